This design comes from an exercise in tuning for small area and a short achievable clock period on the open sky130 flow, not from production work. RTL that was checked went through simulation tests only; none was proved equivalent to the original. Order is by start time. A run may have started before the one above it ended, and the first run may already hold edits. Not every run is shown, and edits may drop behaviour that the tests do not exercise. For runs 2 to 6, 8 to 10 and 21, only the layout was checked, not whether the RTL still works. Power and IR drop assume default switching activity.

File: flow/constraint.sdc
create_clock -name core_clock -period 12.0 [get_ports {clk}]
set_input_delay 2.4000 -clock core_clock [delete_from_list [all_inputs] [get_ports {clk}]]
set_output_delay 2.4000 -clock core_clock [all_outputs]
set_load 0.01 [all_outputs]
File: flow/design.v
module cvt_narrow (
    input  wire [2:0]  rm,
    input  wire        neg,
    input  wire        n0,
    input  wire [15:0] f,
    input  wire        sticky,
    input  wire [15:0] g,
    output reg         up
);
    wire        inexact = (f != 16'd0) || sticky;
    wire [16:0] sum     = {1'b0, f} + {1'b0, g};
    always @* begin
        case (rm)
            3'd0:    up = f[15] && ((f[14:0] != 15'd0) || sticky || n0);
            3'd1:    up = 1'b0;
            3'd2:    up = neg && inexact;
            3'd3:    up = !neg && inexact;
            default: up = sum[16];
        endcase
    end
endmodule
module cvt_lane (
    input  wire [31:0] x,
    input  wire [15:0] g,
    input  wire [2:0]  fmt,       
    input  wire [2:0]  rm,
    input  wire        denorm,
    output reg  [15:0] res,
    output reg         ovf,
    output reg         flushed,
    output reg         nan_lost
);
    wire        s = x[31];
    wire [7:0]  e = x[30:23];
    wire [22:0] m = x[22:0];
    wire e_zero = (e == 8'h00);
    wire e_ones = (e == 8'hFF);
    wire m_zero = (m == 23'd0);
    wire is_nan  = e_ones && !m_zero;
    wire is_inf  = e_ones && m_zero;
    wire is_zero = e_zero && m_zero;
    wire in_flush = e_zero && !m_zero && !denorm;    
    wire f_bf = (fmt == 3'd0);
    wire f_fp = (fmt == 3'd1);
    wire f_e4 = (fmt == 3'd2);
    wire f_e5 = (fmt == 3'd3);
    wire f_e2 = !(f_bf || f_fp || f_e4 || f_e5);
    wire keep_sub = denorm || f_e2;                  
    wire [23:0] sig = {!e_zero, m};
    wire [7:0]  ee  = {e[7:1], e[0] | e_zero};
    reg [6:0] k;
    reg [3:0] t0;                                    
    always @* begin
        case (1'b1)
            f_bf:    begin k = 7'd1;   t0 = 4'd3; end
            f_fp:    begin k = 7'd113; t0 = 4'd0; end
            f_e4:    begin k = 7'd121; t0 = 4'd7; end
            f_e5:    begin k = 7'd113; t0 = 4'd8; end
            default: begin k = 7'd127; t0 = 4'd9; end
        endcase
    end
    wire signed [9:0] eb = $signed({2'b00, ee}) - $signed({3'b000, k});
    wire              below = eb[9];                 
    wire              sub   = keep_sub && below;
    wire [9:0]        neb = -eb;
    wire [5:0]        dsub = (sub ? ((neb > 10'd27) ? 6'd27 : neb[5:0]) : 6'd0);
    wire [5:0]        tsum = {2'b00, t0} + dsub;
    wire [4:0]        t    = (tsum > 6'd27) ? 5'd27 : tsum[4:0];
    wire [26:0] z = {sig, 3'b000} >> t;
    wire [10:0] n = z[26:16];
    wire [15:0] f = z[15:0];
    reg [4:0] tz;
    integer i;
    always @* begin
        tz = 5'd24;
        for (i = 23; i >= 0; i = i - 1)
            if (sig[i]) tz = i[4:0];
    end
    wire sticky = ({1'b0, tz} + 6'd3) < {1'b0, t};
    wire up;
    cvt_narrow u_rnd (.rm(rm), .neg(s), .n0(n[0]), .f(f), .sticky(sticky), .g(g), .up(up));
    wire [11:0] nr = {1'b0, n} + {11'd0, up};
    reg [1:0] h;
    always @* begin
        case (1'b1)
            f_bf:    h = nr[8:7];
            f_fp:    h = nr[11:10];
            f_e4:    h = nr[4:3];
            f_e5:    h = nr[3:2];
            default: h = nr[2:1];
        endcase
    end
    wire signed [9:0] base = sub ? 10'sd0 : eb;
    wire signed [9:0] fe   = base + $signed({8'd0, h});    
    wire              fe_le0 = (fe <= 10'sd0);
    reg over;
    reg [2:0] mlow;
    always @* begin
        mlow = nr[2:0];
        case (1'b1)
            f_bf:    over = (fe >= 10'sd255);
            f_fp:    over = (fe >= 10'sd31);
            f_e4:    over = (fe >= 10'sd16) || ((fe == 10'sd15) && (mlow == 3'd7));
            f_e5:    over = (fe >= 10'sd31);
            default: over = (fe >= 10'sd4);
        endcase
    end
    wire mant_zero = (nr[9:0] & (f_fp ? 10'h3FF : f_bf ? 10'h07F : f_e4 ? 10'h007 :
                                 f_e5 ? 10'h003 : 10'h001)) == 10'd0;
    wire tiny_zero = fe_le0 && (!keep_sub || mant_zero);
    wire inf_res = (rm == 3'd0) || (rm == 3'd4) || ((rm == 3'd2) && s) || ((rm == 3'd3) && !s);
    always @* begin
        res      = 16'd0;
        ovf      = 1'b0;
        flushed  = 1'b0;
        nan_lost = 1'b0;
        if (is_nan) begin
            case (1'b1)
                f_bf:    res = {s, 15'h7FC0};
                f_fp:    res = {s, 15'h7E00};
                f_e4:    res = {8'd0, s, 7'h7F};
                f_e5:    res = {8'd0, s, 7'h7E};
                default: nan_lost = 1'b1;
            endcase
        end else if (is_zero || in_flush || (!is_inf && !over && tiny_zero)) begin
            flushed = !is_zero;
            case (1'b1)
                f_bf, f_fp: res = {s, 15'd0};
                f_e4, f_e5: res = {8'd0, s, 7'd0};
                default:    res = {12'd0, s, 3'd0};
            endcase
        end else if (is_inf || over) begin
            ovf = is_inf || (rm != 3'd1);
            if (is_inf || inf_res)
                case (1'b1)
                    f_bf:    res = {s, 15'h7F80};
                    f_fp:    res = {s, 15'h7C00};
                    f_e4:    res = {8'd0, s, 7'h7E};
                    f_e5:    res = {8'd0, s, 7'h7C};
                    default: res = {12'd0, s, 3'h7};
                endcase
            else
                case (1'b1)
                    f_bf:    res = {s, 15'h7F7F};
                    f_fp:    res = {s, 15'h7BFF};
                    f_e4:    res = {8'd0, s, 7'h7E};
                    f_e5:    res = {8'd0, s, 7'h7B};
                    default: res = {12'd0, s, 3'h7};
                endcase
        end else begin
            case (1'b1)
                f_bf:    res = {s, fe[7:0], nr[6:0]};
                f_fp:    res = {s, fe[4:0], nr[9:0]};
                f_e4:    res = {8'd0, s, fe[3:0], nr[2:0]};
                f_e5:    res = {8'd0, s, fe[4:0], nr[1:0]};
                default: res = {12'd0, s, fe[1:0], nr[0]};
            endcase
        end
    end
endmodule
module cvtn_slice #(
    parameter LANES = 4
) (
    input  wire                 clk,
    input  wire                 rst_n,
    input  wire                 in_valid,
    input  wire [2:0]           in_fmt,
    input  wire [2:0]           in_rm,
    input  wire                 in_denorm,
    input  wire [32*LANES-1:0]  in_x,
    input  wire [16*LANES-1:0]  in_g,
    output reg                  out_valid,
    output reg  [16*LANES-1:0]  out_res,
    output reg  [LANES-1:0]     out_ovf,
    output reg  [LANES-1:0]     out_flushed,
    output reg  [LANES-1:0]     out_nan_lost
);
    wire [16*LANES-1:0] res;
    wire [LANES-1:0]    ovf, flushed, nan_lost;
    genvar l;
    generate
        for (l = 0; l < LANES; l = l + 1) begin : g_lane
            cvt_lane u_lane (
                .x(in_x[32*l +: 32]), .g(in_g[16*l +: 16]),
                .fmt(in_fmt), .rm(in_rm), .denorm(in_denorm),
                .res(res[16*l +: 16]), .ovf(ovf[l]), .flushed(flushed[l]),
                .nan_lost(nan_lost[l]));
        end
    endgenerate
    always @(posedge clk) begin
        if (!rst_n) out_valid <= 1'b0;
        else        out_valid <= in_valid;
        out_res      <= res;
        out_ovf      <= ovf;
        out_flushed  <= flushed;
        out_nan_lost <= nan_lost;
    end
endmodule
File: flow/run.sh
#!/bin/bash
# synth_recipe.tcl (not shown) runs the flow's synth.tcl, then flattens the netlist and writes it again
# the make line also repeats each setting of config.mk as NAME=value (left out here)
make -C /OpenROAD-flow-scripts/flow DESIGN_CONFIG=/design/flow/config.mk WORK_HOME=/design/flow/orfs CLKGATE_MAP_FILE= SYNTH_SCRIPT=/design/flow/synth_recipe.tcl finish
File: flow/config.mk
export PLATFORM = sky130hd
export DESIGN_NAME = cvtn_slice
export DESIGN_NICKNAME = cvtn_slice
export VERILOG_FILES = /design/flow/design.v
export SDC_FILE = /design/flow/constraint.sdc
export NUM_CORES = 4
export LEC_CHECK = 0
export CAP_MARGIN = 20
export CORE_MARGIN = 2
export CORE_UTILIZATION = 35
export PLACE_DENSITY = 0.5
export SLEW_MARGIN = 20
==> metrics.sh, run 1 <==
DRT_FIRST_PASS_ITERS=8
GRT_PASS1_VIAS=28700
CHIPHEIGHT_UM=247
REMAINING_DRC_ERRORS=0
FMAX_GHz=0.0710
TNS_NS=-113.56
MET3_LENGTH_MM=5.68
GRT_SETUP_UNREPAIRED='yes'
DRT_FIRST_ITER_VIOLATIONS=2158
POST-ROUTE-MIN-PERIOD_NS=14.09
DRV_CAP=0
SYNTH-SEQ-CELLS=77
AVGROUTEDWIREPERCELL_UM=20.9
AREA.GROWTH.SYNTH_TO_FINAL_PCT=71.7
CELLINTERNALPOWER_mW=2.36
ANTENNA_FOUND_INITIAL=1
DPL.CELL_COUNT=4893
POST-ROUTE-UTIL_PCT=60.6
NUM_ROWS=89
STARTPOINT_TYPE='input port'
DRT-TOTAL-WL_MM=105
SLEW_HEADROOM_PCT=24.3
ANT_NETS=0
ROUTED-VIA-COUNT=29600
ROUTE.LAYER.MET1.WL_MM=44.7
CLOCK_POWER_SHARE_PCT=6.9
CRIT_FANOUT=6
POST-SYNTH-TOP-AREA-FRACTION_PCT=8.69
TIMING.FINAL.WS_SETUP_NS=-2.09
ROUTE.TOP_LAYER_USED='met4'
SYNTH_SEQ_AREA_SHARE_PCT=7.43
LAYOUT.FAILED_CHECKS='negative setup slack'
FINAL-SETUP-VIOL-COUNT=68
POST_SYNTH_MAIN_AREA_CONTRIBUTORS='ha_1 (8.7%), dfxtp_1 (7.4%), mux2i_1 (5.9%)'
SEQUENTIAL_CELL_FRACTION_OF_TOTAL_POWER_PCT=7.9
FINAL-HOLD-VIOLATION-COUNT=0
FP.COREAREA_UM2=58800
SYNTH_ASYNC_SR_FLOP_SHARE_PCT=0
FINAL_MAX_SLEW_VIOL_COUNT=0
NUMBER_OF_ENABLE_TYPE_REGISTER_CELLS_IN_THE_SYNTHESIZED_NETLIST=0
SYNTH-WARNING-COUNT=3
VDD.IR_DROP.WORST_V=0.0000907
SLOWEST_STAGE='or3_4'
TRACK_USAGE_PCT=32.1
MET2ROUTEDLENGTH_MM=50.4
CTS_BUFFERS=9
FIRST_PASS_GRT_WIRE_LENGTH_MM=157
TIMING_WORST_SLEW_PIN_VALUE_NS=1.13
VIASPERCELL=5.88
CRITICAL_PATH.ENDPOINT_TYPE='register'
PWR_DENSITY_CELL_nW_PER_UM2=126
CLOCK_TREE.HTREE_LEVEL_COUNT=3
FILLER_CELL_COUNT=5394
NUM_IO_PINS=279
POSTSYNTHCELLCOUNT=3076
SYN-NUM-NETS=3434
SYN_AVG_CELL_AREA_UM2=6.74
PERIOD_UTILIZATION_PCT=117
P_LEAK_nW=15.3
SHARE_OF_FINAL_LAYOUT_STANDARD_CELLS_STRONGER_THAN_DRIVE_STRENGTH_1_PCT=39.5
CLOCK-ROOT-BUFFER='clkbuf_16'
CRITICAL-PATH-TOP-CELL-BY-COUNT='or3_4'
GP_CONGESTION=0.956
YOSYSUNIQUECELLTYPES=131
BUFFER_PORTS.INSERTED=278
GRT_START_MAX_NET_PINS=27
COMB_POWER_SHARE_PCT=85.3
FINAL_DESIGN_AREA_NO_FILL_UM2=35600
DIE_AREA_UM2=61200
TIMING.CRITICAL_PATH.SLOWEST_CELL_DELAY_NS=0.43
PATH_CLASS='input port to register'
CLOCK_TREE_FROM_TRITONCTS='built'
YOSYS_MOST_USED_DFF='dfxtp_1'
CRITICAL_PATH_RT_NS=12.22
TRITONCTS_NUM_SINKS=77
SWITCHING_PART_OF_THE_TOTAL_PCT=47.4
INITIAL_CORE_UTIL_PCT=35.3
N_DIODES=0
CRITICAL_PATH_ARRIVAL_NS=14.31
STATUS='finished with violations'
HOLD_CLASS='input port to register'
POST_DP_CELL_AREA_UM2=31700
P_SWITCHING_mW=2.13
CLKTRANSATPATHREGS_NS=0.07
SYNTH_LARGEST_AREA_CELL='ha_1'
DIE_W_UM=247
DP_HPWL_MM=83.7
GRT-OVFL-TOTAL=0
FIN_TOTAL_PWR_mW=4.48
FINAL_NET_COUNT=4610
FINAL-INSTANCE-COUNT-EXCL-FILL=5030
CLOCK_PATH_BUFFERS=2
POST_SYNTH_INSTANCE_AREA_UM2=20700
-- power by group through the flow --
stage	clock network (mW)	logic (mW)	registers [mW]
5_1_grt	0.319	4.09	0.354
2_1_floorplan	0	1.68	0.361
4_1_cts	0.313	3.44	0.351
3_3_place_gp	0	3.26	0.356
6_report	0.308	3.82	0.352
3_5_place_dp	0	3.29	0.356
-- final timing paths --
kind	to	start	depth (start not counted)
worst min-delay path	out_valid	in_valid	2
worst max-delay path	out_res[1]	in_fmt[2]	65
-- layout make-up --
| class | instances | area (um^2) | area share [%] |
|---|---|---|---|
| timing repair buffer | 1342 | 11300 | 31.6 |
| multi-input combinational | 2708 | 21100 | 59.1 |
| tap | 773 | 967 | 2.72 |
| inverter | 114 | 478 | 1.34 |
| sequential | 77 | 1540 | 4.33 |
| clock inverter | 7 | 80.1 | 0.225 |
| clock buffer | 9 | 225 | 0.632 |
-- synth_stat cells, types with 24 or more instances --
cell and instances:
o22ai_1 50, a31oi_1 44, mux2i_1 123, nand2_1 316, o221ai_1 26, a221oi_1 24
a211o_1 26, dfxtp_1 77, inv_1 106, ha_1 144, a21o_1 50, nor3_1 118
o31ai_1 40, and2_1 29, xnor2_1 58, xor2_1 45, nand3_1 94, nand4_1 54
o21ai_1 31, nor4_1 52, a21oi_1 242, nor2b_1 29, a22oi_1 29, clkbuf_1 138
nand2b_1 31, nor2_1 323, and3_1 25, o21ai_0 184, or3_1 31, o211ai_1 29
mux2_2 25, a211oi_1 68, o21a_1 27
-- layer usage --
layer / global-route usage [%] / up-vias
li1: - / 14100
met1: 40.3 / 14100
met2: 55.9 / 1067
met3: 3.29 / 256
met4: 13.1 / 0
met5: 0 / -
-- critical path: cells and delay by family --
| family | cells | cell delay, ns |
|---|---|---|
| AOI/OAI and AO/OA | 22 | 4.12 |
| and+or+nand+nor | 18 | 3.38 |
| adders and majority gates | 7 | 1.78 |
| buffers and inverters | 12 | 1.45 |
| muxes | 3 | 0.62 |
| xor gates and xnor gates | 3 | 0.53 |
-- through the flow --
stage	hold slack, ns	setup slack, ns
after CTS	2.58	-2.05
after floorplan	2.52	-1.83
after global placement	2.98	-3.22
after detailed placement	3.00	-3.35
final	2.58	-2.09
after global routing	2.61	-2.47
-- cell usage in the layout, fill, tap and decap left out, drive strengths merged, types with 30 or more instances in the layout --
| master | instances |
|---|---|
| nand4 | 55 |
| o211ai | 30 |
| nor2 | 324 |
| nand3 | 96 |
| o31ai | 42 |
| inv | 113 |
| nor3 | 122 |
| buf | 1066 |
| xor2 | 45 |
| o21ai | 220 |
| dfxtp | 77 |
| or3 | 32 |
| a211oi | 72 |
| ha | 144 |
| clkdlybuf4s50 | 243 |
| mux2i | 124 |
| a21o | 50 |
| o22ai | 51 |
| nor4 | 62 |
| xnor2 | 58 |
| a31oi | 46 |
| a21oi | 247 |
| nand2 | 319 |
| nand2b | 32 |
-- cells by family after synthesis --
family / count (synthesis) / share of synthesized area (%)
multiplexers: 152 / 7.64
adder cells (fa/ha/maj): 157 / 9.89
flip-flops: 77 / 7.43
XOR/XNOR: 103 / 4.35
AND/OR/NAND/NOR: 1214 / 29.3
AO/OA/AOI/OAI: 1081 / 35.8
buffers and inverters: 292 / 5.58
-- what timing repair did --
item                                    4_1_cts  5_1_grt
hold buffers                                  0        0
endpoints found under the setup margin       68       68
setup buffers                                26       97
gates resized for setup                     153      477
pin swaps                                    41      280
gates cloned                                  1        4
-- state kept, by name, indices dropped and copies added (netlist names) --
name          flops
out_ovf           4
out_flushed       4
out_res          64
out_valid         1
out_nan_lost      4
==> run 2: changes to the inputs <==
==> flow/design.v (replaced) <==
module cvt_narrow (
    input  wire [2:0]  rm,
    input  wire        neg,
    input  wire        n0,
    input  wire [15:0] f,
    input  wire        sticky,
    input  wire [15:0] g,
    output wire        up
);
    wire low     = (f[14:0] != 15'd0) || sticky;
    wire inexact = f[15] || low;
    wire [16:0] cc;
    assign cc[0] = 1'b0;
    genvar gi;
    generate for (gi = 0; gi < 16; gi = gi + 1) begin : g_c
        assign cc[gi+1] = (f[gi] & g[gi]) | (cc[gi] & (f[gi] | g[gi]));
    end endgenerate
    wire sr_up = cc[16];
    assign up = rm[2] ? sr_up :
                rm[1] ? (inexact && (rm[0] ^ neg)) :
                        (!rm[0] && f[15] && (low || n0));
endmodule
module cvt_lane (
    input  wire [31:0] x,
    input  wire [15:0] g,
    input  wire [2:0]  fmt,       
    input  wire [2:0]  rm,
    input  wire        denorm,
    output reg  [15:0] res,
    output reg         ovf,
    output reg         flushed,
    output reg         nan_lost
);
    wire        s = x[31];
    wire [7:0]  e = x[30:23];
    wire [22:0] m = x[22:0];
    wire e_zero  = (e == 8'h00);
    wire e_ones  = (e == 8'hFF);
    wire m_zero  = (m == 23'd0);
    wire is_nan  = e_ones && !m_zero;
    wire is_inf  = e_ones && m_zero;
    wire is_zero = e_zero && m_zero;
    wire in_flush = e_zero && !m_zero && !denorm;    
    wire f_e2 = fmt[2];
    wire f_bf = !fmt[2] && (fmt[1:0] == 2'd0);
    wire f_fp = !fmt[2] && (fmt[1:0] == 2'd1);
    wire f_e4 = !fmt[2] && (fmt[1:0] == 2'd2);
    wire f_e5 = !fmt[2] && (fmt[1:0] == 2'd3);
    wire keep_sub = denorm || f_e2;                  
    wire [23:0] sig = {!e_zero, m};
    wire [7:0]  ee  = {e[7:1], e[0] | e_zero};
    wire lo_fp = (ee < 8'd113);                      
    wire lo_e4 = (ee < 8'd121);
    wire lo_e2 = (ee < 8'd127);
    wire shsub = keep_sub && ((f_fp || f_e5) ? lo_fp : f_e4 ? lo_e4 : f_e2 && lo_e2);
    wire sub   = shsub || e_zero;
    wire [4:0] c5   = f_fp ? 5'd17 : f_e5 ? 5'd25 : f_e4 ? 5'd0 : 5'd8;
    wire [4:0] dsub = c5 - ee[4:0];
    wire       tbig = f_fp ? (ee < 8'd82) : f_e5 ? (ee < 8'd90) : f_e4 ? (ee < 8'd97) : (ee < 8'd105);
    wire [4:0] t0   = f_bf ? 5'd3 : f_fp ? 5'd0 : f_e4 ? 5'd7 : f_e5 ? 5'd8 : 5'd9;
    wire       tsat = shsub && tbig;
    wire [4:0] t    = shsub ? dsub : t0;
    wire [26:0] a0 = {sig, 3'b000};
    wire [26:0] a1 = t[0] ? {1'b0,  a0[26:1]}  : a0;
    wire [26:0] a2 = t[1] ? {2'b0,  a1[26:2]}  : a1;
    wire [26:0] a3 = t[2] ? {4'b0,  a2[26:4]}  : a2;
    wire [26:0] a4 = t[3] ? {8'b0,  a3[26:8]}  : a3;
    wire [26:0] a5 = t[4] ? {16'b0, a4[26:16]} : a4;
    wire sticky = tsat || (t[0] && a0[0]) || (t[1] && (a1[1:0] != 2'd0)) ||
                  (t[2] && (a2[3:0] != 4'd0)) || (t[3] && (a3[7:0] != 8'd0)) ||
                  (t[4] && (a4[15:0] != 16'd0));
    wire [26:0] z = tsat ? 27'd0 : a5;
    wire [10:0] n = z[26:16];
    wire [15:0] f = z[15:0];
    wire up;
    cvt_narrow u_rnd (.rm(rm), .neg(s), .n0(n[0]), .f(f), .sticky(sticky), .g(g), .up(up));
    wire [7:0] ebf = sub ? 8'd0 :
                     f_bf ? ee :
                     (f_fp || f_e5) ? {3'd0, ~ee[4], ee[3:0]} :
                     f_e4 ? {4'd0, ~ee[3], ee[2:0]} :
                            {6'd0, ~ee[1], ee[0]};
    reg [14:0] body;
    always @* begin
        case (1'b1)
            f_bf:    body = {ebf[7:0], n[6:0]};
            f_fp:    body = {ebf[4:0], n[9:0]};
            f_e4:    body = {8'd0, ebf[3:0], n[2:0]};
            f_e5:    body = {8'd0, ebf[4:0], n[1:0]};
            default: body = {12'd0, ebf[1:0], n[0]};
        endcase
    end
    reg  [14:0] pre;                                 
    integer k;
    always @* begin
        pre[0] = 1'b1;
        for (k = 1; k < 15; k = k + 1)
            pre[k] = pre[k-1] && body[k-1];
    end
    wire [14:0] rbody = body ^ (pre & {15{up}});
    reg  ones;
    always @* begin
        case (1'b1)
            f_bf:    ones = &n[6:0];
            f_fp:    ones = &n[9:0];
            f_e4:    ones = &n[2:0];
            f_e5:    ones = &n[1:0];
            default: ones = n[0];
        endcase
    end
    wire c = up && ones;
    reg ov_big, ov_edge;
    always @* begin
        case (1'b1)
            f_bf:    begin ov_big = 1'b0;          ov_edge = (ee == 8'd254) && c; end
            f_fp,
            f_e5:    begin ov_big = (ee >= 8'd143); ov_edge = (ee == 8'd142) && c; end
            f_e4:    begin ov_big = (ee >= 8'd136);
                           ov_edge = (ee == 8'd135) && ((n[2:0] == 3'd7) || ((n[2:0] == 3'd6) && up)); end
            default: begin ov_big = (ee >= 8'd130); ov_edge = (ee == 8'd129) && c; end
        endcase
    end
    wire over = !e_zero && (ov_big || ov_edge);
    reg fl_lo, fl_edge;
    always @* begin
        case (1'b1)
            f_fp, f_e5: begin fl_lo = (ee < 8'd112); fl_edge = (ee == 8'd112); end
            f_e4:       begin fl_lo = (ee < 8'd120); fl_edge = (ee == 8'd120); end
            default:    begin fl_lo = 1'b0;          fl_edge = 1'b0; end
        endcase
    end
    wire tiny_zero = keep_sub ? (sub && (n[9:0] == 10'd0) && !up)
                              : (fl_lo || (fl_edge && !c));
    wire inf_res = rm[2] || (rm[1:0] == 2'd0) || ((rm[1:0] == 2'd2) && s) || ((rm[1:0] == 2'd3) && !s);
    always @* begin
        res      = 16'd0;
        ovf      = 1'b0;
        flushed  = 1'b0;
        nan_lost = 1'b0;
        if (is_nan) begin
            case (1'b1)
                f_bf:    res = {s, 15'h7FC0};
                f_fp:    res = {s, 15'h7E00};
                f_e4:    res = {8'd0, s, 7'h7F};
                f_e5:    res = {8'd0, s, 7'h7E};
                default: nan_lost = 1'b1;
            endcase
        end else if (is_zero || in_flush || (!is_inf && tiny_zero)) begin
            flushed = !is_zero;
            case (1'b1)
                f_bf, f_fp: res = {s, 15'd0};
                f_e4, f_e5: res = {8'd0, s, 7'd0};
                default:    res = {12'd0, s, 3'd0};
            endcase
        end else if (is_inf || over) begin
            ovf = is_inf || (rm != 3'd1);
            if (is_inf || inf_res)
                case (1'b1)
                    f_bf:    res = {s, 15'h7F80};
                    f_fp:    res = {s, 15'h7C00};
                    f_e4:    res = {8'd0, s, 7'h7E};
                    f_e5:    res = {8'd0, s, 7'h7C};
                    default: res = {12'd0, s, 3'h7};
                endcase
            else
                case (1'b1)
                    f_bf:    res = {s, 15'h7F7F};
                    f_fp:    res = {s, 15'h7BFF};
                    f_e4:    res = {8'd0, s, 7'h7E};
                    f_e5:    res = {8'd0, s, 7'h7B};
                    default: res = {12'd0, s, 3'h7};
                endcase
        end else begin
            case (1'b1)
                f_bf, f_fp: res = {s, rbody};
                f_e4, f_e5: res = {8'd0, s, rbody[6:0]};
                default:    res = {12'd0, s, rbody[2:0]};
            endcase
        end
    end
endmodule
module cvtn_slice #(
    parameter LANES = 4
) (
    input  wire                 clk,
    input  wire                 rst_n,
    input  wire                 in_valid,
    input  wire [2:0]           in_fmt,
    input  wire [2:0]           in_rm,
    input  wire                 in_denorm,
    input  wire [32*LANES-1:0]  in_x,
    input  wire [16*LANES-1:0]  in_g,
    output reg                  out_valid,
    output reg  [16*LANES-1:0]  out_res,
    output reg  [LANES-1:0]     out_ovf,
    output reg  [LANES-1:0]     out_flushed,
    output reg  [LANES-1:0]     out_nan_lost
);
    wire [16*LANES-1:0] res;
    wire [LANES-1:0]    ovf, flushed, nan_lost;
    genvar l;
    generate
        for (l = 0; l < LANES; l = l + 1) begin : g_lane
            cvt_lane u_lane (
                .x(in_x[32*l +: 32]), .g(in_g[16*l +: 16]),
                .fmt(in_fmt), .rm(in_rm), .denorm(in_denorm),
                .res(res[16*l +: 16]), .ovf(ovf[l]), .flushed(flushed[l]),
                .nan_lost(nan_lost[l]));
        end
    endgenerate
    always @(posedge clk) begin
        if (!rst_n) out_valid <= 1'b0;
        else        out_valid <= in_valid;
        out_res      <= res;
        out_ovf      <= ovf;
        out_flushed  <= flushed;
        out_nan_lost <= nan_lost;
    end
endmodule
==> run 2 against run 1 <==
- now clean on timing, DRC and antenna
- via count down 15%
- sequential power down 15%
- clock-buffer cell count up 1
- synthesized cell count down 7.9%
- utilization down 19 points
- wire length down 9.3%
- total power down 54%
- synthesized area down 7.7%
- fmax up 39%
- worst setup slack better by 3.9 ns
==> metrics.sh, run 2 <==
STATUS='no timing/DRC/antenna violations'
NUMBER_OF_ENABLE_TYPE_REGISTER_CELLS_IN_THE_SYNTHESIZED_NETLIST=0
SYNTH_XOR_AREA_SHARE_PCT=3.06
FINAL-SETUP-VIOL-COUNT=0
GRT-OVFL-TOTAL=0
DIE_AREA_UM2=56600
PWR_DENSITY_CELL_nW_PER_UM2=91.1
CLOCK_TREE.HTREE_LEVEL_COUNT=3
FINAL.HOLD.WORST_SLACK_NS=2.60
TNS_NS=0
CRITICAL_PATH.ENDPOINT_TYPE='register'
POST_DP_CELL_AREA_UM2=22300
TRACK_USAGE_PCT=32.5
FINAL_MAX_SLEW_VIOL_COUNT=0
TRITONCTS_NUM_SINKS=77
DRT_FIRST_PASS_ITERS=6
CTS.REPAIR_TIMING.SETUP_BUFFER_COUNT=0
FMAX_GHz=0.0986
SYN_AVG_CELL_AREA_UM2=6.76
DRV_CAP=0
ROUTED-VIA-COUNT=25000
STARTPOINT_TYPE='input port'
GRT_PASS1_VIAS=23700
SYNTH_COMB_AREA_LEADER='compound AO/OA/AOI/OAI gates'
SYN-NUM-NETS=3054
REGISTERS.TOP_BY_FF_COUNT='out_res'
DPL.CELL_COUNT=3655
DIE_W_UM=238
YOSYS_MOST_USED_DFF='dfxtp_1'
AREA.GROWTH.SYNTH_TO_FINAL_PCT=18.2
SYNTH_LARGEST_AREA_CELL='dfxtp_1'
CRITICAL_PATH_ARRIVAL_NS=10.40
SHARE_OF_FINAL_LAYOUT_STANDARD_CELLS_STRONGER_THAN_DRIVE_STRENGTH_1_PCT=8.40
SYNTHMUXAREASHARE_PCT=11.7
CRIT_FANOUT=25
COMPOUND_CELL_AREA_SHARE_OF_THE_YOSYS_NETLIST_PCT=38.8
FINAL_COMMON_CELL='clkdlybuf4s50_1'
FINAL-HOLD-VIOLATION-COUNT=0
FP.COREAREA_UM2=53900
CLOCK-ROOT-BUFFER='clkbuf_16'
YOSYSUNIQUECELLTYPES=120
INITIAL_CORE_UTIL_PCT=35.5
DRT_FIRST_ITER_VIOLATIONS=2901
SYNTHMOSTINSTANTIATEDCELL='nand2_1'
LARGEST_REG_FLOPS=64
POST-SYNTH-TOP-AREA-FRACTION_PCT=8.05
WORST_HOLD_PATH.ENDPOINT='out_valid'
POSTSYNTHCELLCOUNT=2832
PATH_CLASS='input port to register'
LAYOUT.CELLS.MOST_COMMON_LIST='clkdlybuf4s50_1 (276), nand2_1 (261), nor2_1 (203)'
CTS_BUFFERS=9
AVGROUTEDWIREPERCELL_UM=26.0
DP_HPWL_MM=72.9
NUM_ROWS=85
FINAL-INSTANCE-COUNT-EXCL-FILL=3673
FIN_TOTAL_PWR_mW=2.06
HOLD_CLASS='input port to register'
SYNTH-SEQ-CELLS=77
POST_SYNTH_MAIN_AREA_CONTRIBUTORS='dfxtp_1 (8.0%), mux2i_1 (5.8%), nand2_1 (5.1%)'
SYNTHADDERAREAFRAC_PCT=1.83
SYNTH_SIMPLE_GATE_AREA_SHARE_PCT=29.4
DRT-TOTAL-WL_MM=95.5
CRITICAL_PATH_RT_NS=12.27
FINAL_DESIGN_AREA_NO_FILL_UM2=22600
VIASPERCELL=6.82
ANTENNA_FOUND_INITIAL=6
CLOCK_TREE_FROM_TRITONCTS='built'
PERIOD_UTILIZATION_PCT=84.5
SLEW_HEADROOM_PCT=30.3
POST_SYNTH_INSTANCE_AREA_UM2=19200
POST-ROUTE-MIN-PERIOD_NS=10.14
NETLIST_TOP_CELLS_COUNT='nand2_1 (261), nor2_1 (204), o21ai_0 (191), a21oi_1 (189), nand3_1 (182)'
HOLD_BUFFERS=0
P_LEAK_nW=8.13
MIN_PATH_CELLS=2
TIMING.HOLD.WORST.START='in_valid'
FINAL_NET_COUNT=3192
TIMING_WORST_SLEW_PIN_VALUE_NS=1.04
ANT_NETS=0
GRT_SETUP_UNREPAIRED='no'
CLKTRANSATPATHREGS_NS=0.07
SYNTH_ASYNC_SR_FLOP_SHARE_PCT=0
COUNT_OF_INSTANCES_RESIZED_AFTER_THE_CLOCK_TREE_IS_BUILT=0
REMAINING_DRC_ERRORS=0
CHIPHEIGHT_UM=238
SYNTH_SEQ_AREA_SHARE_PCT=8.05
FIRST_PASS_GRT_WIRE_LENGTH_MM=146
BUFFER_PORTS.INSERTED=278
CLOCK_PATH_BUFFERS=2
GP_CONGESTION=0.968
GRT_START_MAX_NET_PINS=45
SYNTH-WARNING-COUNT=2
NUM_IO_PINS=279
VDD.IR_DROP.WORST_V=0.0000703
run 2: changes by cell type in the layout (fill, tap and decap cells not counted), sizes merged, moves of 27 or more:
cell,previous run,this run
buf,1066,63
nand2,319,264
mux4,1,28
nor2,324,209
nand3,96,183
a21oi,247,197
ha,144,20
clkdlybuf4s50,243,276
and2,29,59
o211ai,30,86
run 2: metal layers:
metal	track usage, %	vias up	wire [um]	share of wire (%)
met5	0	-	51	0.053
met2	52.9	1367	43200	45
met4	12.5	8	3720	3.9
met1	43.9	12100	41600	44
li1	-	11400	-	-
met3	3.82	233	7000	7.3
run 2: critical path, stage by stage:
cell and delay (ns):
clkdlybuf4s50_1 0.72, or4_1 0.63, or2_2 0.45, nand2b_1 0.13, ha_1 0.17, inv_1 0.05, ha_1 0.33, o31ai_2 0.65
nand3_2 0.55, buf_4 0.43, a211o_1 0.33, a22o_1 0.23, a2111oi_0 0.68, o32ai_1 0.21, a2111oi_0 0.41, nand4_1 0.15
o2111a_1 0.18, a211o_1 0.31, o21ai_2 0.57, inv_1 0.15, ha_1 0.23, xnor2_1 0.13, a211o_1 0.30
run 2: cells by family after synthesis:
logic type,count (synthesis)
compound gates,1054
buf+inv,311
simple gates,1110
xor+xnor,67
fa+ha+maj,30
flops,77
mux,183
run 2: worst max-delay path by stage:
stage	slack, ns	end	startpoint	cells past startpoint
floorplan	3.71	out_res[1]	in_x[23]	29
global placement	1.36	out_res[1]	in_x[30]	23
detailed placement	1.24	out_res[1]	in_x[30]	23
CTS	1.62	out_res[1]	in_x[30]	23
global route	1.39	out_res[9]	in_x[30]	23
finish	1.86	out_res[1]	in_x[30]	23
run 2: layout make-up:
type	instances	area (um^2)
multi-input combinational	2444	16300
antenna	2	5.00
clock inverter	6	70.1
inverter	99	372
sequential	77	1540
fill	5698	31300
tap	696	871
timing repair buffer	339	3230
clock buffer	10	239
run 2: through the flow:
| stage | setup WS [ns] | util, % |
|---|---|---|
| floorplan | 3.71 | - |
| global placement | 1.36 | 41.4 |
| detailed placement | 1.24 | 41.4 |
| CTS | 1.62 | 42.0 |
| global route | 1.39 | 42.0 |
| finish | 1.86 | 42.0 |
run 2: where the power goes:
part	switching, mW	leakage, nW	total [mW]	internal (mW)
combinational	0.908	7.34	1.46	0.549
clock	0.137	0.153	0.306	0.169
sequential	0.0155	0.636	0.300	0.285
total	1.06	8.13	2.06	1.00
==> run 3: changes to the inputs <==
--- a/flow/design.v
+++ b/flow/design.v
@@ -98,14 +98,5 @@
     end
     wire [14:0] rbody = body ^ (pre & {15{up}});
-    reg  ones;
-    always @* begin
-        case (1'b1)
-            f_bf:    ones = &n[6:0];
-            f_fp:    ones = &n[9:0];
-            f_e4:    ones = &n[2:0];
-            f_e5:    ones = &n[1:0];
-            default: ones = n[0];
-        endcase
-    end
+    wire ones = f_bf ? pre[7] : f_fp ? pre[10] : f_e4 ? pre[3] : f_e5 ? pre[2] : pre[1];
     wire c = up && ones;
     reg ov_big, ov_edge;
@@ -131,50 +122,32 @@
     wire tiny_zero = keep_sub ? (sub && (n[9:0] == 10'd0) && !up)
                               : (fl_lo || (fl_edge && !c));
-    wire inf_res = rm[2] || (rm[1:0] == 2'd0) || ((rm[1:0] == 2'd2) && s) || ((rm[1:0] == 2'd3) && !s);
+    wire fin     = !e_ones;
+    wire over_f  = fin && over;
+    wire k_zero  = is_zero || in_flush || (fin && tiny_zero);
+    wire k_const = e_ones || over_f;
+    wire inf_res = rm[2] || (rm[1:0] == 2'd0) || (rm[1] && (rm[0] ^ s));
+    wire to_inf  = is_inf || inf_res;
+    reg [14:0] cm;
     always @* begin
-        res      = 16'd0;
-        ovf      = 1'b0;
-        flushed  = 1'b0;
-        nan_lost = 1'b0;
-        if (is_nan) begin
-            case (1'b1)
-                f_bf:    res = {s, 15'h7FC0};
-                f_fp:    res = {s, 15'h7E00};
-                f_e4:    res = {8'd0, s, 7'h7F};
-                f_e5:    res = {8'd0, s, 7'h7E};
-                default: nan_lost = 1'b1;
-            endcase
-        end else if (is_zero || in_flush || (!is_inf && tiny_zero)) begin
-            flushed = !is_zero;
-            case (1'b1)
-                f_bf, f_fp: res = {s, 15'd0};
-                f_e4, f_e5: res = {8'd0, s, 7'd0};
-                default:    res = {12'd0, s, 3'd0};
-            endcase
-        end else if (is_inf || over) begin
-            ovf = is_inf || (rm != 3'd1);
-            if (is_inf || inf_res)
-                case (1'b1)
-                    f_bf:    res = {s, 15'h7F80};
-                    f_fp:    res = {s, 15'h7C00};
-                    f_e4:    res = {8'd0, s, 7'h7E};
-                    f_e5:    res = {8'd0, s, 7'h7C};
-                    default: res = {12'd0, s, 3'h7};
-                endcase
-            else
-                case (1'b1)
-                    f_bf:    res = {s, 15'h7F7F};
-                    f_fp:    res = {s, 15'h7BFF};
-                    f_e4:    res = {8'd0, s, 7'h7E};
-                    f_e5:    res = {8'd0, s, 7'h7B};
-                    default: res = {12'd0, s, 3'h7};
-                endcase
-        end else begin
-            case (1'b1)
-                f_bf, f_fp: res = {s, rbody};
-                f_e4, f_e5: res = {8'd0, s, rbody[6:0]};
-                default:    res = {12'd0, s, rbody[2:0]};
-            endcase
-        end
+        case (1'b1)
+            f_bf:    cm = is_nan ? 15'h7FC0 : to_inf ? 15'h7F80 : 15'h7F7F;
+            f_fp:    cm = is_nan ? 15'h7E00 : to_inf ? 15'h7C00 : 15'h7BFF;
+            f_e4:    cm = is_nan ? 15'h007F : 15'h007E;
+            f_e5:    cm = is_nan ? 15'h007E : to_inf ? 15'h007C : 15'h007B;
+            default: cm = is_nan ? 15'h0000 : 15'h0007;
+        endcase
+    end
+    wire [14:0] mag = k_const ? cm : (rbody & {15{!k_zero}});
+    wire s8 = f_e4 || f_e5;
+    always @* begin
+        res[15]   = s && (f_bf || f_fp);
+        res[14:8] = mag[14:8];
+        res[7]    = s8 ? s : mag[7];
+        res[6:4]  = mag[6:4];
+        res[3]    = f_e2 ? (s && !is_nan) : mag[3];
+        res[2:0]  = mag[2:0];
+        ovf       = is_inf || (over_f && (rm != 3'd1));
+        flushed   = in_flush || (fin && !is_zero && tiny_zero);
+        nan_lost  = is_nan && f_e2;
     end
 endmodule
--- a/flow/config.mk
+++ b/flow/config.mk
@@ -6,4 +6,5 @@
 export NUM_CORES = 4
 export LEC_CHECK = 0
+export ABC_AREA = 1
 export CAP_MARGIN = 20
 export CORE_MARGIN = 2
==> run 3 against run 2 <==
- still clean on timing, DRC and antenna
- wire length down 27%
- die area fell by 17%
- clock-buffer cell count is the same
- total power down 12%
- critical path depth grew 12
- sequential share of layout area increased by 1.3 points
- combinational power shrank 15%
- non-clock buffer count is 43 lower
- cell area is 16% lower
- critical endpoint is now out_res[36]
- largest power group unchanged
==> metrics.sh, run 3 <==
FIN_TOTAL_PWR_mW=1.82
CTS_BUFFERS=9
AREA.GROWTH.SYNTH_TO_FINAL_PCT=20.9
DIE_W_UM=217
YOSYS_MOST_USED_DFF='dfxtp_1'
POST-ROUTE-UTIL_PCT=43.1
FINAL_DESIGN_AREA_NO_FILL_UM2=19100
TRACK_USAGE_PCT=29.0
SYNTH-SEQ-CELLS=77
PWR_DENSITY_CELL_nW_PER_UM2=95.4
MET2ROUTEDLENGTH_MM=30.4
FINAL_NET_COUNT=3493
SYN_AVG_CELL_AREA_UM2=5.14
FIRST_PASS_GRT_WIRE_LENGTH_MM=109
CRITICAL_PATH_RT_NS=12.24
LAYOUT.CELLS.MOST_COMMON_LIST='nand2_1 (1006), nand3_1 (577), inv_1 (294)'
FINAL-SEQ-AREA_UM2=1540
FINAL_COMMON_CELL='nand2_1'
P_LEAK_nW=8.98
SYNTH_SEQ_AREA_SHARE_PCT=9.75
POST_DP_CELL_AREA_UM2=18800
CRITICAL_PATH_ARRIVAL_NS=9.45
NUM_ROWS=77
CRITICAL-PATH-TOP-CELL-BY-COUNT='nand2_1'
DRT_FIRST_ITER_VIOLATIONS=2226
YOSYSUNIQUECELLTYPES=62
NUMBER_OF_ENABLE_TYPE_REGISTER_CELLS_IN_THE_SYNTHESIZED_NETLIST=0
TIMING.CRITICAL_PATH.SLOWEST_CELL_DELAY_NS=0.73
ROUTE.TOP_LAYER_USED='met5'
POST-SYNTH-TOP-AREA-FRACTION_PCT=23.9
MULTI_INPUT_AREA_UM2=12400
SYNTH_LARGEST_AREA_CELL='nand2_1'
ROUTE.LAYER.MET1.WL_MM=31.9
TRITONCTS_NUM_SINKS=77
TNS_NS=0
VIASPERCELL=5.51
GRT_START_MAX_NET_PINS=35
PATH_CLASS='input port to register'
GRT-OVFL-TOTAL=0
SHARE_OF_FINAL_LAYOUT_STANDARD_CELLS_STRONGER_THAN_DRIVE_STRENGTH_1_PCT=6.23
HOLD_CLASS='input port to register'
BUFFER_PORTS.INSERTED=278
CLOCK_TREE.HTREE_LEVEL_COUNT=3
GRT_PASS1_VIAS=20100
PERIOD_UTILIZATION_PCT=76.8
MET3_LENGTH_MM=5.60
POSTSYNTHCELLCOUNT=3077
TIMING.FINAL.WS_SETUP_NS=2.79
CLOCK_PATH_BUFFERS=2
ANTENNA_FOUND_INITIAL=1
DPL_WORST_SLACK_NS=2.46
POST-ROUTE-MIN-PERIOD_NS=9.21
P_SWITCHING_mW=0.954
CTS.REPAIR_TIMING.SETUP_BUFFER_COUNT=0
FINAL-SETUP-VIOL-COUNT=0
CHIPHEIGHT_UM=217
AVGROUTEDWIREPERCELL_UM=18.0
CLKTRANSATPATHREGS_NS=0.06
CLOCK_TREE_FROM_TRITONCTS='built'
VDD.IR_DROP.WORST_V=0.0000900
POST_SYNTH_MAIN_AREA_CONTRIBUTORS='nand2_1 (24%), nand3_1 (18%), dfxtp_1 (9.7%)'
HOLD_BUFFERS=0
CELLINTERNALPOWER_mW=0.871
NETLIST_TOP_CELLS_COUNT='nand2_1 (1006), nand3_1 (577), inv_1 (294), nor2_1 (237), o21ai_0 (110)'
FP.COREAREA_UM2=44400
DRT-TOTAL-WL_MM=69.7
SYNTHMOSTINSTANTIATEDCELL='nand2_1'
FINAL-HOLD-VIOLATION-COUNT=0
CLOCK-ROOT-BUFFER='clkbuf_16'
N_DIODES=0
DRV_CAP=0
NUM_IO_PINS=279
GP_CONGESTION=0.953
FINAL-INSTANCE-COUNT-EXCL-FILL=3868
DRT_FIRST_PASS_ITERS=8
SYNTH-WARNING-COUNT=2
DIE_AREA_UM2=46900
ROUTED-VIA-COUNT=21300
REMAINING_DRC_ERRORS=0
SEQUENTIAL_CELL_FRACTION_OF_TOTAL_POWER_PCT=16.0
COUNT_OF_INSTANCES_RESIZED_AFTER_THE_CLOCK_TREE_IS_BUILT=0
FMAX_GHz=0.109
CRIT_FANOUT=30
SYNTH_ASYNC_SR_FLOP_SHARE_PCT=0
CLOCK_POWER_SHARE_PCT=15.9
SLOWEST_STAGE='o21ai_2'
CRITICAL_PATH.ENDPOINT_TYPE='register'
DPL.CELL_COUNT=3852
TIMING_WORST_SLEW_PIN_VALUE_NS=1.06
FINAL.HOLD.WORST_SLACK_NS=2.56
GRT_SETUP_UNREPAIRED='no'
STARTPOINT_TYPE='input port'
REGISTERS.TOP_BY_FF_COUNT='out_res'
INITIAL_CORE_UTIL_PCT=35.6
DP_HPWL_MM=56.3
STATUS='no timing/DRC/antenna violations'
LARGEST_REG_FLOPS=64
COMB_POWER_SHARE_PCT=68.1
SLEW_HEADROOM_PCT=29.4
SYN-NUM-NETS=3299
FILLER_CELL_COUNT=5047
ANT_NETS=0
POST_SYNTH_INSTANCE_AREA_UM2=15800
SWITCHING_PART_OF_THE_TOTAL_PCT=52.3
FINAL_MAX_SLEW_VIOL_COUNT=0
## run 3: cell count changes after synthesis, moves of 44 or more
cell      previous run  this run
o21ai_0            191       110
a211oi_1            61         5
mux2_2              44         0
a31oi_1             63        18
mux2i_1            111         0
clkbuf_1           118        31
inv_1               96       294
o21ai_1             16        74
nor3_1             110        49
nand2_1            261      1006
a21oi_1            189        64
nand3_1            182       577
o211ai_1            86        14
and2_1              59         6
## run 3: cell families after synthesis
group | share of synthesized area (%)
AOI/OAI and AO/OA | 14.7
xor gates and xnor gates | 2.33
adders and majority gates | 1.58
buffers and inverters | 12.1
DFF | 9.75
and+or+nand+nor | 59.5
## run 3: power groups by stage
stage	sequential (mW)	combinational, mW	clock (mW)
2_1_floorplan	0.312	0.823	0
3_3_place_gp	0.298	1.22	0
3_5_place_dp	0.299	1.22	0
4_1_cts	0.293	1.22	0.295
5_1_grt	0.295	1.39	0.302
6_report	0.293	1.24	0.289
## run 3: routing by layer
metal  up-vias  GRT usage [%]
met3       106           4.81
met5         -              0
met4         2           8.79
li1      10600              -
met1      9635           40.0
met2       944           46.0
## run 3: layout make-up
cell class / instances / share of cell area (%)
multi-input combinational: 2550 / 64.6
timing repair buffer: 296 / 15.3
sequential: 77 / 8.06
inverter: 337 / 6.65
tap: 592 / 3.87
clock buffer: 10 / 1.20
clock inverter: 6 / 0.334
## run 3: path summary, 6_finish.rpt
path	start	to	depth (start not counted)
min	in_valid	out_valid	3
max	in_fmt[2]	out_res[36]	35
## run 3: critical path, delay by kind of cell
kind | cells | cell delay, ns
compound gates | 7 | 1.73
xor+xnor | 1 | 0.12
fa+ha+maj | 2 | 0.51
buf+inv | 9 | 2.15
simple gates | 16 | 2.46
==> run 4: changes to the inputs <==
--- a/flow/config.mk
+++ b/flow/config.mk
@@ -9,5 +9,6 @@
 export CAP_MARGIN = 20
 export CORE_MARGIN = 2
-export CORE_UTILIZATION = 35
-export PLACE_DENSITY = 0.5
+export CORE_UTILIZATION = 55
+export PLACE_DENSITY = 0.65
+export SETUP_SLACK_MARGIN = 4
 export SLEW_MARGIN = 20
==> run 4 against run 3 <==
- first-iteration DRC count grew 50%
- die area shrank 36%
- via count grew 8.6%
- total power grew 3.4%
- clock power grew 5%
- combinational power grew 4%
- clock-buffer cell count grew 2
- sequential power is essentially flat
- worst hold slack gained 0.025 ns
- sequential share of layout area shrank 0.22 points
- utilization grew 26 points
- worst setup slack gained 1.4 ns
- critical path type unchanged
- critical endpoint is now out_res[18]
- largest cell class unchanged
- largest power group unchanged
==> metrics.sh, run 4 <==
NETLIST_TOP_CELLS_COUNT='nand2_1 (1006), nand3_1 (577), inv_1 (294), nor2_1 (237), o21ai_0 (110)'
CLOCK_TREE_FROM_TRITONCTS='built'
AREA.GROWTH.SYNTH_TO_FINAL_PCT=24.3
FIRST_PASS_GRT_WIRE_LENGTH_MM=102
VDD.IR_DROP.WORST_V=0.0000819
MET2ROUTEDLENGTH_MM=28.8
FINAL_NET_COUNT=3546
SLOWEST_STAGE='clkdlybuf4s50_1'
P_LEAK_nW=9.31
GRT_SETUP_UNREPAIRED='no'
SYNTH-SEQ-CELLS=77
NUM_ROWS=62
SYN_AVG_CELL_AREA_UM2=5.14
POST_SYNTH_INSTANCE_AREA_UM2=15800
VIASPERCELL=6.24
ROUTE.LAYER.MET1.WL_MM=25.6
GP_CONGESTION=1.07
POSTSYNTHCELLCOUNT=3077
ANT_NETS=0
CRITICAL_PATH_ARRIVAL_NS=8.09
CLOCK_TREE.HTREE_LEVEL_COUNT=3
AVGROUTEDWIREPERCELL_UM=17.8
CHIPHEIGHT_UM=174
PATH_CLASS='input port to register'
MIN_PATH_CELLS=3
TRACK_USAGE_PCT=40.7
CRITICAL_PATH_RT_NS=12.29
REGISTERS.TOP_BY_FF_COUNT='out_res'
ROUTE.TOP_LAYER_USED='met4'
MET3_LENGTH_MM=8.34
TIMING.CRITICAL_PATH.SLOWEST_CELL_DELAY_NS=0.86
SYNTH_ASYNC_SR_FLOP_SHARE_PCT=0
DIE_W_UM=174
DRT_FIRST_ITER_VIOLATIONS=3348
DPL_WORST_SLACK_NS=2.06
DIE_AREA_UM2=30100
FP.COREAREA_UM2=28500
TRITONCTS_NUM_SINKS=77
DP_HPWL_MM=49.2
STATUS='no timing/DRC/antenna violations'
CLOCK-ROOT-BUFFER='clkbuf_16'
FINAL-HOLD-VIOLATION-COUNT=0
ROUTED-VIA-COUNT=23200
FILLER_CELL_COUNT=2731
SYNTH_LARGEST_AREA_CELL='nand2_1'
SLEW_HEADROOM_PCT=18.8
GRT_START_MAX_NET_PINS=49
TIMING.HOLD.WORST.START='in_valid'
YOSYS_MOST_USED_DFF='dfxtp_1'
SYN-NUM-NETS=3299
PERIOD_UTILIZATION_PCT=65.0
WORST_HOLD_PATH.ENDPOINT='out_valid'
LARGEST_REG_FLOPS=64
CLOCK_PATH_BUFFERS=2
PWR_DENSITY_CELL_nW_PER_UM2=95.9
YOSYSUNIQUECELLTYPES=62
TNS_NS=0
REMAINING_DRC_ERRORS=0
SHARE_OF_FINAL_LAYOUT_STANDARD_CELLS_STRONGER_THAN_DRIVE_STRENGTH_1_PCT=8.59
CTS_BUFFERS=9
INITIAL_CORE_UTIL_PCT=55.4
DRT-TOTAL-WL_MM=66.2
FINAL-SETUP-VIOL-COUNT=0
SYNTHMOSTINSTANTIATEDCELL='nand2_1'
FINAL_COMMON_CELL='nand2_1'
BUFFER_PORTS.INSERTED=278
LAYOUT.CELLS.MOST_COMMON_LIST='nand2_1 (1002), nand3_1 (577), inv_1 (289)'
STARTPOINT_TYPE='input port'
FINAL_MAX_SLEW_VIOL_COUNT=0
POST-SYNTH-TOP-AREA-FRACTION_PCT=23.9
CLKTRANSATPATHREGS_NS=0.06
GRT_PASS1_VIAS=20400
TIMING_WORST_SLEW_PIN_VALUE_NS=1.21
SYNTH_SEQ_AREA_SHARE_PCT=9.75
NUM_IO_PINS=279
FMAX_GHz=0.128
POST-ROUTE-MIN-PERIOD_NS=7.80
HOLD_CLASS='input port to register'
SYNTH-WARNING-COUNT=2
POST-ROUTE-UTIL_PCT=68.9
DRT_FIRST_PASS_ITERS=7
GRT-OVFL-TOTAL=0
NUMBER_OF_ENABLE_TYPE_REGISTER_CELLS_IN_THE_SYNTHESIZED_NETLIST=0
POST_SYNTH_MAIN_AREA_CONTRIBUTORS='nand2_1 (24%), nand3_1 (18%), dfxtp_1 (9.7%)'
CRIT_FANOUT=26
ANTENNA_FOUND_INITIAL=1
CRITICAL_PATH.ENDPOINT_TYPE='register'
TIMING.FINAL.WS_SETUP_NS=4.20
DRV_CAP=0
## run 4: area by class of cell
type	instances	area (um^2)	area share, %
Tap cell	384	480	2.44
Multi-Input combinational cell	2563	12700	64.7
Sequential cell	77	1540	7.84
Clock inverter	4	70.1	0.356
Timing Repair Buffer	334	3240	16.5
Inverter	337	1330	6.78
Timing Repair inverter	2	10.0	0.0509
Clock buffer	12	256	1.30
Antenna cell	1	2.50	0.0127
## run 4: routing by layer
metal | global-route usage (%) | vias to the layer above
met4 | 17.6 | 0
met3 | 8.38 | 357
met5 | 0 | -
li1 | - | 10800
met1 | 52.6 | 10200
met2 | 65.6 | 1801
## run 4: worst max path at each step
| stage | from | endpoint | slack [ns] | depth (start not counted) |
|---|---|---|---|---|
| after floorplan | in_x[57] | out_res[27] | 5.54 | 43 |
| after global placement | in_fmt[2] | out_res[44] | 2.21 | 30 |
| after detailed placement | in_fmt[2] | out_res[34] | 2.06 | 36 |
| after CTS | in_fmt[2] | out_res[19] | 4.00 | 33 |
| after global routing | in_x[126] | out_res[52] | 3.96 | 44 |
| final | in_denorm | out_res[18] | 4.20 | 27 |
## run 4: kinds of logic after synthesis
group           count (synthesis)  synth area share (%)
xor+xnor                       42                  2.33
flops                          77                  9.75
fa+ha+maj                      20                  1.58
compound gates                392                  14.7
buf+inv                       450                  12.1
simple gates                 2096                  59.5
## run 4: where the power goes
group | internal (mW) | total (mW) | leakage (nW) | switching (mW)
Clock | 0.193 | 0.303 | 0.163 | 0.110
Sequential | 0.284 | 0.292 | 0.638 | 0.00828
Combinational | 0.452 | 1.29 | 8.51 | 0.839
Total | 0.929 | 1.89 | 9.31 | 0.957
## run 4: worst max-delay path: cells and delay by family
family / cells / cell delay (ns)
simple gates: 21 / 3.62
buf+inv: 2 / 1.22
compound gates: 4 / 0.84
## run 4: timing repair
action	4_1_cts	5_1_grt
hold buffers	0	0
resized for setup	19	74
cloned	6	9
pin swaps	5	15
setup endpoints to repair	68	68
setup buffers	8	38
## run 4: stage by stage
stage | cell area [um^2] | hold WS (ns) | power (mW) | std cells
final | 19700 | 2.58 | 1.89 | 3714
after floorplan | 15800 | 2.49 | 1.13 | 3077
after CTS | 19000 | 2.58 | 1.80 | 3666
after global placement | 18500 | 2.93 | 1.46 | 3636
after global routing | 19700 | 2.61 | 2.02 | 3714
after detailed placement | 18500 | 2.94 | 1.48 | 3636
==> run 5: changes to the inputs <==
--- a/flow/design.v
+++ b/flow/design.v
@@ -49,5 +49,5 @@
     wire keep_sub = denorm || f_e2;                  
     wire [23:0] sig = {!e_zero, m};
-    wire [7:0]  ee  = {e[7:1], e[0] | e_zero};
+    wire [7:0]  ee  = e;
     wire lo_fp = (ee < 8'd113);                      
     wire lo_e4 = (ee < 8'd121);
==> flow/flow/run.sh (new file) <==
#!/bin/bash
# Standard layout, except that the port buffers are the smallest plain
# buffer (buf_1) instead of the resizer's default choice.
set -euo pipefail
export BUFFER_PORTS_ARGS="-buffer_cell sky130_fd_sc_hd__buf_1"
bash standard.sh finish > standard_finish.log 2>&1
==> flow/standard.sh (new file) <==
#!/bin/bash
# synth_recipe.tcl (not shown) runs the flow's synth.tcl, then flattens the netlist and writes it again
# the make line also repeats each setting of config.mk as NAME=value (left out here)
make -C /OpenROAD-flow-scripts/flow DESIGN_CONFIG=/design/flow/config.mk WORK_HOME=/design/flow/orfs CLKGATE_MAP_FILE= SYNTH_SCRIPT=/design/flow/synth_recipe.tcl "${@:-finish}"
--- a/flow/config.mk
+++ b/flow/config.mk
@@ -11,4 +11,4 @@
 export CORE_UTILIZATION = 55
 export PLACE_DENSITY = 0.65
-export SETUP_SLACK_MARGIN = 4
+export SETUP_SLACK_MARGIN = 5
 export SLEW_MARGIN = 20
removed: flow/run.sh
==> run 5 against run 4 <==
- non-clock buffer count rose by 96
- cell count fell by 1.2%
- combinational power rose by about 10%
- critical path type unchanged
- critical path depth rose by 13
- first-iteration DRC count rose by 13%
- worst hold slack got worse by 0.37 ns
- fmax rose by 12%
- via count rose by 1.6%
- clock-buffer cell count fell by 3
- global-route usage rose by 0.11 points
- sequential power barely moved
- total power rose by 5.5%
==> metrics.sh, run 5 <==
GR-MAX-USAGE-LAYER='met2'
POST_SYNTH_INSTANCE_AREA_UM2=15400
SYNTH-WARNING-COUNT=2
TRACK_USAGE_PCT=40.8
FINAL-SEQ-AREA_UM2=1540
GRTUSAGEMET1_PCT=52.8
DRT_FIRST_ITER_VIOLATIONS=3782
MET2_USAGE_PCT=63.8
STATUS='no timing/DRC/antenna violations'
SYNTH-SEQ-CELLS=77
SYNTHMOSTINSTANTIATEDCELL='nand2_1'
MIN_PATH_CELLS=3
LAYOUT.CELLS.MOST_COMMON_LIST='nand2_1 (878), nand3_1 (425), buf_1 (275)'
DPL.CELL_COUNT=3478
CRITICAL_PATH_ARRIVAL_NS=7.26
FINAL-SETUP-VIOL-COUNT=0
GP_CONGESTION=1.06
TIMING.HOLD.WORST.START='in_valid'
NUM_IO_PINS=279
POSTSYNTHCELLCOUNT=2920
TRITONCTS_NUM_SINKS=77
BUFFER_PORTS.INSERTED=278
POST-ROUTE-MIN-PERIOD_NS=6.98
CLOCK_PATH_BUFFERS=2
DRT_FIRST_PASS_ITERS=21
TIMING.FINAL.WS_SETUP_NS=5.02
SYN_AVG_CELL_AREA_UM2=5.27
ANTENNA_FOUND_INITIAL=2
REMAINING_DRC_ERRORS=0
SYNTH_LARGEST_AREA_CELL='nand2_1'
DIE_AREA_UM2=29400
P_LEAK_nW=9.28
STARTPOINT_TYPE='input port'
FINAL_COMMON_CELL='nand2_1'
GRT_START_MAX_NET_PINS=50
CTS_BUFFERS=9
DRV_CAP=0
YOSYSUNIQUECELLTYPES=70
VDD.IR_DROP.WORST_V=0.0000912
DRT-TOTAL-WL_MM=70.1
FINAL_MAX_SLEW_VIOL_COUNT=0
REGISTERS.TOP_BY_FF_COUNT='out_res'
CLOCK-ROOT-BUFFER='clkbuf_16'
FMAX_GHz=0.143
FINAL-HOLD-VIOLATION-COUNT=0
SLOWEST_STAGE='nor2_4'
CRIT_FANOUT=10
FINAL_NET_COUNT=3508
DIE_W_UM=171
VIASPERCELL=6.41
WORST_HOLD_PATH.ENDPOINT='out_valid'
NUM_ROWS=61
PWR_DENSITY_CELL_nW_PER_UM2=99.5
TIMING.CRITICAL_PATH.SLOWEST_CELL_DELAY_NS=0.41
FINAL-INSTANCE-COUNT-EXCL-FILL=3671
CLOCK_TREE.HTREE_LEVEL_COUNT=3
GRT_PASS1_VIAS=19000
CRITICAL_PATH.ENDPOINT_TYPE='register'
FIRST_PASS_GRT_WIRE_LENGTH_MM=96.4
POST_SYNTH_MAIN_AREA_CONTRIBUTORS='nand2_1 (23%), nand3_1 (18%), dfxtp_1 (10%)'
ROUTED-VIA-COUNT=23500
FINAL.HOLD.WORST_SLACK_NS=2.21
CRITICAL-PATH-TOP-CELL-BY-COUNT='nand2_2'
TIMING_WORST_SLEW_PIN_VALUE_NS=1.16
GRT_USE_MET3_PCT=9.18
NUMBER_OF_ENABLE_TYPE_REGISTER_CELLS_IN_THE_SYNTHESIZED_NETLIST=0
GRT_SETUP_UNREPAIRED='yes'
FILLER_CELL_COUNT=2479
LARGEST_REG_FLOPS=64
SYN-NUM-NETS=3142
CRITICAL_PATH_RT_NS=12.28
POST-SYNTH-TOP-AREA-FRACTION_PCT=22.6
NETLIST_TOP_CELLS_COUNT='nand2_1 (929), nand3_1 (539), inv_1 (277), nor2_1 (216), o21ai_0 (120)'
AREA.GROWTH.SYNTH_TO_FINAL_PCT=29.9
SYNTH_SEQ_AREA_SHARE_PCT=10.0
FP.COREAREA_UM2=27700
CLOCK_TREE_FROM_TRITONCTS='built'
CHIPHEIGHT_UM=171
SLEW_HEADROOM_PCT=22.1
INITIAL_CORE_UTIL_PCT=55.6
YOSYS_MOST_USED_DFF='dfxtp_1'
SYNTH_ASYNC_SR_FLOP_SHARE_PCT=0
PERIOD_UTILIZATION_PCT=58.1
TNS_NS=0
SHARE_OF_FINAL_LAYOUT_STANDARD_CELLS_STRONGER_THAN_DRIVE_STRENGTH_1_PCT=19.5
MULTI_INPUT_AREA_UM2=13800
GRT-OVFL-TOTAL=0
PATH_CLASS='input port to register'
AVGROUTEDWIREPERCELL_UM=19.1
HOLD_CLASS='input port to register'
CLKTRANSATPATHREGS_NS=0.07
DPL_WORST_SLACK_NS=3.04
ANT_NETS=0
DP_HPWL_MM=47.2
==> run 5: changes by cell type after synthesis, sizes merged, moves of 6 or more <==
cell	previous run	this run
nor3	49	42
a21oi	69	47
o21ai	199	190
o221ai	3	14
inv	332	322
nor2	272	241
o22ai	41	47
a31oi	19	28
nand2	1043	970
nand3	586	555
buf	82	89
clkbuf	31	19
==> run 5: report_power, final <==
| part | internal, mW | switching [mW] | leakage, nW |
|---|---|---|---|
| Combinational | 0.479 | 0.942 | 8.51 |
| Clock | 0.145 | 0.132 | 0.136 |
| Sequential | 0.282 | 0.00986 | 0.637 |
| Total | 0.906 | 1.08 | 9.28 |
==> run 5: cell type report <==
cell class	instances	area share [%]
inverter	326	7.06
timing repair buffer	430	12.3
antenna	2	0.0250
multi-input combinational	2433	68.8
timing repair inverter	9	0.331
tap	378	2.36
sequential	77	7.71
clock buffer	9	1.13
clock inverter	7	0.319
==> run 5: cells by family after synthesis <==
logic type / Yosys count / synth area share, %
simple gates: 1959 / 58.0
xor+xnor: 43 / 2.45
buf+inv: 434 / 12.3
mux: 1 / 0.0650
compound gates: 386 / 15.6
fa+ha+maj: 20 / 1.63
flops: 77 / 10.0
==> run 5: worst max path at each step <==
stage | startpoint | slack [ns] | to
6_report | in_fmt[2] | 5.02 | out_res[2]
5_1_grt | in_fmt[2] | 4.82 | out_res[2]
3_5_place_dp | in_fmt[2] | 3.04 | out_res[24]
3_3_place_gp | in_fmt[2] | 3.07 | out_res[27]
4_1_cts | in_fmt[2] | 4.97 | out_res[10]
2_1_floorplan | in_fmt[1] | 5.07 | out_res[10]
==> run 5: repair_timing <==
action,4_1_cts,5_1_grt
hold endpoints to repair,0,0
gates resized for setup,69,412
hold buffers,0,0
pin swaps,22,78
cloned,14,25
setup buffers,31,105
setup endpoints to repair,68,68
==> run 5: worst max-delay path, delay by kind of cell <==
kind,cells,cell delay (ns)
AOI/OAI and AO/OA,5,0.50
and+or+nand+nor,26,3.30
buffers and inverters,9,1.05
==> run 5: through the flow <==
| stage | area, um^2 | utilization, % | power (mW) |
|---|---|---|---|
| floorplan | 15400 | - | 1.11 |
| global placement | 16300 | 59.0 | 1.36 |
| detailed placement | 16300 | 59.0 | 1.37 |
| CTS | 17300 | 62.3 | 1.69 |
| global route | 20000 | 72.2 | 2.11 |
| finish | 20000 | 72.2 | 1.99 |
==> run 5: metal layers <==
layer	up-vias	wire, um
met3	557	9670
met5	-	103
met4	6	5500
met2	2018	29600
met1	10400	25300
li1	10600	-
==> run 6: changes to the inputs <==
--- a/flow/design.v
+++ b/flow/design.v
@@ -22,9 +22,12 @@
 endmodule
 module cvt_lane (
+    input  wire        clk,
     input  wire [31:0] x,
     input  wire [15:0] g,
     input  wire [2:0]  fmt,       
-    input  wire [2:0]  rm,
     input  wire        denorm,
+    input  wire [2:0]  fmt_q,     
+    input  wire [2:0]  rm_q,
+    input  wire        denorm_q,
     output reg  [15:0] res,
     output reg         ovf,
@@ -32,8 +35,51 @@
     output reg         nan_lost
 );
-    wire        s = x[31];
-    wire [7:0]  e = x[30:23];
-    wire [22:0] m = x[22:0];
-    wire e_zero  = (e == 8'h00);
+    wire [7:0]  e1 = x[30:23];
+    wire        e1_zero = (e1 == 8'h00);
+    wire a_e2 = fmt[2];
+    wire a_bf = !fmt[2] && (fmt[1:0] == 2'd0);
+    wire a_fp = !fmt[2] && (fmt[1:0] == 2'd1);
+    wire a_e4 = !fmt[2] && (fmt[1:0] == 2'd2);
+    wire a_e5 = !fmt[2] && (fmt[1:0] == 2'd3);
+    wire a_keep = denorm || a_e2;                    
+    wire lo_fp = (e1 < 8'd113);                      
+    wire lo_e4 = (e1 < 8'd121);
+    wire lo_e2 = (e1 < 8'd127);
+    wire sb_fp = a_keep && a_fp && lo_fp;
+    wire sb_e5 = a_keep && a_e5 && lo_fp;
+    wire sb_e4 = a_keep && a_e4 && lo_e4;
+    wire sb_e2 = a_e2 && lo_e2;
+    wire shsub = sb_fp || sb_e5 || sb_e4 || sb_e2;
+    wire [4:0] d_fp = 5'd17 - e1[4:0];
+    wire [4:0] d_e5 = 5'd25 - e1[4:0];
+    wire [4:0] d_e4 = 5'd0  - e1[4:0];
+    wire [4:0] d_e2 = 5'd8  - e1[4:0];
+    wire [4:0] tsel = ({5{sb_fp}} & d_fp) | ({5{sb_e5}} & d_e5) |
+                      ({5{sb_e4}} & d_e4) | ({5{sb_e2}} & d_e2) |
+                      ({5{a_bf}} & 5'd3) |
+                      ({5{a_e5 && !sb_e5}} & 5'd8) |
+                      ({5{a_e4 && !sb_e4}} & 5'd7) |
+                      ({5{a_e2 && !sb_e2}} & 5'd9);
+    wire       tbig = (sb_fp && (e1 < 8'd82)) || (sb_e5 && (e1 < 8'd90)) ||
+                      (sb_e4 && (e1 < 8'd97)) || (sb_e2 && (e1 < 8'd105));
+    reg        s;
+    reg [7:0]  e;
+    reg [23:0] sig;
+    reg [4:0]  t;
+    reg        tsat, sub;
+    reg [15:0] gq;
+    always @(posedge clk) begin
+        s    <= x[31];
+        e    <= e1;
+        sig  <= {!e1_zero, x[22:0]};
+        t    <= tsel;
+        tsat <= tbig;
+        sub  <= shsub || e1_zero;
+        gq   <= g;
+    end
+    wire [2:0]  rm = rm_q;
+    wire [22:0] m  = sig[22:0];
+    wire [7:0]  ee = e;
+    wire e_zero  = !sig[23];
     wire e_ones  = (e == 8'hFF);
     wire m_zero  = (m == 23'd0);
@@ -41,24 +87,11 @@
     wire is_inf  = e_ones && m_zero;
     wire is_zero = e_zero && m_zero;
-    wire in_flush = e_zero && !m_zero && !denorm;    
-    wire f_e2 = fmt[2];
-    wire f_bf = !fmt[2] && (fmt[1:0] == 2'd0);
-    wire f_fp = !fmt[2] && (fmt[1:0] == 2'd1);
-    wire f_e4 = !fmt[2] && (fmt[1:0] == 2'd2);
-    wire f_e5 = !fmt[2] && (fmt[1:0] == 2'd3);
-    wire keep_sub = denorm || f_e2;                  
-    wire [23:0] sig = {!e_zero, m};
-    wire [7:0]  ee  = e;
-    wire lo_fp = (ee < 8'd113);                      
-    wire lo_e4 = (ee < 8'd121);
-    wire lo_e2 = (ee < 8'd127);
-    wire shsub = keep_sub && ((f_fp || f_e5) ? lo_fp : f_e4 ? lo_e4 : f_e2 && lo_e2);
-    wire sub   = shsub || e_zero;
-    wire [4:0] c5   = f_fp ? 5'd17 : f_e5 ? 5'd25 : f_e4 ? 5'd0 : 5'd8;
-    wire [4:0] dsub = c5 - ee[4:0];
-    wire       tbig = f_fp ? (ee < 8'd82) : f_e5 ? (ee < 8'd90) : f_e4 ? (ee < 8'd97) : (ee < 8'd105);
-    wire [4:0] t0   = f_bf ? 5'd3 : f_fp ? 5'd0 : f_e4 ? 5'd7 : f_e5 ? 5'd8 : 5'd9;
-    wire       tsat = shsub && tbig;
-    wire [4:0] t    = shsub ? dsub : t0;
+    wire in_flush = e_zero && !m_zero && !denorm_q;  
+    wire f_e2 = fmt_q[2];
+    wire f_bf = !fmt_q[2] && (fmt_q[1:0] == 2'd0);
+    wire f_fp = !fmt_q[2] && (fmt_q[1:0] == 2'd1);
+    wire f_e4 = !fmt_q[2] && (fmt_q[1:0] == 2'd2);
+    wire f_e5 = !fmt_q[2] && (fmt_q[1:0] == 2'd3);
+    wire keep_sub = denorm_q || f_e2;
     wire [26:0] a0 = {sig, 3'b000};
     wire [26:0] a1 = t[0] ? {1'b0,  a0[26:1]}  : a0;
@@ -74,5 +107,5 @@
     wire [15:0] f = z[15:0];
     wire up;
-    cvt_narrow u_rnd (.rm(rm), .neg(s), .n0(n[0]), .f(f), .sticky(sticky), .g(g), .up(up));
+    cvt_narrow u_rnd (.rm(rm), .neg(s), .n0(n[0]), .f(f), .sticky(sticky), .g(gq), .up(up));
     wire [7:0] ebf = sub ? 8'd0 :
                      f_bf ? ee :
@@ -169,4 +202,14 @@
     output reg  [LANES-1:0]     out_nan_lost
 );
+    reg       v_q;
+    reg [2:0] fmt_q, rm_q;
+    reg       denorm_q;
+    always @(posedge clk) begin
+        if (!rst_n) v_q <= 1'b0;
+        else        v_q <= in_valid;
+        fmt_q    <= in_fmt;
+        rm_q     <= in_rm;
+        denorm_q <= in_denorm;
+    end
     wire [16*LANES-1:0] res;
     wire [LANES-1:0]    ovf, flushed, nan_lost;
@@ -175,6 +218,8 @@
         for (l = 0; l < LANES; l = l + 1) begin : g_lane
             cvt_lane u_lane (
+                .clk(clk),
                 .x(in_x[32*l +: 32]), .g(in_g[16*l +: 16]),
-                .fmt(in_fmt), .rm(in_rm), .denorm(in_denorm),
+                .fmt(in_fmt), .denorm(in_denorm),
+                .fmt_q(fmt_q), .rm_q(rm_q), .denorm_q(denorm_q),
                 .res(res[16*l +: 16]), .ovf(ovf[l]), .flushed(flushed[l]),
                 .nan_lost(nan_lost[l]));
@@ -183,5 +228,5 @@
     always @(posedge clk) begin
         if (!rst_n) out_valid <= 1'b0;
-        else        out_valid <= in_valid;
+        else        out_valid <= v_q;
         out_res      <= res;
         out_ovf      <= ovf;
==> flow/flow/run.sh (replaced) <==
#!/bin/bash
set -euo pipefail
export BUFFER_PORTS_ARGS="-buffer_cell sky130_fd_sc_hd__buf_1"
bash standard.sh SETUP_SLACK_MARGIN=8.5 finish > standard_finish.log 2>&1
--- a/flow/config.mk
+++ b/flow/config.mk
@@ -9,6 +9,6 @@
 export CAP_MARGIN = 20
 export CORE_MARGIN = 2
-export CORE_UTILIZATION = 55
-export PLACE_DENSITY = 0.65
+export CORE_UTILIZATION = 45
+export PLACE_DENSITY = 0.6
 export SETUP_SLACK_MARGIN = 5
 export SLEW_MARGIN = 20
==> run 6 against run 5 <==
- combinational power barely moved
- clock power grew to 3.8 times the previous value
- first-iteration DRC count shrank 34%
- non-clock buffer count up 99
- critical path depth decreased by 8
- still clean
- sequential share of layout area increased by 14 points
- critical endpoint unchanged
- total power grew 82%
==> metrics.sh, run 6 <==
HOLD_BUFFERS=0
HOLD_CLASS='register to register'
TIMING.HOLD.WORST.START='v_q'
CRITICAL_PATH.ENDPOINT_TYPE='register'
NUMBER_OF_ENABLE_TYPE_REGISTER_CELLS_IN_THE_SYNTHESIZED_NETLIST=0
NUM_IO_PINS=279
STATUS='no timing/DRC/antenna violations'
DP_HPWL_MM=56.7
TIMING.CRITICAL_PATH.SLOWEST_CELL_DELAY_NS=0.37
STARTPOINT_TYPE='register'
CLOCK_PATH_BUFFERS=3
YOSYSUNIQUECELLTYPES=71
LAYOUT.CELLS.MOST_COMMON_LIST='nand2_1 (729), nand3_1 (303), inv_1 (292)'
CTS_BUFFERS=35
SYNTH-SEQ-CELLS=309
P_LEAK_nW=12.6
FINAL-INSTANCE-COUNT-EXCL-FILL=4297
YOSYS_MOST_USED_DFF='dfxtp_1'
GRT_SETUP_UNREPAIRED='yes'
POST-SYNTH-TOP-AREA-FRACTION_PCT=30.8
FINAL_NET_COUNT=3896
SYNTHMUXAREASHARE_PCT=0
SYNTHADDERAREAFRAC_PCT=0.997
SLOWEST_STAGE='dfxtp_4'
PERIOD_UTILIZATION_PCT=31.5
SYNTH_SIMPLE_GATE_AREA_SHARE_PCT=42.9
AREA.GROWTH.SYNTH_TO_FINAL_PCT=41.3
POST_SYNTH_INSTANCE_AREA_UM2=20100
DIE_AREA_UM2=46300
SYN_AVG_CELL_AREA_UM2=6.24
DRV_CAP=0
GRT_START_MAX_NET_PINS=35
GRT-OVFL-TOTAL=0
DRT_FIRST_ITER_VIOLATIONS=2480
SYNTH_LARGEST_AREA_CELL='dfxtp_1'
CRITICAL_PATH_RT_NS=12.49
SYNTHMOSTINSTANTIATEDCELL='nand2_1'
VIASPERCELL=5.83
CRIT-REG2REG-LAUNCH='g_lane[0].u_lane.t[0]'
TNS_NS=0
POSTSYNTHCELLCOUNT=3217
LARGEST_REG_FLOPS=96
TRACK_USAGE_PCT=32.5
FMAX_GHz=0.265
NETLIST_TOP_CELLS_COUNT='nand2_1 (875), nand3_1 (523), inv_1 (333), dfxtp_1 (309), nor2_1 (248)'
GP_CONGESTION=0.976
COMPOUND_CELL_AREA_SHARE_OF_THE_YOSYS_NETLIST_PCT=13.8
TIMING.CRITICAL_PATH.FROM='g_lane[0].u_lane.t[0]'
SLEW_HEADROOM_PCT=43.8
FINAL_MAX_SLEW_VIOL_COUNT=0
POST_SYNTH_MAIN_AREA_CONTRIBUTORS='dfxtp_1 (31%), nand2_1 (16%), nand3_1 (13%)'
WORSTSKEWPAIRLATENCY_NS=0.57
REGISTERS.TOP_BY_FF_COUNT='g_lane.u_lane.sig'
TRITONCTS_NUM_SINKS=309
POST-ROUTE-MIN-PERIOD_NS=3.78
SYNTH_COMB_AREA_LEADER='simple AND/OR/NAND/NOR gates'
NUM_ROWS=77
FIN_TOTAL_PWR_mW=3.62
SHARE_OF_FINAL_LAYOUT_STANDARD_CELLS_STRONGER_THAN_DRIVE_STRENGTH_1_PCT=29.7
CHIPHEIGHT_UM=215
SYNTH_XOR_AREA_SHARE_PCT=1.40
CRITICAL-PATH-TOP-CELL-BY-COUNT='nand2_1'
DRT_FIRST_PASS_ITERS=9
ROUTED-VIA-COUNT=25000
CLOCK_TREE_FROM_TRITONCTS='built'
ANTENNA_FOUND_INITIAL=5
VDD.IR_DROP.WORST_V=0.000121
TIMING_WORST_SLEW_PIN_VALUE_NS=0.835
CLKTRANSATPATHREGS_NS=0.06
FINAL_COMMON_CELL='nand2_1'
FP.COREAREA_UM2=44100
PATH_CLASS='register to register'
FINAL-HOLD-VIOLATION-COUNT=0
INITIAL_CORE_UTIL_PCT=45.5
SYNTH_SEQ_AREA_SHARE_PCT=30.8
CLOCK-ROOT-BUFFER='clkbuf_16'
FINAL-SETUP-VIOL-COUNT=0
DPL.CELL_COUNT=3981
TIMING.CLOCK.SKEW_NS=0.0205
GRT_PASS1_VIAS=23000
CLOCK_TREE.HTREE_LEVEL_COUNT=2
AVGROUTEDWIREPERCELL_UM=19.5
DRT-TOTAL-WL_MM=83.9
FIRST_PASS_GRT_WIRE_LENGTH_MM=121
PWR_DENSITY_CELL_nW_PER_UM2=128
SYNTH_ASYNC_SR_FLOP_SHARE_PCT=0
SYNTH-WARNING-COUNT=2
CRITICAL_PATH_ARRIVAL_NS=4.27
REMAINING_DRC_ERRORS=0
SYN-NUM-NETS=3435
CRIT_FANOUT=8
LARGEST_REGISTERS='g_lane.u_lane.sig x96, g_lane.u_lane.gq x64, out_res x64'
ANT_NETS=0
DIE_W_UM=215
BUFFER_PORTS.INSERTED=278
-- run 6: logic make-up (layout without fill, tap and decap cells) --
logic type,after synthesis,in the layout
AND/OR/NAND/NOR,1924,1928
buffers and inverters,479,961
AO/OA/AOI/OAI,457,457
flip-flops,309,309
XOR/XNOR,32,32
adder cells (fa/ha/maj),16,16
other,0,2
-- run 6: path summary, 6_finish.rpt --
| path | to | slack (ns) | depth (start not counted) |
|---|---|---|---|
| setup / recovery | out_res[2] | 8.22 | 32 |
| hold / removal | out_valid | 0.42 | 2 |
| setup reg to reg | out_res[2] | 8.22 | 32 |
| hold reg to reg | out_valid | 0.42 | 2 |
-- run 6: routing by layer --
layer	vias up	track usage, %	wire length [um]
li1	11800	-	-
met1	11700	40.1	33600
met2	1260	54.9	39100
met3	338	5.19	6480
met4	6	16.5	4700
met5	-	0	40
-- run 6: worst max-delay path: cells and delay by family, from the launching register on --
kind	cells	cell delay, ns
AOI/OAI and AO/OA	4	0.67
DFF	1	0.37
buffers and inverters	6	0.71
and+or+nand+nor	22	1.95
-- run 6: what timing repair did --
| item | in CTS | in global routing |
|---|---|---|
| pin swaps | 89 | 172 |
| hold endpoints to repair | 0 | 0 |
| setup endpoints to repair | 112 | 88 |
| resized for setup | 372 | 553 |
| setup buffers | 86 | 138 |
| gates cloned | 16 | 12 |
-- run 6: power by group --
part,internal [mW],switching [mW],total (mW)
Combinational,0.528,0.866,1.39
Sequential,1.10,0.0733,1.17
Clock,0.608,0.445,1.05
-- run 6: layout make-up --
class,instances,area [um^2]
clock buffers,50,1040
flip-flops and latches,309,6260
repair inverters,11,81.3
diodes,2,5.00
clock inverters,12,80.1
well taps,592,741
inverters,359,1580
fillers,4078,15700
repair buffers,529,3600
multi-input cells,2433,15000
-- run 6: metrics by stage --
step	instance area [um^2]	hold slack (ns)	setup WS (ns)	utilization (%)
3_3_place_gp	21500	0.393	7.07	48.7
6_report	28400	0.416	8.22	64.3
2_1_floorplan	20300	0.386	8.35	-
5_1_grt	28400	0.445	8.02	64.3
4_1_cts	24800	0.418	8.38	56.3
3_5_place_dp	21500	0.409	6.93	48.7
==> run 7: changes to the inputs <==
--- a/flow/design.v
+++ b/flow/design.v
@@ -10,11 +10,24 @@
     wire low     = (f[14:0] != 15'd0) || sticky;
     wire inexact = f[15] || low;
-    wire [16:0] cc;
-    assign cc[0] = 1'b0;
-    genvar gi;
-    generate for (gi = 0; gi < 16; gi = gi + 1) begin : g_c
-        assign cc[gi+1] = (f[gi] & g[gi]) | (cc[gi] & (f[gi] | g[gi]));
-    end endgenerate
-    wire sr_up = cc[16];
+    wire [15:0] g0 = f & g, p0 = f | g;
+    wire [7:0]  g1, p1;
+    wire [3:0]  g2, p2;
+    wire [1:0]  g3, p3;
+    genvar i;
+    generate
+        for (i = 0; i < 8; i = i + 1) begin : l1
+            assign g1[i] = g0[2*i+1] | (p0[2*i+1] & g0[2*i]);
+            assign p1[i] = p0[2*i+1] & p0[2*i];
+        end
+        for (i = 0; i < 4; i = i + 1) begin : l2
+            assign g2[i] = g1[2*i+1] | (p1[2*i+1] & g1[2*i]);
+            assign p2[i] = p1[2*i+1] & p1[2*i];
+        end
+        for (i = 0; i < 2; i = i + 1) begin : l3
+            assign g3[i] = g2[2*i+1] | (p2[2*i+1] & g2[2*i]);
+            assign p3[i] = p2[2*i+1] & p2[2*i];
+        end
+    endgenerate
+    wire sr_up = g3[1] | (p3[1] & g3[0]);
     assign up = rm[2] ? sr_up :
                 rm[1] ? (inexact && (rm[0] ^ neg)) :
==> run 7 against run 6 <==
- wire length shrank 4.9%
- total power shrank 4.8%
- global-route usage shrank 0.64 points
- clock-buffer cell count shrank 4
- sequential share of layout area grew 2.6 points
- via count shrank 1.9%
- non-clock buffer count shrank 122
- first-iteration DRC count shrank 16%
- register-to-register slack gained 0.44 ns
- cell area shrank 10%
- critical path depth shrank 31
- clock skew grew 0.0016 ns
- critical path type is now register to primary output
- largest cell class unchanged
- largest power group is now registers
- highest routed layer unchanged
==> metrics.sh, run 7 <==
TIMING.FINAL.WS_SETUP_NS=8.51
VDD.IR_DROP.WORST_V=0.000132
CLOCK-ROOT-BUFFER='clkbuf_16'
REG2REG_DEPTH=20
FINAL_MAX_SLEW_VIOL_COUNT=0
ANT_NETS=0
CLOCK_TREE.HTREE_LEVEL_COUNT=2
TIMING.HOLD.WORST.START='v_q'
LARGEST_REGISTERS='g_lane.u_lane.sig x96, g_lane.u_lane.gq x64, out_res x64'
POST_SYNTH_INSTANCE_AREA_UM2=20700
TRITONCTS_NUM_SINKS=309
DRT_FIRST_PASS_ITERS=5
SYNTH-SEQ-CELLS=309
STATUS='no timing/DRC/antenna violations'
GRT_PASS1_VIAS=22900
NUM_IO_PINS=279
TRACK_USAGE_PCT=31.9
FIRST_PASS_GRT_WIRE_LENGTH_MM=121
FMAX_GHz=0.286
DIE_AREA_UM2=47700
SLOWEST_STAGE='dfxtp_2'
BUFFER_PORTS.INSERTED=278
FINAL_COMMON_CELL='nand2_1'
CRIT-REG2REG-LAUNCH='fmt_q[2]'
TIMING.CRITICAL_PATH.SLOWEST_CELL_DELAY_NS=0.38
P_LEAK_nW=11.8
FINAL-INSTANCE-COUNT-EXCL-FILL=4351
FP.COREAREA_UM2=45400
DRT_FIRST_ITER_VIOLATIONS=2085
YOSYSUNIQUECELLTYPES=70
SWITCHING_PART_OF_THE_TOTAL_PCT=36.8
PATH_CLASS='register to primary output'
POSTSYNTHCELLCOUNT=3399
SLEW_HEADROOM_PCT=38.0
SYNTH_LARGEST_AREA_CELL='dfxtp_1'
FINAL-SETUP-VIOL-COUNT=0
CHIPHEIGHT_UM=218
SHARE_OF_FINAL_LAYOUT_STANDARD_CELLS_STRONGER_THAN_DRIVE_STRENGTH_1_PCT=15.4
LAYOUT.CELLS.MOST_COMMON_LIST='nand2_1 (1012), nand3_1 (456), inv_1 (294)'
LARGEST_REG_FLOPS=96
DRV_CAP=0
GP_CONGESTION=0.983
INITIAL_CORE_UTIL_PCT=45.5
MINIMUM_SETUP_SLACK_AMONG_REG_TO_REG_PATHS_NS=8.66
NUM_ROWS=78
CLOCK_TREE_FROM_TRITONCTS='built'
NUMBER_OF_ENABLE_TYPE_REGISTER_CELLS_IN_THE_SYNTHESIZED_NETLIST=0
CELLINTERNALPOWER_mW=2.18
CLOCK_POWER_SHARE_PCT=33.0
STARTPOINT_TYPE='register'
CRITPATHBUFINV=1
GRT_SETUP_UNREPAIRED='yes'
REMAINING_DRC_ERRORS=0
DRT-TOTAL-WL_MM=79.8
GRT-OVFL-TOTAL=0
CRIT_CHAIN='buf_2'
AVGROUTEDWIREPERCELL_UM=18.3
DPL_WORST_SLACK_NS=6.96
PWR_DENSITY_CELL_nW_PER_UM2=136
NETLIST_TOP_CELLS_COUNT='nand2_1 (1044), nand3_1 (465), inv_1 (324), dfxtp_1 (309), nor2_1 (307)'
CRITICAL_PATH_ARRIVAL_NS=1.09
YOSYS_MOST_USED_DFF='dfxtp_1'
DPL.CELL_COUNT=4158
HOLD_CLASS='register to register'
P_SWITCHING_mW=1.27
DIE_W_UM=218
TIMING.CLOCK.SKEW_NS=0.0221
ANTENNA_FOUND_INITIAL=4
POST_SYNTH_MAIN_AREA_CONTRIBUTORS='dfxtp_1 (30%), nand2_1 (19%), nand3_1 (11%)'
WORSTSKEWPAIRLATENCY_NS=0.57
AREA.GROWTH.SYNTH_TO_FINAL_PCT=23.1
CLKTRANSATPATHREGS_NS=0.06
REGISTERS.TOP_BY_FF_COUNT='g_lane.u_lane.sig'
CRITICAL_PATH.ENDPOINT_TYPE='primary output'
CTS_BUFFERS=36
FINAL-HOLD-VIOLATION-COUNT=0
WORSTSETUPENDPOINT='out_res[52]'
PATH_DELAY_FAMILY='flip-flops'
WORST_R2R_ENDPOINT='out_res[58]'
FINAL_NET_COUNT=3945
ROUTED-VIA-COUNT=24600
POST-ROUTE-MIN-PERIOD_NS=3.49
TIMING_WORST_SLEW_PIN_VALUE_NS=0.925
SYN_AVG_CELL_AREA_UM2=6.08
POST-SYNTH-TOP-AREA-FRACTION_PCT=29.9
PERIOD_UTILIZATION_PCT=29.1
POST-ROUTE-UTIL_PCT=56.1
FILLER_CELL_COUNT=4644
SEQUENTIAL_CELL_FRACTION_OF_TOTAL_POWER_PCT=34.2
MIN_PATH_CELLS=2
DP_HPWL_MM=58.5
TNS_NS=0
TIMING.CRITICAL_PATH.FROM='out_res[52]'
FINAL.HOLD.WORST_SLACK_NS=0.411
CRITICAL_PATH_RT_NS=9.60
GRT_START_MAX_NET_PINS=51
SYNTH_ASYNC_SR_FLOP_SHARE_PCT=0
SYNTH-WARNING-COUNT=2
CLOCK_PATH_BUFFERS=3
HOLD_BUFFERS=0
SYNTHMOSTINSTANTIATEDCELL='nand2_1'
CRIT_FANOUT=1
SYNTH_SEQ_AREA_SHARE_PCT=29.9
VIASPERCELL=5.65
COMB_POWER_SHARE_PCT=32.8
SYN-NUM-NETS=3617
CRITICAL_PATH_CELL_COUNT=1
[run 7: cell count changes in the layout (fill, tap and decap cells not counted), moves of 17 or more]
cell     before   now
nand3_1     303   456
nand2_2     126    42
o21ai_2      65    47
or2_2        25     8
nand2_4      36    13
o21ai_1      34    85
o21ai_0      71   142
nand2_1     729  1012
buf_6        40    11
nand3_2     203    19
buf_4       184   108
nor2_1      199   273
[run 7: kinds of logic after synthesis]
family | Yosys count | synth area share [%]
buffers and inverters | 479 | 9.73
flip-flops | 309 | 29.9
adder cells (fa/ha/maj) | 16 | 0.969
AND/OR/NAND/NOR | 2063 | 43.7
XOR/XNOR | 35 | 1.48
multiplexers | 1 | 0.0484
AO/OA/AOI/OAI | 496 | 14.1
[run 7: final cells by class]
class                   instances  area (um^2)  share of cell area, %
multi-input cells            2615        13300                   52.4
flip-flops and latches        309         6280                   24.7
repair buffers                407         2350                   9.23
inverters                     348         1440                   5.65
clock buffers                  46         1030                   4.05
well taps                     600          751                   2.95
clock inverters                14          186                  0.733
repair inverters               10         72.6                  0.285
diodes                          2         5.00                 0.0197
[run 7: timing repair]
| item | in CTS | in global routing |
|---|---|---|
| pin swaps | 5 | 39 |
| endpoints found under the setup margin | 118 | 95 |
| setup buffers | 32 | 78 |
| cloned | 9 | 12 |
| resized for setup | 134 | 229 |
[run 7: worst min path at each step]
stage / endpoint / slack (ns)
2_1_floorplan: out_valid / 0.39
3_3_place_gp: out_valid / 0.40
3_5_place_dp: out_valid / 0.41
4_1_cts: out_valid / 0.41
5_1_grt: out_valid / 0.47
6_report: out_valid / 0.41
[run 7: power by group through the flow]
stage | registers, mW | logic [mW] | clock network [mW]
global route | 1.19 | 1.25 | 1.20
finish | 1.18 | 1.13 | 1.14
global placement | 1.20 | 0.946 | 0
CTS | 1.18 | 0.994 | 1.16
detailed placement | 1.20 | 0.951 | 0
floorplan | 1.16 | 0.723 | 0
[run 7: metal layers]
layer | share of wire, % | global-route usage (%)
met2 | 46 | 54.1
met1 | 42 | 39.4
met3 | 6.8 | 5.21
met5 | 0.030 | 0
met4 | 5.3 | 14.9
[run 7: through the flow]
stage               cell area (um^2)  power, mW
floorplan                      21000       1.89
global placement               22100       2.15
detailed placement             22100       2.15
CTS                            24000       3.34
global route                   25400       3.64
finish                         25400       3.45
[run 7: tightest hold or removal path: cells and delay by family (launching register included)]
family	cells	cell delay (ns)
buf+inv	1	0.03
flops	1	0.30
simple gates	1	0.05
==> run 8: changes to the inputs <==
--- a/flow/design.v
+++ b/flow/design.v
@@ -80,5 +80,5 @@
     reg [23:0] sig;
     reg [4:0]  t;
-    reg        tsat, sub;
+    reg        sub;
     reg [15:0] gq;
     always @(posedge clk) begin
@@ -86,6 +86,5 @@
         e    <= e1;
         sig  <= {!e1_zero, x[22:0]};
-        t    <= tsel;
-        tsat <= tbig;
+        t    <= tsel | {5{tbig}};                     
         sub  <= shsub || e1_zero;
         gq   <= g;
@@ -113,8 +112,8 @@
     wire [26:0] a4 = t[3] ? {8'b0,  a3[26:8]}  : a3;
     wire [26:0] a5 = t[4] ? {16'b0, a4[26:16]} : a4;
-    wire sticky = tsat || (t[0] && a0[0]) || (t[1] && (a1[1:0] != 2'd0)) ||
+    wire sticky = (t[0] && a0[0]) || (t[1] && (a1[1:0] != 2'd0)) ||
                   (t[2] && (a2[3:0] != 4'd0)) || (t[3] && (a3[7:0] != 8'd0)) ||
                   (t[4] && (a4[15:0] != 16'd0));
-    wire [26:0] z = tsat ? 27'd0 : a5;
+    wire [26:0] z = a5;
     wire [10:0] n = z[26:16];
     wire [15:0] f = z[15:0];
--- a/flow/config.mk
+++ b/flow/config.mk
@@ -10,4 +10,5 @@
 export CORE_MARGIN = 2
 export CORE_UTILIZATION = 45
+export CTS_BUF_LIST = sky130_fd_sc_hd__clkbuf_4
 export PLACE_DENSITY = 0.6
 export SETUP_SLACK_MARGIN = 5
==> run 8 against run 7 <==
- largest cell class unchanged
- global-route usage is 1.2 points lower
- worst hold slack worse by 0.0063 ns
- non-clock buffer count is 38 lower
- still clean
- wire length is 5.0% lower
- via count is 0.88% lower
- combinational power is 4% higher
==> metrics.sh, run 8 <==
STATUS='no timing/DRC/antenna violations'
CLKTRANSATPATHREGS_NS=0.06
FINAL-HOLD-VIOLATION-COUNT=0
SLOWEST_STAGE='dfxtp_2'
BUFFER_PORTS.INSERTED=278
AREA.GROWTH.SYNTH_TO_FINAL_PCT=21.0
DRT_FIRST_ITER_VIOLATIONS=1971
INITIAL_CORE_UTIL_PCT=45.6
CLOCK_TREE.HTREE_LEVEL_COUNT=3
FINAL-SETUP-VIOL-COUNT=0
SYN_AVG_CELL_AREA_UM2=6.08
REGISTERS.TOP_BY_FF_COUNT='g_lane.u_lane.sig'
CRITICAL_PATH_RT_NS=9.60
CRIT-REG2REG-LAUNCH='fmt_q[2]'
REMAINING_DRC_ERRORS=0
FP.COREAREA_UM2=45500
P_LEAK_nW=11.9
DIE_W_UM=219
PATH_DELAY_FAMILY='flip-flops'
TRACK_USAGE_PCT=30.7
SYNTH_LARGEST_AREA_CELL='dfxtp_1'
SYNTH_ASYNC_SR_FLOP_SHARE_PCT=0
POST_SYNTH_INSTANCE_AREA_UM2=20700
CRIT_CHAIN='buf_6'
DRV_CAP=0
GRT_START_MAX_NET_PINS=30
REG2REG_DEPTH=22
CHIPHEIGHT_UM=219
CTS_BUFFERS=80
GRT-OVFL-TOTAL=0
PERIOD_UTILIZATION_PCT=30.9
SYNTH-SEQ-CELLS=305
NUMBER_OF_ENABLE_TYPE_REGISTER_CELLS_IN_THE_SYNTHESIZED_NETLIST=0
SYNTH_SEQ_AREA_SHARE_PCT=29.4
MULTI_INPUT_AREA_UM2=13300
POST-SYNTH-TOP-AREA-FRACTION_PCT=29.4
FILLER_CELL_COUNT=4726
DIE_AREA_UM2=47800
NUM_IO_PINS=279
DRT-TOTAL-WL_MM=75.8
LARGEST_REG_FLOPS=96
CRITICAL_PATH.ENDPOINT_TYPE='primary output'
SYNTH-WARNING-COUNT=2
CLOCK_TREE_FROM_TRITONCTS='built'
CLOCK-ROOT-BUFFER='clkbuf_4'
DP_HPWL_MM=56.3
HOLD_CLASS='register to register'
TIMING.CLOCK.SKEW_NS=0.0290
POST_SYNTH_MAIN_AREA_CONTRIBUTORS='dfxtp_1 (29%), nand2_1 (20%), nand3_1 (14%)'
SYNTHMOSTINSTANTIATEDCELL='nand2_1'
FINAL_MAX_SLEW_VIOL_COUNT=0
AVGROUTEDWIREPERCELL_UM=17.2
CLOCK_PATH_BUFFERS=3
SYN-NUM-NETS=3628
YOSYSUNIQUECELLTYPES=69
CRIT_FANOUT=1
YOSYS_MOST_USED_DFF='dfxtp_1'
WORST_HOLD_PATH.ENDPOINT='out_valid'
LAYOUT.CELLS.MOST_COMMON_LIST='nand2_1 (1075), nand3_1 (574), inv_1 (269), nor2_1 (269), dfxtp_1 (234)'
LARGEST_REGISTERS='g_lane.u_lane.sig x96, g_lane.u_lane.gq x64, out_res x64'
CRITICAL_PATH_ARRIVAL_NS=1.30
PATH_CLASS='register to primary output'
SLEW_HEADROOM_PCT=18.0
SHARE_OF_FINAL_LAYOUT_STANDARD_CELLS_STRONGER_THAN_DRIVE_STRENGTH_1_PCT=17.2
FMAX_GHz=0.270
STARTPOINT_TYPE='register'
DRT_FIRST_PASS_ITERS=8
VIASPERCELL=5.53
TIMING.CRITICAL_PATH.SLOWEST_CELL_DELAY_NS=0.37
NETLIST_TOP_CELLS_COUNT='nand2_1 (1096), nand3_1 (578), dfxtp_1 (305), nor2_1 (300), inv_1 (292)'
ANT_NETS=0
WORST_R2R_ENDPOINT='out_res[30]'
POST-ROUTE-MIN-PERIOD_NS=3.70
NUM_ROWS=78
FIRST_PASS_GRT_WIRE_LENGTH_MM=117
FINAL-SEQ-AREA_UM2=6250
ANTENNA_FOUND_INITIAL=2
FINAL_NET_COUNT=3960
POSTSYNTHCELLCOUNT=3410
POST-ROUTE-UTIL_PCT=55.2
ROUTED-VIA-COUNT=24300
TIMING_WORST_SLEW_PIN_VALUE_NS=1.22
TNS_NS=0
VDD.IR_DROP.WORST_V=0.0000989
WORSTSKEWPAIRLATENCY_NS=0.83
CRITPATHBUFINV=1
TIMING.HOLD.WORST.START='v_q'
MINIMUM_SETUP_SLACK_AMONG_REG_TO_REG_PATHS_NS=8.71
GRT_SETUP_UNREPAIRED='yes'
GP_CONGESTION=0.994
PWR_DENSITY_CELL_nW_PER_UM2=131
FINAL_COMMON_CELL='nand2_1'
GRT_PASS1_VIAS=23100
TRITONCTS_NUM_SINKS=305
MIN_PATH_CELLS=2
run 8: changes by cell type after synthesis, moves of 11 or more:
cell	delta
nand2_1	+52
nand3_1	+113
a22oi_1	-12
o21ai_0	-71
clkbuf_1	-22
inv_1	-32
o21ai_1	-37
o211ai_1	-11
run 8: tightest hold or removal path: stages (launching register included):
cell     delay [ns]
dfxtp_1        0.29
nand2_1        0.05
inv_1          0.03
run 8: worst max path at each step:
stage                           start                     to  slack, ns  depth (start not counted)
final                     out_res[55]            out_res[55]       8.30                          1
after global routing      out_res[28]            out_res[28]       8.22                          1
after CTS                 out_res[57]            out_res[57]       8.22                          1
after detailed placement    in_fmt[1]  g_lane[1].u_lane.t[0]       6.81                         11
after global placement      in_fmt[1]  g_lane[1].u_lane.t[0]       6.86                         11
after floorplan              in_x[56]  g_lane[1].u_lane.t[0]       7.85                         14
run 8: layer usage:
| layer | global-route usage (%) | up-vias | share of wire, % |
|---|---|---|---|
| met5 | 0 | - | 0 |
| met4 | 12.5 | 0 | 3.8 |
| met3 | 6.07 | 190 | 7.6 |
| met2 | 49.8 | 1010 | 45 |
| met1 | 39.8 | 11100 | 44 |
| li1 | - | 12000 | - |
run 8: logic make-up after synthesis:
| group | share of synthesized area [%] |
|---|---|
| flops | 29.4 |
| mux | 0.0482 |
| compound gates | 10.8 |
| buf+inv | 9.83 |
| simple gates | 47.6 |
| fa+ha+maj | 0.965 |
| xor+xnor | 1.27 |
run 8: area by class of cell:
| type | count | share of cell area, % |
|---|---|---|
| clock buffers | 114 | 3.41 |
| repair buffers | 369 | 9.33 |
| flip-flops and latches | 305 | 24.9 |
| well taps | 600 | 2.99 |
| multi-input cells | 2651 | 52.8 |
| clock inverters | 25 | 0.613 |
| diodes | 2 | 0.0199 |
| inverters | 331 | 5.81 |
| repair inverters | 4 | 0.120 |
run 8: timing repair:
item | 4_1_cts | 5_1_grt
pin swaps | 13 | 33
endpoints found under the setup margin | 169 | 161
gates resized for setup | 254 | 187
setup buffers | 19 | 62
cloned | 2 | 8
hold buffers | 0 | 0
run 8: where the power goes:
group | switching (mW) | total, mW | internal, mW | leakage, nW
registers | 0.0996 | 1.19 | 1.09 | 2.58
logic | 0.763 | 1.17 | 0.406 | 8.73
clock network | 0.442 | 0.921 | 0.478 | 0.603
run 8: stage by stage:
stage	power (mW)	std cells	setup WS, ns	cell area (um^2)	hold slack [ns]
2_1_floorplan	1.98	3410	7.85	20900	0.386
3_3_place_gp	2.23	4169	6.86	22000	0.392
3_5_place_dp	2.23	4169	6.81	22000	0.403
4_1_cts	3.23	4329	8.22	23900	0.407
5_1_grt	3.52	4401	8.22	25100	0.444
6_report	3.28	4401	8.30	25100	0.405
==> run 9: changes to the inputs <==
==> flow/flow/run.sh (replaced) <==
#!/bin/bash
set -euo pipefail
rm -rf scripts_abc
cp -r "$FLOW_HOME/scripts" scripts_abc
cp flow/abc_area.script scripts_abc/abc_area.script
export BUFFER_PORTS_ARGS="-buffer_cell sky130_fd_sc_hd__buf_1"
bash standard.sh SCRIPTS_DIR="$PWD/scripts_abc" SETUP_SLACK_MARGIN=8.5 finish > standard_finish.log 2>&1
==> flow/flow/abc_area.script (new file) <==
strash
dch
map -B 0.9
topo
==> run 9 against run 8 <==
- cell count down 0.41%
- still clean on timing, DRC and antenna
- synthesized area decreased by 5.8%
- wire length grew 1.9%
- synthesized cell count decreased by 3.7%
- critical path type unchanged
- worst setup slack got worse by 0.041 ns
- first-iteration DRC count increased by 26%
- largest power group is now combinational cells
- total power grew 0.72%
==> metrics.sh, run 9 <==
POSTSYNTHCELLCOUNT=3283
SHARE_OF_FINAL_LAYOUT_STANDARD_CELLS_STRONGER_THAN_DRIVE_STRENGTH_1_PCT=17.7
FINAL_DESIGN_AREA_NO_FILL_UM2=25300
FINAL_COMMON_CELL='nand2_1'
BUFFER_PORTS.INSERTED=278
CRIT_FANOUT=1
TIMING.CLOCK.SKEW_NS=0.0496
HOLD_BUFFERS=0
DRT-TOTAL-WL_MM=77.3
SYNTH_ASYNC_SR_FLOP_SHARE_PCT=0
YOSYS_MOST_USED_DFF='dfxtp_1'
REMAINING_DRC_ERRORS=0
YOSYSUNIQUECELLTYPES=41
FMAX_GHz=0.267
VDD.IR_DROP.WORST_V=0.0000879
TRACK_USAGE_PCT=32.7
CTS_BUFFERS=78
MIN_PATH_CELLS=2
FINAL-SEQ-AREA_UM2=6260
CHIPHEIGHT_UM=212
GRT_SETUP_UNREPAIRED='yes'
STARTPOINT_TYPE='register'
SYN_AVG_CELL_AREA_UM2=5.95
FINAL-SETUP-VIOL-COUNT=0
STATUS='no timing/DRC/antenna violations'
FINAL-HOLD-VIOLATION-COUNT=0
ANTENNA_FOUND_INITIAL=6
SLEW_HEADROOM_PCT=15.1
VIASPERCELL=5.63
DIE_W_UM=212
FP.COREAREA_UM2=43000
TIMING.HOLD.WORST.START='v_q'
GRT_START_MAX_NET_PINS=31
DRT_FIRST_ITER_VIOLATIONS=2480
SYNTH_SEQ_AREA_SHARE_PCT=31.2
SYNTH_LARGEST_AREA_CELL='dfxtp_1'
FIRST_PASS_GRT_WIRE_LENGTH_MM=116
FILLER_CELL_COUNT=4381
HOLD_CLASS='register to register'
TIMING_WORST_SLEW_PIN_VALUE_NS=1.27
AREA.GROWTH.SYNTH_TO_FINAL_PCT=29.3
SYN-NUM-NETS=3501
INITIAL_CORE_UTIL_PCT=45.5
NUM_IO_PINS=279
NETLIST_TOP_CELLS_COUNT='nand2_1 (1131), nand3_1 (593), clkinv_1 (331), nor2_1 (321), dfxtp_1 (305)'
DIE_AREA_UM2=45100
DP_HPWL_MM=56.6
CRITICAL_PATH.ENDPOINT_TYPE='primary output'
CRITPATHBUFINV=1
NUM_ROWS=76
NUMBER_OF_ENABLE_TYPE_REGISTER_CELLS_IN_THE_SYNTHESIZED_NETLIST=0
MINIMUM_SETUP_SLACK_AMONG_REG_TO_REG_PATHS_NS=8.67
LARGEST_REG_FLOPS=96
TNS_NS=0
WORST_R2R_ENDPOINT='out_res[45]'
FINAL_MAX_SLEW_VIOL_COUNT=0
CLOCK_TREE_FROM_TRITONCTS='built'
TIMING.CRITICAL_PATH.SLOWEST_CELL_DELAY_NS=0.37
POST_SYNTH_MAIN_AREA_CONTRIBUTORS='dfxtp_1 (31%), nand2_1 (22%), nand3_1 (15%)'
PATH_DELAY_FAMILY='flip-flops'
SYNTH-SEQ-CELLS=305
TRITONCTS_NUM_SINKS=305
WORSTSKEWPAIRLATENCY_NS=0.85
SYNTHMOSTINSTANTIATEDCELL='nand2_1'
AVGROUTEDWIREPERCELL_UM=17.6
PWR_DENSITY_CELL_nW_PER_UM2=131
WORST_HOLD_PATH.ENDPOINT='out_valid'
POST_DP_CELL_AREA_UM2=21700
CLOCK_PATH_BUFFERS=3
REG2REG_DEPTH=20
PERIOD_UTILIZATION_PCT=31.2
MULTI_INPUT_AREA_UM2=13300
DRV_CAP=0
ANT_NETS=0
CLOCK-ROOT-BUFFER='clkbuf_4'
POST_SYNTH_INSTANCE_AREA_UM2=19500
FINAL_NET_COUNT=3950
CRIT-REG2REG-LAUNCH='fmt_q[2]'
REGISTERS.TOP_BY_FF_COUNT='g_lane.u_lane.sig'
CLOCK_TREE.HTREE_LEVEL_COUNT=3
PATH_CLASS='register to primary output'
FINAL.HOLD.WORST_SLACK_NS=0.425
GRT_PASS1_VIAS=22100
SYNTH-WARNING-COUNT=2
LAYOUT.CELLS.MOST_COMMON_LIST='nand2_1 (1084), nand3_1 (575), clkinv_1 (276)'
POST-ROUTE-MIN-PERIOD_NS=3.74
CRITICAL_PATH_RT_NS=9.60
POST-SYNTH-TOP-AREA-FRACTION_PCT=31.2
ROUTED-VIA-COUNT=24700
GRT-OVFL-TOTAL=0
GP_CONGESTION=0.981
LARGEST_REGISTERS='g_lane.u_lane.sig x96, g_lane.u_lane.gq x64, out_res x64'
DRT_FIRST_PASS_ITERS=8
CLKTRANSATPATHREGS_NS=0.08
CRIT_CHAIN='buf_6'
FIN_TOTAL_PWR_mW=3.31
P_LEAK_nW=11.1
SLOWEST_STAGE='dfxtp_4'
CRITICAL_PATH_ARRIVAL_NS=1.34
[run 9: changes by cell type in the layout (fill, tap and decap cells not counted), sizes merged, moves of 4 or more]
cell      change
clkbuf        -4
diode         +7
buf           -7
clkinvlp      -8
inv         -276
clkinv      +281
[run 9: worst max-delay path by stage]
stage | start | endpoint | cells after the start
6_report | out_res[3] | out_res[3] | 1
5_1_grt | out_res[3] | out_res[3] | 1
4_1_cts | out_res[3] | out_res[3] | 1
3_5_place_dp | fmt_q[2] | out_res[12] | 22
3_3_place_gp | fmt_q[2] | out_res[1] | 22
2_1_floorplan | in_x[56] | g_lane[1].u_lane.t[0] | 14
[run 9: cell families after synthesis]
group / count (synthesis) / synth area share, %
buffers and inverters: 331 / 6.36
AO/OA/AOI/OAI: 370 / 11.0
XOR/XNOR: 30 / 1.34
flip-flops: 305 / 31.2
multiplexers: 1 / 0.0512
AND/OR/NAND/NOR: 2230 / 49.0
adder cells (fa/ha/maj): 16 / 1.02
[run 9: area by class of cell]
type                    instances  area share (%)
clock inverters                28           0.644
flip-flops and latches        305            24.8
repair buffers                363            9.42
multi-input cells            2653            52.6
clock buffers                 109            3.24
inverters                     331            6.37
diodes                          9          0.0892
well taps                     585            2.90
[run 9: report_power, final]
group	leakage (nW)	switching (mW)	total (mW)	internal, mW
logic	7.94	0.788	1.21	0.417
clock network	0.585	0.442	0.904	0.462
registers	2.58	0.103	1.20	1.09
total	11.1	1.33	3.31	1.97
[run 9: what timing repair did]
| item | in CTS | in global routing |
|---|---|---|
| setup buffers | 27 | 55 |
| gates cloned | 2 | 4 |
| pin swaps | 14 | 51 |
| endpoints found under the setup margin | 166 | 160 |
| resized for setup | 347 | 274 |
| hold endpoints to repair | 0 | 0 |
[run 9: through the flow]
| step | std cells | worst slack [ns] | util (%) |
|---|---|---|---|
| 6_report | 4383 | 8.26 | 58.8 |
| 5_1_grt | 4378 | 8.21 | 58.7 |
| 4_1_cts | 4315 | 8.20 | 55.6 |
| 3_5_place_dp | 4149 | 6.80 | 50.6 |
| 3_3_place_gp | 4149 | 6.80 | 50.6 |
| 2_1_floorplan | 3283 | 7.85 | - |
[run 9: metal layers]
| metal | share of wire, % | global-route usage (%) | vias up |
|---|---|---|---|
| li1 | - | - | 12000 |
| met1 | 44 | 45.5 | 11200 |
| met2 | 42 | 47.9 | 1236 |
| met3 | 9.4 | 7.81 | 207 |
| met4 | 4.0 | 14.2 | 0 |
| met5 | 0 | 0 | - |
==> run 10: changes to the inputs <==
--- a/flow/design.v
+++ b/flow/design.v
@@ -40,7 +40,5 @@
     input  wire [2:0]  fmt,       
     input  wire        denorm,
-    input  wire [2:0]  fmt_q,     
-    input  wire [2:0]  rm_q,
-    input  wire        denorm_q,
+    input  wire [2:0]  rm_q,      
     output reg  [15:0] res,
     output reg         ovf,
@@ -82,4 +80,14 @@
     reg        sub;
     reg [15:0] gq;
+    reg        f_bf, f_fp, f_e4, f_e5, dn;
+    always @(posedge clk) begin
+        f_bf     <= a_bf;
+        f_fp     <= a_fp;
+        f_e4     <= a_e4;
+        f_e5     <= a_e5;
+        dn       <= denorm;
+    end
+    wire       f_e2     = !(f_bf || f_fp || f_e4 || f_e5);
+    wire       keep_sub = dn || f_e2;
     always @(posedge clk) begin
         s    <= x[31];
@@ -99,11 +107,5 @@
     wire is_inf  = e_ones && m_zero;
     wire is_zero = e_zero && m_zero;
-    wire in_flush = e_zero && !m_zero && !denorm_q;  
-    wire f_e2 = fmt_q[2];
-    wire f_bf = !fmt_q[2] && (fmt_q[1:0] == 2'd0);
-    wire f_fp = !fmt_q[2] && (fmt_q[1:0] == 2'd1);
-    wire f_e4 = !fmt_q[2] && (fmt_q[1:0] == 2'd2);
-    wire f_e5 = !fmt_q[2] && (fmt_q[1:0] == 2'd3);
-    wire keep_sub = denorm_q || f_e2;
+    wire in_flush = e_zero && !m_zero && !dn;        
     wire [26:0] a0 = {sig, 3'b000};
     wire [26:0] a1 = t[0] ? {1'b0,  a0[26:1]}  : a0;
@@ -215,12 +217,9 @@
 );
     reg       v_q;
-    reg [2:0] fmt_q, rm_q;
-    reg       denorm_q;
+    reg [2:0] rm_q;
     always @(posedge clk) begin
         if (!rst_n) v_q <= 1'b0;
         else        v_q <= in_valid;
-        fmt_q    <= in_fmt;
         rm_q     <= in_rm;
-        denorm_q <= in_denorm;
     end
     wire [16*LANES-1:0] res;
@@ -233,5 +232,5 @@
                 .x(in_x[32*l +: 32]), .g(in_g[16*l +: 16]),
                 .fmt(in_fmt), .denorm(in_denorm),
-                .fmt_q(fmt_q), .rm_q(rm_q), .denorm_q(denorm_q),
+                .rm_q(rm_q),
                 .res(res[16*l +: 16]), .ovf(ovf[l]), .flushed(flushed[l]),
                 .nan_lost(nan_lost[l]));
==> flow/flow/run.sh (replaced) <==
#!/bin/bash
set -euo pipefail
export BUFFER_PORTS_ARGS="-buffer_cell sky130_fd_sc_hd__buf_1"
bash standard.sh SETUP_SLACK_MARGIN=8.5 finish > standard_finish.log 2>&1
--- a/flow/config.mk
+++ b/flow/config.mk
@@ -10,5 +10,4 @@
 export CORE_MARGIN = 2
 export CORE_UTILIZATION = 45
-export CTS_BUF_LIST = sky130_fd_sc_hd__clkbuf_4
 export PLACE_DENSITY = 0.6
 export SETUP_SLACK_MARGIN = 5
removed: flow/flow/abc_area.script
==> run 10 against run 9 <==
- still clean on timing, DRC and antenna
- fmax increased by 4.4%
- global-route usage shrank 1.5 points
- total power rose by 8.1%
- synthesized cell count rose by 5.9%
- critical endpoint is now g_lane[1].u_lane.t[0]
- largest power group unchanged
==> metrics.sh, run 10 <==
REMAINING_DRC_ERRORS=0
STATUS='no timing/DRC/antenna violations'
AREA.GROWTH.SYNTH_TO_FINAL_PCT=22.8
FMAX_GHz=0.279
TIMING_WORST_SLEW_PIN_VALUE_NS=0.860
FINAL-SETUP-VIOL-COUNT=0
CRITICAL_PATH.ENDPOINT_TYPE='register'
CRITICAL-PATH-TOP-CELL-BY-COUNT='nand2_2'
GRT_PASS1_VIAS=22900
CLOCK-ROOT-BUFFER='clkbuf_16'
P_SWITCHING_mW=1.36
TIMING.CLOCK.SKEW_NS=0.0198
SYNTH_ASYNC_SR_FLOP_SHARE_PCT=0
CLOCK_TREE.HTREE_LEVEL_COUNT=2
GRT-OVFL-TOTAL=0
ROUTED-VIA-COUNT=24800
FILLER_CELL_COUNT=4752
GRT_SETUP_UNREPAIRED='yes'
CTS_BUFFERS=36
DIE_W_UM=220
CLKTRANSATPATHREGS_NS=0.06
MIN_PATH_CELLS=2
CELLINTERNALPOWER_mW=2.21
VIASPERCELL=5.58
GP_CONGESTION=0.978
INITIAL_CORE_UTIL_PCT=45.4
FIRST_PASS_GRT_WIRE_LENGTH_MM=120
WORST_R2R_ENDPOINT='out_res[23]'
PATH_DELAY_FAMILY='compound AO/OA/AOI/OAI gates'
ANTENNA_FOUND_INITIAL=3
STARTPOINT_TYPE='input port'
CHIPHEIGHT_UM=220
VDD.IR_DROP.WORST_V=0.000128
GRT_START_MAX_NET_PINS=38
DRV_CAP=0
SEQUENTIAL_CELL_FRACTION_OF_TOTAL_POWER_PCT=33.1
PATH_CLASS='input port to register'
SYNTH_LARGEST_AREA_CELL='dfxtp_1'
DIE_AREA_UM2=48400
TNS_NS=0
REG2REG_DEPTH=24
DRT_FIRST_ITER_VIOLATIONS=2295
WORSTSKEWPAIRLATENCY_NS=0.56
POST-SYNTH-TOP-AREA-FRACTION_PCT=29.2
PERIOD_UTILIZATION_PCT=29.9
SYNTH-WARNING-COUNT=2
REGISTERS.TOP_BY_FF_COUNT='g_lane.u_lane.sig'
DRT_FIRST_PASS_ITERS=8
LARGEST_REGISTERS='g_lane.u_lane.sig x96, g_lane.u_lane.gq x64, out_res x64'
FIN_TOTAL_PWR_mW=3.58
SYN-NUM-NETS=3696
POSTSYNTHCELLCOUNT=3478
DP_HPWL_MM=58.2
FINAL-HOLD-VIOLATION-COUNT=0
LARGEST_REG_FLOPS=96
NUM_ROWS=79
BUFFER_PORTS.INSERTED=278
CRITICAL_PATH_RT_NS=12.41
POST-ROUTE-MIN-PERIOD_NS=3.59
CRIT_FANOUT=5
CRIT_CHAIN='buf_12 > inv_12 > ha_4 > nand2_2 > nor2_1 > inv_1 > nand2_2 > o21ai_4 > nor2_4 > inv_2 > o32ai_2 > a21oi_2 > nand2_2 > a21oi_4 > o2111ai_2'
FP.COREAREA_UM2=46300
FINAL_MAX_SLEW_VIOL_COUNT=0
COMB_POWER_SHARE_PCT=34.9
CRIT-REG2REG-LAUNCH='g_lane[2].u_lane.f_e4'
NETLIST_TOP_CELLS_COUNT='nand2_1 (1180), nand3_1 (538), dfxtp_1 (306), nor2_1 (303), inv_1 (281)'
YOSYSUNIQUECELLTYPES=71
DRT-TOTAL-WL_MM=80.1
NUMBER_OF_ENABLE_TYPE_REGISTER_CELLS_IN_THE_SYNTHESIZED_NETLIST=0
SYNTHMOSTINSTANTIATEDCELL='nand2_1'
CLOCK_TREE_FROM_TRITONCTS='built'
ANT_NETS=0
FINAL_NET_COUNT=4026
CLOCK_PATH_BUFFERS=3
AVGROUTEDWIREPERCELL_UM=18.0
TRACK_USAGE_PCT=31.3
P_LEAK_nW=12.1
CRITICAL_PATH_ARRIVAL_NS=4.00
MINIMUM_SETUP_SLACK_AMONG_REG_TO_REG_PATHS_NS=8.69
YOSYS_MOST_USED_DFF='dfxtp_1'
SYN_AVG_CELL_AREA_UM2=6.04
SLOWEST_STAGE='o21ai_4'
TIMING.HOLD.WORST.START='v_q'
FINAL_COMMON_CELL='nand2_1'
PWR_DENSITY_CELL_nW_PER_UM2=139
SWITCHING_PART_OF_THE_TOTAL_PCT=38.1
CRITPATHBUFINV=4
HOLD_CLASS='register to register'
WORST_HOLD_PATH.ENDPOINT='out_valid'
NUM_IO_PINS=279
TIMING.CRITICAL_PATH.FROM='in_x[56]'
POST_SYNTH_INSTANCE_AREA_UM2=21000
SHARE_OF_FINAL_LAYOUT_STANDARD_CELLS_STRONGER_THAN_DRIVE_STRENGTH_1_PCT=15.2
SLEW_HEADROOM_PCT=42.6
SYNTH_SEQ_AREA_SHARE_PCT=29.2
TIMING.CRITICAL_PATH.SLOWEST_CELL_DELAY_NS=0.27
SYNTH-SEQ-CELLS=306
LAYOUT.CELLS.MOST_COMMON_LIST='nand2_1 (1148), nand3_1 (525), dfxtp_1 (280)'
POST_SYNTH_MAIN_AREA_CONTRIBUTORS='dfxtp_1 (29%), nand2_1 (21%), nand3_1 (13%)'
CLOCK_POWER_SHARE_PCT=32.0
TRITONCTS_NUM_SINKS=306
==> run 10: changes by cell type in the layout (fill, tap and decap cells not counted), sizes merged, moves of 8 or more <==
cell / previous run / this run
clkinv: 312 / 10
inv: 41 / 312
nand2: 1135 / 1214
clkbuf: 123 / 60
nand3: 594 / 543
buf: 349 / 395
clkinvlp: 2 / 22
nand4: 57 / 75
nor2: 322 / 332
nor3: 41 / 50
nor4: 38 / 30
o22ai: 36 / 44
==> run 10: timing repair <==
action,4_1_cts,5_1_grt
hold buffers,0,0
hold endpoints to repair,0,0
cloned,5,12
setup buffers,34,84
endpoints found under the setup margin,101,89
pin swaps,35,60
gates resized for setup,150,224
==> run 10: power groups by stage <==
stage | logic [mW] | registers (mW) | clock network, mW
4_1_cts | 1.10 | 1.20 | 1.17
3_3_place_gp | 1.06 | 1.22 | 0
6_report | 1.25 | 1.18 | 1.14
3_5_place_dp | 1.07 | 1.22 | 0
2_1_floorplan | 0.852 | 1.16 | 0
5_1_grt | 1.40 | 1.19 | 1.21
==> run 10: worst min-delay path, cell delays in order (launching register included) <==
cell and delay (ns):
dfxtp_1 0.30, nand2_1 0.05, inv_1 0.04
==> run 10: stage by stage <==
step                hold WS (ns)  area, um^2  utilization [%]  instances  setup slack [ns]
finish                     0.439       25800             55.7       4441              8.41
global route               0.453       25800             55.7       4438              8.33
CTS                        0.441       24200             52.3       4342              8.49
detailed placement         0.432       22300             48.2       4242              7.19
global placement           0.390       22300             48.2       4242              7.27
floorplan                  0.386       21200                -       3478              8.10
==> run 10: cell families after synthesis <==
kind of cell | share of synthesized area [%]
fa+ha+maj | 0.953
simple gates | 48.1
compound gates | 11.0
mux | 0.0477
flops | 29.2
buf+inv | 9.62
xor+xnor | 1.13
==> run 10: per-layer routing <==
layer	GRT usage, %	up-vias	wire length, um
li1	-	12200	-
met3	5.07	213	6460
met4	14.3	4	3920
met5	0	-	24
met2	52.9	1043	36400
met1	38.9	11300	33300
==> run 10: worst max-delay path by stage <==
stage                     cells past startpoint  slack, ns                    end
after detailed placement                      8       7.19  g_lane[3].u_lane.t[1]
after global routing                         15       8.33  g_lane[1].u_lane.t[0]
after CTS                                    15       8.49  g_lane[1].u_lane.t[4]
after global placement                        9       7.27  g_lane[0].u_lane.t[0]
final                                        15       8.41  g_lane[1].u_lane.t[0]
after floorplan                              14       8.10  g_lane[1].u_lane.t[0]
==> run 10: layout make-up <==
cell class	instances	area, um^2	area share [%]
Clock inverter	16	224	0.869
Timing Repair Buffer	410	2380	9.24
Clock buffer	45	1010	3.90
Multi-Input combinational cell	2721	13700	53.3
Antenna cell	3	7.51	0.0291
Inverter	324	1390	5.39
Tap cell	607	759	2.95
Timing Repair inverter	9	67.6	0.262
Sequential cell	306	6200	24.0
==> run 11: changes to the inputs <==
==> flow/design.v: back to that of run 7 <==
--- a/flow/config.mk
+++ b/flow/config.mk
@@ -10,4 +10,7 @@
 export CORE_MARGIN = 2
 export CORE_UTILIZATION = 45
+export CTS_BUF_LIST = sky130_fd_sc_hd__clkbuf_16
+export CTS_CLUSTER_DIAMETER = 70
+export CTS_CLUSTER_SIZE = 40
 export PLACE_DENSITY = 0.6
 export SETUP_SLACK_MARGIN = 5
==> run 11 against run 10 <==
- total power down 9.0%
- critical path type is now register to primary output
- clock-buffer cell count is 20 lower
- wire length down 1.5%
- worst setup slack better by 0.088 ns
- global-route usage increased by 0.27 points
- synthesized area fell by 1.6%
- fmax increased by 2.5%
- cell area shrank 2.3%
- via count is 2.1% lower
- sequential power is essentially flat
- sequential cell count increased by 3
==> metrics.sh, run 11 <==
DRV_CAP=0
DRT_FIRST_ITER_VIOLATIONS=2239
NUM_ROWS=78
PATH_CLASS='register to primary output'
ROUTED-VIA-COUNT=24200
SWITCHING_PART_OF_THE_TOTAL_PCT=40.6
SYNTH-WARNING-COUNT=2
HOLD_CLASS='register to register'
DPL.CELL_COUNT=4158
TRITONCTS_NUM_SINKS=309
CRITICAL_PATH_ARRIVAL_NS=1.10
LARGEST_REG_FLOPS=96
CLOCK_TREE_FROM_TRITONCTS='built'
CTS_BUFFERS=25
CRIT_CHAIN='buf_6'
BUFFER_PORTS.INSERTED=278
SYNTH_SEQ_AREA_SHARE_PCT=29.9
POST_SYNTH_INSTANCE_AREA_UM2=20700
FINAL_COMMON_CELL='nand2_1'
ANT_NETS=0
SYN-NUM-NETS=3617
LAYOUT.CELLS.MOST_COMMON_LIST='nand2_1 (1011), nand3_1 (455), inv_1 (293)'
SYNTH-SEQ-CELLS=309
FINAL_DESIGN_AREA_NO_FILL_UM2=25200
CHIPHEIGHT_UM=218
CLOCK_POWER_SHARE_PCT=29.2
PERIOD_UTILIZATION_PCT=29.1
CLOCK_PATH_BUFFERS=3
FIRST_PASS_GRT_WIRE_LENGTH_MM=120
CLKTRANSATPATHREGS_NS=0.11
ANTENNA_FOUND_INITIAL=3
TIMING.FINAL.WS_SETUP_NS=8.50
REGISTERS.TOP_BY_FF_COUNT='g_lane.u_lane.sig'
FINAL-SEQ-AREA_UM2=6310
COMB_POWER_SHARE_PCT=34.5
POST_DP_CELL_AREA_UM2=22100
DIE_W_UM=218
FINAL_NET_COUNT=3911
AVGROUTEDWIREPERCELL_UM=18.3
SYN_AVG_CELL_AREA_UM2=6.08
CRITICAL_PATH.ENDPOINT_TYPE='primary output'
CRIT_FANOUT=1
TIMING.CLOCK.SKEW_NS=0.0199
DPL_WORST_SLACK_NS=6.96
INITIAL_CORE_UTIL_PCT=45.5
P_LEAK_nW=11.7
CLOCK-ROOT-BUFFER='clkbuf_16'
TRACK_USAGE_PCT=31.5
NETLIST_TOP_CELLS_COUNT='nand2_1 (1044), nand3_1 (465), inv_1 (324), dfxtp_1 (309), nor2_1 (307)'
MULTI_INPUT_AREA_UM2=13300
FINAL-INSTANCE-COUNT-EXCL-FILL=4313
SYNTH_ASYNC_SR_FLOP_SHARE_PCT=0
CELLINTERNALPOWER_mW=1.93
GP_CONGESTION=0.983
POST-ROUTE-MIN-PERIOD_NS=3.50
FIN_TOTAL_PWR_mW=3.26
GRT-OVFL-TOTAL=0
CLOCK_TREE.HTREE_LEVEL_COUNT=1
VIASPERCELL=5.62
PATH_DELAY_FAMILY='flip-flops'
SEQUENTIAL_CELL_FRACTION_OF_TOTAL_POWER_PCT=36.3
STATUS='no timing/DRC/antenna violations'
CRITPATHBUFINV=1
POST-ROUTE-UTIL_PCT=55.5
PWR_DENSITY_CELL_nW_PER_UM2=129
SHARE_OF_FINAL_LAYOUT_STANDARD_CELLS_STRONGER_THAN_DRIVE_STRENGTH_1_PCT=15.7
HOLD_BUFFERS=0
CRITICAL_PATH_RT_NS=9.60
SYNTH_LARGEST_AREA_CELL='dfxtp_1'
TNS_NS=0
POST_SYNTH_MAIN_AREA_CONTRIBUTORS='dfxtp_1 (30%), nand2_1 (19%), nand3_1 (11%)'
SLEW_HEADROOM_PCT=38.9
WORSTSKEWPAIRLATENCY_NS=0.59
DIE_AREA_UM2=47700
FINAL-SETUP-VIOL-COUNT=0
SLOWEST_STAGE='dfxtp_4'
GRT_START_MAX_NET_PINS=51
VDD.IR_DROP.WORST_V=0.000140
GRT_SETUP_UNREPAIRED='yes'
FMAX_GHz=0.286
POST-SYNTH-TOP-AREA-FRACTION_PCT=29.9
TIMING_WORST_SLEW_PIN_VALUE_NS=0.912
GRT_PASS1_VIAS=22700
FINAL.HOLD.WORST_SLACK_NS=0.416
NUM_IO_PINS=279
FINAL-HOLD-VIOLATION-COUNT=0
DP_HPWL_MM=58.5
FILLER_CELL_COUNT=4680
TIMING.CRITICAL_PATH.SLOWEST_CELL_DELAY_NS=0.38
P_SWITCHING_mW=1.32
NUMBER_OF_ENABLE_TYPE_REGISTER_CELLS_IN_THE_SYNTHESIZED_NETLIST=0
DRT-TOTAL-WL_MM=78.8
AREA.GROWTH.SYNTH_TO_FINAL_PCT=21.8
FINAL_MAX_SLEW_VIOL_COUNT=0
POSTSYNTHCELLCOUNT=3399
SYNTHMOSTINSTANTIATEDCELL='nand2_1'
YOSYSUNIQUECELLTYPES=70
DRT_FIRST_PASS_ITERS=6
YOSYS_MOST_USED_DFF='dfxtp_1'
REMAINING_DRC_ERRORS=0
STARTPOINT_TYPE='register'
FP.COREAREA_UM2=45400
LARGEST_REGISTERS='g_lane.u_lane.sig x96, g_lane.u_lane.gq x64, out_res x64'
-- run 11: final timing paths --
| check | from | endpoint | slack [ns] | cells past startpoint |
|---|---|---|---|---|
| setup / recovery | out_res[30] | out_res[30] | 8.50 | 1 |
| hold / removal | v_q | out_valid | 0.42 | 2 |
| setup reg to reg | g_lane[2].u_lane.t[0] | out_res[43] | 8.67 | 18 |
| hold reg to reg | v_q | out_valid | 0.42 | 2 |
-- run 11: repair_timing --
item | CTS | global route
pin swaps | 4 | 33
setup endpoints to repair | 151 | 107
setup buffers | 28 | 60
gates resized for setup | 199 | 234
cloned | 10 | 10
endpoints found under the hold margin | 0 | 0
-- run 11: kinds of logic (layout without fill, tap and decap cells) --
kind of cell / after synthesis / in the layout / share of synthesized area, %
AND/OR/NAND/NOR: 2063 / 2067 / 43.7
adder cells (fa/ha/maj): 16 / 16 / 0.969
other: 0 / 2 / 0
XOR/XNOR: 35 / 35 / 1.48
flip-flops: 309 / 309 / 29.9
AO/OA/AOI/OAI: 496 / 496 / 14.1
buffers and inverters: 479 / 787 / 9.73
multiplexers: 1 / 1 / 0.0484
-- run 11: routing by layer --
layer	global-route usage, %	share of wire, %	routed length (um)	vias to the layer above
met5	0	0.033	26	-
met3	4.18	6.9	5430	187
met1	39.6	42	33100	11200
li1	-	-	-	11900
met2	53.9	46	36700	967
met4	13.7	4.6	3650	4
-- run 11: layout make-up --
class                           instances  share of cell area (%)
Antenna cell                            2                  0.0199
Inverter                              348                    5.72
Sequential cell                       309                    25.1
Timing Repair inverter                 11                   0.318
Tap cell                              600                    2.98
Multi-Input combinational cell       2615                    52.8
Timing Repair Buffer                  383                    9.11
Clock inverter                         20                    1.49
Clock buffer                           25                    2.48
-- run 11: power groups by stage --
stage | combinational, mW | clock [mW] | sequential (mW)
after floorplan | 0.723 | 0 | 1.16
after global placement | 0.946 | 0 | 1.20
after detailed placement | 0.951 | 0 | 1.20
after CTS | 1.00 | 0.977 | 1.18
after global routing | 1.25 | 1.01 | 1.19
final | 1.12 | 0.952 | 1.18
==> run 12: changes to the inputs <==
--- a/flow/design.v
+++ b/flow/design.v
@@ -40,7 +40,5 @@
     input  wire [2:0]  fmt,       
     input  wire        denorm,
-    input  wire [2:0]  fmt_q,     
-    input  wire [2:0]  rm_q,
-    input  wire        denorm_q,
+    input  wire [2:0]  rm_q,      
     output reg  [15:0] res,
     output reg         ovf,
@@ -82,4 +80,14 @@
     reg        tsat, sub;
     reg [15:0] gq;
+    reg        f_bf, f_fp, f_e4, f_e5, dn;
+    always @(posedge clk) begin
+        f_bf     <= a_bf;
+        f_fp     <= a_fp;
+        f_e4     <= a_e4;
+        f_e5     <= a_e5;
+        dn       <= denorm;
+    end
+    wire       f_e2     = !(f_bf || f_fp || f_e4 || f_e5);
+    wire       keep_sub = dn || f_e2;
     always @(posedge clk) begin
         s    <= x[31];
@@ -100,11 +108,5 @@
     wire is_inf  = e_ones && m_zero;
     wire is_zero = e_zero && m_zero;
-    wire in_flush = e_zero && !m_zero && !denorm_q;  
-    wire f_e2 = fmt_q[2];
-    wire f_bf = !fmt_q[2] && (fmt_q[1:0] == 2'd0);
-    wire f_fp = !fmt_q[2] && (fmt_q[1:0] == 2'd1);
-    wire f_e4 = !fmt_q[2] && (fmt_q[1:0] == 2'd2);
-    wire f_e5 = !fmt_q[2] && (fmt_q[1:0] == 2'd3);
-    wire keep_sub = denorm_q || f_e2;
+    wire in_flush = e_zero && !m_zero && !dn;        
     wire [26:0] a0 = {sig, 3'b000};
     wire [26:0] a1 = t[0] ? {1'b0,  a0[26:1]}  : a0;
@@ -216,12 +218,9 @@
 );
     reg       v_q;
-    reg [2:0] fmt_q, rm_q;
-    reg       denorm_q;
+    reg [2:0] rm_q;
     always @(posedge clk) begin
         if (!rst_n) v_q <= 1'b0;
         else        v_q <= in_valid;
-        fmt_q    <= in_fmt;
         rm_q     <= in_rm;
-        denorm_q <= in_denorm;
     end
     wire [16*LANES-1:0] res;
@@ -234,5 +233,5 @@
                 .x(in_x[32*l +: 32]), .g(in_g[16*l +: 16]),
                 .fmt(in_fmt), .denorm(in_denorm),
-                .fmt_q(fmt_q), .rm_q(rm_q), .denorm_q(denorm_q),
+                .rm_q(rm_q),
                 .res(res[16*l +: 16]), .ovf(ovf[l]), .flushed(flushed[l]),
                 .nan_lost(nan_lost[l]));
--- a/flow/config.mk
+++ b/flow/config.mk
@@ -10,7 +10,4 @@
 export CORE_MARGIN = 2
 export CORE_UTILIZATION = 45
-export CTS_BUF_LIST = sky130_fd_sc_hd__clkbuf_16
-export CTS_CLUSTER_DIAMETER = 70
-export CTS_CLUSTER_SIZE = 40
 export PLACE_DENSITY = 0.6
 export SETUP_SLACK_MARGIN = 5
==> run 12 against run 11 <==
- still clean on timing, DRC and antenna
- sequential power is essentially flat
- cell area fell by 2.2%
- first-iteration DRC count rose by 12%
==> metrics.sh, run 12 <==
STATUS='no timing/DRC/antenna violations'
PATH_CLASS='register to primary output'
LARGEST_REG_FLOPS=96
CTS_BUFFERS=36
SYNTHADDERAREAFRAC_PCT=0.959
SYN-NUM-NETS=3610
SLEW_HEADROOM_PCT=32.7
FMAX_GHz=0.287
CLOCK_TREE.HTREE_LEVEL_COUNT=2
P_LEAK_nW=11.5
CLOCK_PATH_BUFFERS=3
SEQUENTIAL_CELL_FRACTION_OF_TOTAL_POWER_PCT=35.2
SYNTH-WARNING-COUNT=2
GRT_SETUP_UNREPAIRED='yes'
SYNTH_SEQ_AREA_SHARE_PCT=29.7
PATH_DELAY_FAMILY='flip-flops'
CLOCK_POWER_SHARE_PCT=33.0
YOSYSUNIQUECELLTYPES=68
FILLER_CELL_COUNT=4644
BUFFER_PORTS.INSERTED=278
VIASPERCELL=5.65
DP_HPWL_MM=58.4
CLKTRANSATPATHREGS_NS=0.06
FIN_TOTAL_PWR_mW=3.39
ANT_NETS=0
SYNTH_ASYNC_SR_FLOP_SHARE_PCT=0
AVGROUTEDWIREPERCELL_UM=18.5
ANTENNA_FOUND_INITIAL=0
VDD.IR_DROP.WORST_V=0.000157
NUM_ROWS=78
FINAL_MAX_SLEW_VIOL_COUNT=0
CRIT_CHAIN='buf_2'
POST_SYNTH_INSTANCE_AREA_UM2=20900
FINAL-SEQ-AREA_UM2=6290
POST-ROUTE-UTIL_PCT=54.0
GP_CONGESTION=1.00
CRIT_FANOUT=1
SYNTH_LARGEST_AREA_CELL='dfxtp_1'
STARTPOINT_TYPE='register'
CRITPATHBUFINV=1
SYNTH_SIMPLE_GATE_AREA_SHARE_PCT=47.4
DRT-TOTAL-WL_MM=79.1
SYNTH_COMB_AREA_LEADER='simple AND/OR/NAND/NOR gates'
NUM_IO_PINS=279
COMB_POWER_SHARE_PCT=31.8
POST-SYNTH-TOP-AREA-FRACTION_PCT=29.7
DIE_AREA_UM2=48100
PWR_DENSITY_CELL_nW_PER_UM2=138
REGISTERS.TOP_BY_FF_COUNT='g_lane.u_lane.sig'
TRACK_USAGE_PCT=31.5
FP.COREAREA_UM2=45600
TNS_NS=0
MULTI_INPUT_AREA_UM2=13200
DRT_FIRST_PASS_ITERS=6
POST_SYNTH_MAIN_AREA_CONTRIBUTORS='dfxtp_1 (30%), nand2_1 (19%), nand3_1 (14%)'
TIMING.CRITICAL_PATH.SLOWEST_CELL_DELAY_NS=0.36
TIMING_WORST_SLEW_PIN_VALUE_NS=1.00
SHARE_OF_FINAL_LAYOUT_STANDARD_CELLS_STRONGER_THAN_DRIVE_STRENGTH_1_PCT=11.9
LAYOUT.CELLS.MOST_COMMON_LIST='nand2_1 (1045), nand3_1 (600), dfxtp_1 (278)'
SYNTH-SEQ-CELLS=310
POST-ROUTE-MIN-PERIOD_NS=3.48
GRT_PASS1_VIAS=22900
SWITCHING_PART_OF_THE_TOTAL_PCT=37.0
P_SWITCHING_mW=1.25
CRITICAL_PATH.ENDPOINT_TYPE='primary output'
FINAL_NET_COUNT=3883
NUMBER_OF_ENABLE_TYPE_REGISTER_CELLS_IN_THE_SYNTHESIZED_NETLIST=0
FINAL-HOLD-VIOLATION-COUNT=0
PERIOD_UTILIZATION_PCT=29.0
CLOCK-ROOT-BUFFER='clkbuf_16'
SYNTH_XOR_AREA_SHARE_PCT=1.47
CELLINTERNALPOWER_mW=2.13
DRV_CAP=0
HOLD_BUFFERS=0
TRITONCTS_NUM_SINKS=310
SLOWEST_STAGE='dfxtp_2'
GRT-OVFL-TOTAL=0
DRT_FIRST_ITER_VIOLATIONS=2501
INITIAL_CORE_UTIL_PCT=45.8
CLOCK_TREE_FROM_TRITONCTS='built'
CRITICAL_PATH_RT_NS=9.60
DIE_W_UM=219
FIRST_PASS_GRT_WIRE_LENGTH_MM=120
POSTSYNTHCELLCOUNT=3392
FINAL-SETUP-VIOL-COUNT=0
REMAINING_DRC_ERRORS=0
CHIPHEIGHT_UM=219
SYNTHMUXAREASHARE_PCT=0
SYNTHMOSTINSTANTIATEDCELL='nand2_1'
COMPOUND_CELL_AREA_SHARE_OF_THE_YOSYS_NETLIST_PCT=11.0
LARGEST_REGISTERS='g_lane.u_lane.sig x96, g_lane.u_lane.gq x64, out_res x64'
TIMING.CLOCK.SKEW_NS=0.0120
AREA.GROWTH.SYNTH_TO_FINAL_PCT=17.9
CRITICAL_PATH_ARRIVAL_NS=1.08
ROUTED-VIA-COUNT=24200
SYN_AVG_CELL_AREA_UM2=6.16
HOLD_CLASS='register to register'
GRT_START_MAX_NET_PINS=35
WORSTSKEWPAIRLATENCY_NS=0.57
N_DIODES=0
FINAL_COMMON_CELL='nand2_1'
YOSYS_MOST_USED_DFF='dfxtp_1'
NETLIST_TOP_CELLS_COUNT='nand2_1 (1058), nand3_1 (603), dfxtp_1 (310), inv_1 (285), nor2_1 (270)'
==> run 12: kinds of logic (layout without fill, tap and decap cells) <==
kind of cell    Yosys count  in the layout
compound gates          380            380
xor+xnor                 35             35
fa+ha+maj                16             16
buf+inv                 449            738
flops                   310            310
simple gates           2202           2207
==> run 12: cell type report <==
type / count / area share [%]
well taps: 600 / 3.05
clock buffers: 48 / 4.25
inverters: 321 / 5.47
repair inverters: 2 / 0.0610
flip-flops and latches: 310 / 25.6
multi-input cells: 2638 / 53.7
repair buffers: 356 / 7.35
clock inverters: 11 / 0.595
==> run 12: repair_timing <==
action | CTS | global route
cloned | 2 | 7
endpoints found under the setup margin | 114 | 95
gates resized for setup | 96 | 119
pin swaps | 4 | 23
setup buffers | 6 | 64
==> run 12: metal layers <==
metal / global-route usage [%] / routed length (um) / up-vias
met3: 6.07 / 6280 / 228
met5: 0 / 0 / -
met1: 39.5 / 33100 / 11100
li1: - / - / 11900
met2: 52.2 / 36000 / 1028
met4: 14.2 / 3720 / 0
==> run 12: final timing paths <==
check | from | end | slack, ns | cells past startpoint
hold reg to reg | v_q | out_valid | 0.41 | 2
setup / recovery | out_res[60] | out_res[60] | 8.52 | 1
hold / removal | v_q | out_valid | 0.41 | 2
setup reg to reg | g_lane[3].u_lane.f_bf | out_res[33] | 8.64 | 23
==> run 12: stage by stage <==
step / setup slack [ns] / hold slack, ns / area (um^2) / std cells
detailed placement: 7.19 / 0.395 / 22200 / 4148
finish: 8.52 / 0.408 / 24600 / 4286
floorplan: 8.39 / 0.386 / 21100 / 3392
CTS: 8.47 / 0.408 / 23700 / 4215
global route: 8.47 / 0.470 / 24600 / 4286
global placement: 7.10 / 0.397 / 22200 / 4148
==> run 12: power groups by stage <==
stage	sequential [mW]	combinational [mW]	clock, mW
after floorplan	1.17	0.752	0
after global placement	1.22	0.956	0
after detailed placement	1.22	0.963	0
after CTS	1.21	0.978	1.14
after global routing	1.20	1.20	1.19
final	1.19	1.08	1.12
==> run 13: changes to the inputs <==
--- a/flow/design.v
+++ b/flow/design.v
@@ -40,5 +40,7 @@
     input  wire [2:0]  fmt,       
     input  wire        denorm,
-    input  wire [2:0]  rm_q,      
+    input  wire [2:0]  fmt_q,     
+    input  wire [2:0]  rm_q,
+    input  wire        denorm_q,
     output reg  [15:0] res,
     output reg         ovf,
@@ -80,14 +82,4 @@
     reg        tsat, sub;
     reg [15:0] gq;
-    reg        f_bf, f_fp, f_e4, f_e5, dn;
-    always @(posedge clk) begin
-        f_bf     <= a_bf;
-        f_fp     <= a_fp;
-        f_e4     <= a_e4;
-        f_e5     <= a_e5;
-        dn       <= denorm;
-    end
-    wire       f_e2     = !(f_bf || f_fp || f_e4 || f_e5);
-    wire       keep_sub = dn || f_e2;
     always @(posedge clk) begin
         s    <= x[31];
@@ -108,5 +100,11 @@
     wire is_inf  = e_ones && m_zero;
     wire is_zero = e_zero && m_zero;
-    wire in_flush = e_zero && !m_zero && !dn;        
+    wire in_flush = e_zero && !m_zero && !denorm_q;  
+    wire f_e2 = fmt_q[2];
+    wire f_bf = !fmt_q[2] && (fmt_q[1:0] == 2'd0);
+    wire f_fp = !fmt_q[2] && (fmt_q[1:0] == 2'd1);
+    wire f_e4 = !fmt_q[2] && (fmt_q[1:0] == 2'd2);
+    wire f_e5 = !fmt_q[2] && (fmt_q[1:0] == 2'd3);
+    wire keep_sub = denorm_q || f_e2;
     wire [26:0] a0 = {sig, 3'b000};
     wire [26:0] a1 = t[0] ? {1'b0,  a0[26:1]}  : a0;
@@ -218,9 +216,12 @@
 );
     reg       v_q;
-    reg [2:0] rm_q;
+    reg [2:0] fmt_q, rm_q;
+    reg       denorm_q;
     always @(posedge clk) begin
         if (!rst_n) v_q <= 1'b0;
         else        v_q <= in_valid;
+        fmt_q    <= in_fmt;
         rm_q     <= in_rm;
+        denorm_q <= in_denorm;
     end
     wire [16*LANES-1:0] res;
@@ -233,5 +234,5 @@
                 .x(in_x[32*l +: 32]), .g(in_g[16*l +: 16]),
                 .fmt(in_fmt), .denorm(in_denorm),
-                .rm_q(rm_q),
+                .fmt_q(fmt_q), .rm_q(rm_q), .denorm_q(denorm_q),
                 .res(res[16*l +: 16]), .ovf(ovf[l]), .flushed(flushed[l]),
                 .nan_lost(nan_lost[l]));
--- a/flow/config.mk
+++ b/flow/config.mk
@@ -10,4 +10,7 @@
 export CORE_MARGIN = 2
 export CORE_UTILIZATION = 45
+export CTS_BUF_LIST = sky130_fd_sc_hd__clkbuf_16
+export CTS_CLUSTER_DIAMETER = 100
+export CTS_CLUSTER_SIZE = 30
 export PLACE_DENSITY = 0.6
 export SETUP_SLACK_MARGIN = 5
==> run 13 against run 12 <==
- sequential share of layout area shrank 0.13 points
- global-route usage barely moved
- non-clock buffer count rose by 46
- clock power down 42%
- first-iteration DRC count down 15%
- worst setup slack hardly changed
- fmax about the same
- synthesized cell count grew 0.21%
- die area is 0.99% lower
- synthesized area decreased by 1.0%
==> metrics.sh, run 13 <==
PWR_DENSITY_CELL_nW_PER_UM2=120
NUM_IO_PINS=279
CLOCK_TREE.HTREE_LEVEL_COUNT=1
CLOCK_PATH_BUFFERS=3
NUM_ROWS=78
SYNTH_SEQ_AREA_SHARE_PCT=29.9
STARTPOINT_TYPE='register'
POSTSYNTHCELLCOUNT=3399
PATH_DELAY_FAMILY='flip-flops'
DRT_FIRST_PASS_ITERS=5
SYN-NUM-NETS=3617
INITIAL_CORE_UTIL_PCT=45.5
SYNTHMOSTINSTANTIATEDCELL='nand2_1'
LARGEST_REGISTERS='g_lane.u_lane.sig x96, g_lane.u_lane.gq x64, out_res x64'
GRT-OVFL-TOTAL=0
SYN_AVG_CELL_AREA_UM2=6.08
TIMING.CRITICAL_PATH.SLOWEST_CELL_DELAY_NS=0.37
FMAX_GHz=0.287
SHARE_OF_FINAL_LAYOUT_STANDARD_CELLS_STRONGER_THAN_DRIVE_STRENGTH_1_PCT=14.8
POST_SYNTH_INSTANCE_AREA_UM2=20700
YOSYSUNIQUECELLTYPES=70
POST_SYNTH_MAIN_AREA_CONTRIBUTORS='dfxtp_1 (30%), nand2_1 (19%), nand3_1 (11%)'
ANTENNA_FOUND_INITIAL=4
CRITICAL_PATH_RT_NS=9.60
DP_HPWL_MM=58.5
YOSYS_MOST_USED_DFF='dfxtp_1'
NETLIST_TOP_CELLS_COUNT='nand2_1 (1044), nand3_1 (465), inv_1 (324), dfxtp_1 (309), nor2_1 (307)'
CLOCK_TREE_FROM_TRITONCTS='built'
GRT_PASS1_VIAS=22500
FIN_TOTAL_PWR_mW=2.95
FINAL-SETUP-VIOL-COUNT=0
VDD.IR_DROP.WORST_V=0.000148
TRITONCTS_NUM_SINKS=309
TRACK_USAGE_PCT=31.5
DIE_W_UM=218
POST-ROUTE-MIN-PERIOD_NS=3.48
CHIPHEIGHT_UM=218
CRITICAL_PATH.ENDPOINT_TYPE='primary output'
LARGEST_REG_FLOPS=96
DIE_AREA_UM2=47700
DRV_CAP=0
CTS_BUFFERS=16
MULTI_INPUT_AREA_UM2=13400
GP_CONGESTION=0.983
FP.COREAREA_UM2=45400
SYNTH-WARNING-COUNT=2
AVGROUTEDWIREPERCELL_UM=18.4
FILLER_CELL_COUNT=4755
DRT-TOTAL-WL_MM=79.1
CLKTRANSATPATHREGS_NS=0.10
CLOCK-ROOT-BUFFER='clkbuf_16'
REGISTERS.TOP_BY_FF_COUNT='g_lane.u_lane.sig'
TIMING_WORST_SLEW_PIN_VALUE_NS=0.887
TNS_NS=0
SYNTH_ASYNC_SR_FLOP_SHARE_PCT=0
FINAL-HOLD-VIOLATION-COUNT=0
FINAL_NET_COUNT=3921
GRT_START_MAX_NET_PINS=51
SYNTH_LARGEST_AREA_CELL='dfxtp_1'
TIMING.CLOCK.SKEW_NS=0.0167
GRT_SETUP_UNREPAIRED='yes'
POST-SYNTH-TOP-AREA-FRACTION_PCT=29.9
CRITPATHBUFINV=1
SLEW_HEADROOM_PCT=40.6
ROUTED-VIA-COUNT=24300
HOLD_CLASS='register to register'
WORSTSKEWPAIRLATENCY_NS=0.55
NUMBER_OF_ENABLE_TYPE_REGISTER_CELLS_IN_THE_SYNTHESIZED_NETLIST=0
ANT_NETS=0
DRT_FIRST_ITER_VIOLATIONS=2130
REMAINING_DRC_ERRORS=0
CRITICAL_PATH_ARRIVAL_NS=1.08
FINAL_DESIGN_AREA_NO_FILL_UM2=24700
CRIT_FANOUT=1
VIASPERCELL=5.64
BUFFER_PORTS.INSERTED=278
SYNTH-SEQ-CELLS=309
SLOWEST_STAGE='dfxtp_1'
FIRST_PASS_GRT_WIRE_LENGTH_MM=120
FINAL_COMMON_CELL='nand2_1'
FINAL-SEQ-AREA_UM2=6290
AREA.GROWTH.SYNTH_TO_FINAL_PCT=19.6
P_LEAK_nW=11.4
CRIT_CHAIN='buf_1'
HOLD_BUFFERS=0
PERIOD_UTILIZATION_PCT=29.0
POST_DP_CELL_AREA_UM2=22100
STATUS='no timing/DRC/antenna violations'
PATH_CLASS='register to primary output'
FINAL_MAX_SLEW_VIOL_COUNT=0
LAYOUT.CELLS.MOST_COMMON_LIST='nand2_1 (1015), nand3_1 (454), inv_1 (291)'
[run 13: cell count changes in the layout (fill, tap and decap cells not counted), moves of 30 or more]
cell     change
o21ai_0     +48
nand3_1    -146
nand2_1     -30
o21ai_1     +32
o21ai_2     +37
buf_4       +46
[run 13: timing repair]
item / in CTS / in global routing
hold endpoints to repair: 0 / 0
gates cloned: 10 / 11
setup buffers: 28 / 78
endpoints found under the setup margin: 117 / 100
resized for setup: 142 / 242
pin swaps: 5 / 41
[run 13: stage by stage]
stage	hold WS (ns)	std cells	util (%)	worst slack [ns]
6_report	0.419	4312	54.5	8.52
5_1_grt	0.479	4312	54.5	8.42
4_1_cts	0.421	4221	51.2	8.50
3_5_place_dp	0.409	4158	48.7	6.96
3_3_place_gp	0.399	4158	48.7	7.26
2_1_floorplan	0.386	3399	-	8.39
[run 13: area by class of cell]
| cell class | count | share of cell area [%] |
|---|---|---|
| Antenna cell | 2 | 0.0202 |
| Clock buffer | 17 | 1.72 |
| Clock inverter | 8 | 0.349 |
| Inverter | 348 | 5.82 |
| Multi-Input combinational cell | 2615 | 54.1 |
| Sequential cell | 309 | 25.4 |
| Tap cell | 600 | 3.04 |
| Timing Repair Buffer | 402 | 9.18 |
| Timing Repair inverter | 11 | 0.324 |
[run 13: worst paths after layout]
check	end	cells after the start	from	slack, ns
setup / recovery	out_res[32]	1	out_res[32]	8.52
hold reg to reg	out_valid	2	v_q	0.42
setup reg to reg	out_res[19]	22	fmt_q[2]	8.68
hold / removal	out_valid	2	v_q	0.42
[run 13: kinds of logic (layout without fill, tap and decap cells)]
group	count (synthesis)	count (layout)	synth area share [%]
AO/OA/AOI/OAI	496	496	14.1
XOR/XNOR	35	35	1.48
adder cells (fa/ha/maj)	16	16	0.969
buffers and inverters	479	786	9.73
flip-flops	309	309	29.9
multiplexers	1	1	0.0484
other	0	2	0
AND/OR/NAND/NOR	2063	2067	43.7
[run 13: power breakdown]
group	internal, mW	leakage (nW)	switching (mW)	total [mW]
clock network	0.287	0.260	0.362	0.649
registers	1.10	2.61	0.0794	1.18
logic	0.384	8.56	0.741	1.12
[run 13: per-layer routing]
metal | up-vias | wire [um] | track usage (%)
li1 | 11900 | - | -
met1 | 11200 | 33600 | 39.7
met2 | 993 | 36800 | 54.3
met3 | 199 | 4810 | 3.72
met4 | 4 | 3850 | 13.2
met5 | - | 27 | 0
==> run 14: changes to the inputs <==
--- a/flow/design.v
+++ b/flow/design.v
@@ -40,7 +40,5 @@
     input  wire [2:0]  fmt,       
     input  wire        denorm,
-    input  wire [2:0]  fmt_q,     
-    input  wire [2:0]  rm_q,
-    input  wire        denorm_q,
+    input  wire [2:0]  rm_q,      
     output reg  [15:0] res,
     output reg         ovf,
@@ -82,4 +80,14 @@
     reg        tsat, sub;
     reg [15:0] gq;
+    reg        f_bf, f_fp, f_e4, f_e5, dn;
+    always @(posedge clk) begin
+        f_bf     <= a_bf;
+        f_fp     <= a_fp;
+        f_e4     <= a_e4;
+        f_e5     <= a_e5;
+        dn       <= denorm;
+    end
+    wire       f_e2     = !(f_bf || f_fp || f_e4 || f_e5);
+    wire       keep_sub = dn || f_e2;
     always @(posedge clk) begin
         s    <= x[31];
@@ -100,11 +108,5 @@
     wire is_inf  = e_ones && m_zero;
     wire is_zero = e_zero && m_zero;
-    wire in_flush = e_zero && !m_zero && !denorm_q;  
-    wire f_e2 = fmt_q[2];
-    wire f_bf = !fmt_q[2] && (fmt_q[1:0] == 2'd0);
-    wire f_fp = !fmt_q[2] && (fmt_q[1:0] == 2'd1);
-    wire f_e4 = !fmt_q[2] && (fmt_q[1:0] == 2'd2);
-    wire f_e5 = !fmt_q[2] && (fmt_q[1:0] == 2'd3);
-    wire keep_sub = denorm_q || f_e2;
+    wire in_flush = e_zero && !m_zero && !dn;        
     wire [26:0] a0 = {sig, 3'b000};
     wire [26:0] a1 = t[0] ? {1'b0,  a0[26:1]}  : a0;
@@ -216,12 +218,9 @@
 );
     reg       v_q;
-    reg [2:0] fmt_q, rm_q;
-    reg       denorm_q;
+    reg [2:0] rm_q;
     always @(posedge clk) begin
         if (!rst_n) v_q <= 1'b0;
         else        v_q <= in_valid;
-        fmt_q    <= in_fmt;
         rm_q     <= in_rm;
-        denorm_q <= in_denorm;
     end
     wire [16*LANES-1:0] res;
@@ -234,5 +233,5 @@
                 .x(in_x[32*l +: 32]), .g(in_g[16*l +: 16]),
                 .fmt(in_fmt), .denorm(in_denorm),
-                .fmt_q(fmt_q), .rm_q(rm_q), .denorm_q(denorm_q),
+                .rm_q(rm_q),
                 .res(res[16*l +: 16]), .ovf(ovf[l]), .flushed(flushed[l]),
                 .nan_lost(nan_lost[l]));
--- a/flow/config.mk
+++ b/flow/config.mk
@@ -9,9 +9,9 @@
 export CAP_MARGIN = 20
 export CORE_MARGIN = 2
-export CORE_UTILIZATION = 45
+export CORE_UTILIZATION = 52
 export CTS_BUF_LIST = sky130_fd_sc_hd__clkbuf_16
 export CTS_CLUSTER_DIAMETER = 100
 export CTS_CLUSTER_SIZE = 30
-export PLACE_DENSITY = 0.6
+export PLACE_DENSITY = 0.68
 export SETUP_SLACK_MARGIN = 5
 export SLEW_MARGIN = 20
==> run 14 against run 13 <==
- global-route usage is 3.7 points higher
- fmax is 0.26% lower
- synthesized cell count is 0.21% lower
- sequential cell count is 1 higher
- via count is 1.7% higher
- critical path type unchanged
- largest cell class unchanged
==> metrics.sh, run 14 <==
DP_HPWL_MM=57.2
FINAL-SETUP-VIOL-COUNT=0
FINAL_MAX_SLEW_VIOL_COUNT=0
FMAX_GHz=0.287
POST_DP_CELL_AREA_UM2=22100
SYNTH_ASYNC_SR_FLOP_SHARE_PCT=0
SLEW_HEADROOM_PCT=45.7
CRIT_CHAIN='buf_1'
N_DIODES=0
TNS_NS=0
CRITICAL_PATH_RT_NS=9.60
SYNTH_SEQ_AREA_SHARE_PCT=29.7
FP.COREAREA_UM2=39600
TRITONCTS_NUM_SINKS=310
STATUS='no timing/DRC/antenna violations'
SHARE_OF_FINAL_LAYOUT_STANDARD_CELLS_STRONGER_THAN_DRIVE_STRENGTH_1_PCT=11.2
CHIPHEIGHT_UM=204
CLKTRANSATPATHREGS_NS=0.11
CLOCK_TREE.HTREE_LEVEL_COUNT=1
ANTENNA_FOUND_INITIAL=2
CRITICAL_PATH.ENDPOINT_TYPE='primary output'
CLOCK_PATH_BUFFERS=3
CRITPATHBUFINV=1
PATH_CLASS='register to primary output'
REG2REG_DEPTH=17
MET2_USAGE_PCT=59.6
BUFFER_PORTS.INSERTED=278
FIRST_PASS_GRT_WIRE_LENGTH_MM=118
FINAL_NET_COUNT=3859
CRIT-REG2REG-LAUNCH='g_lane[3].u_lane.f_bf'
WORST_R2R_ENDPOINT='out_res[57]'
NUM_ROWS=73
DIE_AREA_UM2=41800
GRT_PASS1_VIAS=23000
POST-ROUTE-MIN-PERIOD_NS=3.49
REMAINING_DRC_ERRORS=0
GRT_USE_MET3_PCT=4.32
POST_SYNTH_MAIN_AREA_CONTRIBUTORS='dfxtp_1 (30%), nand2_1 (19%), nand3_1 (14%)'
CRITICAL_PATH_ARRIVAL_NS=1.09
STARTPOINT_TYPE='register'
CRITICAL_PATH_CELL_COUNT=1
DRV_CAP=0
SYN_AVG_CELL_AREA_UM2=6.16
SYNTH-WARNING-COUNT=2
AVGROUTEDWIREPERCELL_UM=18.6
TIMING.CRITICAL_PATH.FROM='out_res[49]'
GRT_SETUP_UNREPAIRED='no'
WORSTSETUPENDPOINT='out_res[49]'
TIMING.CRITICAL_PATH.SLOWEST_CELL_DELAY_NS=0.39
DRT-TOTAL-WL_MM=77.6
P_LEAK_nW=11.2
POST_SYNTH_INSTANCE_AREA_UM2=20900
YOSYSUNIQUECELLTYPES=68
SYNTH_LARGEST_AREA_CELL='dfxtp_1'
PERIOD_UTILIZATION_PCT=29.1
TIMING.HOLD.WORST.START='v_q'
ANT_NETS=0
CLOCK-ROOT-BUFFER='clkbuf_16'
POST-ROUTE-UTIL_PCT=60.1
FINAL_COMMON_CELL='nand2_1'
LARGEST_REGISTERS='g_lane.u_lane.sig x96, g_lane.u_lane.gq x64, out_res x64'
VDD.IR_DROP.WORST_V=0.000154
POST-SYNTH-TOP-AREA-FRACTION_PCT=29.7
GRT_START_MAX_NET_PINS=35
FINAL_DESIGN_AREA_NO_FILL_UM2=23800
HOLD_CLASS='register to register'
CLOCK_TREE_FROM_TRITONCTS='built'
DRT_FIRST_ITER_VIOLATIONS=2779
CRIT_FANOUT=1
MINIMUM_SETUP_SLACK_AMONG_REG_TO_REG_PATHS_NS=8.67
NUMBER_OF_ENABLE_TYPE_REGISTER_CELLS_IN_THE_SYNTHESIZED_NETLIST=0
LARGEST_REG_FLOPS=96
GR-MAX-USAGE-LAYER='met2'
GP_CONGESTION=0.990
TIMING_WORST_SLEW_PIN_VALUE_NS=0.813
SYNTH-SEQ-CELLS=310
WORSTSKEWPAIRLATENCY_NS=0.55
LAYOUT.CELLS.MOST_COMMON_LIST='nand2_1 (1043), nand3_1 (598), dfxtp_1 (277)'
TRACK_USAGE_PCT=35.2
AREA.GROWTH.SYNTH_TO_FINAL_PCT=14.2
TIMING.CLOCK.SKEW_NS=0.0338
NUM_IO_PINS=279
FINAL-HOLD-VIOLATION-COUNT=0
ROUTED-VIA-COUNT=24700
VIASPERCELL=5.92
SLOWEST_STAGE='dfxtp_2'
GRT-OVFL-TOTAL=0
DRT_FIRST_PASS_ITERS=6
SYNTHMOSTINSTANTIATEDCELL='nand2_1'
GRTUSAGEMET1_PCT=44.3
PWR_DENSITY_CELL_nW_PER_UM2=121
HOLD_BUFFERS=0
INITIAL_CORE_UTIL_PCT=52.7
DIE_W_UM=204
PATH_DELAY_FAMILY='flip-flops'
FILLER_CELL_COUNT=3945
SYN-NUM-NETS=3610
NETLIST_TOP_CELLS_COUNT='nand2_1 (1058), nand3_1 (603), dfxtp_1 (310), inv_1 (285), nor2_1 (270)'
POSTSYNTHCELLCOUNT=3392
REGISTERS.TOP_BY_FF_COUNT='g_lane.u_lane.sig'
YOSYS_MOST_USED_DFF='dfxtp_1'
CTS_BUFFERS=15
-- run 14: changes by cell type after synthesis, sizes merged, moves of 17 or more --
cell    previous run  this run
o21ai            277       157
inv              346       318
nand2           1068      1085
nand3            477       615
a21oi             70        89
clkbuf            52        33
nor2             326       301
-- run 14: what timing repair did --
| item | 4_1_cts | 5_1_grt |
|---|---|---|
| resized for setup | 82 | 156 |
| endpoints found under the setup margin | 110 | 102 |
| pin swaps | 5 | 27 |
| setup buffers | 6 | 56 |
| cloned | 2 | 9 |
-- run 14: how the worst min path moves through the flow --
| stage | cells past startpoint | endpoint | slack (ns) |
|---|---|---|---|
| floorplan | 2 | out_valid | 0.39 |
| global placement | 2 | out_valid | 0.39 |
| detailed placement | 2 | out_valid | 0.40 |
| CTS | 2 | out_valid | 0.42 |
| global route | 2 | out_valid | 0.46 |
| finish | 2 | out_valid | 0.42 |
-- run 14: final cells by class --
type / count / area [um^2] / area share, %
Multi-Input combinational cell: 2641 / 13300 / 55.9
Sequential cell: 310 / 6290 / 26.4
Timing Repair Buffer: 350 / 1750 / 7.32
Inverter: 321 / 1350 / 5.68
Tap cell: 525 / 657 / 2.76
Clock buffer: 15 / 375 / 1.57
Clock inverter: 10 / 76.3 / 0.320
Timing Repair inverter: 2 / 15.0 / 0.0630
-- run 14: worst register-to-register path: cells and delay by family (launching register included) --
| family | cells | cell delay [ns] |
|---|---|---|
| AO/OA/AOI/OAI | 6 | 1.12 |
| buffers and inverters | 1 | 0.16 |
| flip-flops | 1 | 0.39 |
| AND/OR/NAND/NOR | 10 | 1.56 |
-- run 14: per-stage QoR --
stage                     instances  total power, mW  worst slack (ns)  hold slack, ns
after floorplan                3392             1.93              8.39           0.386
after global placement         4076             2.17              7.53           0.389
after detailed placement       4076             2.18              7.38           0.404
after CTS                      4109             2.79              8.49           0.420
after global routing           4174             3.05              8.46           0.459
final                          4174             2.87              8.51           0.417
-- run 14: kinds of logic (layout without fill, tap and decap cells) --
family                   after synthesis  in the layout  share of synthesized area (%)
AND/OR/NAND/NOR                     2202           2210                           47.4
XOR/XNOR                              35             35                           1.47
adder cells (fa/ha/maj)               16             16                          0.959
buffers and inverters                449            698                           9.47
flip-flops                           310            310                           29.7
AO/OA/AOI/OAI                        380            380                           11.0
-- run 14: report_power, final --
group | switching [mW] | internal (mW)
Sequential | 0.0865 | 1.11
Clock | 0.359 | 0.242
Combinational | 0.731 | 0.350
Total | 1.18 | 1.70
-- run 14: layer usage --
layer / vias to the layer above / routed length (um)
li1: 11800 / -
met1: 11300 / 32100
met2: 1285 / 35200
met3: 271 / 6020
met4: 4 / 4300
met5: - / 25
==> run 15: changes to the inputs <==
==> flow/flow/run.sh (replaced) <==
#!/bin/bash
set -euo pipefail
export BUFFER_PORTS_ARGS="-buffer_cell sky130_fd_sc_hd__buf_1"
bash standard.sh SETUP_SLACK_MARGIN=8.35 finish > standard_finish.log 2>&1
--- a/flow/config.mk
+++ b/flow/config.mk
@@ -9,9 +9,9 @@
 export CAP_MARGIN = 20
 export CORE_MARGIN = 2
-export CORE_UTILIZATION = 52
+export CORE_UTILIZATION = 45
 export CTS_BUF_LIST = sky130_fd_sc_hd__clkbuf_16
 export CTS_CLUSTER_DIAMETER = 100
 export CTS_CLUSTER_SIZE = 30
-export PLACE_DENSITY = 0.68
+export PLACE_DENSITY = 0.6
 export SETUP_SLACK_MARGIN = 5
 export SLEW_MARGIN = 20
==> run 15 against run 14 <==
- clock power increased by 3.5%
- still clean on timing, DRC and antenna
- sequential share of layout area increased by 0.42 points
- total power decreased by 0.75%
- critical endpoint is now g_lane[0].u_lane.t[3]
- sequential power about the same
- clock skew increased by 0.0077 ns
- fmax decreased by 2.4%
==> metrics.sh, run 15 <==
STATUS='no timing/DRC/antenna violations'
CLOCK-ROOT-BUFFER='clkbuf_16'
YOSYSUNIQUECELLTYPES=68
CRIT_FANOUT=9
SLEW_HEADROOM_PCT=22.6
POST_SYNTH_INSTANCE_AREA_UM2=20900
CLOCK_PATH_BUFFERS=3
DRV_CAP=0
NUMBER_OF_ENABLE_TYPE_REGISTER_CELLS_IN_THE_SYNTHESIZED_NETLIST=0
GRT-OVFL-TOTAL=0
POST_SYNTH_MAIN_AREA_CONTRIBUTORS='dfxtp_1 (30%), nand2_1 (19%), nand3_1 (14%)'
VIASPERCELL=5.58
GRT_PASS1_VIAS=22000
NETLIST_TOP_CELLS_COUNT='nand2_1 (1058), nand3_1 (603), dfxtp_1 (310), inv_1 (285), nor2_1 (270)'
TIMING_WORST_SLEW_PIN_VALUE_NS=1.15
FILLER_CELL_COUNT=4811
REGISTERS.TOP_BY_FF_COUNT='g_lane.u_lane.sig'
ROUTED-VIA-COUNT=23600
SYN_AVG_CELL_AREA_UM2=6.16
SYN-NUM-NETS=3610
GP_CONGESTION=0.972
DIE_W_UM=219
P_SWITCHING_mW=1.15
FINAL-INSTANCE-COUNT-EXCL-FILL=4230
SYNTHMOSTINSTANTIATEDCELL='nand2_1'
SYNTH-SEQ-CELLS=310
LARGEST_REG_FLOPS=96
HOLD_CLASS='register to register'
SYNTH-WARNING-COUNT=2
PATH_CLASS='input port to register'
P_LEAK_nW=10.9
CTS_BUFFERS=15
CRITICAL_PATH_RT_NS=12.47
GRT_START_MAX_NET_PINS=35
SYNTH_ASYNC_SR_FLOP_SHARE_PCT=0
ANT_NETS=0
POST-ROUTE-MIN-PERIOD_NS=3.57
REMAINING_DRC_ERRORS=0
TIMING.CLOCK.SKEW_NS=0.0415
AREA.GROWTH.SYNTH_TO_FINAL_PCT=12.0
DRT-TOTAL-WL_MM=75.7
LARGEST_REGISTERS='g_lane.u_lane.sig x96, g_lane.u_lane.gq x64, out_res x64'
PERIOD_UTILIZATION_PCT=29.8
NUM_ROWS=78
HOLD_BUFFERS=0
ANTENNA_FOUND_INITIAL=1
TRITONCTS_NUM_SINKS=310
DP_HPWL_MM=58.2
VDD.IR_DROP.WORST_V=0.000187
SYNTH_LARGEST_AREA_CELL='dfxtp_1'
CLOCK_POWER_SHARE_PCT=21.8
FINAL-SETUP-VIOL-COUNT=0
NUM_IO_PINS=279
TNS_NS=0
POSTSYNTHCELLCOUNT=3392
FINAL-HOLD-VIOLATION-COUNT=0
CRITICAL_PATH.ENDPOINT_TYPE='register'
SEQUENTIAL_CELL_FRACTION_OF_TOTAL_POWER_PCT=41.9
COMB_POWER_SHARE_PCT=36.4
LAYOUT.CELLS.MOST_COMMON_LIST='nand2_1 (1051), nand3_1 (598), dfxtp_1 (292)'
SHARE_OF_FINAL_LAYOUT_STANDARD_CELLS_STRONGER_THAN_DRIVE_STRENGTH_1_PCT=8.18
YOSYS_MOST_USED_DFF='dfxtp_1'
PWR_DENSITY_CELL_nW_PER_UM2=122
FINAL_MAX_SLEW_VIOL_COUNT=0
DPL.CELL_COUNT=4149
FP.COREAREA_UM2=45600
FINAL_NET_COUNT=3841
INITIAL_CORE_UTIL_PCT=45.8
CLOCK_TREE.HTREE_LEVEL_COUNT=1
WORSTSKEWPAIRLATENCY_NS=0.57
CLOCK_TREE_FROM_TRITONCTS='built'
SWITCHING_PART_OF_THE_TOTAL_PCT=40.4
FINAL_COMMON_CELL='nand2_1'
N_DIODES=0
CRITICAL_PATH_ARRIVAL_NS=4.04
FIRST_PASS_GRT_WIRE_LENGTH_MM=116
STARTPOINT_TYPE='input port'
CELLINTERNALPOWER_mW=1.70
POST-SYNTH-TOP-AREA-FRACTION_PCT=29.7
BUFFER_PORTS.INSERTED=278
TRACK_USAGE_PCT=30.3
AVGROUTEDWIREPERCELL_UM=17.9
CLKTRANSATPATHREGS_NS=0.12
DIE_AREA_UM2=48100
GRT_SETUP_UNREPAIRED='yes'
SYNTH_SEQ_AREA_SHARE_PCT=29.7
FMAX_GHz=0.280
DRT_FIRST_ITER_VIOLATIONS=1979
CHIPHEIGHT_UM=219
DRT_FIRST_PASS_ITERS=6
-- run 15: cell counts after synthesis --
Identical to the previous run, type by type.
-- run 15: cell families (layout without fill, tap and decap cells) --
family	Yosys count	count (layout)	share of synthesized area [%]
xor gates and xnor gates	35	35	1.47
adders and majority gates	16	16	0.959
buffers and inverters	449	681	9.47
DFF	310	310	29.7
AOI/OAI and AO/OA	380	380	11.0
and+or+nand+nor	2202	2208	47.4
-- run 15: area by class of cell --
class / instances / area, um^2 / area share [%]
repair inverters: 2 / 15.0 / 0.0642
clock buffers: 15 / 375 / 1.60
repair buffers: 334 / 1540 / 6.59
inverters: 321 / 1310 / 5.58
clock inverters: 9 / 98.8 / 0.423
well taps: 600 / 751 / 3.21
flip-flops and latches: 310 / 6270 / 26.8
multi-input cells: 2639 / 13000 / 55.7
-- run 15: stage by stage --
stage / power [mW] / worst slack, ns / cell area (um^2) / util (%) / hold slack [ns]
final: 2.85 / 8.43 / 23400 / 51.3 / 0.428
after global routing: 3.04 / 8.31 / 23400 / 51.3 / 0.470
after CTS: 2.81 / 8.24 / 22700 / 49.8 / 0.433
after detailed placement: 2.18 / 7.08 / 22000 / 48.3 / 0.416
after global placement: 2.17 / 7.08 / 22000 / 48.3 / 0.400
after floorplan: 1.92 / 8.34 / 20900 / - / 0.386
-- run 15: metal layers --
layer  vias up  routed length (um)  track usage (%)
li1      11800                   -                -
met1     10800               33200             39.8
met2       880               34400             50.3
met3       164                5060             4.19
met4         0                3040             11.3
met5         -                   0                0
-- run 15: critical path: stages --
cell and delay, ns:
buf_1 0.08, buf_4 0.22, nor3_1 0.36, nand2_2 0.29, nor2_1 0.24, inv_1 0.12
o21ai_0 0.19, a21oi_1 0.06, o211ai_1 0.09
-- run 15: timing repair --
action	CTS	global route
setup endpoints to repair	96	85
setup buffers	6	43
pin swaps	5	17
gates resized for setup	54	93
endpoints found under the hold margin	0	0
cloned	3	5
-- run 15: worst paths after layout --
path                                            start  cells after the start               endpoint  slack [ns]
worst max-delay path                        in_fmt[2]                      9  g_lane[0].u_lane.t[3]        8.43
worst min-delay path                              v_q                      2              out_valid        0.43
worst max register to register  g_lane[2].u_lane.f_fp                     22            out_res[51]        8.52
worst min register to register                    v_q                      2              out_valid        0.43
-- run 15: power by group through the flow --
stage / logic, mW / clock network [mW] / registers [mW]
after floorplan: 0.745 / 0 / 1.17
after global placement: 0.951 / 0 / 1.22
after detailed placement: 0.957 / 0 / 1.22
after CTS: 0.971 / 0.639 / 1.20
after global routing: 1.16 / 0.673 / 1.20
final: 1.04 / 0.621 / 1.19
==> run 16: changes to the inputs <==
==> flow/flow/run.sh (replaced) <==
#!/bin/bash
set -euo pipefail
export BUFFER_PORTS_ARGS="-buffer_cell sky130_fd_sc_hd__buf_1"
bash standard.sh SETUP_SLACK_MARGIN=8.5 finish > standard_finish.log 2>&1
==> run 16 against run 15 <==
- clock-buffer cell count grew 2
- critical path depth fell by 8
- clock skew shrank 0.017 ns
- cell area is 2.0% higher
- sequential cell count stayed put
- sequential power about the same
- first-iteration DRC count increased by 14%
- critical path type is now register to primary output
==> metrics.sh, run 16 <==
N_DIODES=0
LARGEST_REG_FLOPS=96
MIN_PATH_CELLS=2
MINIMUM_SETUP_SLACK_AMONG_REG_TO_REG_PATHS_NS=8.67
CRIT-REG2REG-LAUNCH='g_lane[3].u_lane.f_bf'
YOSYSUNIQUECELLTYPES=68
SLOWEST_STAGE='dfxtp_2'
ROUTED-VIA-COUNT=23900
VIASPERCELL=5.65
NETLIST_TOP_CELLS_COUNT='nand2_1 (1058), nand3_1 (603), dfxtp_1 (310), inv_1 (285), nor2_1 (270)'
SYNTH-WARNING-COUNT=2
GRT_SETUP_UNREPAIRED='yes'
AREA.GROWTH.SYNTH_TO_FINAL_PCT=14.3
GRT_PASS1_VIAS=22500
WORST_R2R_ENDPOINT='out_res[33]'
DIE_W_UM=219
AVGROUTEDWIREPERCELL_UM=18.3
POST_SYNTH_INSTANCE_AREA_UM2=20900
POST_SYNTH_MAIN_AREA_CONTRIBUTORS='dfxtp_1 (30%), nand2_1 (19%), nand3_1 (14%)'
FIRST_PASS_GRT_WIRE_LENGTH_MM=119
SYNTHMOSTINSTANTIATEDCELL='nand2_1'
COMB_POWER_SHARE_PCT=36.5
CELLINTERNALPOWER_mW=1.75
DPL_WORST_SLACK_NS=7.19
FINAL-HOLD-VIOLATION-COUNT=0
FP.COREAREA_UM2=45600
DRT_FIRST_PASS_ITERS=6
PWR_DENSITY_CELL_nW_PER_UM2=123
FINAL_NET_COUNT=3847
CTS_BUFFERS=16
TIMING.CRITICAL_PATH.SLOWEST_CELL_DELAY_NS=0.37
INITIAL_CORE_UTIL_PCT=45.8
CLOCK_PATH_BUFFERS=3
LAYOUT.CELLS.MOST_COMMON_LIST='nand2_1 (1045), nand3_1 (600), dfxtp_1 (277)'
PATH_DELAY_FAMILY='flip-flops'
CLKTRANSATPATHREGS_NS=0.11
DRT_FIRST_ITER_VIOLATIONS=2255
REG2REG_DEPTH=23
FINAL_COMMON_CELL='nand2_1'
FINAL-SEQ-AREA_UM2=6290
CLOCK_TREE_FROM_TRITONCTS='built'
SYNTH-SEQ-CELLS=310
VDD.IR_DROP.WORST_V=0.000154
P_LEAK_nW=11.2
FILLER_CELL_COUNT=4723
WORST_HOLD_PATH.ENDPOINT='out_valid'
SYN_AVG_CELL_AREA_UM2=6.16
DP_HPWL_MM=58.4
FINAL.HOLD.WORST_SLACK_NS=0.418
REMAINING_DRC_ERRORS=0
SYNTH_ASYNC_SR_FLOP_SHARE_PCT=0
CLOCK_TREE.HTREE_LEVEL_COUNT=1
GRT_START_MAX_NET_PINS=35
STATUS='no timing/DRC/antenna violations'
FINAL_MAX_SLEW_VIOL_COUNT=0
DRV_CAP=0
POSTSYNTHCELLCOUNT=3392
CHIPHEIGHT_UM=219
ANTENNA_FOUND_INITIAL=0
TNS_NS=0
STARTPOINT_TYPE='register'
LARGEST_REGISTERS='g_lane.u_lane.sig x96, g_lane.u_lane.gq x64, out_res x64'
P_SWITCHING_mW=1.18
HOLD_BUFFERS=0
SWITCHING_PART_OF_THE_TOTAL_PCT=40.3
GP_CONGESTION=1.00
GRT-OVFL-TOTAL=0
PERIOD_UTILIZATION_PCT=28.9
ANT_NETS=0
TRACK_USAGE_PCT=31.0
SEQUENTIAL_CELL_FRACTION_OF_TOTAL_POWER_PCT=40.7
CRITICAL_PATH_ARRIVAL_NS=1.06
CRIT_CHAIN='buf_1'
TIMING.FINAL.WS_SETUP_NS=8.54
FMAX_GHz=0.289
NUMBER_OF_ENABLE_TYPE_REGISTER_CELLS_IN_THE_SYNTHESIZED_NETLIST=0
SYN-NUM-NETS=3610
NUM_IO_PINS=279
PATH_CLASS='register to primary output'
YOSYS_MOST_USED_DFF='dfxtp_1'
CLOCK-ROOT-BUFFER='clkbuf_16'
REGISTERS.TOP_BY_FF_COUNT='g_lane.u_lane.sig'
POST-ROUTE-MIN-PERIOD_NS=3.46
DRT-TOTAL-WL_MM=77.7
BUFFER_PORTS.INSERTED=278
CRIT_FANOUT=1
CRITICAL_PATH_CELL_COUNT=1
CRITICAL_PATH.ENDPOINT_TYPE='primary output'
SLEW_HEADROOM_PCT=32.6
CLOCK_POWER_SHARE_PCT=22.8
SYNTH_SEQ_AREA_SHARE_PCT=29.7
TIMING_WORST_SLEW_PIN_VALUE_NS=1.01
SYNTH_LARGEST_AREA_CELL='dfxtp_1'
NUM_ROWS=78
MULTI_INPUT_AREA_UM2=13200
WORSTSKEWPAIRLATENCY_NS=0.56
SHARE_OF_FINAL_LAYOUT_STANDARD_CELLS_STRONGER_THAN_DRIVE_STRENGTH_1_PCT=11.0
TIMING.HOLD.WORST.START='v_q'
HOLD_CLASS='register to register'
TRITONCTS_NUM_SINKS=310
DIE_AREA_UM2=48100
CRITPATHBUFINV=1
POST-SYNTH-TOP-AREA-FRACTION_PCT=29.7
TIMING.CLOCK.SKEW_NS=0.0249
CRITICAL_PATH_RT_NS=9.60
FINAL-SETUP-VIOL-COUNT=0
[run 16: cell types whose count changed in the layout (fill, tap and decap cells not counted), sizes merged]
cell,previous run,this run
nor2,304,303
clkbuf,23,41
clkinvlp,6,7
clkinv,7,9
inv,318,317
buf,326,315
[run 16: kinds of logic after synthesis]
logic type / after synthesis / synth area share, %
simple gates: 2202 / 47.4
buf+inv: 449 / 9.47
compound gates: 380 / 11.0
flops: 310 / 29.7
xor+xnor: 35 / 1.47
fa+ha+maj: 16 / 0.959
[run 16: cell type report]
type,instances,area share (%)
Clock buffer,17,1.78
Timing Repair inverter,3,0.0839
Clock inverter,10,0.545
Multi-Input combinational cell,2638,55.4
Sequential cell,310,26.4
Inverter,321,5.64
Tap cell,600,3.15
Timing Repair Buffer,339,7.05
[run 16: worst max-delay path by stage]
stage / to / slack (ns) / startpoint
floorplan: g_lane[3].u_lane.t[4] / 8.39 / in_x[120]
global placement: out_res[16] / 7.10 / g_lane[3].u_lane.f_bf
detailed placement: out_res[19] / 7.19 / g_lane[3].u_lane.f_bf
CTS: out_res[16] / 8.45 / g_lane[3].u_lane.f_bf
global route: out_res[39] / 8.47 / g_lane[2].u_lane.t[0]
finish: out_res[49] / 8.54 / out_res[49]
[run 16: power groups by stage]
| stage | clock network [mW] | registers, mW | logic [mW] |
|---|---|---|---|
| 2_1_floorplan | 0 | 1.17 | 0.752 |
| 3_3_place_gp | 0 | 1.22 | 0.956 |
| 3_5_place_dp | 0 | 1.22 | 0.963 |
| 4_1_cts | 0.691 | 1.20 | 0.980 |
| 5_1_grt | 0.724 | 1.20 | 1.19 |
| 6_report | 0.667 | 1.19 | 1.07 |
[run 16: timing repair]
| action | CTS | global route |
|---|---|---|
| setup buffers | 6 | 48 |
| resized for setup | 97 | 127 |
| endpoints found under the setup margin | 120 | 98 |
| cloned | 3 | 6 |
| endpoints found under the hold margin | 0 | 0 |
| pin swaps | 5 | 22 |
[run 16: metrics by stage]
stage               util, %  instances  cell area, um^2  total power, mW
finish                 52.4       4238            23900             2.92
global route           52.4       4238            23900             3.12
CTS                    50.5       4184            23000             2.87
detailed placement     48.7       4148            22200             2.18
global placement       48.7       4148            22200             2.18
floorplan                 -       3392            21100             1.93
[run 16: layer usage]
| metal | share of wire (%) | vias to the layer above | wire (um) | global-route usage (%) |
|---|---|---|---|---|
| met4 | 4.1 | 0 | 3190 | 11.5 |
| met1 | 43 | 11000 | 33200 | 39.6 |
| met5 | 0 | - | 0 | 0 |
| li1 | - | 11800 | - | - |
| met3 | 7.2 | 191 | 5600 | 4.70 |
| met2 | 46 | 950 | 35700 | 52.5 |
==> run 17: changes to the inputs <==
==> flow/flow/run.sh (replaced) <==
#!/bin/bash
set -euo pipefail
export BUFFER_PORTS_ARGS="-buffer_cell sky130_fd_sc_hd__buf_1"
bash standard.sh SETUP_SLACK_MARGIN=8.6 finish > standard_finish.log 2>&1
==> run 17 against run 16 <==
- still clean on timing, DRC and antenna
- synthesized cell count unchanged
- via count up 0.98%
- non-clock buffer count up 51
- cell area up 6.1%
==> metrics.sh, run 17 <==
DRT-TOTAL-WL_MM=78.8
SYNTH_COMB_AREA_LEADER='simple AND/OR/NAND/NOR gates'
POST-SYNTH-TOP-AREA-FRACTION_PCT=29.7
TNS_NS=0
SHARE_OF_FINAL_LAYOUT_STANDARD_CELLS_STRONGER_THAN_DRIVE_STRENGTH_1_PCT=17.0
CLOCK_TREE.HTREE_LEVEL_COUNT=1
DRT_FIRST_ITER_VIOLATIONS=2190
HOLD_CLASS='register to register'
DIE_W_UM=219
LAYOUT.CELLS.MOST_COMMON_LIST='nand2_1 (1030), nand3_1 (589), inv_1 (249)'
POST-ROUTE-MIN-PERIOD_NS=3.46
TRACK_USAGE_PCT=31.0
SYNTH_LARGEST_AREA_CELL='dfxtp_1'
CRITICAL_PATH.ENDPOINT_TYPE='primary output'
ANTENNA_FOUND_INITIAL=0
FINAL-HOLD-VIOLATION-COUNT=0
SYNTH-WARNING-COUNT=2
MINIMUM_SETUP_SLACK_AMONG_REG_TO_REG_PATHS_NS=8.71
GRT_SETUP_UNREPAIRED='yes'
AVGROUTEDWIREPERCELL_UM=18.3
CTS_BUFFERS=16
POST_SYNTH_INSTANCE_AREA_UM2=20900
VIASPERCELL=5.63
SYN_AVG_CELL_AREA_UM2=6.16
SYNTH_SIMPLE_GATE_AREA_SHARE_PCT=47.4
CRIT_FANOUT=1
VDD.IR_DROP.WORST_V=0.000165
FIN_TOTAL_PWR_mW=3.02
FINAL_NET_COUNT=3902
CRIT_CHAIN='buf_6'
N_DIODES=0
CLOCK-ROOT-BUFFER='clkbuf_16'
YOSYS_MOST_USED_DFF='dfxtp_1'
CRITICAL_PATH_RT_NS=9.60
PATH_DELAY_FAMILY='flip-flops'
DRT_FIRST_PASS_ITERS=5
WORSTSKEWPAIRLATENCY_NS=0.56
P_LEAK_nW=11.8
GRT_PASS1_VIAS=22500
FIRST_PASS_GRT_WIRE_LENGTH_MM=119
TIMING_WORST_SLEW_PIN_VALUE_NS=1.05
NETLIST_TOP_CELLS_COUNT='nand2_1 (1058), nand3_1 (603), dfxtp_1 (310), inv_1 (285), nor2_1 (270)'
SLOWEST_STAGE='dfxtp_4'
POST_SYNTH_MAIN_AREA_CONTRIBUTORS='dfxtp_1 (30%), nand2_1 (19%), nand3_1 (14%)'
CLKTRANSATPATHREGS_NS=0.12
TRITONCTS_NUM_SINKS=310
LARGEST_REGISTERS='g_lane.u_lane.sig x96, g_lane.u_lane.gq x64, out_res x64'
GRT-OVFL-TOTAL=0
ANT_NETS=0
REGISTERS.TOP_BY_FF_COUNT='g_lane.u_lane.sig'
SYNTH_ASYNC_SR_FLOP_SHARE_PCT=0
CHIPHEIGHT_UM=219
NUMBER_OF_ENABLE_TYPE_REGISTER_CELLS_IN_THE_SYNTHESIZED_NETLIST=0
SYNTHMUXAREASHARE_PCT=0
AREA.GROWTH.SYNTH_TO_FINAL_PCT=21.3
INITIAL_CORE_UTIL_PCT=45.8
CRITPATHBUFINV=1
PWR_DENSITY_CELL_nW_PER_UM2=119
SYNTH_XOR_AREA_SHARE_PCT=1.47
DP_HPWL_MM=58.9
FMAX_GHz=0.289
SYNTH-SEQ-CELLS=310
POSTSYNTHCELLCOUNT=3392
SYN-NUM-NETS=3610
DRV_CAP=0
FINAL_COMMON_CELL='nand2_1'
NUM_IO_PINS=279
TIMING.CLOCK.SKEW_NS=0.0231
FINAL-SETUP-VIOL-COUNT=0
BUFFER_PORTS.INSERTED=278
SYNTHMOSTINSTANTIATEDCELL='nand2_1'
NUM_ROWS=78
PERIOD_UTILIZATION_PCT=28.9
COMPOUND_CELL_AREA_SHARE_OF_THE_YOSYS_NETLIST_PCT=11.0
DIE_AREA_UM2=48100
CLOCK_TREE_FROM_TRITONCTS='built'
STARTPOINT_TYPE='register'
ROUTED-VIA-COUNT=24200
SYNTHADDERAREAFRAC_PCT=0.959
STATUS='no timing/DRC/antenna violations'
GRT_START_MAX_NET_PINS=35
GP_CONGESTION=0.977
PATH_CLASS='register to primary output'
SLEW_HEADROOM_PCT=29.4
FINAL_MAX_SLEW_VIOL_COUNT=0
REMAINING_DRC_ERRORS=0
TIMING.CRITICAL_PATH.SLOWEST_CELL_DELAY_NS=0.38
SYNTH_SEQ_AREA_SHARE_PCT=29.7
FP.COREAREA_UM2=45600
YOSYSUNIQUECELLTYPES=68
CLOCK_PATH_BUFFERS=3
CRITICAL_PATH_ARRIVAL_NS=1.06
LARGEST_REG_FLOPS=96
## run 17: cell counts after synthesis
No cell type changed its count.
## run 17: layer usage
| layer | track usage [%] | routed length, um | up-vias |
|---|---|---|---|
| li1 | - | - | 11900 |
| met1 | 40.4 | 34000 | 11100 |
| met2 | 53.3 | 36900 | 950 |
| met3 | 3.05 | 4940 | 179 |
| met4 | 10.5 | 2930 | 0 |
| met5 | 0 | 0 | - |
## run 17: where the power goes
group | leakage, nW | switching, mW | total, mW | internal (mW)
logic | 8.94 | 0.757 | 1.17 | 0.414
clock network | 0.258 | 0.371 | 0.646 | 0.275
registers | 2.62 | 0.0909 | 1.20 | 1.11
total | 11.8 | 1.22 | 3.02 | 1.80
## run 17: repair_timing
action	in CTS	in global routing
endpoints found under the hold margin	0	0
hold buffers	0	0
setup buffers	16	87
pin swaps	9	52
gates cloned	7	8
gates resized for setup	253	220
endpoints found under the setup margin	173	157
## run 17: stage by stage
step                setup slack [ns]  hold WS, ns  instances  utilization [%]  area [um^2]
finish                          8.54        0.427       4292             55.6        25300
global route                    8.51        0.457       4292             55.6        25300
CTS                             8.49        0.433       4197             52.1        23700
detailed placement              7.37        0.417       4148             49.1        22400
global placement                7.36        0.393       4148             49.1        22400
floorplan                       8.39        0.386       3392                -        21300
## run 17: worst paths after layout
kind / start / end / cells past startpoint
worst max register to register: g_lane[3].u_lane.f_bf / out_res[38] / 22
worst min-delay path: v_q / out_valid / 2
worst max-delay path: out_res[34] / out_res[34] / 1
worst min register to register: v_q / out_valid / 2
## run 17: logic make-up after synthesis
family | Yosys count
and+or+nand+nor | 2202
buffers and inverters | 449
AOI/OAI and AO/OA | 380
DFF | 310
xor gates and xnor gates | 35
adders and majority gates | 16
## run 17: area by class of cell
type	instances	area, um^2
Clock buffer	17	425
Clock inverter	9	98.8
Fill cell	4678	20200
Inverter	321	1430
Multi-Input combinational cell	2641	13700
Sequential cell	310	6350
Tap cell	600	751
Timing Repair Buffer	390	2530
Timing Repair inverter	4	27.5
==> run 18: changes to the inputs <==
==> flow/flow/run.sh (replaced) <==
#!/bin/bash
set -euo pipefail
export BUFFER_PORTS_ARGS="-buffer_cell sky130_fd_sc_hd__buf_1"
bash standard.sh SETUP_SLACK_MARGIN=8.5 finish > standard_finish.log 2>&1
--- a/flow/config.mk
+++ b/flow/config.mk
@@ -13,4 +13,5 @@
 export CTS_CLUSTER_DIAMETER = 100
 export CTS_CLUSTER_SIZE = 30
+export GPL_ROUTABILITY_DRIVEN = 0
 export PLACE_DENSITY = 0.6
 export SETUP_SLACK_MARGIN = 5
==> run 18 against run 17 <==
- sequential share of layout area rose by 1.3 points
- cell area fell by 5.7%
- via count rose by 0.49%
- worst setup slack got worse by 0.069 ns
- critical path depth rose by 12
- sequential power barely moved
- highest routed layer is now met5
==> metrics.sh, run 18 <==
FIRST_PASS_GRT_WIRE_LENGTH_MM=118
LARGEST_REGISTERS='g_lane.u_lane.sig x96, g_lane.u_lane.gq x64, out_res x64'
CHIPHEIGHT_UM=219
CRIT_CHAIN='clkbuf_2 > nor2_2 > inv_1 > nor2_2 > inv_2 > nor2_4 > a31oi_4 > inv_1 > nor2_1 > inv_1 > nand2_2 > o31ai_2 > nand2_1'
FINAL-SETUP-VIOL-COUNT=0
INITIAL_CORE_UTIL_PCT=45.8
SYNTHMUXAREASHARE_PCT=0
SYNTH-WARNING-COUNT=2
SYNTHADDERAREAFRAC_PCT=0.959
GRT-OVFL-TOTAL=0
DRT-TOTAL-WL_MM=77.0
ANTENNA_FOUND_INITIAL=2
DRV_CAP=0
FINAL_MAX_SLEW_VIOL_COUNT=0
CLOCK-ROOT-BUFFER='clkbuf_16'
ROUTED-VIA-COUNT=24300
FINAL_NET_COUNT=3845
AREA.GROWTH.SYNTH_TO_FINAL_PCT=14.4
NUMBER_OF_ENABLE_TYPE_REGISTER_CELLS_IN_THE_SYNTHESIZED_NETLIST=0
SYNTH-SEQ-CELLS=310
STARTPOINT_TYPE='input port'
PATH_DELAY_FAMILY='simple AND/OR/NAND/NOR gates'
HOLD_BUFFERS=0
SYNTH_XOR_AREA_SHARE_PCT=1.47
POST-SYNTH-TOP-AREA-FRACTION_PCT=29.7
NETLIST_TOP_CELLS_COUNT='nand2_1 (1058), nand3_1 (603), dfxtp_1 (310), inv_1 (285), nor2_1 (270)'
VIASPERCELL=5.73
DIE_W_UM=219
VDD.IR_DROP.WORST_V=0.000165
SYNTH_LARGEST_AREA_CELL='dfxtp_1'
TIMING_WORST_SLEW_PIN_VALUE_NS=0.748
GRT_START_MAX_NET_PINS=35
AVGROUTEDWIREPERCELL_UM=18.2
TIMING.CLOCK.SKEW_NS=0.0261
DIE_AREA_UM2=48100
NUM_IO_PINS=279
CRITPATHBUFINV=5
CRIT_FANOUT=5
TRACK_USAGE_PCT=30.6
BUFFER_PORTS.INSERTED=278
CRITICAL_PATH_RT_NS=12.43
LARGEST_REG_FLOPS=96
REGISTERS.TOP_BY_FF_COUNT='g_lane.u_lane.sig'
POST_SYNTH_MAIN_AREA_CONTRIBUTORS='dfxtp_1 (30%), nand2_1 (19%), nand3_1 (14%)'
COMPOUND_CELL_AREA_SHARE_OF_THE_YOSYS_NETLIST_PCT=11.0
NUM_ROWS=78
FINAL-HOLD-VIOLATION-COUNT=0
POSTSYNTHCELLCOUNT=3392
FP.COREAREA_UM2=45600
SYNTH_COMB_AREA_LEADER='simple AND/OR/NAND/NOR gates'
CRITICAL_PATH.ENDPOINT_TYPE='register'
FMAX_GHz=0.283
YOSYS_MOST_USED_DFF='dfxtp_1'
POST_DP_CELL_AREA_UM2=22200
SYN-NUM-NETS=3610
PWR_DENSITY_CELL_nW_PER_UM2=122
HOLD_CLASS='register to register'
DRT_FIRST_ITER_VIOLATIONS=2660
FINAL_DESIGN_AREA_NO_FILL_UM2=23900
TNS_NS=0
CTS_BUFFERS=16
FILLER_CELL_COUNT=4751
DP_HPWL_MM=58.0
YOSYSUNIQUECELLTYPES=68
SYN_AVG_CELL_AREA_UM2=6.16
SYNTH_SIMPLE_GATE_AREA_SHARE_PCT=47.4
CLOCK_PATH_BUFFERS=3
SLOWEST_STAGE='o31ai_2'
P_LEAK_nW=11.2
CLOCK_TREE.HTREE_LEVEL_COUNT=1
WORSTSKEWPAIRLATENCY_NS=0.56
STATUS='no timing/DRC/antenna violations'
GRT_SETUP_UNREPAIRED='yes'
SYNTHMOSTINSTANTIATEDCELL='nand2_1'
SHARE_OF_FINAL_LAYOUT_STANDARD_CELLS_STRONGER_THAN_DRIVE_STRENGTH_1_PCT=11.2
LAYOUT.CELLS.MOST_COMMON_LIST='nand2_1 (1043), nand3_1 (600), dfxtp_1 (277)'
REMAINING_DRC_ERRORS=0
CLOCK_TREE_FROM_TRITONCTS='built'
SYNTH_ASYNC_SR_FLOP_SHARE_PCT=0
PATH_CLASS='input port to register'
TIMING.CRITICAL_PATH.SLOWEST_CELL_DELAY_NS=0.23
POST_SYNTH_INSTANCE_AREA_UM2=20900
POST-ROUTE-MIN-PERIOD_NS=3.53
SYNTH_SEQ_AREA_SHARE_PCT=29.7
GRT_PASS1_VIAS=22700
DRT_FIRST_PASS_ITERS=9
PERIOD_UTILIZATION_PCT=29.4
CRITICAL_PATH_ARRIVAL_NS=3.97
FINAL_COMMON_CELL='nand2_1'
CLKTRANSATPATHREGS_NS=0.11
TRITONCTS_NUM_SINKS=310
ANT_NETS=0
SLEW_HEADROOM_PCT=50.0
CRITICAL-PATH-TOP-CELL-BY-COUNT='inv_1'
==> run 18: cell counts after synthesis <==
No cell type changed its count.
==> run 18: final cells by class <==
class / instances / area, um^2 / share of cell area [%]
Multi-Input combinational cell: 2640 / 13300 / 55.5
Sequential cell: 310 / 6290 / 26.4
Timing Repair Buffer: 335 / 1650 / 6.90
Inverter: 321 / 1350 / 5.64
Tap cell: 600 / 751 / 3.14
Clock buffer: 17 / 425 / 1.78
Clock inverter: 11 / 129 / 0.540
Timing Repair inverter: 3 / 22.5 / 0.0943
Antenna cell: 2 / 5.00 / 0.0210
==> run 18: path summary, 6_finish.rpt <==
kind | slack (ns) | cells after the start | end | from
worst max-delay path | 8.47 | 13 | g_lane[1].u_lane.tsat | in_x[62]
worst min-delay path | 0.41 | 2 | out_valid | v_q
worst max register to register | 8.67 | 20 | out_res[30] | g_lane[2].u_lane.f_e5
worst min register to register | 0.41 | 2 | out_valid | v_q
==> run 18: power by group <==
group	internal [mW]	leakage, nW	total [mW]	switching, mW
clock	0.296	0.276	0.664	0.368
combinational	0.343	8.32	1.06	0.717
sequential	1.11	2.61	1.20	0.0895
total	1.75	11.2	2.92	1.18
==> run 18: routing by layer <==
| layer | vias up | part of all wire, % | track usage (%) |
|---|---|---|---|
| li1 | 11800 | - | - |
| met3 | 236 | 7.6 | 4.64 |
| met4 | 2 | 5.2 | 15.2 |
| met5 | - | 0.017 | 0 |
| met1 | 11100 | 42 | 38.8 |
| met2 | 1098 | 45 | 50.6 |
==> run 18: worst reg2reg max path: stages (launching register included) <==
cell	delay, ns
dfxtp_2	0.62
nor2_4	0.24
nor2_2	0.34
a31oi_1	0.17
nand2_1	0.09
nand3_1	0.14
nand2_1	0.15
inv_1	0.08
nor2_2	0.16
nand3_2	0.11
a21oi_2	0.20
nand3_1	0.12
nand2_1	0.08
nand2_1	0.05
nand2_1	0.05
nand2_1	0.09
nand2_4	0.14
nand2_1	0.11
nor2_4	0.13
nand2_1	0.07
o21ai_1	0.13
==> run 18: cell families (layout without fill, tap and decap cells) <==
family,count (synthesis),after routing
simple gates,2202,2209
buf+inv,449,687
flops,310,310
xor+xnor,35,35
other cells,0,2
compound gates,380,380
fa+ha+maj,16,16
==> run 18: per-stage QoR <==
step / hold slack (ns) / setup slack [ns] / utilization, % / instances / total power [mW]
final: 0.411 / 8.47 / 52.4 / 4239 / 2.92
after global routing: 0.456 / 8.36 / 52.4 / 4238 / 3.12
after CTS: 0.412 / 8.48 / 50.4 / 4182 / 2.86
after detailed placement: 0.394 / 7.34 / 48.7 / 4148 / 2.18
after global placement: 0.390 / 7.51 / 48.7 / 4148 / 2.17
after floorplan: 0.386 / 8.39 / - / 3392 / 1.93
==> run 18: repair_timing <==
item / in CTS / in global routing
pin swaps: 4 / 23
gates resized for setup: 96 / 143
setup buffers: 4 / 47
setup endpoints to repair: 123 / 97
cloned: 2 / 8
==> run 19: changes to the inputs <==
--- a/flow/config.mk
+++ b/flow/config.mk
@@ -9,10 +9,9 @@
 export CAP_MARGIN = 20
 export CORE_MARGIN = 2
-export CORE_UTILIZATION = 45
+export CORE_UTILIZATION = 40
 export CTS_BUF_LIST = sky130_fd_sc_hd__clkbuf_16
 export CTS_CLUSTER_DIAMETER = 100
 export CTS_CLUSTER_SIZE = 30
-export GPL_ROUTABILITY_DRIVEN = 0
-export PLACE_DENSITY = 0.6
+export PLACE_DENSITY = 0.55
 export SETUP_SLACK_MARGIN = 5
 export SLEW_MARGIN = 20
==> run 19 against run 18 <==
- still clean
- die area increased by 12%
- global-route usage fell by 2.4 points
- via count fell by 1.9%
- worst setup slack improved by 0.052 ns
- critical path depth decreased by 12
- register-to-register slack worse by 0.06 ns
- cell area is 2.2% higher
- utilization is 5.0 points lower
- combinational power rose by 4%
- clock power rose by 11%
- critical path type is now register to primary output
- critical endpoint is now out_res[39]
==> metrics.sh, run 19 <==
STATUS='no timing/DRC/antenna violations'
PWR_DENSITY_CELL_nW_PER_UM2=124
FINAL-INSTANCE-COUNT-EXCL-FILL=4339
CHIPHEIGHT_UM=232
GP_CONGESTION=0.973
P_LEAK_nW=11.4
SHARE_OF_FINAL_LAYOUT_STANDARD_CELLS_STRONGER_THAN_DRIVE_STRENGTH_1_PCT=12.2
CLOCK_TREE.HTREE_LEVEL_COUNT=1
VIASPERCELL=5.49
REGISTERS.TOP_BY_FF_COUNT='g_lane.u_lane.sig'
LAYOUT.CELLS.MOST_COMMON_LIST='nand2_1 (1043), nand3_1 (593), dfxtp_1 (278)'
FINAL-SETUP-VIOL-COUNT=0
POST-ROUTE-MIN-PERIOD_NS=3.48
POSTSYNTHCELLCOUNT=3392
FILLER_CELL_COUNT=5503
STARTPOINT_TYPE='register'
GRT-OVFL-TOTAL=0
CRITICAL_PATH_ARRIVAL_NS=1.08
NETLIST_TOP_CELLS_COUNT='nand2_1 (1058), nand3_1 (603), dfxtp_1 (310), inv_1 (285), nor2_1 (270)'
SYN-NUM-NETS=3610
FINAL_NET_COUNT=3865
REMAINING_DRC_ERRORS=0
DPL.CELL_COUNT=4229
FINAL-HOLD-VIOLATION-COUNT=0
YOSYS_MOST_USED_DFF='dfxtp_1'
FIRST_PASS_GRT_WIRE_LENGTH_MM=122
INITIAL_CORE_UTIL_PCT=40.5
DIE_AREA_UM2=54000
FINAL_MAX_SLEW_VIOL_COUNT=0
CLOCK_TREE_FROM_TRITONCTS='built'
TRACK_USAGE_PCT=28.2
POST_SYNTH_INSTANCE_AREA_UM2=20900
POST-SYNTH-TOP-AREA-FRACTION_PCT=29.7
DP_HPWL_MM=60.5
SYNTHMOSTINSTANTIATEDCELL='nand2_1'
DRT_FIRST_PASS_ITERS=8
AREA.GROWTH.SYNTH_TO_FINAL_PCT=16.9
POST_SYNTH_MAIN_AREA_CONTRIBUTORS='dfxtp_1 (30%), nand2_1 (19%), nand3_1 (14%)'
SLEW_HEADROOM_PCT=35.3
TIMING.CLOCK.SKEW_NS=0.0225
GRT_START_MAX_NET_PINS=35
GRT_PASS1_VIAS=22700
CLOCK_PATH_BUFFERS=3
N_DIODES=0
SYNTH-WARNING-COUNT=2
VDD.IR_DROP.WORST_V=0.000149
YOSYSUNIQUECELLTYPES=68
CLKTRANSATPATHREGS_NS=0.11
SYN_AVG_CELL_AREA_UM2=6.16
SYNTH_ASYNC_SR_FLOP_SHARE_PCT=0
MULTI_INPUT_AREA_UM2=13400
LARGEST_REG_FLOPS=96
TIMING.CRITICAL_PATH.SLOWEST_CELL_DELAY_NS=0.37
SLOWEST_STAGE='dfxtp_2'
DRT_FIRST_ITER_VIOLATIONS=2083
HOLD_CLASS='register to register'
ROUTED-VIA-COUNT=23800
FP.COREAREA_UM2=51500
ANT_NETS=0
ANTENNA_FOUND_INITIAL=1
PATH_CLASS='register to primary output'
LARGEST_REGISTERS='g_lane.u_lane.sig x96, g_lane.u_lane.gq x64, out_res x64'
TNS_NS=0
CLOCK-ROOT-BUFFER='clkbuf_16'
AVGROUTEDWIREPERCELL_UM=18.5
BUFFER_PORTS.INSERTED=278
SYNTH-SEQ-CELLS=310
FMAX_GHz=0.287
DRT-TOTAL-WL_MM=80.1
WORSTSKEWPAIRLATENCY_NS=0.57
NUM_IO_PINS=279
PATH_DELAY_FAMILY='flip-flops'
SYNTH_SEQ_AREA_SHARE_PCT=29.7
FINAL_COMMON_CELL='nand2_1'
CTS_BUFFERS=18
FINAL.HOLD.WORST_SLACK_NS=0.437
CRITICAL_PATH.ENDPOINT_TYPE='primary output'
NUM_ROWS=83
TRITONCTS_NUM_SINKS=310
CRITICAL_PATH_RT_NS=9.60
PERIOD_UTILIZATION_PCT=29.0
DIE_W_UM=232
GRT_SETUP_UNREPAIRED='yes'
CRIT_CHAIN='buf_2'
CRITPATHBUFINV=1
CRIT_FANOUT=1
TIMING_WORST_SLEW_PIN_VALUE_NS=0.965
NUMBER_OF_ENABLE_TYPE_REGISTER_CELLS_IN_THE_SYNTHESIZED_NETLIST=0
FINAL-SEQ-AREA_UM2=6300
DRV_CAP=0
SYNTH_LARGEST_AREA_CELL='dfxtp_1'
## run 19: cell counts after synthesis
Identical to the previous run, type by type.
## run 19: area by class of cell
class / instances / area share, %
Clock buffer: 19 / 1.95
Clock inverter: 13 / 0.738
Inverter: 321 / 5.56
Multi-Input combinational cell: 2640 / 54.8
Sequential cell: 310 / 25.8
Tap cell: 680 / 3.49
Timing Repair Buffer: 352 / 7.54
Timing Repair inverter: 4 / 0.133
## run 19: final timing paths
| path | from | to | slack [ns] | cells past startpoint |
|---|---|---|---|---|
| worst min register to register | v_q | out_valid | 0.44 | 2 |
| worst max-delay path | out_res[39] | out_res[39] | 8.52 | 1 |
| worst min-delay path | v_q | out_valid | 0.44 | 2 |
| worst max register to register | g_lane[2].u_lane.f_e4 | out_res[61] | 8.61 | 24 |
## run 19: kinds of logic (layout without fill, tap and decap cells)
group | count (synthesis) | after routing | synth area share [%]
AO/OA/AOI/OAI | 380 | 380 | 11.0
buffers and inverters | 449 | 709 | 9.47
AND/OR/NAND/NOR | 2202 | 2209 | 47.4
XOR/XNOR | 35 | 35 | 1.47
flip-flops | 310 | 310 | 29.7
adder cells (fa/ha/maj) | 16 | 16 | 0.959
## run 19: repair_timing
item	4_1_cts	5_1_grt
pin swaps	8	25
hold buffers	0	0
cloned	3	9
gates resized for setup	109	151
setup endpoints to repair	118	100
setup buffers	11	55
## run 19: power breakdown
part / switching [mW] / internal (mW)
clock network: 0.406 / 0.334
registers: 0.0878 / 1.11
logic: 0.734 / 0.363
total: 1.23 / 1.80
## run 19: routing by layer
| layer | vias to the layer above | wire length, um | part of all wire (%) | track usage, % |
|---|---|---|---|---|
| met5 | - | 0 | 0 | 0 |
| met4 | 0 | 3130 | 3.9 | 10.1 |
| met3 | 188 | 4820 | 6.0 | 3.95 |
| met2 | 858 | 37300 | 47 | 48.7 |
| met1 | 10900 | 34900 | 44 | 35.8 |
| li1 | 11800 | - | - | - |
## run 19: stage by stage
step / instance area, um^2 / utilization, % / power, mW / worst slack, ns
after detailed placement: 22300 / 43.3 / 2.20 / 7.41
after CTS: 23300 / 45.3 / 2.96 / 8.50
after global placement: 22300 / 43.3 / 2.19 / 7.50
after floorplan: 21100 / - / 1.93 / 8.39
final: 24400 / 47.4 / 3.03 / 8.52
after global routing: 24400 / 47.4 / 3.23 / 8.47
==> run 20: changes to the inputs <==
==> flow/flow/run.sh (replaced) <==
#!/bin/bash
set -euo pipefail
export BUFFER_PORTS_ARGS="-buffer_cell sky130_fd_sc_hd__buf_1"
bash standard.sh SETUP_SLACK_MARGIN=8.45 finish > standard_finish.log 2>&1
--- a/flow/config.mk
+++ b/flow/config.mk
@@ -9,9 +9,9 @@
 export CAP_MARGIN = 20
 export CORE_MARGIN = 2
-export CORE_UTILIZATION = 40
+export CORE_UTILIZATION = 45
 export CTS_BUF_LIST = sky130_fd_sc_hd__clkbuf_16
 export CTS_CLUSTER_DIAMETER = 100
 export CTS_CLUSTER_SIZE = 30
-export PLACE_DENSITY = 0.55
+export PLACE_DENSITY = 0.6
 export SETUP_SLACK_MARGIN = 5
 export SLEW_MARGIN = 20
==> run 20 against run 19 <==
- still clean
- clock power is 6.2% lower
- critical path depth stayed put
- largest cell class unchanged
- critical path type unchanged
- largest power group unchanged
- clock-buffer cell count is 2 lower
- utilization is 4.8 points higher
- via count is 0.67% higher
- fmax is 1.6% lower
- clock skew is 0.0015 ns lower
- total power is 2.8% lower
- register-to-register slack worse by 0.03 ns
- first-iteration DRC count is 3.8% lower
- non-clock buffer count is 17 lower
==> metrics.sh, run 20 <==
STATUS='no timing/DRC/antenna violations'
POST-ROUTE-MIN-PERIOD_NS=3.54
SYN-NUM-NETS=3610
CRITPATHBUFINV=1
CRITICAL_PATH_RT_NS=9.60
SEQUENTIAL_CELL_FRACTION_OF_TOTAL_POWER_PCT=40.4
DIE_W_UM=219
GRT_PASS1_VIAS=22100
FIRST_PASS_GRT_WIRE_LENGTH_MM=116
POSTSYNTHCELLCOUNT=3392
CLOCK_TREE.HTREE_LEVEL_COUNT=1
CLOCK_POWER_SHARE_PCT=23.6
YOSYSUNIQUECELLTYPES=68
TRITONCTS_NUM_SINKS=310
LARGEST_REGISTERS='g_lane.u_lane.sig x96, g_lane.u_lane.gq x64, out_res x64'
FINAL_NET_COUNT=3845
NUM_IO_PINS=279
GRT_START_MAX_NET_PINS=35
POST_SYNTH_MAIN_AREA_CONTRIBUTORS='dfxtp_1 (30%), nand2_1 (19%), nand3_1 (14%)'
TIMING_WORST_SLEW_PIN_VALUE_NS=1.14
PERIOD_UTILIZATION_PCT=29.5
DPL.CELL_COUNT=4149
CTS_BUFFERS=16
SLEW_HEADROOM_PCT=23.8
FINAL-HOLD-VIOLATION-COUNT=0
CHIPHEIGHT_UM=219
CLKTRANSATPATHREGS_NS=0.11
ANT_NETS=0
FINAL.HOLD.WORST_SLACK_NS=0.414
SYNTH_SEQ_AREA_SHARE_PCT=29.7
CRITICAL_PATH_ARRIVAL_NS=1.14
FINAL_DESIGN_AREA_NO_FILL_UM2=23800
FILLER_CELL_COUNT=4767
FINAL-SETUP-VIOL-COUNT=0
POST-ROUTE-UTIL_PCT=52.2
AREA.GROWTH.SYNTH_TO_FINAL_PCT=13.9
CELLINTERNALPOWER_mW=1.77
HOLD_BUFFERS=0
BUFFER_PORTS.INSERTED=278
FP.COREAREA_UM2=45600
DRV_CAP=0
VDD.IR_DROP.WORST_V=0.000159
FINAL-INSTANCE-COUNT-EXCL-FILL=4234
NUM_ROWS=78
LARGEST_REG_FLOPS=96
PATH_CLASS='register to primary output'
DIE_AREA_UM2=48100
P_SWITCHING_mW=1.18
DRT-TOTAL-WL_MM=76.8
FINAL_COMMON_CELL='nand2_1'
LAYOUT.CELLS.MOST_COMMON_LIST='nand2_1 (1050), nand3_1 (598), dfxtp_1 (286)'
REGISTERS.TOP_BY_FF_COUNT='g_lane.u_lane.sig'
YOSYS_MOST_USED_DFF='dfxtp_1'
SYNTHMOSTINSTANTIATEDCELL='nand2_1'
HOLD_CLASS='register to register'
WORSTSKEWPAIRLATENCY_NS=0.56
DP_HPWL_MM=58.0
NETLIST_TOP_CELLS_COUNT='nand2_1 (1058), nand3_1 (603), dfxtp_1 (310), inv_1 (285), nor2_1 (270)'
SWITCHING_PART_OF_THE_TOTAL_PCT=40.1
PWR_DENSITY_CELL_nW_PER_UM2=124
P_LEAK_nW=11.1
CLOCK_TREE_FROM_TRITONCTS='built'
TRACK_USAGE_PCT=30.2
SHARE_OF_FINAL_LAYOUT_STANDARD_CELLS_STRONGER_THAN_DRIVE_STRENGTH_1_PCT=9.66
POST-SYNTH-TOP-AREA-FRACTION_PCT=29.7
PATH_DELAY_FAMILY='flip-flops'
TIMING.FINAL.WS_SETUP_NS=8.46
SLOWEST_STAGE='dfxtp_1'
NUMBER_OF_ENABLE_TYPE_REGISTER_CELLS_IN_THE_SYNTHESIZED_NETLIST=0
CRIT_FANOUT=1
FINAL_MAX_SLEW_VIOL_COUNT=0
FIN_TOTAL_PWR_mW=2.95
POST_DP_CELL_AREA_UM2=22200
STARTPOINT_TYPE='register'
SYNTH_LARGEST_AREA_CELL='dfxtp_1'
REMAINING_DRC_ERRORS=0
SYN_AVG_CELL_AREA_UM2=6.16
GRT_SETUP_UNREPAIRED='yes'
TIMING.CLOCK.SKEW_NS=0.0210
SYNTH_ASYNC_SR_FLOP_SHARE_PCT=0
FMAX_GHz=0.283
INITIAL_CORE_UTIL_PCT=45.8
CLOCK-ROOT-BUFFER='clkbuf_16'
AVGROUTEDWIREPERCELL_UM=18.1
CLOCK_PATH_BUFFERS=3
CRIT_CHAIN='buf_1'
COMB_POWER_SHARE_PCT=36.0
TIMING.CRITICAL_PATH.SLOWEST_CELL_DELAY_NS=0.42
TNS_NS=0
DRT_FIRST_PASS_ITERS=6
N_DIODES=0
ANTENNA_FOUND_INITIAL=1
POST_SYNTH_INSTANCE_AREA_UM2=20900
SYNTH-WARNING-COUNT=2
VIASPERCELL=5.66
ROUTED-VIA-COUNT=24000
DRT_FIRST_ITER_VIOLATIONS=2004
MINIMUM_SETUP_SLACK_AMONG_REG_TO_REG_PATHS_NS=8.58
GRT-OVFL-TOTAL=0
CRITICAL_PATH.ENDPOINT_TYPE='primary output'
SYNTH-SEQ-CELLS=310
DPL_WORST_SLACK_NS=7.26
GP_CONGESTION=0.990
## run 20: cell counts after synthesis
No cell type changed its count.
## run 20: timing repair
item / in CTS / in global routing
gates resized for setup: 52 / 127
gates cloned: 2 / 9
hold endpoints to repair: 0 / 0
pin swaps: 3 / 19
setup buffers: 4 / 45
setup endpoints to repair: 98 / 88
## run 20: worst min-delay path, cell delays in order (launching register included)
cell     delay (ns)
dfxtp_1        0.31
nand2_1        0.04
inv_1          0.03
## run 20: path summary, 6_finish.rpt
| check | startpoint | to | cells past startpoint |
|---|---|---|---|
| max reg2reg | g_lane[2].u_lane.f_e4 | out_res[58] | 23 |
| max | out_res[35] | out_res[35] | 1 |
| min reg2reg | v_q | out_valid | 2 |
| min | v_q | out_valid | 2 |
## run 20: per-layer routing
layer	track usage, %	part of all wire, %	up-vias
met1	40.0	43	11000
met3	3.85	7.0	175
met4	11.2	4.0	2
met2	50.1	46	1010
li1	-	-	11800
met5	0	0.017	-
## run 20: cells by family after synthesis
logic type,Yosys count,share of synthesized area (%)
adders and majority gates,16,0.959
buffers and inverters,449,9.47
AOI/OAI and AO/OA,380,11.0
and+or+nand+nor,2202,47.4
DFF,310,29.7
xor gates and xnor gates,35,1.47
## run 20: area by class of cell
cell class                 instances  area, um^2  share of cell area [%]
timing repair inverter             3        21.3                  0.0894
inverter                         321        1340                    5.64
clock inverter                     8         150                   0.631
timing repair buffer             335        1610                    6.75
sequential                       310        6280                    26.4
clock buffer                      17         425                    1.79
multi-input combinational       2640       13200                    55.5
tap                              600         751                    3.16
## run 20: power groups by stage
stage / Sequential (mW) / Combinational, mW / Clock (mW)
5_1_grt: 1.20 / 1.18 / 0.745
3_5_place_dp: 1.22 / 0.962 / 0
4_1_cts: 1.20 / 0.972 / 0.709
3_3_place_gp: 1.22 / 0.955 / 0
6_report: 1.19 / 1.06 / 0.694
2_1_floorplan: 1.17 / 0.751 / 0
==> run 21: changes to the inputs <==
--- a/flow/design.v
+++ b/flow/design.v
@@ -72,11 +72,8 @@
                       ({5{a_e4 && !sb_e4}} & 5'd7) |
                       ({5{a_e2 && !sb_e2}} & 5'd9);
-    wire       tbig = (sb_fp && (e1 < 8'd82)) || (sb_e5 && (e1 < 8'd90)) ||
-                      (sb_e4 && (e1 < 8'd97)) || (sb_e2 && (e1 < 8'd105));
     reg        s;
     reg [7:0]  e;
     reg [23:0] sig;
     reg [4:0]  t;
-    reg        tsat, sub;
     reg [15:0] gq;
     reg        f_bf, f_fp, f_e4, f_e5, dn;
@@ -90,4 +87,11 @@
     wire       f_e2     = !(f_bf || f_fp || f_e4 || f_e5);
     wire       keep_sub = dn || f_e2;
+    wire q_fp = f_fp && keep_sub && (e < 8'd113);
+    wire q_e5 = f_e5 && keep_sub && (e < 8'd113);
+    wire q_e4 = f_e4 && keep_sub && (e < 8'd121);
+    wire q_e2 = f_e2 && (e < 8'd127);
+    wire sub  = q_fp || q_e5 || q_e4 || q_e2 || !sig[23];
+    wire tsat = (q_fp && (e < 8'd82)) || (q_e5 && (e < 8'd90)) ||
+                (q_e4 && (e < 8'd97)) || (q_e2 && (e < 8'd105));
     always @(posedge clk) begin
         s    <= x[31];
@@ -95,6 +99,4 @@
         sig  <= {!e1_zero, x[22:0]};
         t    <= tsel;
-        tsat <= tbig;
-        sub  <= shsub || e1_zero;
         gq   <= g;
     end
==> flow/flow/run.sh (replaced) <==
#!/bin/bash
set -euo pipefail
export BUFFER_PORTS_ARGS="-buffer_cell sky130_fd_sc_hd__buf_1"
bash standard.sh SETUP_SLACK_MARGIN=8.5 finish > standard_finish.log 2>&1
==> run 21 against run 20 <==
- fmax up 1.5%
- largest power group is now combinational cells
- still clean on timing, DRC and antenna
- clock power is 3.6% higher
- die area up 1.7%
- synthesized cell count grew 2.7%
- cell area is 8.7% higher
==> metrics.sh, run 21 <==
GRT_SETUP_UNREPAIRED='yes'
CRITICAL_PATH_RT_NS=9.60
YOSYS_MOST_USED_DFF='dfxtp_1'
NUM_ROWS=79
FINAL-INSTANCE-COUNT-EXCL-FILL=4446
SYNTH_SEQ_AREA_SHARE_PCT=28.5
STARTPOINT_TYPE='register'
GRT_PASS1_VIAS=22500
TIMING_WORST_SLEW_PIN_VALUE_NS=1.05
POST-ROUTE-UTIL_PCT=55.5
SYN-NUM-NETS=3700
FINAL_COMMON_CELL='nand2_1'
GRT_START_MAX_NET_PINS=47
CRIT_FANOUT=1
CRIT-REG2REG-LAUNCH='g_lane[0].u_lane.e[7]'
VIASPERCELL=5.70
POSTSYNTHCELLCOUNT=3482
POST-SYNTH-TOP-AREA-FRACTION_PCT=28.5
COMB_POWER_SHARE_PCT=39.3
GRTUSAGEMET1_PCT=43.1
CHIPHEIGHT_UM=221
AREA.GROWTH.SYNTH_TO_FINAL_PCT=21.7
FINAL_NET_COUNT=4044
DIE_W_UM=221
GRT_USE_MET3_PCT=5.10
GR-MAX-USAGE-LAYER='met2'
ROUTED-VIA-COUNT=25300
CRIT_CHAIN='buf_2'
INITIAL_CORE_UTIL_PCT=45.6
FIN_TOTAL_PWR_mW=3.10
GP_CONGESTION=1.01
CTS_BUFFERS=18
AVGROUTEDWIREPERCELL_UM=18.5
WORSTSKEWPAIRLATENCY_NS=0.57
SYNTH_LARGEST_AREA_CELL='dfxtp_1'
TIMING.CLOCK.SKEW_NS=0.0199
DRT-TOTAL-WL_MM=82.4
DP_HPWL_MM=60.8
LAYOUT.CELLS.MOST_COMMON_LIST='nand2_1 (1032), nand3_1 (634), buf_1 (254)'
MIN_PATH_CELLS=2
CRITPATHBUFINV=1
TRACK_USAGE_PCT=31.1
CRITICAL_PATH.ENDPOINT_TYPE='primary output'
TRITONCTS_NUM_SINKS=302
CLOCK_TREE_FROM_TRITONCTS='built'
NETLIST_TOP_CELLS_COUNT='nand2_1 (1079), nand3_1 (660), dfxtp_1 (302), nor2_1 (266), inv_1 (259)'
ANTENNA_FOUND_INITIAL=4
DRT_FIRST_PASS_ITERS=6
POST-ROUTE-MIN-PERIOD_NS=3.48
BUFFER_PORTS.INSERTED=278
GRT-OVFL-TOTAL=0
FMAX_GHz=0.287
WORST_HOLD_PATH.ENDPOINT='out_valid'
HOLD_CLASS='register to register'
TIMING.CRITICAL_PATH.SLOWEST_CELL_DELAY_NS=0.38
CLOCK_TREE.HTREE_LEVEL_COUNT=1
PERIOD_UTILIZATION_PCT=29.0
FINAL-SETUP-VIOL-COUNT=0
PATH_DELAY_FAMILY='flip-flops'
ANT_NETS=0
STATUS='no timing/DRC/antenna violations'
LARGEST_REGISTERS='g_lane.u_lane.sig x96, g_lane.u_lane.gq x64, out_res x64'
NUMBER_OF_ENABLE_TYPE_REGISTER_CELLS_IN_THE_SYNTHESIZED_NETLIST=0
SEQUENTIAL_CELL_FRACTION_OF_TOTAL_POWER_PCT=37.5
SWITCHING_PART_OF_THE_TOTAL_PCT=41.5
DRV_CAP=0
NUM_IO_PINS=279
FINAL-HOLD-VIOLATION-COUNT=0
HOLD_BUFFERS=0
DPL.CELL_COUNT=4245
SLEW_HEADROOM_PCT=29.8
SYNTH-WARNING-COUNT=2
DRT_FIRST_ITER_VIOLATIONS=2465
SYN_AVG_CELL_AREA_UM2=6.10
POST_SYNTH_INSTANCE_AREA_UM2=21200
REGISTERS.TOP_BY_FF_COUNT='g_lane.u_lane.sig'
SLOWEST_STAGE='dfxtp_1'
FINAL_MAX_SLEW_VIOL_COUNT=0
CRITICAL_PATH_ARRIVAL_NS=1.08
CLKTRANSATPATHREGS_NS=0.10
MINIMUM_SETUP_SLACK_AMONG_REG_TO_REG_PATHS_NS=8.54
CELLINTERNALPOWER_mW=1.81
FILLER_CELL_COUNT=4774
MET2_USAGE_PCT=49.9
FP.COREAREA_UM2=46600
SYNTH_ASYNC_SR_FLOP_SHARE_PCT=0
YOSYSUNIQUECELLTYPES=67
CLOCK-ROOT-BUFFER='clkbuf_16'
VDD.IR_DROP.WORST_V=0.000189
TIMING.HOLD.WORST.START='v_q'
DIE_AREA_UM2=49000
FIRST_PASS_GRT_WIRE_LENGTH_MM=123
CLOCK_PATH_BUFFERS=3
PWR_DENSITY_CELL_nW_PER_UM2=120
TNS_NS=0
P_LEAK_nW=12.0
P_SWITCHING_mW=1.29
SYNTH-SEQ-CELLS=302
POST_SYNTH_MAIN_AREA_CONTRIBUTORS='dfxtp_1 (28%), nand2_1 (19%), nand3_1 (16%)'
REMAINING_DRC_ERRORS=0
PATH_CLASS='register to primary output'
WORST_R2R_ENDPOINT='out_res[12]'
LARGEST_REG_FLOPS=96
SHARE_OF_FINAL_LAYOUT_STANDARD_CELLS_STRONGER_THAN_DRIVE_STRENGTH_1_PCT=16.2
REG2REG_DEPTH=26
SYNTHMOSTINSTANTIATEDCELL='nand2_1'
CLOCK_POWER_SHARE_PCT=23.2
-- run 21: changes by cell type after synthesis, sizes merged, moves of 9 or more --
cell	before	now
clkbuf	33	46
xor2	25	42
a31oi	16	5
nand2	1085	1123
xnor2	10	19
nand3b	30	6
nand3	615	673
inv	318	293
o21ai	157	183
nor3	45	36
o22ai	40	21
a21oi	89	80
nand4	62	79
-- run 21: worst max-delay path by stage --
| stage | startpoint | to | cells after the start |
|---|---|---|---|
| 6_report | out_flushed[1] | out_flushed[1] | 1 |
| 5_1_grt | g_lane[0].u_lane.e[7] | out_res[11] | 26 |
| 4_1_cts | g_lane[2].u_lane.f_e4 | out_res[4] | 27 |
| 3_5_place_dp | g_lane[2].u_lane.f_e5 | out_res[4] | 26 |
| 3_3_place_gp | g_lane[2].u_lane.f_e5 | out_res[9] | 26 |
| 2_1_floorplan | in_x[123] | g_lane[3].u_lane.t[2] | 8 |
-- run 21: metrics by stage --
stage | setup WS [ns] | hold WS, ns | instance area, um^2
floorplan | 8.37 | 0.386 | 21300
global placement | 7.21 | 0.397 | 22500
detailed placement | 7.22 | 0.416 | 22500
CTS | 8.45 | 0.429 | 24200
global route | 8.37 | 0.440 | 25900
finish | 8.52 | 0.427 | 25900
-- run 21: layout make-up --
| type | instances | area (um^2) | share of cell area, % |
|---|---|---|---|
| Timing Repair inverter | 7 | 52.6 | 0.203 |
| Antenna cell | 3 | 7.51 | 0.0290 |
| Timing Repair Buffer | 440 | 2570 | 9.95 |
| Multi-Input combinational cell | 2755 | 14400 | 55.5 |
| Sequential cell | 302 | 6190 | 24.0 |
| Inverter | 302 | 1270 | 4.93 |
| Tap cell | 607 | 759 | 2.94 |
| Clock buffer | 19 | 475 | 1.84 |
| Clock inverter | 11 | 159 | 0.615 |
-- run 21: worst register-to-register path: stages (launching register included) --
cell and delay [ns]:
dfxtp_4 0.38, inv_4 0.08, nand2_4 0.07, nor2_4 0.18, nand3_2 0.09, nand4_1 0.19, nand2_2 0.11, nor2_4 0.18
nand2_4 0.12, buf_4 0.18, nor2_4 0.11, nand2_2 0.08, nand2_2 0.09, nand2_1 0.05, nor2_1 0.11, nand2_2 0.09
a21oi_4 0.19, nand3_2 0.11, nand2_1 0.07, nand2_1 0.06, nand2_1 0.06, nand2_1 0.06, nand2_2 0.09, nand2_2 0.08
nor2_4 0.27, inv_6 0.11, o21ai_1 0.16
-- run 21: cells by family (layout without fill, tap and decap cells) --
family	after synthesis	in the layout	synth area share (%)
multiplexers	4	4	0.188
AND/OR/NAND/NOR	2285	2297	48.7
XOR/XNOR	61	61	2.51
adder cells (fa/ha/maj)	16	16	0.942
other	0	3	0
AO/OA/AOI/OAI	377	377	10.5
flip-flops	302	302	28.5
buffers and inverters	437	779	8.70
-- run 21: per-layer routing --
layer | part of all wire (%) | wire length (um) | vias up
li1 | - | - | 12300
met1 | 44 | 35900 | 11700
met2 | 45 | 37100 | 1119
met3 | 8.5 | 7010 | 160
met4 | 2.9 | 2380 | 0
met5 | 0 | 0 | -
-- run 21: what timing repair did --
| item | 4_1_cts | 5_1_grt |
|---|---|---|
| setup endpoints to repair | 106 | 91 |
| cloned | 15 | 8 |
| endpoints found under the hold margin | 0 | 0 |
| resized for setup | 152 | 271 |
| setup buffers | 59 | 86 |
| pin swaps | 23 | 66 |
-- run 21: power groups by stage --
| stage | clock (mW) | sequential [mW] | combinational [mW] |
|---|---|---|---|
| floorplan | 0 | 1.14 | 0.780 |
| global placement | 0 | 1.19 | 1.00 |
| detailed placement | 0 | 1.19 | 1.01 |
| CTS | 0.738 | 1.17 | 1.07 |
| global route | 0.772 | 1.17 | 1.34 |
| finish | 0.719 | 1.16 | 1.22 |

-- static timing again, ports no longer ideal --
Ports are ideal in the flow. The routed layouts listed here were re-timed in OpenROAD.
Step 1 (the two cells are an assumption about what drives the block):
set clk [get_ports {clk}]
set_driving_cell -lib_cell sky130_fd_sc_hd__clkbuf_16 $clk
set_driving_cell -lib_cell sky130_fd_sc_hd__buf_2 [delete_from_list [all_inputs] $clk]
Step 2 adds t to the input delays and takes it off the output delays; t is the mean of the earliest and latest rising clock arrival at the registers after step 1. Input paths then give back, and output paths get back, about the clock's delay inside the block.
Slacks: ideal ports / drivers / drivers and shift; pairs: ideal ports / drivers.
| run | t (ns) | setup slack, ns | worst slew at a driven data input, ns |
|---|---|---|---|
| run 1 | 0.448 | -2.086 / -2.079 / -2.526 | 0.07 |
| run 2 | 0.412 | 1.862 / 1.883 / 1.471 | 0.09 |
| run 3 | 0.427 | 2.788 / 2.815 / 2.388 | 0.10 |
| run 4 | 0.401 | 4.198 / 4.226 / 3.825 | 0.09 |
| run 5 | 0.417 | 5.023 / 5.046 / 4.629 | 0.08 |
| run 6 | 0.617 | 8.222 / 8.222 / 7.893 | 0.12 |
| run 7 | 0.623 | 8.506 / 8.444 / 7.960 | 0.10 |
| run 8 | 0.874 | 8.296 / 8.239 / 7.541 | 0.07 |
| run 9 | 0.896 | 8.255 / 8.195 / 7.546 | 0.10 |
| run 10 | 0.611 | 8.414 / 8.384 / 7.773 | 0.09 |
| run 11 | 0.643 | 8.503 / 8.441 / 7.955 | 0.10 |
| run 12 | 0.627 | 8.521 / 8.457 / 7.945 | 0.07 |
| run 13 | 0.609 | 8.520 / 8.458 / 7.966 | 0.10 |
| run 14 | 0.597 | 8.511 / 8.454 / 7.903 | 0.09 |
| run 15 | 0.604 | 8.426 / 8.382 / 7.861 | 0.06 |
| run 16 | 0.605 | 8.536 / 8.475 / 7.977 | 0.07 |
| run 17 | 0.609 | 8.537 / 8.476 / 8.043 | 0.07 |
| run 18 | 0.607 | 8.468 / 8.455 / 7.864 | 0.09 |
| run 19 | 0.623 | 8.520 / 8.460 / 8.015 | 0.07 |
| run 20 | 0.605 | 8.465 / 8.408 / 7.928 | 0.07 |
| run 21 | 0.617 | 8.517 / 8.458 / 7.906 | 0.13 |
The setup slack of run 8, which loses most, moves by -0.057 ns with the drivers and by -0.755 ns with both steps.
